What follows belongs to an exercise in optimizing a design on an open flow for small area, a short achievable clock period and few clock cycles; a production flow would make more cautious choices. Only simulation tests tie the RTL to the original design; equivalence was not proved. Order is by start time. A run may have started before the one above it ended, and the first run may already hold edits. Not every run is shown, and edits may drop behaviour that the tests do not exercise. Power and IR drop assume default switching activity.

### design/flow/design.v
module dz3_pq_engine (
    input  wire         clk,
    input  wire         rst_n,
    input  wire         cmd_valid,
    output wire         cmd_ready,
    input  wire [1:0]   cmd_op,
    input  wire [5:0]   cmd_x,
    input  wire [5:0]   cmd_y,
    input  wire         in_valid,
    output wire         in_ready,
    input  wire [127:0] in_p,
    input  wire [127:0] in_q,
    input  wire [127:0] in_d,
    output reg          out_valid,
    output reg  [127:0] out_p,
    output reg  [127:0] out_q
);
    localparam [1:0] OP_ACC   = 2'd0;
    localparam [1:0] OP_ACC_P = 2'd1;
    localparam [1:0] OP_REC1Q = 2'd2;
    localparam [1:0] OP_REC2  = 2'd3;
    localparam [8:0] BEATS = 9'd258;
    localparam [2:0] S_IDLE   = 3'd0;
    localparam [2:0] S_POWX   = 3'd1;
    localparam [2:0] S_POWY   = 3'd2;
    localparam [2:0] S_INV    = 3'd3;
    localparam [2:0] S_STREAM = 3'd4;
    function [7:0] gf_mul;
        input [7:0] a;
        input [7:0] b;
        reg   [8:0] x;
        reg   [7:0] r;
        integer i;
        begin
            r = 8'd0;
            x = {1'b0, a};
            for (i = 0; i < 8; i = i + 1) begin
                if (b[i])
                    r = r ^ x[7:0];
                x = x << 1;
                if (x[8])
                    x = x ^ 9'h11D;
            end
            gf_mul = r;
        end
    endfunction
    reg [2:0] state;
    reg [1:0] op;
    reg [5:0] pos_x;
    reg [5:0] pos_y;
    reg [7:0] cnt;        
    reg [7:0] acc;        
    reg [7:0] gx;         
    reg [7:0] gy;         
    reg [7:0] k;          
    reg [8:0] beat;
    assign cmd_ready = (state == S_IDLE);
    assign in_ready  = (state == S_STREAM);
    wire [7:0] inv_base = (op == OP_REC2) ? (gx ^ gy) : gx;
    always @(posedge clk) begin
        if (!rst_n) begin
            state <= S_IDLE;
            op    <= 2'd0;
            pos_x <= 6'd0;
            pos_y <= 6'd0;
            cnt   <= 8'd0;
            acc   <= 8'd0;
            gx    <= 8'd0;
            gy    <= 8'd0;
            k     <= 8'd0;
            beat  <= 9'd0;
        end else begin
            case (state)
                S_IDLE: begin
                    if (cmd_valid) begin
                        op    <= cmd_op;
                        pos_x <= cmd_x;
                        pos_y <= cmd_y;
                        beat  <= 9'd0;
                        if (cmd_op == OP_ACC_P) begin
                            state <= S_STREAM;
                        end else begin
                            state <= S_POWX;
                            acc   <= 8'd1;
                            cnt   <= {2'b00, cmd_x};
                        end
                    end
                end
                S_POWX: begin
                    if (cnt != 8'd0) begin
                        acc <= gf_mul(acc, 8'h02);
                        cnt <= cnt - 8'd1;
                    end else begin
                        gx <= acc;
                        if (op == OP_ACC) begin
                            state <= S_STREAM;
                        end else if (op == OP_REC2) begin
                            state <= S_POWY;
                            acc   <= 8'd1;
                            cnt   <= {2'b00, pos_y};
                        end else begin
                            state <= S_INV;
                            acc   <= 8'd1;
                            cnt   <= 8'd254;
                        end
                    end
                end
                S_POWY: begin
                    if (cnt != 8'd0) begin
                        acc <= gf_mul(acc, 8'h02);
                        cnt <= cnt - 8'd1;
                    end else begin
                        gy    <= acc;
                        state <= S_INV;
                        acc   <= 8'd1;
                        cnt   <= 8'd254;
                    end
                end
                S_INV: begin
                    if (cnt != 8'd0) begin
                        acc <= gf_mul(acc, inv_base);
                        cnt <= cnt - 8'd1;
                    end else begin
                        k     <= acc;
                        state <= S_STREAM;
                    end
                end
                S_STREAM: begin
                    if (in_valid) begin
                        beat <= beat + 9'd1;
                        if (beat == BEATS - 9'd1)
                            state <= S_IDLE;
                    end
                end
                default: state <= S_IDLE;
            endcase
        end
    end
    reg [127:0] res_p;
    reg [127:0] res_q;
    integer n;
    reg [7:0] bp, bq, bd, t, sx;
    always @(*) begin
        res_p = 128'd0;
        res_q = 128'd0;
        for (n = 0; n < 16; n = n + 1) begin
            bp = in_p[8*n +: 8];
            bq = in_q[8*n +: 8];
            bd = in_d[8*n +: 8];
            t  = bq ^ ((op == OP_REC2) ? gf_mul(gy, bp) : 8'd0);
            sx = gf_mul(k, t);
            case (op)
                OP_ACC: begin
                    res_p[8*n +: 8] = bp ^ bd;
                    res_q[8*n +: 8] = bq ^ gf_mul(gx, bd);
                end
                OP_ACC_P: begin
                    res_p[8*n +: 8] = bp ^ bd;
                    res_q[8*n +: 8] = bq;
                end
                OP_REC1Q: begin
                    res_p[8*n +: 8] = sx;
                    res_q[8*n +: 8] = 8'd0;
                end
                default: begin
                    res_p[8*n +: 8] = sx;
                    res_q[8*n +: 8] = bp ^ sx;
                end
            endcase
        end
    end
    always @(posedge clk) begin
        if (!rst_n)
            out_valid <= 1'b0;
        else
            out_valid <= in_valid && in_ready;
    end
    always @(posedge clk) begin
        if (in_valid && in_ready) begin
            out_p <= res_p;
            out_q <= res_q;
        end
    end
endmodule
### design/flow/run.sh
#!/bin/bash
# synth_recipe.tcl (not shown) runs the flow's synth.tcl, then flattens the netlist and writes it again
# the make line also repeats each setting of config.mk as NAME=value (left out here)
make -C /OpenROAD-flow-scripts/flow DESIGN_CONFIG=/design/flow/config.mk WORK_HOME=/design/flow/orfs CLKGATE_MAP_FILE= SYNTH_SCRIPT=/design/flow/synth_recipe.tcl finish
### design/flow/config.mk
export PLATFORM = sky130hd
export DESIGN_NAME = dz3_pq_engine
export DESIGN_NICKNAME = dz3_pq_engine
export VERILOG_FILES = /design/flow/design.v
export SDC_FILE = /design/flow/constraint.sdc
export NUM_CORES = 4
export LEC_CHECK = 0
export CAP_MARGIN = 20
export CORE_MARGIN = 2
export CORE_UTILIZATION = 30
export PLACE_DENSITY = 0.5
export SLEW_MARGIN = 20
### design/flow/constraint.sdc
create_clock -name core_clock -period 6.5 [get_ports {clk}]
set_input_delay 1.3000 -clock core_clock [delete_from_list [all_inputs] [get_ports {clk}]]
set_output_delay 1.3000 -clock core_clock [all_outputs]
set_load 0.01 [all_outputs]
==> impl_metrics.csv, run 1 <==
group,metric,value,unit
run_status,status,"timing/DRC/antenna clean",
clock_tree,cts_root_buf,"clkbuf_16",
clock_tree,clock_latency,0.72,ns
critical_path,crit_fanout,27,
die,dieArea,0.223,mm²
synth,syn_inst,9019,
sta,fin_ws,0.283,ns
critical_path,crit_arrival,6.59,ns
pwr,max-vdd-ir-drop,193,µV
cells_and_area,drive_gt1_frac,0.0888,
die,die_h,472,µm
synth,async_flop_share,0,
hold_path,holdPathEnd,"pos_y[3]",
routing,dr.pass1.iters,9,
grt,grt-ovfl-total,0,
clock_tree,numCtsBuffers,48,
pwr,power,12.2,mW
critical_path,startpoint_type,"register",
synth,synth-edff-count,256,
synth,synthTopCellsByArea,"xnor2_1 25%, nand2_1 14%, edfxtp_1 12%, xnor3_1 9.6%, xor2_1 8.5%",
place,routabilityCongestion,1.06,
critical_path,r2r-end,"out_q[18]",
clock_tree,htreeDepth,2,
grt,antenna_found_initial,103,
grt,grt.busiest_layer,"met2",
routing,postRouteAntennaNets,0,
routing,dr_total_vias,73300,
sta,rsz0062_at_grt,"no",
synth,seq_area_frac_synth,0.135,
place,place_hpwl,344000,µm
hold_path,min_path_type,"register to register",
routing,wl_per_cell,36.9,µm
sta,period_share,0.956,
hold_path,min_from,"pos_y[3]",
sta,finClkSkew,0.0382,ns
grt,grt.total_usage,0.393,
sta,relSlewSlack,0.0976,
pwr,p_per_area,155,mW/mm²
clock_tree,cts_resized,0,
sta,tightest_slew,1.35,ns
routing,dr.first_iter.drc_count,11900,
synth,yosys_warnings,1,
place,pre_cts_ws,0.363,ns
grt,grt_pass1_wl,603000,µm
cells_and_area,layout.nets,9823,
synth,netlist_area,0.0658,mm²
critical_path,worstSetupPathType,"register to register",
die,ioPinCount,661,
clock_tree,cts_setup_buffers,0,
synth,syn_nets,9427,
sta,max_freq,161,MHz
cells_and_area,final_common_cell,"nand2_1",
place,port_buffers,660,
critical_path,critPathCaptureType,"register",
grt,grt_max_degree,138,
sta,drv_slew,0,
clock_tree,cts_sinks,317,
cells_and_area,final_cells,12400,
critical_path,r2r_slack,0.28,ns
synth,synth_flop_cell,"edfxtp_1",
routing,drc,0,
synth,synth-seq-cells,317,
die,std_cell_rows,171,
routing,routed_via_density,5.92,
grt,grt_pass1_vias,66400,
critical_path,reg2regPathDepth,14,
clock_tree,holdBufCountCts,0,
cells_and_area,final_cell_mix,"2526 x nand2_1, 1821 x xnor2_1, 698 x nor2_1",
flow_run,drv_cap,0,
hold_path,holdPathStages,2,
sta,min_period,6.22,ns
critical_path,r2r_start,"gy[4]",
sta,setup_viol,0,
sta,final.setup.tns,0,ns
pwr,leakagePower,26.6,nW
synth,avgSynthCellArea,7.30,µm²
place,dpl.cell_count,12200,
die,die_x,472,µm
die,initial_core_util,0.303,
grt,use_met3,0.131,
synth,netlist.area_leader.share,0.246,
routing,wirelength,457000,µm
synth,synth_cell_type_count,89,
critical_path,required,6.87,ns
synth,yosys.area.top_type,"xnor2_1",
sta,hold_violations,0,
cells_and_area,syn_to_final_growth,20.1,%
clock_tree,clk_path_buf_depth,3,
die,core,0.218,mm²
grt,grt_use_met1,0.489,
clock_tree,cts.clk_slew.worst_paths,0.07,ns
grt,use_met2,0.542,
clock_tree,cts_tree,"done",
==> final cells by class <==
cell class	instances	area, µm²
Sequential cell	317	8970
Multi-Input combinational cell	7804	53600
Timing Repair Buffer	1207	11000
Clock buffer	58	1300
Clock inverter	28	255
Fill cell	22800	139000
Antenna cell	66	165
Tap cell	2854	3570
Inverter	37	143
==> critical path: stages, from the launching register on <==
cell	delay (ns)
dfxtp_4	0.74
xor2_1	0.29
xnor2_2	0.50
buf_4	0.48
nand2_1	0.12
xnor2_1	0.24
xnor3_1	0.35
nor2_1	0.23
xor2_1	0.74
nand2_1	0.11
xnor3_1	0.40
xnor3_1	0.23
xnor2_1	0.21
xnor2_1	0.79
a21oi_1	0.39
==> cell usage after synthesis (11+ instances only) <==
cell         n
o211ai_1    47
a21oi_1    379
dfxtp_1     61
nor2b_1     38
nand4_1     12
inv_1       33
a211oi_1    33
o21a_1      13
o21ai_0    284
buf_4       29
buf_2      109
mux2_2      65
nor2_1     703
xnor3_1    282
nand2b_1    43
xor2_1     640
xor3_1      14
clkbuf_1   540
nand3_1     55
a221oi_1   155
a21boi_0    30
o221ai_1    12
a222oi_1    15
and2_1      29
o22ai_1     40
or2_2       11
a31oi_1     18
xor2_2      21
edfxtp_1   256
a32oi_1     11
xnor2_2     15
buf_6       22
a22oi_1     97
mux2i_1     90
xnor2_1   1846
nand2_1   2528
nor3_1      65
and3_1      12
buf_1      159
or3_1       26
nor3b_1     21
==> how the worst max path moves through the flow <==
stage | end | from | cells past startpoint
floorplan | out_p[0] | in_valid | 2
global placement | out_q[18] | in_p[20] | 14
detailed placement | out_q[18] | in_p[16] | 14
CTS | out_q[18] | gy[4] | 14
global route | out_q[18] | gy[4] | 14
finish | out_q[18] | gy[4] | 14
==> per-layer routing <==
layer,share of wire,routed length (µm),vias to the layer above
li1,-,-,30100
met1,0.37,171000,35900
met2,0.39,180000,5780
met3,0.13,59800,1423
met4,0.099,45200,36
met5,0.00057,261,-
==> flip-flops by register name, indices dropped and copies added (netlist names) <==
name / cells
out_p: 128
out_q: 128
beat: 9
acc: 8
cnt: 8
gx: 8
gy: 8
k: 8
pos_y: 6
state: 3
op: 2
out_valid: 1
==> metrics by stage <==
| stage | instance area (µm²) | util | hold WS, ns |
|---|---|---|---|
| floorplan | 65800 | - | 0.440 |
| global placement | 77300 | 0.355 | 0.473 |
| detailed placement | 77300 | 0.355 | 0.481 |
| CTS | 78900 | 0.362 | 0.490 |
| global route | 79000 | 0.363 | 0.518 |
| finish | 79000 | 0.363 | 0.484 |
==> kinds of logic after synthesis <==
| group | count (synthesis) | share of synthesized area |
|---|---|---|
| buffers and inverters | 898 | 0.0579 |
| flip-flops | 317 | 0.135 |
| multiplexers | 156 | 0.0250 |
| adder cells (fa/ha/maj) | 6 | 0.00114 |
| AO/OA/AOI/OAI | 1227 | 0.120 |
| XOR/XNOR | 2823 | 0.443 |
| AND/OR/NAND/NOR | 3592 | 0.218 |
==> report_power, final <==
group	internal, mW	switching, mW
clock network	1.52	1.27
logic	2.34	4.38
registers	2.51	0.195
total	6.37	5.85
Testbench counts, summed over its fixed seeds: cycles 75,100.
==> run 2, diff against run 1 <==
==> design/flow/design.v (replaced) <==
module dz3_pq_engine (
    input  wire         clk,
    input  wire         rst_n,
    input  wire         cmd_valid,
    output wire         cmd_ready,
    input  wire [1:0]   cmd_op,
    input  wire [5:0]   cmd_x,
    input  wire [5:0]   cmd_y,
    input  wire         in_valid,
    output wire         in_ready,
    input  wire [127:0] in_p,
    input  wire [127:0] in_q,
    input  wire [127:0] in_d,
    output reg          out_valid,
    output reg  [127:0] out_p,
    output reg  [127:0] out_q
);
    localparam [1:0] OP_ACC   = 2'd0;
    localparam [1:0] OP_ACC_P = 2'd1;
    localparam [1:0] OP_REC1Q = 2'd2;
    localparam [1:0] OP_REC2  = 2'd3;
    localparam [2:0] PH_IDLE = 3'd0;    
    localparam [2:0] PH_POWY = 3'd1;    
    localparam [2:0] PH_POWX = 3'd2;    
    localparam [2:0] PH_POWN = 3'd3;    
    localparam [2:0] PH_INV  = 3'd4;    
    function [7:0] gf_mul;
        input [7:0] a;
        input [7:0] b;
        reg   [7:0] x;
        reg   [7:0] r;
        integer i;
        begin
            r = 8'd0;
            x = a;
            for (i = 0; i < 8; i = i + 1) begin
                if (b[i])
                    r = r ^ x;
                x = {x[6:0], 1'b0} ^ (x[7] ? 8'h1D : 8'h00);
            end
            gf_mul = r;
        end
    endfunction
    function [63:0] gf_mat;
        input [7:0] c;
        reg   [7:0] x;
        integer j;
        begin
            x = c;
            for (j = 0; j < 8; j = j + 1) begin
                gf_mat[8*j +: 8] = x;
                x = {x[6:0], 1'b0} ^ (x[7] ? 8'h1D : 8'h00);
            end
        end
    endfunction
    reg       p_valid;
    reg [1:0] p_op;
    reg [5:0] p_x;
    reg [5:0] p_y;
    reg [2:0] ph;
    reg [2:0] bit_i;
    reg [7:0] r;         
    reg [7:0] A;         
    reg [7:0] T;         
    reg       streaming;
    reg [8:0] bcnt;
    reg [1:0] d_op;
    reg [63:0] m1;
    reg [63:0] m2;
    wire p_ready  = p_valid && (ph == PH_IDLE);
    assign cmd_ready = !p_valid;
    assign in_ready  = streaming || p_ready;
    wire fire_cmd = cmd_valid && !p_valid;
    wire fire_in  = in_valid && in_ready;
    wire first    = !streaming;           
    reg        e_bit;
    always @(*) begin
        case (ph)
            PH_POWY: e_bit = p_y[bit_i];
            PH_POWX: e_bit = p_x[bit_i];
            PH_POWN: e_bit = (bit_i >= 3'd6) ? 1'b1 : ~p_x[bit_i];
            default: e_bit = (bit_i != 3'd0);       
        endcase
    end
    wire [7:0] r_sq   = gf_mul(r, r);
    wire [7:0] base   = (ph == PH_INV) ? A : 8'h02;
    wire [7:0] r_step = e_bit ? gf_mul(r_sq, base) : r_sq;
    wire [7:0] r_fin  = gf_mul(r_step, T);
    always @(posedge clk) begin
        if (!rst_n) begin
            p_valid <= 1'b0;
            ph      <= PH_IDLE;
        end else begin
            if (fire_cmd) begin
                p_valid <= 1'b1;
                p_op    <= cmd_op;
                p_x     <= cmd_x;
                p_y     <= cmd_y;
                r       <= 8'd1;
                A       <= 8'd1;
                case (cmd_op)
                    OP_ACC:   begin ph <= PH_POWX; bit_i <= 3'd5; end
                    OP_ACC_P: begin ph <= PH_IDLE; r <= 8'd0;    end
                    OP_REC1Q: begin ph <= PH_POWN; bit_i <= 3'd7; end
                    default:  begin ph <= PH_POWY; bit_i <= 3'd5; end
                endcase
            end else if (fire_in && first) begin
                p_valid <= 1'b0;
            end
            if (ph != PH_IDLE) begin
                r     <= r_step;
                bit_i <= bit_i - 3'd1;
                if (bit_i == 3'd0) begin
                    case (ph)
                        PH_POWY: begin
                            T     <= r_step;
                            r     <= 8'd1;
                            ph    <= PH_POWX;
                            bit_i <= 3'd5;
                        end
                        PH_POWX: begin
                            if (p_op == OP_REC2) begin
                                A     <= r_step ^ T;
                                r     <= 8'd1;
                                ph    <= PH_INV;
                                bit_i <= 3'd7;
                            end else begin
                                ph    <= PH_IDLE;
                            end
                        end
                        PH_POWN: begin
                            A  <= r_step;
                            r  <= 8'd0;
                            ph <= PH_IDLE;
                        end
                        default: begin
                            A  <= r_step;
                            r  <= r_fin;
                            ph <= PH_IDLE;
                        end
                    endcase
                end
            end
        end
    end
    always @(posedge clk) begin
        if (!rst_n) begin
            streaming <= 1'b0;
            bcnt      <= 9'd0;
        end else if (fire_in) begin
            if (first) begin
                streaming <= 1'b1;
                bcnt      <= 9'd1;
            end else if (bcnt == 9'd257) begin
                streaming <= 1'b0;
                bcnt      <= 9'd0;
            end else begin
                bcnt      <= bcnt + 9'd1;
            end
        end
    end
    always @(posedge clk) begin
        if (fire_in && first) begin
            d_op <= p_op;
            m1   <= gf_mat(r);
            m2   <= gf_mat(A);
        end
    end
    wire       in_op_rec = first ? p_op[1] : d_op[1];    
    reg          s_v;
    reg  [127:0] s_a;      
    reg  [127:0] s_q;      
    reg  [127:0] s_e;      
    always @(posedge clk) begin
        if (!rst_n) begin
            s_v       <= 1'b0;
            out_valid <= 1'b0;
        end else begin
            s_v       <= fire_in;
            out_valid <= s_v;
        end
    end
    always @(posedge clk) begin
        s_a <= in_op_rec ? in_p : in_d;
        s_q <= in_q;
        s_e <= in_op_rec ? in_p : (in_p ^ in_d);
    end
    wire d_rec   = d_op[1];
    wire d_rec1q = (d_op == OP_REC1Q);
    wire d_rec2  = (d_op == OP_REC2);
    reg [127:0] res_p;
    reg [127:0] res_q;
    reg [7:0]   sum, a, q, e;
    integer n, i, j;
    always @(*) begin
        for (n = 0; n < 16; n = n + 1) begin
            a = s_a[8*n +: 8];
            q = s_q[8*n +: 8];
            e = s_e[8*n +: 8];
            for (i = 0; i < 8; i = i + 1) begin
                sum[i] = 1'b0;
                for (j = 0; j < 8; j = j + 1)
                    sum[i] = sum[i] ^ (m1[8*j+i] & a[j]) ^ (m2[8*j+i] & q[j]);
            end
            res_p[8*n +: 8] = d_rec ? sum : e;
            res_q[8*n +: 8] = (d_rec1q ? 8'd0 : sum) ^ (d_rec2 ? e : 8'd0);
        end
    end
    always @(posedge clk) begin
        out_p <= res_p;
        out_q <= res_q;
    end
endmodule
==> run 2 against run 1 <==
Net effect:
- critical path type unchanged
- core utilization grew 0.14 points
- cell count fell by 19%
- critical path depth is 5 higher
- highest routed layer is now met4
- still clean
- clock skew up 0.016 ns
- largest power group unchanged
- total power grew 140%
- synthesized cell count decreased by 19%
==> impl_metrics.csv, run 2 <==
group,metric,value,unit
synth,synth_flop_cell,"dfxtp_1",
sta,hold_violations,0,
die,initial_core_util,0.301,
clock_tree,cts_sinks,757,
sta,relSlewSlack,0.303,
routing,wl_per_cell,22.4,µm
sta,final.setup.tns,0,ns
sta,period_share,0.923,
critical_path,crit_fanout,14,
die,die_x,430,µm
pwr,leakagePower,25.4,nW
pwr,p_switching,11.9,mW
synth,synthTopCellsByArea,"xnor2_1 26%, dfxtp_1 24%, nand2_1 18%, xor2_1 9.1%, edfxtp_1 5.6%",
clock_tree,numCtsBuffers,91,
clock_tree,htreeDepth,3,
synth,synth_cell_type_count,83,
cells_and_area,post-route-util,0.365,
critical_path,startpoint_type,"register",
routing,drc,0,
synth,yosys.area.top_type,"xnor2_1",
pwr,power,28.8,mW
clock_tree,cts_root_buf,"clkbuf_16",
pwr,p_per_area,438,mW/mm²
grt,grt_max_degree,181,
sta,finalHoldWorstSlack,0.437,ns
clock_tree,clock_latency,0.75,ns
synth,netlist_area,0.0544,mm²
synth,yosysMostFrequentCell,"nand2_1",
grt,grt.total_usage,0.236,
run_status,status,"timing/DRC/antenna clean",
critical_path,crit_arrival,6.46,ns
routing,routed_via_density,4.86,
routing,dr.pass1.iters,5,
pwr,pwr-share-seq,0.239,
cells_and_area,final_common_cell,"nand2_1",
flow_run,drv_cap,0,
grt,grt_pass1_wl,325000,µm
critical_path,required,6.96,ns
routing,dr_total_vias,48900,
place,place_area,0.0628,mm²
place,routabilityCongestion,0.851,
grt,antenna_found_initial,17,
clock_tree,holdBufCountCts,0,
cells_and_area,final_cell_mix,"2549 x nand2_1, 1644 x xnor2_1, 660 x clkdlybuf4s50_1",
synth,syn_inst,7328,
place,pre_cts_ws,0.433,ns
die,core,0.181,mm²
sta,max_freq,167,MHz
die,std_cell_rows,156,
place,dpl.cell_count,9870,
sta,tightest_slew,1.04,ns
pwr,max-vdd-ir-drop,362,µV
synth,avgSynthCellArea,7.43,µm²
pwr,combPwrFrac,0.582,
die,ioPinCount,661,
clock_tree,cts.clk_slew.worst_paths,0.06,ns
synth,seq_area_frac_synth,0.297,
sta,fin_ws,0.497,ns
grt,grt-ovfl-total,0,
synth,synth-seq-cells,757,
cells_and_area,fin_area,0.0658,mm²
pwr,sw_frac_of_total,0.411,
clock_tree,clk_path_buf_depth,3,
critical_path,critPathCaptureType,"register",
clock_tree,cts_tree,"done",
die,die_h,430,µm
sta,rsz0062_at_grt,"no",
cells_and_area,syn_to_final_growth,21.0,%
routing,dr.first_iter.drc_count,4430,
synth,netlist.area_leader.share,0.265,
place,port_buffers,660,
pwr,clkPwrFrac,0.179,
grt,grt_pass1_vias,47200,
synth,ys_top_cells_by_count,"2549 x nand2_1, 1646 x xnor2_1, 656 x dfxtp_1",
routing,wirelength,225000,µm
pwr,intPower,17.0,mW
sta,min_period,6.00,ns
die,dieArea,0.185,mm²
cells_and_area,final_cells,10100,
sta,setup_viol,0,
routing,postRouteAntennaNets,0,
cells_and_area,layout.nets,8003,
sta,drv_slew,0,
cells_and_area,drive_gt1_frac,0.0431,
synth,yosys_warnings,1,
place,place_hpwl,153000,µm
synth,syn_nets,7738,
hold_path,min_path_type,"register to register",
critical_path,worstSetupPathType,"register to register",
synth,async_flop_share,0,
sta,finClkSkew,0.0541,ns
synth,synth-edff-count,101,
run 2: changes by cell type in the layout (fill, tap and decap cells not counted), sizes merged, moves of 215 or more:
cell	change
dfxtp	+595
buf	-400
nor2	-383
xnor3	-252
a21oi	-221
xnor2	-215
run 2: worst paths after layout:
kind | cells past startpoint | slack (ns) | to | startpoint
setup / recovery | 19 | 0.50 | r[3] | r[7]
hold / removal | 1 | 0.44 | out_valid | s_v
setup reg to reg | 19 | 0.50 | r[3] | r[7]
hold reg to reg | 1 | 0.44 | out_valid | s_v
run 2: per-layer routing:
layer / GRT usage / part of all wire / vias to the layer above
li1: - / - / 23000
met1: 0.302 / 0.42 / 23300
met2: 0.392 / 0.47 / 2100
met3: 0.0381 / 0.071 / 461
met4: 0.0996 / 0.042 / 0
met5: 0 / 0 / -
run 2: area by class of cell:
cell class                      instances  area [µm²]
Inverter                               25        93.8
Clock inverter                         33         348
Fill cell                           18700      115000
Tap cell                             2370        2970
Sequential cell                       757       16200
Antenna cell                           21        52.6
Timing Repair Buffer                  807        7810
Multi-Input combinational cell       5911       35800
Clock buffer                          132        2620
run 2: cells by family (layout without fill, tap and decap cells):
family | count (synthesis) | after routing | synth area share
AOI/OAI and AO/OA | 519 | 519 | 0.0518
adders and majority gates | 8 | 8 | 0.00184
other | 0 | 21 | 0
DFF | 757 | 757 | 0.297
xor gates and xnor gates | 2253 | 2253 | 0.373
buffers and inverters | 660 | 997 | 0.0466
muxes | 18 | 18 | 0.00393
and+or+nand+nor | 3113 | 3113 | 0.226
run 2: worst max-delay path, cell delays in order (launching register included):
cell      delay, ns
edfxtp_1       0.86
buf_4          0.27
buf_4          0.15
nand4b_1       0.11
o21ai_0        0.15
a221oi_1       0.28
o211a_1        0.29
xor3_1         0.47
xnor2_1        0.32
xor2_1         0.16
o32ai_1        0.31
xor2_1         0.25
mux2_4         0.34
nand2_4        0.07
xnor3_2        0.44
xnor3_1        0.34
nand2_1        0.08
xnor3_1        0.40
xnor3_1        0.40
o22ai_2        0.07
run 2: repair_timing:
item                                    CTS  global route
resized for setup                         0             2
hold endpoints to repair                  0             0
setup buffers                             0             0
endpoints found under the setup margin    0             2
run 2: power groups by stage:
stage | logic (mW) | clock network (mW) | registers [mW]
floorplan | 10.9 | 0 | 6.79
global placement | 16.6 | 0 | 6.99
detailed placement | 16.7 | 0 | 6.97
CTS | 16.8 | 5.32 | 6.89
global route | 18.1 | 5.49 | 7.00
finish | 16.8 | 5.16 | 6.90
Testbench counts for the RTL of run 2, summed over its fixed seeds: cycles 49,614.
==> run 3, diff against run 2 <==
==> design/flow/design.v (replaced) <==
module dz3_pq_engine (
    input  wire         clk,
    input  wire         rst_n,
    input  wire         cmd_valid,
    output wire         cmd_ready,
    input  wire [1:0]   cmd_op,
    input  wire [5:0]   cmd_x,
    input  wire [5:0]   cmd_y,
    input  wire         in_valid,
    output wire         in_ready,
    input  wire [127:0] in_p,
    input  wire [127:0] in_q,
    input  wire [127:0] in_d,
    output reg          out_valid,
    output reg  [127:0] out_p,
    output reg  [127:0] out_q
);
    localparam [1:0] OP_ACC   = 2'd0;
    localparam [1:0] OP_ACC_P = 2'd1;
    localparam [1:0] OP_REC1Q = 2'd2;
    localparam [1:0] OP_REC2  = 2'd3;
    localparam [2:0] PH_IDLE = 3'd0;    
    localparam [2:0] PH_ZD   = 3'd1;    
    localparam [2:0] PH_ZR   = 3'd2;    
    localparam [2:0] PH_DOWN = 3'd3;    
    localparam [2:0] PH_UP   = 3'd4;    
    function [7:0] zech_inv;
        input [5:0] n;
        begin
            case (n)
            6'd0: zech_inv = 8'h00;
            6'd1: zech_inv = 8'hF4;
            6'd2: zech_inv = 8'hA7;
            6'd3: zech_inv = 8'h9D;
            6'd4: zech_inv = 8'h72;
            6'd5: zech_inv = 8'hED;
            6'd6: zech_inv = 8'h5F;
            6'd7: zech_inv = 8'h54;
            6'd8: zech_inv = 8'hA0;
            6'd9: zech_inv = 8'hA9;
            6'd10: zech_inv = 8'hFB;
            6'd11: zech_inv = 8'h74;
            6'd12: zech_inv = 8'h85;
            6'd13: zech_inv = 8'hE4;
            6'd14: zech_inv = 8'hC0;
            6'd15: zech_inv = 8'h8A;
            6'd16: zech_inv = 8'h67;
            6'd17: zech_inv = 8'hDC;
            6'd18: zech_inv = 8'h26;
            6'd19: zech_inv = 8'h63;
            6'd20: zech_inv = 8'hF2;
            6'd21: zech_inv = 8'hE9;
            6'd22: zech_inv = 8'hB4;
            6'd23: zech_inv = 8'hD2;
            6'd24: zech_inv = 8'h02;
            6'd25: zech_inv = 8'h8E;
            6'd26: zech_inv = 8'hBA;
            6'd27: zech_inv = 8'hAA;
            6'd28: zech_inv = 8'hDE;
            6'd29: zech_inv = 8'h89;
            6'd30: zech_inv = 8'h57;
            6'd31: zech_inv = 8'h59;
            6'd32: zech_inv = 8'hAC;
            6'd33: zech_inv = 8'h2C;
            6'd34: zech_inv = 8'h93;
            6'd35: zech_inv = 8'h09;
            6'd36: zech_inv = 8'h60;
            6'd37: zech_inv = 8'h1E;
            6'd38: zech_inv = 8'hBC;
            6'd39: zech_inv = 8'hA4;
            6'd40: zech_inv = 8'hB3;
            6'd41: zech_inv = 8'h43;
            6'd42: zech_inv = 8'hEB;
            6'd43: zech_inv = 8'hDA;
            6'd44: zech_inv = 8'h6A;
            6'd45: zech_inv = 8'h12;
            6'd46: zech_inv = 8'hC7;
            6'd47: zech_inv = 8'h39;
            6'd48: zech_inv = 8'h04;
            6'd49: zech_inv = 8'h69;
            6'd50: zech_inv = 8'h47;
            6'd51: zech_inv = 8'h98;
            6'd52: zech_inv = 8'h3E;
            6'd53: zech_inv = 8'hD0;
            6'd54: zech_inv = 8'h23;
            6'd55: zech_inv = 8'h82;
            6'd56: zech_inv = 8'h97;
            6'd57: zech_inv = 8'h7B;
            6'd58: zech_inv = 8'h52;
            6'd59: zech_inv = 8'hF6;
            6'd60: zech_inv = 8'hC5;
            6'd61: zech_inv = 8'h2F;
            6'd62: zech_inv = 8'h91;
            6'd63: zech_inv = 8'h1C;
            endcase
        end
    endfunction
    function [63:0] gf_mat;
        input [7:0] c;
        reg   [7:0] x;
        integer j;
        begin
            x = c;
            for (j = 0; j < 8; j = j + 1) begin
                gf_mat[8*j +: 8] = x;
                x = {x[6:0], 1'b0} ^ (x[7] ? 8'h1D : 8'h00);
            end
        end
    endfunction
    reg       p_valid;
    reg       p_free;      
    reg [1:0] p_op;
    reg [5:0] p_x;
    reg [5:0] p_y;
    reg [2:0] ph;
    reg [5:0] cnt;
    reg       xlt;         
    reg [7:0] r;           
    reg [7:0] A;           
    reg       streaming;   
    reg [8:0] bcnt;
    reg       at_last;     
    reg [1:0] d_op;
    reg [63:0] m1;
    reg [63:0] m2;
    assign cmd_ready = p_free;
    assign in_ready  = streaming;
    wire fire_cmd  = cmd_valid && p_free;
    wire fire_in   = in_valid && streaming;
    wire last_beat = fire_in && at_last;
    wire p_ready   = p_valid && (ph == PH_IDLE);
    wire load_d    = p_ready && (!streaming || last_beat);
    wire [7:0] r_up   = {r[6:0], 1'b0} ^ (r[7] ? 8'h1D : 8'h00);    
    wire [7:0] r_down = {1'b0, r[7:1]} ^ (r[0] ? 8'h8E : 8'h00);    
    wire [5:0] d_xy   = xlt ? (p_y - p_x) : (p_x - p_y);
    always @(posedge clk) begin
        if (!rst_n) begin
            p_valid <= 1'b0;
            p_free  <= 1'b1;
            ph      <= PH_IDLE;
        end else begin
            if (fire_cmd) begin
                p_valid <= 1'b1;
                p_free  <= 1'b0;
                p_op    <= cmd_op;
                p_x     <= cmd_x;
                p_y     <= cmd_y;
                cnt     <= cmd_x;
                r       <= 8'd1;
                A       <= 8'd1;
                case (cmd_op)
                    OP_ACC:   ph <= PH_UP;
                    OP_ACC_P: begin ph <= PH_IDLE; r <= 8'd0; end
                    OP_REC1Q: ph <= PH_DOWN;
                    default:  ph <= PH_ZD;
                endcase
            end else if (load_d) begin
                p_valid <= 1'b0;
                p_free  <= 1'b1;
            end
            case (ph)
                PH_ZD: begin
                    xlt <= (p_x < p_y);
                    ph  <= PH_ZR;
                end
                PH_ZR: begin
                    r   <= zech_inv(d_xy);
                    cnt <= xlt ? p_x : p_y;
                    ph  <= PH_DOWN;
                end
                PH_DOWN: begin
                    if (cnt != 6'd0) begin
                        r   <= r_down;
                        cnt <= cnt - 6'd1;
                    end else begin
                        A <= r;
                        if (p_op == OP_REC2) begin
                            cnt <= p_y;
                            ph  <= PH_UP;
                        end else begin
                            r   <= 8'd0;
                            ph  <= PH_IDLE;
                        end
                    end
                end
                PH_UP: begin
                    if (cnt != 6'd0) begin
                        r   <= r_up;
                        cnt <= cnt - 6'd1;
                    end else begin
                        ph  <= PH_IDLE;
                    end
                end
                default: ;
            endcase
        end
    end
    always @(posedge clk) begin
        if (!rst_n) begin
            streaming <= 1'b0;
            bcnt      <= 9'd0;
            at_last   <= 1'b0;
        end else begin
            if (fire_in) begin
                bcnt    <= at_last ? 9'd0 : bcnt + 9'd1;
                at_last <= (bcnt == 9'd256);
            end
            if (load_d)
                streaming <= 1'b1;
            else if (last_beat)
                streaming <= 1'b0;
        end
    end
    always @(posedge clk) begin
        if (load_d) begin
            d_op <= p_op;
            m1   <= gf_mat(r);
            m2   <= gf_mat(A);
        end
    end
    always @(posedge clk) begin
        if (!rst_n)
            out_valid <= 1'b0;
        else
            out_valid <= fire_in;
    end
    wire d_rec   = d_op[1];
    wire d_rec1q = (d_op == OP_REC1Q);
    wire d_rec2  = (d_op == OP_REC2);
    reg [127:0] res_p;
    reg [127:0] res_q;
    reg [7:0]   sum, a, q, e;
    integer n, i, j;
    always @(*) begin
        for (n = 0; n < 16; n = n + 1) begin
            a = d_rec ? in_p[8*n +: 8] : in_d[8*n +: 8];
            q = in_q[8*n +: 8];
            e = d_rec ? in_p[8*n +: 8] : (in_p[8*n +: 8] ^ in_d[8*n +: 8]);
            for (i = 0; i < 8; i = i + 1) begin
                sum[i] = 1'b0;
                for (j = 0; j < 8; j = j + 1)
                    sum[i] = sum[i] ^ (m1[8*j+i] & a[j]) ^ (m2[8*j+i] & q[j]);
            end
            res_p[8*n +: 8] = d_rec ? sum : e;
            res_q[8*n +: 8] = (d_rec1q ? 8'd0 : sum) ^ (d_rec2 ? e : 8'd0);
        end
    end
    always @(posedge clk) begin
        out_p <= res_p;
        out_q <= res_q;
    end
endmodule
--- a/design/flow/config.mk
+++ b/design/flow/config.mk
@@ -7,6 +7,6 @@
 export LEC_CHECK = 0
 export CAP_MARGIN = 20
 export CORE_MARGIN = 2
-export CORE_UTILIZATION = 30
-export PLACE_DENSITY = 0.5
+export CORE_UTILIZATION = 50
+export PLACE_DENSITY = 0.6
 export SLEW_MARGIN = 20
==> run 3 against run 2 <==
Net effect:
- clock power shrank 48%
- count of clock-buffer cells in the layout down 72
- critical path depth decreased by 8
- synthesized area shrank 18%
- fmax up 52%
- combinational power barely moved
- via count fell by 13%
- clock skew decreased by 0.016 ns
- final area decreased by 19%
- synthesized cell count shrank 15%
- sequential power decreased by 41%
==> impl_metrics.csv, run 3 <==
group,metric,value,unit
synth,synth_cell_type_count,64,
synth,synthTopCellsByArea,"xnor2_1 28%, nand2_1 18%, dfxtp_1 12%, xor2_1 9.7%, edfxtp_1 6.5%",
critical_path,worstSetupPathType,"register to register",
grt,grt_pass1_vias,39600,
grt,grt.total_usage,0.375,
synth,async_flop_share,0,
sta,max_freq,253,MHz
die,die_h,303,µm
cells_and_area,drive_gt1_frac,0.0469,
clock_tree,cts_root_buf,"clkbuf_16",
synth,synth-seq-cells,370,
grt,grt.busiest_layer,"met2",
sta,setup_viol,0,
critical_path,crit_arrival,4.36,ns
grt,grt_max_degree,212,
sta,relSlewSlack,0.162,
sta,finClkSkew,0.0379,ns
critical_path,required,6.91,ns
clock_tree,cts_setup_buffers,0,
critical_path,crit_fanout,22,
sta,final.setup.tns,0,ns
routing,drc,0,
routing,dr.first_iter.drc_count,4101,
synth,netlist.area_leader.share,0.284,
clock_tree,cts_sinks,370,
synth,avgSynthCellArea,7.23,µm²
sta,drv_slew,0,
pwr,leakagePower,21.1,nW
critical_path,cp_cell_sequence,"inv_1 -> ha_1 -> inv_1 -> fa_1 -> mux2i_1 -> xor2_2 -> nand2_1 -> and3_1 -> o211ai_1 -> or4b_1 -> a221o_1",
critical_path,startpoint_type,"register",
critical_path,max_stage_delay,0.79,ns
die,core,0.0886,mm²
synth,seq_area_frac_synth,0.187,
sta,min_period,3.95,ns
clock_tree,clk_path_buf_depth,3,
run_status,status,"timing/DRC/antenna clean",
clock_tree,numCtsBuffers,47,
die,initial_core_util,0.506,
die,dieArea,0.0921,mm²
critical_path,critPathCaptureType,"register",
clock_tree,cts.clk_slew.worst_paths,0.06,ns
synth,yosysMostFrequentCell,"nand2_1",
place,routabilityCongestion,0.941,
grt,use_met3,0.0595,
routing,postRouteAntennaNets,0,
die,std_cell_rows,109,
synth,synth-edff-count,97,
pwr,power,23.3,mW
critical_path,cpMostUsedCell,"inv_1",
sta,finalHoldWorstSlack,0.498,ns
cells_and_area,layout.nets,6938,
routing,dr.pass1.iters,5,
sta,period_share,0.608,
cells_and_area,syn_to_final_growth,19.0,%
cells_and_area,final_cell_mix,"2175 x nand2_1, 1454 x xnor2_1, 660 x clkdlybuf4s50_1",
flow_run,drv_cap,0,
synth,yosys_warnings,1,
sta,tightest_slew,1.26,ns
routing,wl_per_cell,23.1,µm
die,ioPinCount,661,
routing,wirelength,179000,µm
routing,dr_total_vias,42500,
synth,synth_flop_cell,"dfxtp_1",
sta,rsz0062_at_grt,"no",
routing,routed_via_density,5.50,
die,die_x,303,µm
pwr,p_per_area,436,mW/mm²
synth,yosys.area.top_type,"xnor2_1",
synth,netlist_area,0.0448,mm²
clock_tree,cts_tree,"done",
cells_and_area,top_regs,"out_p x128, out_q x128",
place,place_hpwl,127000,µm
sta,hold_violations,0,
clock_tree,clock_latency,0.66,ns
pwr,max-vdd-ir-drop,263,µV
synth,syn_inst,6198,
cells_and_area,final_common_cell,"nand2_1",
grt,grt_pass1_wl,259000,µm
synth,syn_nets,6624,
critical_path,critical_path.slowest_cell,"xor2_2",
clock_tree,holdBufCountCts,0,
grt,grt-ovfl-total,0,
grt,grt_use_met1,0.452,
synth,ys_top_cells_by_count,"2175 x nand2_1, 1456 x xnor2_1, 495 x xor2_1",
place,port_buffers,660,
grt,use_met2,0.615,
clock_tree,htreeDepth,2,
clock_tree,cts_resized,0,
grt,antenna_found_initial,25,
hold_path,min_path_type,"register to register",
[run 3: changes by cell type after synthesis, sizes merged, moves of 50 or more]
cell and delta:
xnor3 +50, buf +128, xor2 -77, nor2 -72
o21ai -97, mux2 +131, xnor2 -192, and3 -60
dfxtp -383, nand2 -376, clkbuf -281
[run 3: cells by family (layout without fill, tap and decap cells)]
kind of cell,after synthesis,count (layout),synth area share
simple gates,2579,2579,0.224
other cells,0,23,0
xor+xnor,2031,2031,0.421
buf+inv,513,862,0.0471
mux,199,199,0.0512
flops,370,370,0.187
compound gates,482,482,0.0622
fa+ha+maj,24,24,0.00703
[run 3: stage by stage]
stage               std cells  area [µm²]  setup slack [ns]   util
floorplan                6198       44800              1.28      -
global placement         7623       51700              2.24  0.583
detailed placement       7626       51700              2.25  0.584
CTS                      7710       53300              2.56  0.601
global route             7735       53400              2.30  0.602
finish                   7735       53400              2.55  0.602
[run 3: area by class of cell]
type,count,area [µm²]
fillers,8233,35300
multi-input cells,5315,34400
flip-flops and latches,370,8380
repair buffers,747,7430
well taps,1165,1460
clock buffers,60,1320
clock inverters,24,235
inverters,31,116
diodes,23,57.6
[run 3: power breakdown]
part	total [mW]	internal, mW	switching, mW	leakage [nW]
clock	2.67	1.49	1.17	0.765
sequential	4.06	3.49	0.574	3.21
combinational	16.5	7.51	9.03	17.2
[run 3: final timing paths]
kind / start / endpoint / slack, ns / cells past startpoint
worst max register to register: p_y[0] / r[1] / 2.55 / 11
worst max-delay path: p_y[0] / r[1] / 2.55 / 11
worst min-delay path: p_op[1] / d_op[1] / 0.50 / 0
worst min register to register: p_op[1] / d_op[1] / 0.50 / 0
[run 3: layer usage]
metal | wire, µm | share of wire
met1 | 67100 | 0.38
met2 | 83600 | 0.47
met3 | 15300 | 0.085
met4 | 12800 | 0.071
met5 | 25 | 0.00014
[run 3: worst max-delay path: cells and delay by family (launching register included)]
family,cells,cell delay [ns]
buf+inv,2,0.14
compound gates,2,0.44
fa+ha+maj,2,0.59
mux,1,0.33
flops,1,0.45
xor+xnor,1,0.79
simple gates,3,0.97
Testbench counts for the RTL of run 3, summed over its fixed seeds: cycles 49,728.
==> run 4, diff against run 3 <==
--- a/design/flow/config.mk
+++ b/design/flow/config.mk
@@ -5,8 +5,10 @@
 export SDC_FILE = /design/flow/constraint.sdc
 export NUM_CORES = 4
 export LEC_CHECK = 0
+export ABC_CLOCK_PERIOD_IN_PS = 3000
 export CAP_MARGIN = 20
 export CORE_MARGIN = 2
 export CORE_UTILIZATION = 50
 export PLACE_DENSITY = 0.6
+export SETUP_SLACK_MARGIN = 3.0
 export SLEW_MARGIN = 20
==> run 4 against run 3 <==
Net effect:
- final area up 1.3%
- global-route usage up 0.17 points
- worst hold slack better by 0.012 ns
- flip-flop and latch count unchanged
- setup slack better by 0.46 ns
- critical path type is now primary input to register
- wire length up 1.7%
- synthesized area unchanged
- still clean on timing, DRC and antenna
- highest routed layer unchanged
==> impl_metrics.csv, run 4 <==
group,metric,value,unit
sta,drv_slew,0,
cells_and_area,final_cell_mix,"2174 x nand2_1, 1401 x xnor2_1, 658 x clkdlybuf4s50_1",
pwr,p_per_area,443,mW/mm²
pwr,clkPwrFrac,0.117,
synth,synthTopCellsByArea,"xnor2_1 28%, nand2_1 18%, dfxtp_1 12%, xor2_1 9.7%, edfxtp_1 6.5%",
synth,synth-edff-count,97,
routing,dr_total_vias,42700,
pwr,power,23.9,mW
die,std_cell_rows,109,
pwr,combPwrFrac,0.707,
sta,rsz0062_at_grt,"yes",
place,routabilityCongestion,0.927,
synth,synth_cell_type_count,64,
critical_path,worst-path-buf-inv,1,
sta,max_freq,286,MHz
synth,ys_top_cells_by_count,"2175 x nand2_1, 1456 x xnor2_1, 495 x xor2_1",
pwr,leakagePower,21.6,nW
clock_tree,clock_latency,0.67,ns
synth,synth-compound-area-share,0.0622,
routing,wl_per_cell,23.5,µm
routing,dr.first_iter.drc_count,4390,
die,die_x,303,µm
critical_path,cp.depth,9,
critical_path,startpoint_type,"primary input",
cells_and_area,final_cells,7739,
synth,async_flop_share,0,
routing,dr.pass1.iters,7,
flow_run,drv_cap,0,
routing,drc,0,
grt,grt.total_usage,0.377,
cells_and_area,syn_to_final_growth,20.6,%
synth,syn_nets,6624,
pwr,sw_frac_of_total,0.463,
clock_tree,cts_tree,"done",
routing,wirelength,182000,µm
run_status,status,"timing/DRC/antenna clean",
critical_path,critical_path.slowest_cell,"clkdlybuf4s50_1",
synth,synth-seq-cells,370,
synth,synthMuxAreaShare,0.0512,
cells_and_area,drive_gt1_frac,0.0575,
grt,antenna_found_initial,27,
pwr,p_switching,11.1,mW
place,dpl.cell_count,7615,
synth,syn_inst,6198,
die,dieArea,0.0921,mm²
synth,avgSynthCellArea,7.23,µm²
critical_path,r2r_slack,3.05,ns
sta,finClkSkew,0.0863,ns
critical_path,cp_cell_sequence,"clkdlybuf4s50_1 -> nand2_1 -> xor2_1 -> xnor2_1 -> xnor2_1 -> xnor3_1 -> and3_1 -> o21ai_0 -> o21ai_0",
critical_path,required,7.02,ns
grt,grt-ovfl-total,0,
die,core,0.0886,mm²
hold_path,min_path_type,"register to register",
sta,hold_violations,0,
synth,synth_comb_area_leader,"XOR/XNOR gates",
critical_path,reg2regPathDepth,10,
pwr,intPower,12.9,mW
sta,relSlewSlack,0.132,
hold_path,holdPathStages,0,
grt,grt_pass1_vias,39700,
synth,yosys_warnings,1,
cells_and_area,final_common_cell,"nand2_1",
pwr,max-vdd-ir-drop,280,µV
die,ioPinCount,661,
cells_and_area,layout.nets,6940,
clock_tree,htreeDepth,2,
clock_tree,cts_sinks,370,
sta,tightest_slew,1.30,ns
sta,finalHoldWorstSlack,0.510,ns
pwr,pwr-share-seq,0.176,
sta,setup_viol,0,
clock_tree,numCtsBuffers,47,
synth,seq_area_frac_synth,0.187,
critical_path,worstSetupPathType,"primary input to register",
critical_path,critPathCaptureType,"register",
grt,grt_max_degree,113,
die,die_h,303,µm
critical_path,crit_arrival,4.01,ns
cells_and_area,fillers,8260,
synth,synth_flop_cell,"dfxtp_1",
synth,yosys.area_share.simple,0.224,
place,place_hpwl,128000,µm
die,initial_core_util,0.506,
clock_tree,cts.clk_slew.worst_paths,0.06,ns
synth,netlist.area_leader.share,0.284,
sta,final.setup.tns,0,ns
cells_and_area,top_regs,"out_p x128, out_q x128",
place,port_buffers,660,
routing,postRouteAntennaNets,0,
sta,min_period,3.49,ns
synth,yosys.area.top_type,"xnor2_1",
critical_path,max_stage_delay,0.72,ns
clock_tree,cts_root_buf,"clkbuf_16",
routing,routed_via_density,5.52,
critical_path,critPathTopFamily,"XOR/XNOR gates",
critical_path,crit_fanout,8,
clock_tree,clk_path_buf_depth,3,
synth,yosysMostFrequentCell,"nand2_1",
synth,synth_xor_area_frac,0.421,
synth,netlist_area,0.0448,mm²
synth,synth_fa_ha_area_frac,0.00703,
sta,period_share,0.537,
grt,grt_pass1_wl,261000,µm
[run 4: cell counts after synthesis]
Identical to the previous run, type by type.
[run 4: area by class of cell]
| type | instances | area [µm²] | share of cell area |
|---|---|---|---|
| Clock buffer | 64 | 1340 | 0.0248 |
| Timing Repair Buffer | 749 | 7570 | 0.140 |
| Inverter | 31 | 116 | 0.00215 |
| Tap cell | 1165 | 1460 | 0.0270 |
| Multi-Input combinational cell | 5315 | 34800 | 0.644 |
| Antenna cell | 23 | 57.6 | 0.00106 |
| Sequential cell | 370 | 8380 | 0.155 |
| Clock inverter | 22 | 303 | 0.00560 |
[run 4: power by group through the flow]
stage | clock, mW | sequential [mW] | combinational, mW
2_1_floorplan | 0 | 4.21 | 10.4
3_3_place_gp | 0 | 4.23 | 16.2
3_5_place_dp | 0 | 4.24 | 16.3
4_1_cts | 2.85 | 4.19 | 16.5
5_1_grt | 2.93 | 4.26 | 17.8
6_report | 2.81 | 4.20 | 16.9
[run 4: cell families (layout without fill, tap and decap cells)]
group                      count (synthesis)  after routing
and+or+nand+nor                         2579           2579
adders and majority gates                 24             24
buffers and inverters                    513            866
DFF                                      370            370
muxes                                    199            199
other                                      0             23
AOI/OAI and AO/OA                        482            482
xor gates and xnor gates                2031           2031
[run 4: stage by stage]
stage	instance area (µm²)	worst slack [ns]	util
after floorplan	44900	2.71	-
after global placement	51600	2.25	0.582
after detailed placement	51600	2.20	0.582
after CTS	53500	3.01	0.603
after global routing	54100	2.94	0.610
final	54100	3.01	0.610
[run 4: final timing paths]
kind	end	from
min	d_op[1]	p_op[1]
max	out_q[83]	in_q[83]
max reg2reg	out_q[34]	d_op[1]
min reg2reg	d_op[1]	p_op[1]
[run 4: timing repair]
action	4_1_cts	5_1_grt
hold buffers	0	0
pin swaps	0	3
endpoints found under the setup margin	74	93
gates resized for setup	23	73
setup buffers	3	7
gates cloned	1	3
[run 4: routing by layer]
| metal | share of wire | global-route usage |
|---|---|---|
| met5 | 0.00023 | 0 |
| met4 | 0.080 | 0.275 |
| met1 | 0.37 | 0.451 |
| met2 | 0.47 | 0.617 |
| met3 | 0.080 | 0.0543 |
[run 4: worst reg2reg max path, delay by kind of cell, from the launching register on]
kind / cells / cell delay, ns
buffers and inverters: 2 / 0.58
XOR/XNOR: 3 / 0.99
multiplexers: 1 / 0.57
AO/OA/AOI/OAI: 2 / 0.22
AND/OR/NAND/NOR: 2 / 0.42
flip-flops: 1 / 0.47
==> run 5, diff against run 4 <==
--- a/design/flow/design.v
+++ b/design/flow/design.v
@@ -132,7 +132,8 @@
     wire load_d    = p_ready && (!streaming || last_beat);
     wire [7:0] r_up   = {r[6:0], 1'b0} ^ (r[7] ? 8'h1D : 8'h00);    
     wire [7:0] r_down = {1'b0, r[7:1]} ^ (r[0] ? 8'h8E : 8'h00);    
-    wire [5:0] d_xy   = xlt ? (p_y - p_x) : (p_x - p_y);
+    wire       x_lt_y = (p_x < p_y);
+    wire [5:0] d_xy   = x_lt_y ? (p_y - p_x) : (p_x - p_y);
     always @(posedge clk) begin
         if (!rst_n) begin
             p_valid <= 1'b0;
@@ -160,11 +161,12 @@
             end
             case (ph)
                 PH_ZD: begin
-                    xlt <= (p_x < p_y);
+                    xlt <= x_lt_y;
+                    cnt <= d_xy;
                     ph  <= PH_ZR;
                 end
                 PH_ZR: begin
-                    r   <= zech_inv(d_xy);
+                    r   <= zech_inv(cnt);
                     cnt <= xlt ? p_x : p_y;
                     ph  <= PH_DOWN;
                 end
==> design/flow/flow/run.sh (new file) <==
#!/bin/bash
# Standard layout, with the port buffers made of sky130_fd_sc_hd__buf_2 instead of the
# resizer's default choice. Each tool's full output goes to a log file in this folder.
set -euo pipefail
bash standard.sh "BUFFER_PORTS_ARGS=-buffer_cell sky130_fd_sc_hd__buf_2" finish > standard.log 2>&1
==> design/flow/standard.sh (new file) <==
#!/bin/bash
# synth_recipe.tcl (not shown) runs the flow's synth.tcl, then flattens the netlist and writes it again
# the make line also repeats each setting of config.mk as NAME=value (left out here)
make -C /OpenROAD-flow-scripts/flow DESIGN_CONFIG=/design/flow/config.mk WORK_HOME=/design/flow/orfs CLKGATE_MAP_FILE= SYNTH_SCRIPT=/design/flow/synth_recipe.tcl "${@:-finish}"
--- a/design/flow/config.mk
+++ b/design/flow/config.mk
@@ -10,5 +10,5 @@
 export CORE_MARGIN = 2
 export CORE_UTILIZATION = 50
 export PLACE_DENSITY = 0.6
-export SETUP_SLACK_MARGIN = 3.0
+export SETUP_SLACK_MARGIN = 3.5
 export SLEW_MARGIN = 20
removed: design/flow/run.sh
==> run 5 against run 4 <==
Net effect:
- clock skew fell by 0.059 ns
- final area rose by 10%
- via count is 9.6% higher
- critical path type is now register to register
- highest routed layer unchanged
==> impl_metrics.csv, run 5 <==
group,metric,value,unit
run_status,status,"timing/DRC/antenna clean",
clock_tree,clk_path_buf_depth,3,
grt,grt_pass1_wl,273000,µm
die,initial_core_util,0.504,
pwr,sw_frac_of_total,0.461,
cells_and_area,final_common_cell,"nand2_1",
clock_tree,clock_latency,0.66,ns
sta,setup_viol,0,
place,place_area,0.0506,mm²
critical_path,required,7.04,ns
flow_run,drv_cap,0,
pwr,combPwrFrac,0.745,
synth,syn_inst,6545,
place,port_buffers,660,
routing,dr.max_layer_used,"met5",
critical_path,critPathCaptureType,"register",
cells_and_area,syn_to_final_growth,29.0,%
critical_path,cp_cell_sequence,"ha_4 -> fa_2 -> nor2b_4 -> o2111ai_4 -> a311oi_2 -> a311o_1 -> o22ai_4 -> buf_4 -> buf_6 -> ha_4 -> nor3_4 -> o2bb2ai_1 -> o21ai_0 -> and4_1",
critical_path,crit_arrival,3.93,ns
routing,dr.first_iter.drc_count,4613,
routing,met3_length,16200,µm
die,core,0.0915,mm²
critical_path,r2r_slack,3.11,ns
synth,async_flop_share,0,
die,ioPinCount,661,
synth,synth-edff-count,97,
routing,wl_per_cell,22.7,µm
pwr,intPower,14.5,mW
pwr,power,26.8,mW
place,routabilityCongestion,0.919,
cells_and_area,top_regs,"out_p x128, out_q x128",
sta,finClkSkew,0.0275,ns
sta,drv_slew,0,
critical_path,cpMostUsedCell,"ha_4",
pwr,p_per_area,451,mW/mm²
cells_and_area,final_cell_mix,"2463 x nand2_1, 1044 x xnor2_1, 654 x buf_2",
critical_path,worstSetupPathType,"register to register",
die,die_x,308,µm
sta,rsz0062_at_grt,"yes",
die,die_h,308,µm
critical_path,startpoint_type,"register",
cells_and_area,drive_gt1_frac,0.234,
synth,yosys.area.top_type,"xnor2_1",
routing,drt-met1-wl,69100,µm
cells_and_area,multi_input_area,0.0388,mm²
synth,synth_cell_type_count,100,
cells_and_area,fin_area,0.0595,mm²
sta,hold_violations,0,
sta,final.setup.tns,0,ns
sta,relSlewSlack,0.174,
grt,grt_pass1_vias,43200,
routing,dr_total_vias,46800,
place,place_hpwl,126000,µm
synth,synthTopCellsByArea,"xnor2_1 25%, nand2_1 20%, dfxtp_1 12%, xor2_1 10%, edfxtp_1 6.3%",
routing,wirelength,192000,µm
synth,netlist.area_leader.share,0.247,
synth,syn_nets,6971,
grt,antenna_found_initial,36,
routing,dr.pass1.iters,8,
pwr,pwr-share-seq,0.150,
routing,wl_met2,89900,µm
sta,min_period,3.39,ns
routing,routed_via_density,5.53,
routing,drc,0,
hold_path,min_path_type,"register to register",
routing,postRouteAntennaNets,0,
clock_tree,cts_tree,"done",
synth,avgSynthCellArea,7.05,µm²
critical_path,critical_path.slowest_cell,"edfxtp_1",
clock_tree,htreeDepth,2,
sta,fin_ws,3.11,ns
pwr,p_switching,12.3,mW
place,pre_cts_ws,1.68,ns
die,std_cell_rows,111,
sta,period_share,0.522,
synth,seq_area_frac_synth,0.185,
critical_path,max_stage_delay,0.45,ns
pwr,max-vdd-ir-drop,281,µV
pwr,clkPwrFrac,0.105,
die,dieArea,0.0947,mm²
clock_tree,numCtsBuffers,47,
synth,yosys_warnings,1,
cells_and_area,layout.nets,7621,
sta,max_freq,295,MHz
cells_and_area,seq_area,0.00854,mm²
synth,netlist_area,0.0461,mm²
cells_and_area,fillers,8003,
clock_tree,cts_root_buf,"clkbuf_16",
sta,tightest_slew,1.24,ns
clock_tree,cts.clk_slew.worst_paths,0.06,ns
grt,grt_max_degree,80,
synth,synth_flop_cell,"dfxtp_1",
synth,synth-seq-cells,378,
critical_path,crit_fanout,7,
grt,grt.total_usage,0.379,
synth,yosysMostFrequentCell,"nand2_1",
pwr,leakagePower,26.7,nW
clock_tree,cts_sinks,378,
synth,ys_top_cells_by_count,"2483 x nand2_1, 1303 x xnor2_1, 543 x xor2_1",
grt,grt-ovfl-total,0,
==> run 5: cell count changes after synthesis, sizes merged, moves of 48 or more <==
cell,change
buf,-55
and3,-81
nand2,+310
a21oi,-106
clkbuf,+60
o21ai,+225
mux2,-134
nor2,-198
inv,+263
xor2,+48
mux2i,+77
xnor2,-153
==> run 5: worst paths after layout <==
| kind | startpoint | endpoint | cells past startpoint |
|---|---|---|---|
| worst min register to register | p_valid | p_valid | 2 |
| worst min-delay path | p_valid | p_valid | 2 |
| worst max register to register | p_y[0] | register | 14 |
| worst max-delay path | p_y[0] | register | 14 |
==> run 5: critical path, delay by kind of cell (launching register included) <==
family	cells	cell delay (ns)
AND/OR/NAND/NOR	3	0.70
AO/OA/AOI/OAI	6	1.08
flip-flops	1	0.45
buffers and inverters	2	0.29
adder cells (fa/ha/maj)	3	0.77
==> run 5: final cells by class <==
type                    instances  share of cell area
inverters                     295              0.0188
well taps                    1186              0.0249
clock inverters                15             0.00305
diodes                         35             0.00147
flip-flops and latches        378               0.144
clock buffers                  70              0.0238
multi-input cells            5386               0.653
repair buffers               1087               0.132
==> run 5: metrics by stage <==
step	util	instances	hold slack [ns]
2_1_floorplan	-	6545	0.424
3_3_place_gp	0.553	7967	0.459
3_5_place_dp	0.553	7967	0.465
4_1_cts	0.610	8200	0.473
5_1_grt	0.650	8443	0.504
6_report	0.650	8452	0.486
==> run 5: what timing repair did <==
action                                  in CTS  in global routing
endpoints found under the setup margin     268                146
setup buffers                              134                198
pin swaps                                   73                245
resized for setup                          366                273
gates cloned                                14                 18
hold buffers                                 0                  0
==> run 5: layer usage <==
| layer | vias up | global-route usage |
|---|---|---|
| li1 | 21600 | - |
| met1 | 22200 | 0.440 |
| met2 | 2357 | 0.634 |
| met3 | 598 | 0.0586 |
| met4 | 6 | 0.277 |
| met5 | - | 0 |
==> run 5: cell families after synthesis <==
family / synth area share
compound gates: 0.0762
xor+xnor: 0.413
fa+ha+maj: 0.00684
buf+inv: 0.0657
flops: 0.185
mux: 0.0302
simple gates: 0.223
==> run 5: power by group through the flow <==
stage / Clock [mW] / Sequential [mW] / Combinational, mW
floorplan: 0 / 4.25 / 11.9
global placement: 0 / 4.16 / 16.7
detailed placement: 0 / 4.16 / 16.8
CTS: 2.84 / 4.00 / 18.1
global route: 2.94 / 4.09 / 21.0
finish: 2.81 / 4.01 / 20.0
Testbench counts for the RTL of run 5, summed over its fixed seeds: cycles 49,728.
==> run 6, diff against run 5 <==
==> design/flow/run.sh (new file) <==
#!/bin/bash
# synth_recipe.tcl (not shown) runs the flow's synth.tcl, then flattens the netlist and writes it again
# the make line also repeats each setting of config.mk as NAME=value (left out here)
make -C /OpenROAD-flow-scripts/flow DESIGN_CONFIG=/design/flow/config.mk WORK_HOME=/design/flow/orfs CLKGATE_MAP_FILE= SYNTH_SCRIPT=/design/flow/synth_recipe.tcl finish
removed: design/flow/flow/run.sh
removed: design/flow/standard.sh
==> run 6 against run 5 <==
Net effect:
- worst hold slack got worse by 0.018 ns
- still clean on timing, DRC and antenna
- fmax down 0.33%
- global-route usage increased by 1.5 points
- sequential share of layout area down 2.0 points
- clock power up 5%
- critical path type unchanged
- first-iteration DRC count is 23% higher
==> impl_metrics.csv, run 6 <==
group,metric,value,unit
run_status,status,"timing/DRC/antenna clean",
sta,min_period,3.40,ns
critical_path,max_stage_delay,0.51,ns
hold_path,holdPathEnd,"p_valid",
synth,yosys.area.top_type,"xnor2_1",
critical_path,reg2regPathDepth,13,
sta,fin_ws,3.10,ns
routing,drc,0,
routing,dr.first_iter.drc_count,5664,
critical_path,crit_fanout,4,
synth,netlist.area_leader.share,0.247,
cells_and_area,final_cells,8852,
routing,dr_total_vias,50100,
hold_path,min_path_type,"register to register",
synth,synth-seq-cells,378,
sta,max_freq,294,MHz
cells_and_area,post-route-util,0.754,
cells_and_area,layout.nets,8021,
grt,grt-ovfl-total,0,
critical_path,required,7.01,ns
grt,grt_pass1_wl,283000,µm
sta,final.setup.tns,0,ns
clock_tree,cts_sinks,378,
hold_path,holdPathStages,2,
grt,grt.total_usage,0.393,
die,std_cell_rows,111,
sta,drv_slew,0,
critical_path,startpoint_type,"register",
clock_tree,cts_tree,"done",
critical_path,cpMostUsedCell,"o211ai_1",
synth,syn_nets,6971,
grt,grt_pass1_vias,44500,
routing,wirelength,213000,µm
die,ioPinCount,661,
synth,seq_area_frac_synth,0.185,
cells_and_area,top_regs,"out_p x128, out_q x128",
place,routabilityCongestion,0.942,
grt,antenna_found_initial,39,
place,place_area,0.0540,mm²
sta,relSlewSlack,0.117,
critical_path,cp_cell_sequence,"ha_4 -> fa_2 -> nor2b_4 -> o2111ai_4 -> buf_4 -> a31oi_1 -> or3_4 -> a31oi_4 -> buf_12 -> o211ai_1 -> o32ai_2 -> o211ai_1 -> a211oi_2",
pwr,power,30.3,mW
critical_path,r2r_slack,3.10,ns
place,port_buffers,660,
grt,grt_max_degree,129,
clock_tree,cts.clk_slew.worst_paths,0.05,ns
synth,synthTopCellsByArea,"xnor2_1 25%, nand2_1 20%, dfxtp_1 12%, xor2_1 10%, edfxtp_1 6.3%",
clock_tree,clk_path_buf_depth,3,
sta,rsz0062_at_grt,"yes",
sta,setup_viol,0,
synth,synth_cell_type_count,100,
critical_path,critical_path.slowest_cell,"o211ai_1",
cells_and_area,syn_to_final_growth,49.7,%
die,dieArea,0.0947,mm²
cells_and_area,final_cell_mix,"2287 x nand2_1, 889 x xnor2_1, 571 x buf_4",
critical_path,crit_arrival,3.91,ns
critical_path,critPathCaptureType,"register",
die,die_h,308,µm
place,dpl.cell_count,7973,
routing,routed_via_density,5.66,
flow_run,drv_cap,0,
clock_tree,htreeDepth,2,
critical_path,worstSetupPathType,"register to register",
place,place_hpwl,129000,µm
critical_path,worst-path-buf-inv,2,
critical_path,r2r_start,"p_y[0]",
cells_and_area,fillers,6628,
pwr,p_per_area,438,mW/mm²
sta,hold_violations,0,
routing,wl_per_cell,24.0,µm
sta,finalHoldWorstSlack,0.467,ns
synth,async_flop_share,0,
routing,postRouteAntennaNets,0,
die,initial_core_util,0.504,
cells_and_area,final_common_cell,"nand2_1",
synth,yosys_warnings,1,
synth,syn_inst,6545,
sta,tightest_slew,1.32,ns
synth,netlist_area,0.0461,mm²
cells_and_area,fin_area,0.0690,mm²
clock_tree,clock_latency,0.66,ns
synth,avgSynthCellArea,7.05,µm²
cells_and_area,drive_gt1_frac,0.259,
pwr,max-vdd-ir-drop,299,µV
critical_path,critPathTopFamily,"compound AO/OA/AOI/OAI gates",
die,core,0.0915,mm²
routing,dr.pass1.iters,6,
synth,yosysMostFrequentCell,"nand2_1",
synth,synth_flop_cell,"dfxtp_1",
die,die_x,308,µm
pwr,leakagePower,31.5,nW
hold_path,min_from,"p_valid",
clock_tree,numCtsBuffers,47,
sta,period_share,0.523,
sta,finClkSkew,0.0318,ns
place,pre_cts_ws,1.70,ns
synth,synth-edff-count,97,
synth,ys_top_cells_by_count,"2483 x nand2_1, 1303 x xnor2_1, 543 x xor2_1",
clock_tree,cts_root_buf,"clkbuf_16",
run 6: cell type report:
type,count,area (µm²),area share
diodes,33,82.6,0.00120
clock buffers,60,1330,0.0192
clock inverters,27,353,0.00511
inverters,295,1120,0.0163
multi-input cells,5386,41100,0.595
flip-flops and latches,378,8550,0.124
well taps,1186,1480,0.0215
repair buffers,1487,15000,0.218
run 6: worst max-delay path by stage:
stage          startpoint  cells past startpoint        to  slack, ns
3_5_place_dp        rst_n                     12  register       1.70
4_1_cts            p_y[0]                     15  register       3.16
2_1_floorplan    cmd_x[3]                     10  register       3.22
6_report           p_y[0]                     13  register       3.10
3_3_place_gp        rst_n                     12  register       1.74
5_1_grt          cmd_x[3]                     11  register       2.98
run 6: kinds of logic after synthesis:
logic type | after synthesis | synth area share
AND/OR/NAND/NOR | 2646 | 0.223
XOR/XNOR | 1973 | 0.413
buffers and inverters | 782 | 0.0657
AO/OA/AOI/OAI | 603 | 0.0762
flip-flops | 378 | 0.185
multiplexers | 139 | 0.0302
adder cells (fa/ha/maj) | 24 | 0.00684
run 6: layer usage:
| layer | global-route usage | wire length [µm] | vias to the layer above |
|---|---|---|---|
| met3 | 0.0654 | 21500 | 866 |
| li1 | - | - | 22400 |
| met2 | 0.658 | 97400 | 3087 |
| met5 | 0 | 58 | - |
| met1 | 0.462 | 73600 | 23700 |
| met4 | 0.266 | 19900 | 8 |
run 6: timing repair:
action                                  in CTS  in global routing
hold buffers                                 0                  0
cloned                                       6                 47
gates resized for setup                    865               1192
setup buffers                              300                405
pin swaps                                  310                571
endpoints found under the setup margin     275                210
run 6: worst min-delay path, delay by kind of cell (launching register included):
family	cells	cell delay (ns)
flip-flops	1	0.32
buffers and inverters	1	0.05
AO/OA/AOI/OAI	1	0.05
run 6: power by group:
part | internal, mW | switching [mW]
clock | 1.73 | 1.21
sequential | 3.53 | 0.550
combinational | 11.6 | 11.7
==> run 7, diff against run 6 <==
--- a/design/flow/design.v
+++ b/design/flow/design.v
@@ -20,10 +20,11 @@
     localparam [1:0] OP_REC1Q = 2'd2;
     localparam [1:0] OP_REC2  = 2'd3;
     localparam [2:0] PH_IDLE = 3'd0;    
-    localparam [2:0] PH_ZD   = 3'd1;    
-    localparam [2:0] PH_ZR   = 3'd2;    
-    localparam [2:0] PH_DOWN = 3'd3;    
-    localparam [2:0] PH_UP   = 3'd4;    
+    localparam [2:0] PH_UPX  = 3'd1;    
+    localparam [2:0] PH_DNX  = 3'd2;    
+    localparam [2:0] PH_JNT  = 3'd3;    
+    localparam [2:0] PH_DNM  = 3'd4;    
+    localparam [2:0] PH_UPY  = 3'd5;    
     function [7:0] zech_inv;
         input [5:0] n;
         begin
@@ -110,17 +111,19 @@
     reg       p_valid;
     reg       p_free;      
     reg [1:0] p_op;
-    reg [5:0] p_x;
-    reg [5:0] p_y;
+    reg [5:0] cx;
+    reg [5:0] cy;
+    reg [5:0] cm;
     reg [2:0] ph;
-    reg [5:0] cnt;
-    reg       xlt;         
     reg [7:0] r;           
     reg [7:0] A;           
     reg       streaming;   
     reg [8:0] bcnt;
     reg       at_last;     
-    reg [1:0] d_op;
+    reg       d_sel_lo;    
+    reg       d_sel_hi;    
+    reg       d_rec1q;
+    reg       d_rec2;
     reg [63:0] m1;
     reg [63:0] m2;
     assign cmd_ready = p_free;
@@ -132,92 +135,113 @@
     wire load_d    = p_ready && (!streaming || last_beat);
     wire [7:0] r_up   = {r[6:0], 1'b0} ^ (r[7] ? 8'h1D : 8'h00);    
     wire [7:0] r_down = {1'b0, r[7:1]} ^ (r[0] ? 8'h8E : 8'h00);    
-    wire       x_lt_y = (p_x < p_y);
-    wire [5:0] d_xy   = x_lt_y ? (p_y - p_x) : (p_x - p_y);
+    wire [7:0] f_d    = zech_inv(cx | cy);                          
+    wire       cx_nz  = (cx != 6'd0);
+    wire       cy_nz  = (cy != 6'd0);
+    wire       cm_nz  = (cm != 6'd0);
     always @(posedge clk) begin
         if (!rst_n) begin
             p_valid <= 1'b0;
             p_free  <= 1'b1;
-            ph      <= PH_IDLE;
+        end else if (fire_cmd) begin
+            p_valid <= 1'b1;
+            p_free  <= 1'b0;
+        end else if (load_d) begin
+            p_valid <= 1'b0;
+            p_free  <= 1'b1;
+        end
+    end
+    always @(posedge clk) begin
+        if (fire_cmd) begin
+            p_op <= cmd_op;
+            cx   <= cmd_x;
+            cy   <= cmd_y;
+            cm   <= 6'd0;
+            r    <= 8'd1;
+            A    <= 8'd1;
+            case (cmd_op)
+                OP_ACC:   ph <= PH_UPX;
+                OP_ACC_P: begin ph <= PH_IDLE; r <= 8'd0; end
+                OP_REC1Q: ph <= PH_DNX;
+                default:  ph <= PH_JNT;
+            endcase
         end else begin
-            if (fire_cmd) begin
-                p_valid <= 1'b1;
-                p_free  <= 1'b0;
-                p_op    <= cmd_op;
-                p_x     <= cmd_x;
-                p_y     <= cmd_y;
-                cnt     <= cmd_x;
-                r       <= 8'd1;
-                A       <= 8'd1;
-                case (cmd_op)
-                    OP_ACC:   ph <= PH_UP;
-                    OP_ACC_P: begin ph <= PH_IDLE; r <= 8'd0; end
-                    OP_REC1Q: ph <= PH_DOWN;
-                    default:  ph <= PH_ZD;
-                endcase
-            end else if (load_d) begin
-                p_valid <= 1'b0;
-                p_free  <= 1'b1;
-            end
             case (ph)
-                PH_ZD: begin
-                    xlt <= x_lt_y;
-                    cnt <= d_xy;
-                    ph  <= PH_ZR;
-                end
-                PH_ZR: begin
-                    r   <= zech_inv(cnt);
-                    cnt <= xlt ? p_x : p_y;
-                    ph  <= PH_DOWN;
-                end
-                PH_DOWN: begin
-                    if (cnt != 6'd0) begin
-                        r   <= r_down;
-                        cnt <= cnt - 6'd1;
-                    end else begin
-                        A <= r;
-                        if (p_op == OP_REC2) begin
-                            cnt <= p_y;
-                            ph  <= PH_UP;
-                        end else begin
-                            r   <= 8'd0;
-                            ph  <= PH_IDLE;
-                        end
-                    end
-                end
-                PH_UP: begin
-                    if (cnt != 6'd0) begin
-                        r   <= r_up;
-                        cnt <= cnt - 6'd1;
-                    end else begin
-                        ph  <= PH_IDLE;
-                    end
-                end
-                default: ;
+                PH_UPX: begin
+                    if (cx_nz) begin
+                        r  <= r_up;
+                        cx <= cx - 6'd1;
+                    end else begin
+                        ph <= PH_IDLE;
+                    end
+                end
+                PH_DNX: begin
+                    if (cx_nz) begin
+                        r  <= r_down;
+                        cx <= cx - 6'd1;
+                    end else begin
+                        A  <= r;
+                        r  <= 8'd0;
+                        ph <= PH_IDLE;
+                    end
+                end
+                PH_JNT: begin
+                    if (cx_nz && cy_nz) begin
+                        cx <= cx - 6'd1;
+                        cy <= cy - 6'd1;
+                        cm <= cm + 6'd1;
+                    end else begin
+                        r  <= f_d;
+                        ph <= PH_DNM;
+                    end
+                end
+                PH_DNM: begin
+                    if (cm_nz) begin
+                        r  <= r_down;
+                        cm <= cm - 6'd1;
+                    end else begin
+                        A  <= r;
+                        r  <= f_d;
+                        ph <= PH_UPY;
+                    end
+                end
+                PH_UPY: begin
+                    if (cy_nz) begin
+                        r  <= r_up;
+                        cy <= cy - 6'd1;
+                    end else begin
+                        ph <= PH_IDLE;
+                    end
+                end
+                default: ph <= PH_IDLE;
             endcase
         end
     end
     always @(posedge clk) begin
-        if (!rst_n) begin
+        if (!rst_n)
             streaming <= 1'b0;
-            bcnt      <= 9'd0;
-            at_last   <= 1'b0;
-        end else begin
-            if (fire_in) begin
-                bcnt    <= at_last ? 9'd0 : bcnt + 9'd1;
-                at_last <= (bcnt == 9'd256);
-            end
-            if (load_d)
-                streaming <= 1'b1;
-            else if (last_beat)
-                streaming <= 1'b0;
-        end
+        else if (load_d)
+            streaming <= 1'b1;
+        else if (last_beat)
+            streaming <= 1'b0;
     end
     always @(posedge clk) begin
         if (load_d) begin
-            d_op <= p_op;
-            m1   <= gf_mat(r);
-            m2   <= gf_mat(A);
+            bcnt    <= 9'd0;
+            at_last <= 1'b0;
+        end else if (fire_in) begin
+            bcnt    <= bcnt + 9'd1;
+            at_last <= (bcnt == 9'd256);
+        end
+    end
+    always @(posedge clk) begin
+        if (load_d) begin
+            d_sel_lo <= p_op[1];
+            d_sel_hi <= !p_op[1];
+            d_rec1q  <= (p_op == OP_REC1Q);
+            d_rec2   <= (p_op == OP_REC2);
+            m1       <= gf_mat(r);
+            m2       <= gf_mat(A);
         end
     end
     always @(posedge clk) begin
@@ -226,16 +250,17 @@
         else
             out_valid <= fire_in;
     end
-    wire d_rec   = d_op[1];
-    wire d_rec1q = (d_op == OP_REC1Q);
-    wire d_rec2  = (d_op == OP_REC2);
+    wire d_rec = d_rec1q | d_rec2;
     reg [127:0] res_p;
     reg [127:0] res_q;
     reg [7:0]   sum, a, q, e;
     integer n, i, j;
     always @(*) begin
         for (n = 0; n < 16; n = n + 1) begin
-            a = d_rec ? in_p[8*n +: 8] : in_d[8*n +: 8];
+            if (n < 8)
+                a = d_sel_lo ? in_p[8*n +: 8] : in_d[8*n +: 8];
+            else
+                a = d_sel_hi ? in_d[8*n +: 8] : in_p[8*n +: 8];
             q = in_q[8*n +: 8];
             e = d_rec ? in_p[8*n +: 8] : (in_p[8*n +: 8] ^ in_d[8*n +: 8]);
             for (i = 0; i < 8; i = i + 1) begin
==> design/flow/flow/run.sh (new file) <==
#!/bin/bash
# Standard layout, with the port buffers made of sky130_fd_sc_hd__buf_2 instead of the
# resizer's default choice. Each tool's full output goes to a log file in this folder.
set -euo pipefail
bash standard.sh "BUFFER_PORTS_ARGS=-buffer_cell sky130_fd_sc_hd__buf_2" finish > standard.log 2>&1
==> design/flow/standard.sh (new file) <==
#!/bin/bash
# synth_recipe.tcl (not shown) runs the flow's synth.tcl, then flattens the netlist and writes it again
# the make line also repeats each setting of config.mk as NAME=value (left out here)
make -C /OpenROAD-flow-scripts/flow DESIGN_CONFIG=/design/flow/config.mk WORK_HOME=/design/flow/orfs CLKGATE_MAP_FILE= SYNTH_SCRIPT=/design/flow/synth_recipe.tcl "${@:-finish}"
--- a/design/flow/config.mk
+++ b/design/flow/config.mk
@@ -10,5 +10,5 @@
 export CORE_MARGIN = 2
 export CORE_UTILIZATION = 50
 export PLACE_DENSITY = 0.6
-export SETUP_SLACK_MARGIN = 3.5
+export SETUP_SLACK_MARGIN = 3.3
 export SLEW_MARGIN = 20
removed: design/flow/run.sh
==> run 7 against run 6 <==
Net effect:
- total power is 16% lower
- synthesized area is 4.3% lower
- register-to-register slack better by 0.12 ns
- first-iteration DRC count is 10% lower
- global-route usage is 2.9 points lower
- core utilization is 19 points lower
- fmax is 3.7% higher
- die area is 4.3% lower
- worst hold slack better by 0.013 ns
- critical path depth is 5 lower
- largest cell class unchanged
==> impl_metrics.csv, run 7 <==
group,metric,value,unit
run_status,status,"timing/DRC/antenna clean",
synth,synth_cell_type_count,68,
synth,avgSynthCellArea,7.18,µm²
synth,synth-edff-count,87,
clock_tree,clock_latency,0.65,ns
sta,drv_slew,0,
critical_path,reg2regPathDepth,8,
sta,finalHoldWorstSlack,0.480,ns
critical_path,r2r-end,"out_q[27]",
cells_and_area,fin_area,0.0495,mm²
routing,routed_via_density,5.38,
cells_and_area,post-route-util,0.568,
cells_and_area,final_cells,7705,
synth,yosys.area_share.simple,0.226,
hold_path,holdPathEnd,"p_valid",
die,ioPinCount,661,
routing,postRouteAntennaNets,0,
clock_tree,clk_path_buf_depth,3,
sta,rsz0062_at_grt,"no",
synth,async_flop_share,0,
grt,grt-ovfl-total,0,
synth,synth-compound-area-share,0.0342,
pwr,sw_frac_of_total,0.501,
critical_path,r2r_slack,3.22,ns
routing,drc,0,
cells_and_area,final_common_cell,"nand2_1",
die,die_x,301,µm
critical_path,worstSetupPathType,"register to register",
die,die_h,301,µm
cells_and_area,final_cell_mix,"2210 x nand2_1, 1801 x xnor2_1, 660 x buf_2",
cells_and_area,layout.nets,6913,
hold_path,holdPathStages,2,
sta,fin_ws,3.22,ns
sta,min_period,3.28,ns
critical_path,required,7.03,ns
synth,synth_xor_area_frac,0.445,
synth,synth_flop_cell,"dfxtp_1",
clock_tree,numCtsBuffers,45,
place,place_area,0.0471,mm²
synth,syn_inst,6141,
pwr,combPwrFrac,0.709,
pwr,leakagePower,20.3,nW
routing,wl_per_cell,22.4,µm
synth,seq_area_frac_synth,0.188,
die,core,0.0872,mm²
routing,dr_total_vias,41400,
synth,syn_nets,6565,
sta,setup_viol,0,
synth,synth-seq-cells,371,
routing,dr.first_iter.drc_count,5080,
synth,synthTopCellsByArea,"xnor2_1 36%, nand2_1 19%, dfxtp_1 13%, xor2_1 8.4%, edfxtp_1 5.9%",
sta,finClkSkew,0.0316,ns
critical_path,crit_arrival,3.81,ns
synth,synth_fa_ha_area_frac,0.00641,
sta,period_share,0.505,
critical_path,startpoint_type,"register",
pwr,intPower,12.7,mW
clock_tree,cts_root_buf,"clkbuf_16",
routing,dr.pass1.iters,6,
synth,yosys.area.top_type,"xnor2_1",
place,place_hpwl,120000,µm
pwr,pwr-share-seq,0.182,
die,initial_core_util,0.506,
routing,wirelength,172000,µm
grt,grt_pass1_wl,249000,µm
sta,relSlewSlack,0.195,
pwr,max-vdd-ir-drop,283,µV
synth,synth_comb_area_leader,"XOR/XNOR gates",
pwr,clkPwrFrac,0.109,
synth,netlist_area,0.0441,mm²
place,dpl.cell_count,7535,
synth,ys_top_cells_by_count,"2210 x nand2_1, 1815 x xnor2_1, 423 x xor2_1",
synth,yosys_warnings,1,
place,routabilityCongestion,0.899,
grt,grt_max_degree,142,
grt,grt.total_usage,0.364,
clock_tree,htreeDepth,2,
hold_path,min_from,"p_valid",
place,port_buffers,660,
cells_and_area,drive_gt1_frac,0.160,
die,std_cell_rows,108,
grt,grt_pass1_vias,37400,
flow_run,drv_cap,0,
synth,netlist.area_leader.share,0.360,
sta,hold_violations,0,
pwr,power,25.4,mW
grt,antenna_found_initial,47,
sta,max_freq,305,MHz
pwr,p_per_area,514,mW/mm²
sta,final.setup.tns,0,ns
hold_path,min_path_type,"register to register",
die,dieArea,0.0906,mm²
critical_path,r2r_start,"m2[35]",
cells_and_area,syn_to_final_growth,12.2,%
clock_tree,cts_tree,"done",
place,pre_cts_ws,2.93,ns
critical_path,critPathCaptureType,"register",
cells_and_area,top_regs,"out_p x128, out_q x128",
clock_tree,cts.clk_slew.worst_paths,0.07,ns
synth,synthMuxAreaShare,0.0467,
critical_path,crit_fanout,16,
synth,yosysMostFrequentCell,"nand2_1",
sta,tightest_slew,1.21,ns
clock_tree,cts_sinks,371,
pwr,p_switching,12.7,mW
run 7: routing by layer:
layer	wire, µm	GRT usage	vias up
met5	209	0	-
li1	-	-	19400
met3	19600	0.0816	342
met1	70600	0.500	19500
met2	76700	0.563	2170
met4	5270	0.116	36
run 7: kinds of logic (layout without fill, tap and decap cells):
group	Yosys count	count (layout)
compound gates	269	269
xor+xnor	2240	2240
fa+ha+maj	22	22
buf+inv	499	883
flops	371	371
mux	141	141
other cells	0	25
simple gates	2599	2599
run 7: cell type report:
type                       instances  area [µm²]
inverter                          28         109
clock inverter                    25         287
sequential                       371        8300
antenna                           25        62.6
tap                             1155        1450
clock buffer                      58        1290
multi-input combinational       5271       33600
timing repair buffer             772        4400
fill                            8441       37700
run 7: how the worst max path moves through the flow:
stage | depth (start not counted) | slack [ns] | to | from
detailed placement | 9 | 2.93 | out_q[28] | in_q[25]
global placement | 9 | 2.95 | out_q[28] | in_q[25]
CTS | 9 | 3.26 | out_q[72] | d_sel_hi
global route | 10 | 3.27 | out_q[70] | m2[54]
floorplan | 4 | 3.56 | d_rec1q | in_valid
finish | 8 | 3.22 | out_q[27] | m2[35]
run 7: critical path: stages (launching register included):
cell and delay (ns):
edfxtp_1 1.08, nand2_1 0.15, xnor2_1 0.24, xnor2_1 0.11, xnor2_1 0.69, xnor2_1 0.27, xnor2_1 0.37, nor2_1 0.09
xnor2_1 0.15
run 7: repair_timing:
action,4_1_cts,5_1_grt
gates resized for setup,12,18
endpoints found under the setup margin,123,80
hold buffers,0,0
setup buffers,4,57
cloned,0,0
run 7: power by group through the flow:
stage | clock (mW) | sequential, mW | combinational (mW)
detailed placement | 0 | 4.81 | 17.2
floorplan | 0 | 4.51 | 12.1
global placement | 0 | 4.80 | 17.1
finish | 2.77 | 4.62 | 18.0
CTS | 2.79 | 4.75 | 17.4
global route | 2.87 | 4.67 | 19.1
Testbench counts for the RTL of run 7, summed over its fixed seeds: cycles 49,727.
==> run 8, diff against run 7 <==
==> design/flow/config.mk (replaced) <==
export PLATFORM = sky130hd
export DESIGN_NAME = dz3_pq_engine
export DESIGN_NICKNAME = dz3_pq_engine
export VERILOG_FILES = /design/flow/design.v
export SDC_FILE = /design/flow/constraint.sdc
export NUM_CORES = 4
export LEC_CHECK = 0
export CAP_MARGIN = 20
export CORE_MARGIN = 2
export CORE_UTILIZATION = 50
export PLACE_DENSITY = 0.6
export SETUP_SLACK_MARGIN = 3.6
export SLEW_MARGIN = 20
==> run 8 against run 7 <==
Net effect:
- cell count up 0.19%
- final area up 0.89%
- die area unchanged
- via count up 0.42%
- synthesized cell count unchanged
- total power down 0.10%
- first-iteration DRC count down 15%
- non-clock buffer count up 23
- setup slack better by 0.36 ns
- flip-flop and latch count unchanged
- critical path type unchanged
- largest power group unchanged
- highest routed layer unchanged
==> impl_metrics.csv, run 8 <==
group,metric,value,unit
clock_tree,clk_path_buf_depth,3,
synth,avgSynthCellArea,7.18,µm²
sta,period_share,0.449,
sta,tightest_slew,1.29,ns
critical_path,reg2regPathDepth,9,
cells_and_area,final_cell_mix,"2209 x nand2_1, 1785 x xnor2_1, 660 x buf_2",
synth,ys_top_cells_by_count,"2210 x nand2_1, 1815 x xnor2_1, 423 x xor2_1",
cells_and_area,fin_area,0.0499,mm²
run_status,status,"timing/DRC/antenna clean",
sta,final.setup.tns,0,ns
clock_tree,htreeDepth,2,
hold_path,min_path_type,"register to register",
place,port_buffers,660,
critical_path,startpoint_type,"register",
critical_path,cp-startpoint,"m2[1]",
grt,grt_pass1_vias,38100,
cells_and_area,multi_input_area,0.0338,mm²
routing,dr_total_vias,41600,
synth,yosys.area.top_type,"xnor2_1",
synth,synth-edff-count,87,
grt,use_met2,0.565,
critical_path,r2r_start,"m2[1]",
sta,setup_viol,0,
die,ioPinCount,661,
synth,synth-seq-cells,371,
die,core,0.0872,mm²
flow_run,drv_cap,0,
sta,max_freq,342,MHz
clock_tree,numCtsBuffers,47,
critical_path,critPathCaptureType,"register",
cells_and_area,drive_gt1_frac,0.166,
cells_and_area,fillers,8367,
die,die_x,301,µm
synth,yosys_warnings,1,
routing,wirelength,172000,µm
cells_and_area,post-route-util,0.573,
clock_tree,cts_root_buf,"clkbuf_16",
die,die_h,301,µm
synth,synth_flop_cell,"dfxtp_1",
place,dpl.cell_count,7543,
grt,grt_max_degree,126,
synth,syn_inst,6141,
critical_path,crit_fanout,9,
grt,grt.busiest_layer,"met2",
pwr,max-vdd-ir-drop,269,µV
place,pre_cts_ws,2.98,ns
cells_and_area,layout.nets,6938,
routing,dr.first_iter.drc_count,4319,
grt,grt-ovfl-total,0,
cells_and_area,top_regs,"out_p x128, out_q x128",
synth,syn_nets,6565,
pwr,p_per_area,509,mW/mm²
grt,grt_use_met1,0.503,
cells_and_area,final_common_cell,"nand2_1",
sta,finClkSkew,0.0537,ns
sta,relSlewSlack,0.139,
grt,grt_pass1_wl,251000,µm
critical_path,crit_arrival,3.41,ns
hold_path,min_from,"p_op[1]",
place,place_area,0.0472,mm²
die,std_cell_rows,108,
clock_tree,holdBufCountCts,0,
sta,rsz0062_at_grt,"yes",
sta,min_period,2.92,ns
routing,routed_via_density,5.39,
routing,wl_per_cell,22.3,µm
cells_and_area,final_cells,7720,
place,routabilityCongestion,0.905,
cells_and_area,seq_area,0.00830,mm²
synth,yosysMostFrequentCell,"nand2_1",
sta,hold_violations,0,
critical_path,required,6.99,ns
synth,seq_area_frac_synth,0.188,
sta,fin_ws,3.58,ns
routing,drc,0,
clock_tree,clock_latency,0.63,ns
clock_tree,cts_tree,"done",
grt,grt.total_usage,0.365,
die,initial_core_util,0.506,
sta,drv_slew,0,
synth,synthTopCellsByArea,"xnor2_1 36%, nand2_1 19%, dfxtp_1 13%, xor2_1 8.4%, edfxtp_1 5.9%",
routing,dr.pass1.iters,6,
grt,antenna_found_initial,48,
routing,postRouteAntennaNets,0,
clock_tree,cts.clk_slew.worst_paths,0.06,ns
die,dieArea,0.0906,mm²
synth,netlist.area_leader.share,0.360,
clock_tree,cts_sinks,371,
critical_path,worstSetupPathType,"register to register",
sta,finalHoldWorstSlack,0.482,ns
grt,use_met3,0.0763,
pwr,power,25.4,mW
pwr,leakagePower,20.6,nW
place,place_hpwl,121000,µm
synth,async_flop_share,0,
hold_path,holdPathStages,0,
synth,synth_cell_type_count,68,
synth,netlist_area,0.0441,mm²
cells_and_area,syn_to_final_growth,13.2,%
## run 8: cell counts after synthesis
Identical to the previous run, type by type.
## run 8: area by class of cell
type                    instances  share of cell area
clock buffers                  62              0.0263
well taps                    1155              0.0289
inverters                      28             0.00226
flip-flops and latches        371               0.166
clock inverters                22             0.00464
diodes                         16            0.000802
multi-input cells            5271               0.676
repair buffers                795              0.0949
## run 8: power breakdown
part / switching (mW) / leakage, nW / internal [mW]
clock network: 1.14 / 0.735 / 1.51
logic: 10.8 / 16.6 / 7.50
registers: 0.702 / 3.21 / 3.74
total: 12.6 / 20.6 / 12.8
## run 8: per-layer routing
layer | routed length [µm] | vias to the layer above | part of all wire
li1 | - | 19400 | -
met1 | 71400 | 19700 | 0.42
met2 | 75800 | 2105 | 0.44
met3 | 18400 | 398 | 0.11
met4 | 6040 | 50 | 0.035
met5 | 305 | - | 0.0018
## run 8: worst paths after layout
check / to / slack [ns]
hold / removal: d_sel_lo / 0.48
setup reg to reg: out_q[73] / 3.58
setup / recovery: out_q[73] / 3.58
hold reg to reg: d_sel_lo / 0.48
## run 8: logic make-up after synthesis
kind of cell / count (synthesis) / synth area share
compound gates: 269 / 0.0342
xor+xnor: 2240 / 0.445
fa+ha+maj: 22 / 0.00641
buf+inv: 499 / 0.0530
flops: 371 / 0.188
mux: 141 / 0.0467
simple gates: 2599 / 0.226
## run 8: worst max-delay path, stage by stage (launching register included)
cell	delay, ns
edfxtp_1	0.78
buf_16	0.23
nand2_1	0.07
xor2_1	0.17
xnor2_1	0.16
xnor2_1	0.48
xnor2_1	0.15
xnor2_1	0.46
nor2_1	0.11
xnor2_1	0.16
## run 8: what timing repair did
action,CTS,global route
cloned,0,0
setup buffers,74,2
gates resized for setup,26,36
setup endpoints to repair,243,58
pin swaps,0,1
==> run 9, diff against run 8 <==
--- a/design/flow/config.mk
+++ b/design/flow/config.mk
@@ -7,7 +7,7 @@
 export LEC_CHECK = 0
 export CAP_MARGIN = 20
 export CORE_MARGIN = 2
-export CORE_UTILIZATION = 50
-export PLACE_DENSITY = 0.6
-export SETUP_SLACK_MARGIN = 3.6
+export CORE_UTILIZATION = 60
+export PLACE_DENSITY = 0.7
+export SETUP_SLACK_MARGIN = 3.45
 export SLEW_MARGIN = 20
==> run 9 against run 8 <==
Net effect:
- still clean on timing, DRC and antenna
- clock skew is 0.0096 ns lower
- flip-flop and latch count stayed put
- via count is 2.3% higher
- synthesized cell count stayed put
- total power is 0.47% lower
- sequential share of layout area is 0.20 points higher
- cell count is 2.6% lower
- wire length is 4.8% lower
- first-iteration DRC count is 27% higher
- final area is 1.2% lower
- register-to-register slack worse by 0.17 ns
- largest power group unchanged
==> impl_metrics.csv, run 9 <==
group,metric,value,unit
critical_path,cpMostUsedCell,"xnor2_1",
cells_and_area,final_cell_mix,"2209 x nand2_1, 1806 x xnor2_1, 660 x buf_2",
sta,hold_violations,0,
clock_tree,cts_sinks,371,
critical_path,max_stage_delay,0.57,ns
sta,min_period,3.09,ns
critical_path,critical_path.slowest_cell,"xnor2_1",
critical_path,crit_fanout,26,
synth,seq_area_frac_synth,0.188,
grt,grt_pass1_vias,37400,
pwr,p_per_area,512,mW/mm²
critical_path,worstSetupPathType,"register to register",
synth,synth-seq-cells,371,
synth,synth_flop_cell,"dfxtp_1",
routing,dr.pass1.iters,7,
synth,yosysMostFrequentCell,"nand2_1",
synth,netlist_area,0.0441,mm²
grt,use_met3,0.100,
grt,grt.busiest_layer,"met2",
pwr,combPwrFrac,0.717,
sta,setup_viol,0,
synth,yosys_warnings,1,
synth,synthTopCellsByArea,"xnor2_1 36%, nand2_1 19%, dfxtp_1 13%, xor2_1 8.4%, edfxtp_1 5.9%",
die,core,0.0728,mm²
grt,grt_use_met1,0.541,
cells_and_area,layout.nets,6925,
run_status,status,"timing/DRC/antenna clean",
grt,grt_pass1_wl,235000,µm
critical_path,critPathCaptureType,"register",
routing,postRouteAntennaNets,0,
grt,grt.total_usage,0.406,
clock_tree,holdBufCountCts,0,
routing,dr.first_iter.drc_count,5503,
critical_path,worst-path-buf-inv,1,
pwr,leakagePower,20.4,nW
routing,dr_total_vias,42600,
critical_path,required,7.00,ns
grt,grt-ovfl-total,0,
critical_path,critPathTopFamily,"XOR/XNOR gates",
sta,final.setup.tns,0,ns
synth,avgSynthCellArea,7.18,µm²
grt,antenna_found_initial,40,
synth,async_flop_share,0,
clock_tree,cts_root_buf,"clkbuf_16",
critical_path,cp_cell_sequence,"buf_4 -> nand2_1 -> xnor2_1 -> xnor2_1 -> xnor2_1 -> xnor2_1 -> xnor2_1 -> nor2_1 -> xnor2_1",
synth,yosys.area.top_type,"xnor2_1",
cells_and_area,final_common_cell,"nand2_1",
flow_run,drv_cap,0,
pwr,intPower,12.6,mW
pwr,sw_frac_of_total,0.500,
synth,syn_inst,6141,
sta,rsz0062_at_grt,"no",
routing,wirelength,164000,µm
pwr,clkPwrFrac,0.102,
synth,netlist.area_leader.share,0.360,
cells_and_area,syn_to_final_growth,11.8,%
sta,relSlewSlack,0.134,
hold_path,min_path_type,"register to register",
place,port_buffers,660,
sta,finClkSkew,0.0441,ns
sta,drv_slew,0,
clock_tree,cts_tree,"done",
clock_tree,clock_latency,0.62,ns
sta,max_freq,324,MHz
die,die_h,275,µm
critical_path,startpoint_type,"register",
place,place_hpwl,113000,µm
synth,synth-edff-count,87,
synth,ys_top_cells_by_count,"2210 x nand2_1, 1815 x xnor2_1, 423 x xor2_1",
grt,use_met2,0.627,
routing,wl_per_cell,21.8,µm
clock_tree,clk_path_buf_depth,3,
die,dieArea,0.0757,mm²
die,initial_core_util,0.606,
pwr,pwr-share-seq,0.180,
pwr,p_switching,12.6,mW
pwr,max-vdd-ir-drop,359,µV
die,ioPinCount,661,
critical_path,crit_arrival,3.59,ns
synth,syn_nets,6565,
die,die_x,275,µm
synth,synth_cell_type_count,68,
sta,tightest_slew,1.30,ns
routing,drc,0,
routing,routed_via_density,5.66,
clock_tree,cts.clk_slew.worst_paths,0.06,ns
clock_tree,numCtsBuffers,44,
die,std_cell_rows,99,
sta,finalHoldWorstSlack,0.499,ns
sta,period_share,0.475,
grt,grt_max_degree,111,
clock_tree,htreeDepth,2,
cells_and_area,drive_gt1_frac,0.161,
place,routabilityCongestion,0.951,
cells_and_area,top_regs,"out_p x128, out_q x128",
==> run 9: changes by cell type in the layout (fill, tap and decap cells not counted), sizes merged <==
cell	previous run	this run
diode	16	28
buf	793	784
clkinvlp	9	3
clkbuf	64	59
inv	29	33
bufinv	2	3
clkinv	10	11
or2	8	9
==> run 9: metal layers <==
| metal | wire length (µm) | part of all wire |
|---|---|---|
| met1 | 62500 | 0.38 |
| met2 | 71800 | 0.44 |
| met3 | 22000 | 0.13 |
| met4 | 7230 | 0.044 |
| met5 | 131 | 0.00080 |
==> run 9: final cells by class <==
| class | count | area (µm²) |
|---|---|---|
| diodes | 28 | 70.1 |
| clock buffers | 59 | 1260 |
| clock inverters | 22 | 240 |
| fillers | 6354 | 23500 |
| inverters | 28 | 113 |
| multi-input cells | 5272 | 33600 |
| flip-flops and latches | 371 | 8300 |
| well taps | 959 | 1200 |
| repair buffers | 784 | 4560 |
==> run 9: per-stage QoR <==
step	total power, mW	setup WS (ns)	cell area (µm²)	cells	utilization
3_3_place_gp	21.6	3.01	46800	7332	0.643
4_1_cts	24.5	3.45	48500	7432	0.666
3_5_place_dp	21.8	3.00	46800	7332	0.643
2_1_floorplan	16.6	3.56	44100	6141	-
6_report	25.3	3.41	49300	7523	0.677
5_1_grt	26.4	3.46	49300	7518	0.677
==> run 9: timing repair <==
item,CTS,global route
cloned,0,1
resized for setup,10,21
endpoints found under the setup margin,200,118
pin swaps,0,2
setup buffers,19,62
==> run 9: kinds of logic after synthesis <==
kind of cell / share of synthesized area
simple gates: 0.226
xor+xnor: 0.445
buf+inv: 0.0530
flops: 0.188
compound gates: 0.0342
mux: 0.0467
fa+ha+maj: 0.00641
==> run 9: final timing paths <==
kind	startpoint	end	slack (ns)	cells after the start
max	m2[9]	out_q[25]	3.41	9
min	cm[5]	cm[5]	0.50	2
max reg2reg	m2[9]	out_q[25]	3.41	9
min reg2reg	cm[5]	cm[5]	0.50	2
==> run 9: power groups by stage <==
stage	Sequential [mW]	Combinational (mW)	Clock, mW
after floorplan	4.51	12.1	0
final	4.56	18.1	2.59
after global placement	4.77	16.8	0
after detailed placement	4.76	17.0	0
after global routing	4.61	19.1	2.68
after CTS	4.66	17.2	2.59
==> run 9: worst reg2reg max path, cell delays in order, from the launching register on <==
cell	delay, ns
edfxtp_1	0.52
buf_4	0.47
nand2_1	0.15
xnor2_1	0.16
xnor2_1	0.15
xnor2_1	0.57
xnor2_1	0.18
xnor2_1	0.51
nor2_1	0.11
xnor2_1	0.17
==> run 10, diff against run 9 <==
--- a/design/flow/config.mk
+++ b/design/flow/config.mk
@@ -7,7 +7,7 @@
 export LEC_CHECK = 0
 export CAP_MARGIN = 20
 export CORE_MARGIN = 2
-export CORE_UTILIZATION = 60
-export PLACE_DENSITY = 0.7
-export SETUP_SLACK_MARGIN = 3.45
+export CORE_UTILIZATION = 50
+export PLACE_DENSITY = 0.6
+export SETUP_SLACK_MARGIN = 3.9
 export SLEW_MARGIN = 20
==> run 10 against run 9 <==
Net effect:
- sequential share of layout area down 1.0 points
- largest cell class unchanged
- worst hold slack worse by 0.014 ns
- register-to-register slack improved by 0.48 ns
- cell count rose by 3.5%
- synthesized cell count stayed put
- critical path depth fell by 1
- clock power is 2% higher
- synthesized area unchanged
- critical endpoint is now out_p[26]
==> impl_metrics.csv, run 10 <==
group,metric,value,unit
run_status,status,"timing/DRC/antenna clean",
routing,wl_per_cell,23.2,µm
cells_and_area,fillers,8124,
synth,yosysMostFrequentCell,"nand2_1",
sta,min_period,2.71,ns
clock_tree,numCtsBuffers,46,
sta,drv_slew,0,
die,die_h,301,µm
sta,period_share,0.417,
synth,synthMuxAreaShare,0.0467,
synth,synth_flop_cell,"dfxtp_1",
sta,rsz0062_at_grt,"yes",
clock_tree,holdBufCountCts,0,
routing,dr.pass1.iters,5,
clock_tree,htreeDepth,2,
grt,grt.total_usage,0.375,
synth,synth-compound-area-share,0.0342,
grt,grt_pass1_wl,257000,µm
sta,tightest_slew,1.13,ns
critical_path,crit_arrival,3.13,ns
synth,synthTopCellsByArea,"xnor2_1 36%, nand2_1 19%, dfxtp_1 13%, xor2_1 8.4%, edfxtp_1 5.9%",
die,initial_core_util,0.506,
cells_and_area,layout.nets,7001,
grt,use_met3,0.0916,
routing,dr_total_vias,42700,
grt,grt_pass1_vias,38300,
synth,netlist_area,0.0441,mm²
place,dpl.cell_count,7550,
synth,async_flop_share,0,
cells_and_area,drive_gt1_frac,0.207,
sta,finClkSkew,0.0334,ns
pwr,max-vdd-ir-drop,348,µV
clock_tree,clk_path_buf_depth,3,
grt,antenna_found_initial,40,
critical_path,r2r_slack,3.89,ns
clock_tree,cts.clk_slew.worst_paths,0.06,ns
clock_tree,cts_tree,"done",
clock_tree,cts_sinks,371,
synth,synth-seq-cells,371,
cells_and_area,multi_input_area,0.0354,mm²
synth,avgSynthCellArea,7.18,µm²
place,routabilityCongestion,0.922,
cells_and_area,final_cells,7789,
critical_path,worstSetupPathType,"primary input to register",
synth,seq_area_frac_synth,0.188,
synth,netlist.area_leader.share,0.360,
synth,synth_xor_area_frac,0.445,
critical_path,critPathCaptureType,"register",
synth,synth_comb_area_leader,"XOR/XNOR gates",
clock_tree,cts_root_buf,"clkbuf_16",
synth,synth_cell_type_count,68,
die,std_cell_rows,108,
hold_path,min_path_type,"register to register",
place,port_buffers,660,
clock_tree,clock_latency,0.62,ns
place,place_hpwl,122000,µm
grt,use_met2,0.573,
sta,setup_viol,0,
synth,syn_inst,6141,
die,core,0.0872,mm²
routing,postRouteAntennaNets,0,
pwr,leakagePower,22.2,nW
grt,grt_max_degree,123,
routing,dr.first_iter.drc_count,4680,
flow_run,drv_cap,0,
sta,final.setup.tns,0,ns
die,ioPinCount,661,
routing,wirelength,181000,µm
pwr,p_per_area,521,mW/mm²
critical_path,required,6.92,ns
synth,synth-edff-count,87,
sta,max_freq,369,MHz
cells_and_area,top_regs,"out_p x128, out_q x128",
critical_path,crit_fanout,8,
routing,drc,0,
grt,grt.busiest_layer,"met2",
synth,yosys.area_share.simple,0.226,
grt,grt-ovfl-total,0,
synth,syn_nets,6565,
routing,routed_via_density,5.48,
synth,yosys_warnings,1,
synth,synth_fa_ha_area_frac,0.00641,
die,dieArea,0.0906,mm²
synth,yosys.area.top_type,"xnor2_1",
cells_and_area,final_cell_mix,"2202 x nand2_1, 1596 x xnor2_1, 630 x buf_2",
synth,ys_top_cells_by_count,"2210 x nand2_1, 1815 x xnor2_1, 423 x xor2_1",
sta,relSlewSlack,0.240,
die,die_x,301,µm
sta,hold_violations,0,
cells_and_area,seq_area,0.00830,mm²
cells_and_area,final_common_cell,"nand2_1",
cells_and_area,syn_to_final_growth,19.0,%
critical_path,startpoint_type,"primary input",
grt,grt_use_met1,0.514,
==> run 10: cell counts after synthesis <==
Identical to the previous run, type by type.
==> run 10: final cells by class <==
class,instances,share of cell area
flip-flops and latches,371,0.158
inverters,28,0.00210
well taps,1155,0.0275
clock inverters,21,0.00400
diodes,19,0.000906
repair buffers,858,0.108
clock buffers,65,0.0254
multi-input cells,5272,0.674
==> run 10: layer usage <==
layer / vias up / routed length, µm
met3: 504 / 21400
met2: 2437 / 78400
met4: 38 / 7760
met1: 20200 / 72800
met5: - / 244
li1: 19500 / -
==> run 10: cell families after synthesis <==
group	count (synthesis)
compound gates	269
xor+xnor	2240
fa+ha+maj	22
buf+inv	499
flops	371
mux	141
simple gates	2599
==> run 10: report_power, final <==
group | switching [mW] | internal (mW)
Sequential | 0.643 | 3.74
Clock | 1.16 | 1.49
Combinational | 11.6 | 8.71
Total | 13.4 | 13.9
==> run 10: timing repair <==
| item | in CTS | in global routing |
|---|---|---|
| setup endpoints to repair | 264 | 252 |
| setup buffers | 99 | 21 |
| gates cloned | 5 | 9 |
| pin swaps | 8 | 125 |
| resized for setup | 147 | 219 |
==> run 10: stage by stage <==
stage | hold WS, ns | instance area, µm² | utilization | total power, mW | setup WS [ns]
2_1_floorplan | 0.406 | 44300 | - | 16.6 | 3.90
3_3_place_gp | 0.457 | 47200 | 0.542 | 21.9 | 2.88
3_5_place_dp | 0.467 | 47200 | 0.542 | 22.0 | 2.86
4_1_cts | 0.482 | 50900 | 0.584 | 25.8 | 3.90
5_1_grt | 0.500 | 52500 | 0.602 | 28.6 | 3.81
6_report | 0.485 | 52500 | 0.602 | 27.3 | 3.79
==> run 10: critical path: stages <==
cell and delay (ns):
buf_2 0.20, nand2_1 0.09, xor2_1 0.15, xnor2_1 0.18, xnor2_2 0.44, xnor2_1 0.16
xnor2_1 0.38, a21oi_1 0.21
==> run 10: worst paths after layout <==
kind,cells after the start,end,from
setup / recovery,8,out_p[26],in_q[27]
hold / removal,0,m2[1],A[1]
setup reg to reg,10,out_q[57],m2[49]
hold reg to reg,0,m2[1],A[1]
==> run 11, diff against run 10 <==
==> design/flow/flow/run.sh (replaced) <==
#!/bin/bash
# Standard layout, with two changes to how it is made:
#  - the port buffers are sky130_fd_sc_hd__buf_2 instead of the resizer's default choice;
#  - the pins of each byte lane (in_p, in_q, in_d, out_p, out_q bytes n) are placed as one
#    contiguous group, so each lane's logic sits next to its own pins.
# Each tool's full output goes to a log file in this folder.
set -euo pipefail
GROUPS_ARGS=$(cat flow/pin_groups.txt)
bash standard.sh "BUFFER_PORTS_ARGS=-buffer_cell sky130_fd_sc_hd__buf_2" \
    "PLACE_PINS_ARGS=$GROUPS_ARGS" finish > standard.log 2>&1
==> design/flow/flow/pin_groups.txt (new file) <==
-group_pins {in_p[0] in_p[1] in_p[2] in_p[3] in_p[4] in_p[5] in_p[6] in_p[7] in_q[0] in_q[1] in_q[2] in_q[3] in_q[4] in_q[5] in_q[6] in_q[7] in_d[0] in_d[1] in_d[2] in_d[3] in_d[4] in_d[5] in_d[6] in_d[7] out_p[0] out_p[1] out_p[2] out_p[3] out_p[4] out_p[5] out_p[6] out_p[7] out_q[0] out_q[1] out_q[2] out_q[3] out_q[4] out_q[5] out_q[6] out_q[7]} -group_pins {in_p[8] in_p[9] in_p[10] in_p[11] in_p[12] in_p[13] in_p[14] in_p[15] in_q[8] in_q[9] in_q[10] in_q[11] in_q[12] in_q[13] in_q[14] in_q[15] in_d[8] in_d[9] in_d[10] in_d[11] in_d[12] in_d[13] in_d[14] in_d[15] out_p[8] out_p[9] out_p[10] out_p[11] out_p[12] out_p[13] out_p[14] out_p[15] out_q[8] out_q[9] out_q[10] out_q[11] out_q[12] out_q[13] out_q[14] out_q[15]} -group_pins {in_p[16] in_p[17] in_p[18] in_p[19] in_p[20] in_p[21] in_p[22] in_p[23] in_q[16] in_q[17] in_q[18] in_q[19] in_q[20] in_q[21] in_q[22] in_q[23] in_d[16] in_d[17] in_d[18] in_d[19] in_d[20] in_d[21] in_d[22] in_d[23] out_p[16] out_p[17] out_p[18] out_p[19] out_p[20] out_p[21] out_p[22] out_p[23] out_q[16] out_q[17] out_q[18] out_q[19] out_q[20] out_q[21] out_q[22] out_q[23]} -group_pins {in_p[24] in_p[25] in_p[26] in_p[27] in_p[28] in_p[29] in_p[30] in_p[31] in_q[24] in_q[25] in_q[26] in_q[27] in_q[28] in_q[29] in_q[30] in_q[31] in_d[24] in_d[25] in_d[26] in_d[27] in_d[28] in_d[29] in_d[30] in_d[31] out_p[24] out_p[25] out_p[26] out_p[27] out_p[28] out_p[29] out_p[30] out_p[31] out_q[24] out_q[25] out_q[26] out_q[27] out_q[28] out_q[29] out_q[30] out_q[31]} -group_pins {in_p[32] in_p[33] in_p[34] in_p[35] in_p[36] in_p[37] in_p[38] in_p[39] in_q[32] in_q[33] in_q[34] in_q[35] in_q[36] in_q[37] in_q[38] in_q[39] in_d[32] in_d[33] in_d[34] in_d[35] in_d[36] in_d[37] in_d[38] in_d[39] out_p[32] out_p[33] out_p[34] out_p[35] out_p[36] out_p[37] out_p[38] out_p[39] out_q[32] out_q[33] out_q[34] out_q[35] out_q[36] out_q[37] out_q[38] out_q[39]} -group_pins {in_p[40] in_p[41] in_p[42] in_p[43] in_p[44] in_p[45] in_p[46] in_p[47] in_q[40] in_q[41] in_q[42] in_q[43] in_q[44] in_q[45] in_q[46] in_q[47] in_d[40] in_d[41] in_d[42] in_d[43] in_d[44] in_d[45] in_d[46] in_d[47] out_p[40] out_p[41] out_p[42] out_p[43] out_p[44] out_p[45] out_p[46] out_p[47] out_q[40] out_q[41] out_q[42] out_q[43] out_q[44] out_q[45] out_q[46] out_q[47]} -group_pins {in_p[48] in_p[49] in_p[50] in_p[51] in_p[52] in_p[53] in_p[54] in_p[55] in_q[48] in_q[49] in_q[50] in_q[51] in_q[52] in_q[53] in_q[54] in_q[55] in_d[48] in_d[49] in_d[50] in_d[51] in_d[52] in_d[53] in_d[54] in_d[55] out_p[48] out_p[49] out_p[50] out_p[51] out_p[52] out_p[53] out_p[54] out_p[55] out_q[48] out_q[49] out_q[50] out_q[51] out_q[52] out_q[53] out_q[54] out_q[55]} -group_pins {in_p[56] in_p[57] in_p[58] in_p[59] in_p[60] in_p[61] in_p[62] in_p[63] in_q[56] in_q[57] in_q[58] in_q[59] in_q[60] in_q[61] in_q[62] in_q[63] in_d[56] in_d[57] in_d[58] in_d[59] in_d[60] in_d[61] in_d[62] in_d[63] out_p[56] out_p[57] out_p[58] out_p[59] out_p[60] out_p[61] out_p[62] out_p[63] out_q[56] out_q[57] out_q[58] out_q[59] out_q[60] out_q[61] out_q[62] out_q[63]} -group_pins {in_p[64] in_p[65] in_p[66] in_p[67] in_p[68] in_p[69] in_p[70] in_p[71] in_q[64] in_q[65] in_q[66] in_q[67] in_q[68] in_q[69] in_q[70] in_q[71] in_d[64] in_d[65] in_d[66] in_d[67] in_d[68] in_d[69] in_d[70] in_d[71] out_p[64] out_p[65] out_p[66] out_p[67] out_p[68] out_p[69] out_p[70] out_p[71] out_q[64] out_q[65] out_q[66] out_q[67] out_q[68] out_q[69] out_q[70] out_q[71]} -group_pins {in_p[72] in_p[73] in_p[74] in_p[75] in_p[76] in_p[77] in_p[78] in_p[79] in_q[72] in_q[73] in_q[74] in_q[75] in_q[76] in_q[77] in_q[78] in_q[79] in_d[72] in_d[73] in_d[74] in_d[75] in_d[76] in_d[77] in_d[78] in_d[79] out_p[72] out_p[73] out_p[74] out_p[75] out_p[76] out_p[77] out_p[78] out_p[79] out_q[72] out_q[73] out_q[74] out_q[75] out_q[76] out_q[77] out_q[78] out_q[79]} -group_pins {in_p[80] in_p[81] in_p[82] in_p[83] in_p[84] in_p[85] in_p[86] in_p[87] in_q[80] in_q[81] in_q[82] in_q[83] in_q[84] in_q[85] in_q[86] in_q[87] in_d[80] in_d[81] in_d[82] in_d[83] in_d[84] in_d[85] in_d[86] in_d[87] out_p[80] out_p[81] out_p[82] out_p[83] out_p[84] out_p[85] out_p[86] out_p[87] out_q[80] out_q[81] out_q[82] out_q[83] out_q[84] out_q[85] out_q[86] out_q[87]} -group_pins {in_p[88] in_p[89] in_p[90] in_p[91] in_p[92] in_p[93] in_p[94] in_p[95] in_q[88] in_q[89] in_q[90] in_q[91] in_q[92] in_q[93] in_q[94] in_q[95] in_d[88] in_d[89] in_d[90] in_d[91] in_d[92] in_d[93] in_d[94] in_d[95] out_p[88] out_p[89] out_p[90] out_p[91] out_p[92] out_p[93] out_p[94] out_p[95] out_q[88] out_q[89] out_q[90] out_q[91] out_q[92] out_q[93] out_q[94] out_q[95]} -group_pins {in_p[96] in_p[97] in_p[98] in_p[99] in_p[100] in_p[101] in_p[102] in_p[103] in_q[96] in_q[97] in_q[98] in_q[99] in_q[100] in_q[101] in_q[102] in_q[103] in_d[96] in_d[97] in_d[98] in_d[99] in_d[100] in_d[101] in_d[102] in_d[103] out_p[96] out_p[97] out_p[98] out_p[99] out_p[100] out_p[101] out_p[102] out_p[103] out_q[96] out_q[97] out_q[98] out_q[99] out_q[100] out_q[101] out_q[102] out_q[103]} -group_pins {in_p[104] in_p[105] in_p[106] in_p[107] in_p[108] in_p[109] in_p[110] in_p[111] in_q[104] in_q[105] in_q[106] in_q[107] in_q[108] in_q[109] in_q[110] in_q[111] in_d[104] in_d[105] in_d[106] in_d[107] in_d[108] in_d[109] in_d[110] in_d[111] out_p[104] out_p[105] out_p[106] out_p[107] out_p[108] out_p[109] out_p[110] out_p[111] out_q[104] out_q[105] out_q[106] out_q[107] out_q[108] out_q[109] out_q[110] out_q[111]} -group_pins {in_p[112] in_p[113] in_p[114] in_p[115] in_p[116] in_p[117] in_p[118] in_p[119] in_q[112] in_q[113] in_q[114] in_q[115] in_q[116] in_q[117] in_q[118] in_q[119] in_d[112] in_d[113] in_d[114] in_d[115] in_d[116] in_d[117] in_d[118] in_d[119] out_p[112] out_p[113] out_p[114] out_p[115] out_p[116] out_p[117] out_p[118] out_p[119] out_q[112] out_q[113] out_q[114] out_q[115] out_q[116] out_q[117] out_q[118] out_q[119]} -group_pins {in_p[120] in_p[121] in_p[122] in_p[123] in_p[124] in_p[125] in_p[126] in_p[127] in_q[120] in_q[121] in_q[122] in_q[123] in_q[124] in_q[125] in_q[126] in_q[127] in_d[120] in_d[121] in_d[122] in_d[123] in_d[124] in_d[125] in_d[126] in_d[127] out_p[120] out_p[121] out_p[122] out_p[123] out_p[124] out_p[125] out_p[126] out_p[127] out_q[120] out_q[121] out_q[122] out_q[123] out_q[124] out_q[125] out_q[126] out_q[127]}
--- a/design/flow/config.mk
+++ b/design/flow/config.mk
@@ -9,5 +9,5 @@
 export CORE_MARGIN = 2
 export CORE_UTILIZATION = 50
 export PLACE_DENSITY = 0.6
-export SETUP_SLACK_MARGIN = 3.9
+export SETUP_SLACK_MARGIN = 3.6
 export SLEW_MARGIN = 20
==> run 11 against run 10 <==
Net effect:
- still clean
- synthesized cell count unchanged
- total power decreased by 12%
- clock power decreased by 7.9%
- wire length decreased by 0.17%
- setup slack got worse by 0.19 ns
- flip-flop and latch count unchanged
- register-to-register slack got worse by 0.29 ns
- fmax decreased by 6.4%
- sequential share of layout area increased by 1.0 points
- sequential power increased by 3%
- critical endpoint is now out_q[68]
- largest power group unchanged
==> impl_metrics.csv, run 11 <==
group,metric,value,unit
pwr,p_switching,11.6,mW
grt,grt.total_usage,0.380,
sta,relSlewSlack,0.199,
sta,final.setup.tns,0,ns
die,dieArea,0.0906,mm²
pwr,intPower,12.5,mW
synth,synth_xor_area_frac,0.445,
place,dpl.cell_count,7547,
routing,dr.pass1.iters,6,
pwr,power,24.1,mW
pwr,combPwrFrac,0.712,
clock_tree,cts_tree,"done",
sta,finClkSkew,0.0312,ns
die,die_x,301,µm
cells_and_area,drive_gt1_frac,0.157,
die,die_h,301,µm
synth,synthTopCellsByArea,"xnor2_1 36%, nand2_1 19%, dfxtp_1 13%, xor2_1 8.4%, edfxtp_1 5.9%",
synth,synth-edff-count,87,
place,port_buffers,660,
cells_and_area,top_regs,"out_p x128, out_q x128",
synth,syn_nets,6565,
routing,drc,0,
grt,antenna_found_initial,63,
synth,ys_top_cells_by_count,"2210 x nand2_1, 1815 x xnor2_1, 423 x xor2_1",
synth,synth-seq-cells,371,
critical_path,critical_path.slowest_cell,"buf_4",
sta,min_period,2.90,ns
synth,yosysMostFrequentCell,"nand2_1",
sta,tightest_slew,1.20,ns
synth,yosys.area.top_type,"xnor2_1",
die,std_cell_rows,108,
clock_tree,clk_path_buf_depth,3,
clock_tree,cts_root_buf,"clkbuf_16",
synth,yosys_warnings,1,
pwr,p_per_area,489,mW/mm²
clock_tree,numCtsBuffers,42,
sta,max_freq,345,MHz
sta,drv_slew,0,
cells_and_area,layout.nets,6905,
critical_path,startpoint_type,"register",
synth,synth-compound-area-share,0.0342,
critical_path,crit_fanout,64,
routing,dr_total_vias,42400,
pwr,clkPwrFrac,0.101,
synth,async_flop_share,0,
synth,seq_area_frac_synth,0.188,
cells_and_area,fillers,8342,
place,routabilityCongestion,1.03,
pwr,max-vdd-ir-drop,289,µV
critical_path,max_stage_delay,0.74,ns
place,place_hpwl,126000,µm
grt,grt_pass1_wl,261000,µm
cells_and_area,syn_to_final_growth,11.8,%
grt,grt_pass1_vias,38400,
hold_path,min_path_type,"register to register",
critical_path,critPathCaptureType,"register",
grt,grt-ovfl-total,0,
routing,postRouteAntennaNets,0,
clock_tree,holdBufCountCts,0,
cells_and_area,final_cell_mix,"2208 x nand2_1, 1812 x xnor2_1, 660 x buf_2",
clock_tree,cts.clk_slew.worst_paths,0.06,ns
synth,syn_inst,6141,
critical_path,required,7.00,ns
critical_path,cpMostUsedCell,"xnor2_1",
synth,synth_comb_area_leader,"XOR/XNOR gates",
routing,dr.first_iter.drc_count,5400,
clock_tree,clock_latency,0.64,ns
synth,synthMuxAreaShare,0.0467,
die,core,0.0872,mm²
critical_path,cp_cell_sequence,"buf_4 -> nand2_1 -> xor2_1 -> xnor2_1 -> xnor2_1 -> xnor2_1 -> xnor2_1 -> nor2_1 -> xnor2_1",
sta,period_share,0.445,
routing,wl_per_cell,23.3,µm
cells_and_area,post-route-util,0.566,
cells_and_area,final_cells,7723,
die,ioPinCount,661,
pwr,leakagePower,20.2,nW
run_status,status,"timing/DRC/antenna clean",
sta,hold_violations,0,
synth,synth_cell_type_count,68,
synth,yosys.area_share.simple,0.226,
cells_and_area,fin_area,0.0493,mm²
sta,rsz0062_at_grt,"no",
flow_run,drv_cap,0,
cells_and_area,final_common_cell,"nand2_1",
synth,avgSynthCellArea,7.18,µm²
sta,setup_viol,0,
synth,synth_flop_cell,"dfxtp_1",
synth,synth_fa_ha_area_frac,0.00641,
clock_tree,htreeDepth,2,
die,initial_core_util,0.506,
pwr,pwr-share-seq,0.187,
synth,netlist_area,0.0441,mm²
pwr,sw_frac_of_total,0.482,
routing,routed_via_density,5.49,
synth,netlist.area_leader.share,0.360,
critical_path,crit_arrival,3.39,ns
place,place_area,0.0472,mm²
grt,grt_max_degree,145,
critical_path,worstSetupPathType,"register to register",
clock_tree,cts_sinks,371,
routing,wirelength,180000,µm
## run 11: changes by cell type in the layout (fill, tap and decap cells not counted), moves of 6 or more
cell	previous run	this run
nand2_1	2202	2208
buf_16	7	1
xnor2_2	216	5
clkbuf_8	12	4
buf_2	630	660
xor2_2	7	0
diode_2	19	55
xnor2_1	1596	1812
buf_12	39	20
buf_4	141	77
clkbuf_4	20	0
clkbuf_16	53	43
xor2_1	416	423
## run 11: path summary, 6_finish.rpt
kind / slack, ns / start / cells after the start / end
setup / recovery: 3.60 / m2[54] / 9 / out_q[68]
hold reg to reg: 0.48 / p_valid / 2 / p_valid
setup reg to reg: 3.60 / m2[54] / 9 / out_q[68]
hold / removal: 0.48 / p_valid / 2 / p_valid
## run 11: kinds of logic (layout without fill, tap and decap cells)
kind of cell	Yosys count	after routing
other cells	0	55
compound gates	269	269
buf+inv	499	871
simple gates	2599	2599
mux	141	141
xor+xnor	2240	2240
flops	371	371
fa+ha+maj	22	22
## run 11: power groups by stage
stage | Sequential, mW | Combinational (mW) | Clock [mW]
after global routing | 4.56 | 18.3 | 2.55
after CTS | 4.56 | 16.7 | 2.46
final | 4.50 | 17.2 | 2.44
after global placement | 4.62 | 16.4 | 0
after detailed placement | 4.62 | 16.6 | 0
after floorplan | 4.51 | 12.1 | 0
## run 11: cell type report
| type | instances | area, µm² | area share |
|---|---|---|---|
| multi-input cells | 5271 | 33500 | 0.680 |
| clock buffers | 55 | 1160 | 0.0235 |
| clock inverters | 21 | 213 | 0.00431 |
| diodes | 55 | 138 | 0.00279 |
| inverters | 28 | 113 | 0.00228 |
| flip-flops and latches | 371 | 8300 | 0.168 |
| well taps | 1155 | 1450 | 0.0293 |
| repair buffers | 767 | 4410 | 0.0895 |
## run 11: stage by stage
stage / setup WS (ns) / hold slack, ns
5_1_grt: 3.58 / 0.527
4_1_cts: 3.53 / 0.482
3_3_place_gp: 3.27 / 0.471
2_1_floorplan: 3.70 / 0.406
3_5_place_dp: 3.26 / 0.475
6_report: 3.60 / 0.481
## run 11: critical path, delay by kind of cell, from the launching register on
kind | cells | cell delay, ns
XOR/XNOR | 6 | 1.43
buffers and inverters | 1 | 0.74
flip-flops | 1 | 0.32
AND/OR/NAND/NOR | 2 | 0.23
## run 11: layer usage
metal,share of wire,GRT usage
met1,0.41,0.519
met2,0.44,0.581
met3,0.12,0.0887
met4,0.040,0.141
met5,0.0011,0.00529
## run 11: repair_timing
item,in CTS,in global routing
setup endpoints to repair,169,97
cloned,0,0
setup buffers,4,41
resized for setup,14,21
==> run 12, diff against run 11 <==
--- a/design/flow/config.mk
+++ b/design/flow/config.mk
@@ -9,5 +9,5 @@
 export CORE_MARGIN = 2
 export CORE_UTILIZATION = 50
 export PLACE_DENSITY = 0.6
-export SETUP_SLACK_MARGIN = 3.6
-export SLEW_MARGIN = 20
+export SETUP_SLACK_MARGIN = 3.9
+export SLEW_MARGIN = 50
==> run 12 against run 11 <==
Net effect:
- wire length fell by 2.7%
- global-route usage fell by 1.2 points
- final area rose by 1.7%
- highest routed layer unchanged
==> impl_metrics.csv, run 12 <==
group,metric,value,unit
critical_path,required,7.00,ns
cells_and_area,fin_area,0.0502,mm²
synth,yosysMostFrequentCell,"nand2_1",
pwr,max-vdd-ir-drop,355,µV
synth,synth_flop_cell,"dfxtp_1",
die,die_h,301,µm
synth,syn_inst,6141,
sta,period_share,0.404,
die,initial_core_util,0.506,
sta,drv_slew,0,
synth,seq_area_frac_synth,0.188,
sta,min_period,2.62,ns
critical_path,reg2regPathDepth,8,
routing,dr_total_vias,42300,
grt,grt_pass1_wl,256000,µm
run_status,status,"timing/DRC/antenna clean",
grt,grt-ovfl-total,0,
routing,wirelength,175000,µm
hold_path,min_path_type,"register to register",
pwr,p_per_area,487,mW/mm²
hold_path,holdPathStages,2,
synth,avgSynthCellArea,7.18,µm²
cells_and_area,syn_to_final_growth,13.7,%
grt,grt.total_usage,0.369,
synth,synth-edff-count,87,
sta,finClkSkew,0.0296,ns
die,ioPinCount,661,
grt,grt_pass1_vias,38700,
synth,netlist_area,0.0441,mm²
critical_path,crit_fanout,10,
cells_and_area,final_common_cell,"nand2_1",
cells_and_area,final_cell_mix,"2206 x nand2_1, 1801 x xnor2_1, 660 x buf_2",
critical_path,crit_arrival,3.13,ns
routing,dr.first_iter.drc_count,4692,
synth,synth_cell_type_count,68,
sta,max_freq,381,MHz
synth,synth-seq-cells,371,
critical_path,r2r_slack,3.88,ns
grt,antenna_found_initial,61,
flow_run,drv_cap,0,
clock_tree,clk_path_buf_depth,3,
sta,hold_violations,0,
cells_and_area,layout.nets,6961,
synth,synthTopCellsByArea,"xnor2_1 36%, nand2_1 19%, dfxtp_1 13%, xor2_1 8.4%, edfxtp_1 5.9%",
clock_tree,holdBufCountCts,0,
synth,yosys_warnings,1,
synth,async_flop_share,0,
sta,tightest_slew,0.780,ns
clock_tree,cts_root_buf,"clkbuf_16",
place,place_area,0.0477,mm²
die,dieArea,0.0906,mm²
routing,routed_via_density,5.44,
hold_path,holdPathEnd,"p_valid",
place,port_buffers,660,
routing,postRouteAntennaNets,0,
place,place_hpwl,124000,µm
pwr,leakagePower,20.6,nW
clock_tree,numCtsBuffers,42,
routing,drc,0,
place,routabilityCongestion,0.980,
routing,wl_per_cell,22.6,µm
clock_tree,clock_latency,0.63,ns
critical_path,worstSetupPathType,"register to register",
grt,grt_max_degree,131,
cells_and_area,top_regs,"out_p x128, out_q x128",
die,die_x,301,µm
clock_tree,cts_tree,"done",
clock_tree,cts_sinks,371,
sta,setup_viol,0,
synth,ys_top_cells_by_count,"2210 x nand2_1, 1815 x xnor2_1, 423 x xor2_1",
critical_path,r2r-end,"out_q[10]",
critical_path,startpoint_type,"register",
synth,yosys.area.top_type,"xnor2_1",
die,core,0.0872,mm²
cells_and_area,drive_gt1_frac,0.168,
sta,rsz0062_at_grt,"no",
clock_tree,cts.clk_slew.worst_paths,0.06,ns
hold_path,min_from,"p_valid",
routing,dr.pass1.iters,5,
sta,final.setup.tns,0,ns
critical_path,r2r_start,"m1[2]",
synth,syn_nets,6565,
die,std_cell_rows,108,
clock_tree,htreeDepth,2,
synth,netlist.area_leader.share,0.360,
sta,relSlewSlack,0.480,
critical_path,critPathCaptureType,"register",
[run 12: cell counts after synthesis]
Identical to the previous run, type by type.
[run 12: power breakdown]
group          switching [mW]  internal, mW  total [mW]
clock                    1.09          1.55        2.64
sequential              0.586          3.74        4.33
combinational            9.91          7.56        17.5
total                    11.6          12.9        24.4
[run 12: through the flow]
stage | util | cells | setup slack, ns | hold WS [ns] | total power [mW]
2_1_floorplan | - | 6141 | 3.90 | 0.406 | 16.6
3_3_place_gp | 0.541 | 7550 | 3.13 | 0.472 | 20.9
3_5_place_dp | 0.547 | 7593 | 3.26 | 0.486 | 21.2
4_1_cts | 0.568 | 7688 | 3.85 | 0.495 | 24.0
5_1_grt | 0.575 | 7761 | 3.89 | 0.523 | 25.8
6_report | 0.576 | 7771 | 3.88 | 0.490 | 24.4
[run 12: worst max-delay path, cell delays in order, from the launching register on]
cell and delay [ns]:
edfxtp_1 0.80, buf_4 0.46, nand2_1 0.11, xnor2_1 0.20, xnor2_1 0.16, xnor2_1 0.11
xnor2_1 0.43, nor2_2 0.07, xnor2_1 0.16
[run 12: kinds of logic after synthesis]
| family | Yosys count | share of synthesized area |
|---|---|---|
| simple gates | 2599 | 0.226 |
| xor+xnor | 2240 | 0.445 |
| buf+inv | 499 | 0.0530 |
| flops | 371 | 0.188 |
| compound gates | 269 | 0.0342 |
| mux | 141 | 0.0467 |
| fa+ha+maj | 22 | 0.00641 |
[run 12: layer usage]
layer / routed length (µm) / global-route usage / share of wire / vias up
met5: 138 / 0 / 0.00079 / -
met4: 7490 / 0.154 / 0.043 / 20
met3: 18100 / 0.0732 / 0.10 / 406
met2: 79300 / 0.582 / 0.45 / 2264
met1: 70400 / 0.489 / 0.40 / 20100
li1: - / - / - / 19500
[run 12: area by class of cell]
class                           instances  area [µm²]
Tap cell                             1155        1450
Timing Repair Buffer                  822        4970
Sequential cell                       371        8300
Antenna cell                           47         118
Fill cell                            8198       37000
Multi-Input combinational cell       5272       33700
Clock buffer                           56        1190
Clock inverter                         20         337
Inverter                               28         116
[run 12: worst max path at each step]
stage | cells after the start | slack [ns] | end | start
2_1_floorplan | 9 | 3.90 | out_q[3] | in_q[1]
3_3_place_gp | 7 | 3.13 | r[0] | cmd_valid
3_5_place_dp | 10 | 3.26 | out_q[122] | d_sel_hi
4_1_cts | 10 | 3.85 | out_q[122] | d_sel_hi
5_1_grt | 9 | 3.89 | out_q[58] | in_q[56]
6_report | 8 | 3.88 | out_q[10] | m1[2]
[run 12: what timing repair did]
action	in CTS	in global routing
setup endpoints to repair	228	110
gates resized for setup	42	32
setup buffers	18	27
pin swaps	3	9
gates cloned	1	5
==> run 13, diff against run 12 <==
--- a/design/flow/config.mk
+++ b/design/flow/config.mk
@@ -9,5 +9,5 @@
 export CORE_MARGIN = 2
 export CORE_UTILIZATION = 50
 export PLACE_DENSITY = 0.6
-export SETUP_SLACK_MARGIN = 3.9
+export SETUP_SLACK_MARGIN = 3.6
 export SLEW_MARGIN = 50
==> run 13 against run 12 <==
Net effect:
- still clean on timing, DRC and antenna
- synthesized cell count did not move
- clock power down 2%
- sequential share of layout area up 0.20 points
- register-to-register slack got worse by 0.21 ns
- final area shrank 1.2%
- flip-flop and latch count unchanged
- largest power group unchanged
==> impl_metrics.csv, run 13 <==
group,metric,value,unit
synth,ys_top_cells_by_count,"2210 x nand2_1, 1815 x xnor2_1, 423 x xor2_1",
clock_tree,clock_latency,0.64,ns
critical_path,worst-path-buf-inv,2,
clock_tree,numCtsBuffers,44,
synth,synth_flop_cell,"dfxtp_1",
grt,grt_pass1_vias,38700,
sta,drv_slew,0,
grt,grt.total_usage,0.381,
routing,postRouteAntennaNets,0,
place,place_hpwl,129000,µm
sta,finClkSkew,0.0796,ns
cells_and_area,syn_to_final_growth,12.4,%
die,ioPinCount,661,
cells_and_area,layout.nets,6919,
critical_path,cp.depth,10,
critical_path,required,7.04,ns
synth,yosys_warnings,1,
grt,antenna_found_initial,70,
pwr,max-vdd-ir-drop,330,µV
sta,period_share,0.436,
die,initial_core_util,0.506,
sta,setup_viol,0,
clock_tree,clk_path_buf_depth,3,
cells_and_area,final_common_cell,"nand2_1",
sta,rsz0062_at_grt,"yes",
sta,tightest_slew,0.848,ns
synth,yosysMostFrequentCell,"nand2_1",
cells_and_area,fin_area,0.0496,mm²
routing,wl_per_cell,23.2,µm
grt,grt_pass1_wl,263000,µm
routing,dr.pass1.iters,5,
sta,relSlewSlack,0.434,
place,dpl.cell_count,7588,
clock_tree,htreeDepth,2,
synth,async_flop_share,0,
place,place_area,0.0476,mm²
clock_tree,cts_tree,"done",
pwr,p_per_area,490,mW/mm²
run_status,status,"timing/DRC/antenna clean",
die,core,0.0872,mm²
synth,netlist_area,0.0441,mm²
critical_path,cp_cell_sequence,"buf_6 -> buf_12 -> mux2_4 -> nand2_1 -> xnor2_1 -> xnor2_1 -> xnor2_1 -> xnor2_1 -> nor2_1 -> xnor2_1",
critical_path,crit_arrival,3.37,ns
routing,dr.first_iter.drc_count,5091,
die,std_cell_rows,108,
critical_path,critical_path.slowest_cell,"mux2_4",
cells_and_area,final_cells,7742,
routing,drc,0,
routing,dr_total_vias,42400,
clock_tree,cts_sinks,371,
clock_tree,cts.clk_slew.worst_paths,0.06,ns
grt,grt-ovfl-total,0,
sta,max_freq,353,MHz
place,port_buffers,660,
critical_path,critPathCaptureType,"register",
cells_and_area,final_cell_mix,"2209 x nand2_1, 1812 x xnor2_1, 660 x buf_2",
critical_path,critPathTopFamily,"XOR/XNOR gates",
hold_path,min_path_type,"register to register",
hold_path,holdPathStages,2,
synth,seq_area_frac_synth,0.188,
routing,wirelength,180000,µm
sta,min_period,2.83,ns
synth,syn_inst,6141,
critical_path,reg2regPathDepth,10,
cells_and_area,drive_gt1_frac,0.160,
synth,netlist.area_leader.share,0.360,
critical_path,worstSetupPathType,"register to register",
sta,fin_ws,3.67,ns
routing,routed_via_density,5.48,
critical_path,crit_fanout,40,
sta,hold_violations,0,
synth,avgSynthCellArea,7.18,µm²
sta,final.setup.tns,0,ns
clock_tree,cts_root_buf,"clkbuf_16",
place,routabilityCongestion,1.03,
synth,synth-seq-cells,371,
place,pre_cts_ws,3.32,ns
synth,synthTopCellsByArea,"xnor2_1 36%, nand2_1 19%, dfxtp_1 13%, xor2_1 8.4%, edfxtp_1 5.9%",
pwr,leakagePower,20.3,nW
synth,synth_cell_type_count,68,
critical_path,startpoint_type,"register",
synth,yosys.area.top_type,"xnor2_1",
grt,grt_max_degree,145,
synth,syn_nets,6565,
critical_path,cpMostUsedCell,"xnor2_1",
die,dieArea,0.0906,mm²
die,die_h,301,µm
die,die_x,301,µm
synth,synth-edff-count,87,
critical_path,max_stage_delay,0.41,ns
cells_and_area,top_regs,"out_p x128, out_q x128",
flow_run,drv_cap,0,
run 13: cell types whose count changed in the layout (fill, tap and decap cells not counted), moves of 4 or more:
cell / change
buf_4: -31
buf_6: -5
clkinv_2: +4
diode_2: +9
xnor2_1: +11
xnor2_2: -11
run 13: path summary, 6_finish.rpt:
check	startpoint	slack, ns	end
setup reg to reg	d_sel_lo	3.67	out_q[31]
hold / removal	p_valid	0.48	p_valid
setup / recovery	d_sel_lo	3.67	out_q[31]
hold reg to reg	p_valid	0.48	p_valid
run 13: what timing repair did:
item	in CTS	in global routing
resized for setup	8	12
setup buffers	4	9
hold buffers	0	0
setup endpoints to repair	60	53
pin swaps	0	0
run 13: power breakdown:
part / internal [mW] / total (mW) / switching, mW / leakage (nW)
logic: 7.37 / 17.3 / 9.92 / 16.4
clock network: 1.47 / 2.59 / 1.12 / 0.751
registers: 3.74 / 4.42 / 0.675 / 3.21
run 13: logic make-up after synthesis:
family | Yosys count | synth area share
mux | 141 | 0.0467
xor+xnor | 2240 | 0.445
fa+ha+maj | 22 | 0.00641
simple gates | 2599 | 0.226
flops | 371 | 0.188
buf+inv | 499 | 0.0530
compound gates | 269 | 0.0342
run 13: worst reg2reg max path: cells and delay by family (launching register included):
family        cells  cell delay, ns
xor+xnor          5            1.06
buf+inv           2            0.68
mux               1            0.44
flops             1            0.35
simple gates      2            0.21
run 13: stage by stage:
stage	power (mW)	hold WS (ns)	utilization
2_1_floorplan	16.6	0.406	-
3_3_place_gp	21.0	0.471	0.541
3_5_place_dp	21.3	0.475	0.546
4_1_cts	23.9	0.483	0.565
5_1_grt	25.6	0.520	0.568
6_report	24.3	0.480	0.569
run 13: cell type report:
| type | count | area, µm² |
|---|---|---|
| fill | 8326 | 37600 |
| tap | 1155 | 1450 |
| sequential | 371 | 8300 |
| multi-input combinational | 5271 | 33600 |
| clock inverter | 28 | 302 |
| timing repair buffer | 779 | 4520 |
| antenna | 56 | 140 |
| clock buffer | 54 | 1210 |
| inverter | 28 | 113 |
run 13: routing by layer:
metal  vias to the layer above  GRT usage  wire length [µm]
li1                      19400          -                 -
met1                     20200      0.514             72800
met2                      2404      0.585             79200
met3                       398     0.0878             20300
met4                        32      0.149              7130
met5                         -          0               232
==> run 14, diff against run 13 <==
--- a/design/flow/config.mk
+++ b/design/flow/config.mk
@@ -9,5 +9,5 @@
 export CORE_MARGIN = 2
 export CORE_UTILIZATION = 50
 export PLACE_DENSITY = 0.6
-export SETUP_SLACK_MARGIN = 3.6
+export SETUP_SLACK_MARGIN = 4.15
 export SLEW_MARGIN = 50
==> run 14 against run 13 <==
Net effect:
- count of clock-buffer cells in the layout rose by 7
- non-clock buffer count rose by 262
- wire length rose by 11%
- flip-flop and latch count did not move
- register-to-register slack improved by 0.28 ns
- setup slack improved by 0.28 ns
- global-route usage rose by 2.2 points
- worst hold slack improved by 0.0099 ns
- final area rose by 18%
- via count rose by 6.8%
==> impl_metrics.csv, run 14 <==
group,metric,value,unit
die,dieArea,0.0906,mm²
routing,dr_total_vias,45300,
sta,min_period,2.56,ns
sta,drv_slew,0,
run_status,status,"timing/DRC/antenna clean",
die,ioPinCount,661,
clock_tree,cts_tree,"done",
grt,grt_pass1_wl,276000,µm
synth,async_flop_share,0,
clock_tree,cts_sinks,371,
grt,antenna_found_initial,63,
critical_path,critPathTopFamily,"XOR/XNOR gates",
grt,grt_pass1_vias,40500,
clock_tree,cts_root_buf,"clkbuf_16",
critical_path,required,6.98,ns
synth,netlist.area_leader.share,0.360,
place,place_hpwl,130000,µm
grt,grt.total_usage,0.403,
critical_path,crit_fanout,8,
die,core,0.0872,mm²
pwr,max-vdd-ir-drop,348,µV
cells_and_area,final_cell_mix,"1818 x nand2_1, 1495 x xnor2_1, 414 x xor2_1",
synth,synth_cell_type_count,68,
sta,finClkSkew,0.0264,ns
die,die_h,301,µm
synth,synthTopCellsByArea,"xnor2_1 36%, nand2_1 19%, dfxtp_1 13%, xor2_1 8.4%, edfxtp_1 5.9%",
routing,drc,0,
sta,rsz0062_at_grt,"yes",
routing,dr.pass1.iters,6,
routing,wirelength,200000,µm
cells_and_area,fillers,7214,
synth,synth-edff-count,87,
grt,grt_max_degree,145,
critical_path,startpoint_type,"register",
sta,period_share,0.393,
sta,tightest_slew,0.848,ns
cells_and_area,syn_to_final_growth,33.1,%
routing,routed_via_density,5.66,
pwr,leakagePower,25.0,nW
place,pre_cts_ws,3.17,ns
critical_path,critPathCaptureType,"register",
synth,synth_flop_cell,"dfxtp_1",
sta,final.setup.tns,0,ns
routing,postRouteAntennaNets,0,
die,die_x,301,µm
critical_path,cp_cell_sequence,"buf_4 -> buf_6 -> buf_16 -> mux2_4 -> buf_4 -> nand2_2 -> xnor2_1 -> xnor2_2 -> xnor2_2 -> xnor2_2 -> nor2_1 -> xnor2_1",
sta,hold_violations,0,
synth,synth-seq-cells,371,
cells_and_area,post-route-util,0.674,
synth,netlist_area,0.0441,mm²
pwr,p_per_area,495,mW/mm²
grt,grt-ovfl-total,0,
clock_tree,clk_path_buf_depth,3,
flow_run,drv_cap,0,
synth,ys_top_cells_by_count,"2210 x nand2_1, 1815 x xnor2_1, 423 x xor2_1",
synth,yosys.area.top_type,"xnor2_1",
synth,yosys_warnings,1,
cells_and_area,final_common_cell,"nand2_1",
critical_path,critical_path.slowest_cell,"edfxtp_1",
clock_tree,htreeDepth,2,
synth,yosysMostFrequentCell,"nand2_1",
routing,wl_per_cell,25.0,µm
critical_path,max_stage_delay,0.45,ns
synth,avgSynthCellArea,7.18,µm²
synth,syn_nets,6565,
sta,fin_ws,3.94,ns
critical_path,cpMostUsedCell,"xnor2_2",
critical_path,crit_arrival,3.04,ns
hold_path,min_path_type,"register to register",
clock_tree,numCtsBuffers,43,
clock_tree,cts.clk_slew.worst_paths,0.06,ns
die,std_cell_rows,108,
critical_path,worstSetupPathType,"register to register",
place,port_buffers,660,
cells_and_area,drive_gt1_frac,0.336,
sta,setup_viol,0,
sta,relSlewSlack,0.434,
die,initial_core_util,0.506,
synth,syn_inst,6141,
cells_and_area,layout.nets,7183,
place,routabilityCongestion,0.948,
clock_tree,clock_latency,0.61,ns
sta,max_freq,391,MHz
critical_path,worst-path-buf-inv,4,
cells_and_area,top_regs,"out_p x128, out_q x128",
synth,seq_area_frac_synth,0.188,
pwr,power,29.1,mW
routing,dr.first_iter.drc_count,5064,
[run 14: what timing repair did]
item | CTS | global route
cloned | 16 | 19
pin swaps | 314 | 493
setup buffers | 130 | 110
endpoints found under the setup margin | 546 | 496
hold buffers | 0 | 0
gates resized for setup | 689 | 669
[run 14: final timing paths]
kind,slack [ns],from,to,depth (start not counted)
min reg2reg,0.49,p_valid,p_valid,2
max reg2reg,3.94,d_sel_hi,out_q[112],12
min,0.49,p_valid,p_valid,2
max,3.94,d_sel_hi,out_q[112],12
[run 14: stage by stage]
stage	area, µm²	hold slack [ns]	instances
6_report	58700	0.490	7998
5_1_grt	58700	0.521	7983
4_1_cts	54200	0.495	7817
3_5_place_dp	48400	0.484	7591
3_3_place_gp	47900	0.476	7553
2_1_floorplan	46500	0.406	6141
[run 14: per-layer routing]
metal	global-route usage	part of all wire	vias up	wire (µm)
li1	-	-	19900	-
met1	0.531	0.38	21600	75300
met2	0.612	0.43	2964	86300
met3	0.108	0.13	761	25900
met4	0.184	0.060	38	12100
met5	0	0.0011	-	218
[run 14: layout make-up]
cell class / count / area [µm²] / area share
Multi-Input combinational cell: 5274 / 37900 / 0.645
Timing Repair Buffer: 1041 / 9070 / 0.155
Inverter: 28 / 123 / 0.00209
Tap cell: 1155 / 1450 / 0.0246
Clock buffer: 61 / 1230 / 0.0210
Clock inverter: 19 / 277 / 0.00471
Sequential cell: 371 / 8550 / 0.146
Antenna cell: 49 / 123 / 0.00209
[run 14: cell families after synthesis]
| group | count (synthesis) | share of synthesized area |
|---|---|---|
| AOI/OAI and AO/OA | 269 | 0.0342 |
| adders and majority gates | 22 | 0.00641 |
| muxes | 141 | 0.0467 |
| buffers and inverters | 499 | 0.0530 |
| xor gates and xnor gates | 2240 | 0.445 |
| and+or+nand+nor | 2599 | 0.226 |
| DFF | 371 | 0.188 |
[run 14: power breakdown]
part           internal (mW)  total (mW)  switching (mW)
registers               3.88        4.61           0.727
clock network           1.51        2.58            1.07
logic                   10.4        21.9            11.5
[run 14: tightest hold or removal path, stage by stage (launching register included)]
cell,delay (ns)
dfxtp_1,0.31
o21ai_0,0.06
a21boi_0,0.08
==> run 15, diff against run 14 <==
--- a/design/flow/config.mk
+++ b/design/flow/config.mk
@@ -7,7 +7,7 @@
 export LEC_CHECK = 0
 export CAP_MARGIN = 20
 export CORE_MARGIN = 2
-export CORE_UTILIZATION = 50
-export PLACE_DENSITY = 0.6
-export SETUP_SLACK_MARGIN = 4.15
+export CORE_UTILIZATION = 55
+export PLACE_DENSITY = 0.7
+export SETUP_SLACK_MARGIN = 3.9
 export SLEW_MARGIN = 50
==> run 15 against run 14 <==
Net effect:
- critical path depth decreased by 4
- flip-flop and latch count did not move
- first-iteration DRC count grew 3.5%
- synthesized cell count unchanged
- wire length down 17%
- die area decreased by 9.0%
- register-to-register slack got worse by 0.06 ns
- largest power group unchanged
- synthesized area is the same
- sequential share of layout area grew 2.1 points
- clock power decreased by 3%
- count of clock-buffer cells in the layout down 5
- critical path type unchanged
- core utilization fell by 4.5 points
==> impl_metrics.csv, run 15 <==
group,metric,value,unit
synth,syn_nets,6565,
die,die_h,287,µm
routing,dr.pass1.iters,5,
synth,netlist_area,0.0441,mm²
synth,yosys.area.top_type,"xnor2_1",
sta,drv_slew,0,
synth,seq_area_frac_synth,0.188,
synth,ys_top_cells_by_count,"2210 x nand2_1, 1815 x xnor2_1, 423 x xor2_1",
critical_path,cpMostUsedCell,"xnor2_1",
critical_path,required,6.99,ns
pwr,intPower,12.7,mW
cells_and_area,post-route-util,0.629,
routing,wirelength,165000,µm
pwr,sw_frac_of_total,0.472,
critical_path,max_stage_delay,0.81,ns
die,die_x,287,µm
sta,final.setup.tns,0,ns
grt,antenna_found_initial,70,
cells_and_area,drive_gt1_frac,0.166,
critical_path,startpoint_type,"register",
clock_tree,clock_latency,0.61,ns
clock_tree,cts_sinks,371,
routing,routed_via_density,5.56,
sta,min_period,2.62,ns
clock_tree,numCtsBuffers,41,
grt,grt_pass1_wl,244000,µm
die,dieArea,0.0825,mm²
routing,postRouteAntennaNets,0,
synth,netlist.area_leader.share,0.360,
run_status,status,"timing/DRC/antenna clean",
synth,synthTopCellsByArea,"xnor2_1 36%, nand2_1 19%, dfxtp_1 13%, xor2_1 8.4%, edfxtp_1 5.9%",
synth,yosys_warnings,1,
place,routabilityCongestion,0.929,
cells_and_area,fillers,7019,
sta,setup_viol,0,
critical_path,critical_path.slowest_cell,"edfxtp_1",
cells_and_area,final_cell_mix,"2207 x nand2_1, 1803 x xnor2_1, 660 x buf_2",
grt,grt.total_usage,0.381,
critical_path,worst-path-buf-inv,1,
grt,grt-ovfl-total,0,
critical_path,crit_arrival,3.10,ns
clock_tree,cts.clk_slew.worst_paths,0.06,ns
place,place_hpwl,116000,µm
sta,period_share,0.403,
pwr,pwr-share-seq,0.182,
cells_and_area,syn_to_final_growth,13.0,%
synth,synth_flop_cell,"dfxtp_1",
synth,async_flop_share,0,
critical_path,critPathTopFamily,"XOR/XNOR gates",
clock_tree,cts_root_buf,"clkbuf_16",
die,ioPinCount,661,
synth,synth_cell_type_count,68,
clock_tree,htreeDepth,2,
routing,wl_per_cell,21.5,µm
die,core,0.0793,mm²
hold_path,min_path_type,"register to register",
flow_run,drv_cap,0,
pwr,p_switching,11.4,mW
sta,relSlewSlack,0.444,
cells_and_area,layout.nets,6954,
pwr,p_per_area,483,mW/mm²
place,port_buffers,660,
pwr,clkPwrFrac,0.103,
synth,synth-seq-cells,371,
clock_tree,cts_tree,"done",
clock_tree,holdBufCountCts,0,
pwr,max-vdd-ir-drop,250,µV
cells_and_area,final_common_cell,"nand2_1",
clock_tree,clk_path_buf_depth,3,
cells_and_area,top_regs,"out_p x128, out_q x128",
critical_path,crit_fanout,9,
pwr,leakagePower,20.5,nW
synth,syn_inst,6141,
critical_path,worstSetupPathType,"register to register",
grt,grt_max_degree,145,
pwr,combPwrFrac,0.715,
sta,max_freq,382,MHz
grt,grt_pass1_vias,39300,
sta,hold_violations,0,
synth,yosysMostFrequentCell,"nand2_1",
die,std_cell_rows,103,
routing,dr_total_vias,42700,
critical_path,cp_cell_sequence,"buf_4 -> nand2_1 -> xnor2_1 -> xnor2_1 -> xnor2_1 -> xnor2_1 -> nor2_1 -> xnor2_1",
sta,tightest_slew,0.833,ns
synth,synth-edff-count,87,
sta,rsz0062_at_grt,"yes",
routing,dr.first_iter.drc_count,5242,
critical_path,critPathCaptureType,"register",
routing,drc,0,
synth,avgSynthCellArea,7.18,µm²
sta,finClkSkew,0.0207,ns
die,initial_core_util,0.557,
==> run 15: cell types whose count changed in the layout (fill, tap and decap cells not counted), sizes merged <==
| cell | previous run | this run |
|---|---|---|
| buf | 994 | 813 |
| clkbuf | 106 | 59 |
| diode | 49 | 68 |
| clkinvlp | 3 | 6 |
| bufbuf | 2 | 0 |
| clkinv | 11 | 9 |
| or2 | 10 | 8 |
| inv | 29 | 28 |
==> run 15: worst reg2reg max path: stages, from the launching register on <==
cell and delay [ns]:
edfxtp_1 0.81, buf_4 0.43, nand2_1 0.11, xnor2_1 0.21, xnor2_1 0.15, xnor2_1 0.10
xnor2_1 0.44, nor2_1 0.11, xnor2_1 0.14
==> run 15: layout make-up <==
cell class / instances / area [µm²] / area share
tap: 1050 / 1310 / 0.0264
sequential: 371 / 8300 / 0.166
clock inverter: 19 / 265 / 0.00532
antenna: 68 / 170 / 0.00341
inverter: 28 / 113 / 0.00226
clock buffer: 56 / 1160 / 0.0233
multi-input combinational: 5272 / 33700 / 0.675
timing repair buffer: 816 / 4870 / 0.0976
==> run 15: final timing paths <==
kind	startpoint	end	slack, ns	depth (start not counted)
setup / recovery	m1[59]	out_q[107]	3.88	8
hold / removal	p_valid	p_valid	0.49	2
setup reg to reg	m1[59]	out_q[107]	3.88	8
hold reg to reg	p_valid	p_valid	0.49	2
==> run 15: cells by family after synthesis <==
kind of cell,count (synthesis),share of synthesized area
compound gates,269,0.0342
xor+xnor,2240,0.445
fa+ha+maj,22,0.00641
buf+inv,499,0.0530
flops,371,0.188
mux,141,0.0467
simple gates,2599,0.226
==> run 15: stage by stage <==
| stage | std cells | instance area (µm²) | power, mW | hold WS, ns | worst slack [ns] |
|---|---|---|---|---|---|
| global route | 7668 | 49800 | 25.4 | 0.513 | 3.82 |
| floorplan | 6141 | 44300 | 16.6 | 0.406 | 3.90 |
| detailed placement | 7492 | 47500 | 20.9 | 0.484 | 3.33 |
| CTS | 7581 | 49300 | 23.6 | 0.494 | 3.89 |
| finish | 7680 | 49900 | 24.1 | 0.488 | 3.88 |
| global placement | 7442 | 47000 | 20.5 | 0.473 | 3.05 |
==> run 15: layer usage <==
layer	routed length, µm	global-route usage	vias up	share of wire
li1	-	-	19500	-
met1	61500	0.475	20100	0.37
met2	74600	0.600	2591	0.45
met3	19000	0.0837	558	0.12
met4	9990	0.225	22	0.060
met5	208	0.00872	-	0.0013
==> run 15: timing repair <==
| action | in CTS | in global routing |
|---|---|---|
| endpoints found under the setup margin | 210 | 130 |
| cloned | 2 | 3 |
| setup buffers | 12 | 25 |
| gates resized for setup | 31 | 31 |
| pin swaps | 1 | 13 |
==> run 15: power groups by stage <==
stage	clock network, mW	logic [mW]	registers (mW)
floorplan	0	12.1	4.51
global placement	0	15.9	4.64
detailed placement	0	16.5	4.44
CTS	2.52	16.7	4.38
global route	2.60	18.4	4.43
finish	2.49	17.2	4.38
==> run 16, diff against run 15 <==
--- a/design/flow/config.mk
+++ b/design/flow/config.mk
@@ -8,6 +8,7 @@
 export CAP_MARGIN = 20
 export CORE_MARGIN = 2
 export CORE_UTILIZATION = 55
+export CTS_BUF_LIST = sky130_fd_sc_hd__clkbuf_4 sky130_fd_sc_hd__clkbuf_8
 export PLACE_DENSITY = 0.7
 export SETUP_SLACK_MARGIN = 3.9
 export SLEW_MARGIN = 50
==> run 16 against run 15 <==
Net effect:
- still clean
- worst hold slack improved by 0.0035 ns
- non-clock buffer count rose by 4
- clock skew rose by 0.019 ns
- total power fell by 0.61%
- synthesized area did not move
- fmax rose by 1.2%
- die area did not move
- setup slack improved by 0.032 ns
- combinational power barely moved
- register-to-register slack improved by 0.03 ns
- via count rose by 0.84%
- critical endpoint is now out_q[90]
- largest power group unchanged
==> impl_metrics.csv, run 16 <==
group,metric,value,unit
critical_path,worstSetupPathType,"register to register",
cells_and_area,top_regs,"out_p x128, out_q x128",
synth,seq_area_frac_synth,0.188,
synth,yosysMostFrequentCell,"nand2_1",
clock_tree,cts_sinks,371,
critical_path,critPathCaptureType,"register",
synth,netlist_area,0.0441,mm²
routing,routed_via_density,5.58,
pwr,max-vdd-ir-drop,271,µV
sta,relSlewSlack,0.471,
grt,grt-ovfl-total,0,
place,place_hpwl,116000,µm
grt,antenna_found_initial,68,
synth,synthTopCellsByArea,"xnor2_1 36%, nand2_1 19%, dfxtp_1 13%, xor2_1 8.4%, edfxtp_1 5.9%",
sta,period_share,0.398,
cells_and_area,fillers,7065,
pwr,leakagePower,20.6,nW
grt,grt_pass1_vias,39600,
synth,netlist.area_leader.share,0.360,
sta,finClkSkew,0.0402,ns
critical_path,crit_fanout,9,
critical_path,r2r_slack,3.92,ns
flow_run,drv_cap,0,
synth,avgSynthCellArea,7.18,µm²
routing,dr_total_vias,43100,
synth,yosys.area.top_type,"xnor2_1",
cells_and_area,multi_input_area,0.0336,mm²
clock_tree,clock_latency,0.73,ns
die,std_cell_rows,103,
cells_and_area,final_common_cell,"nand2_1",
cells_and_area,syn_to_final_growth,13.0,%
die,dieArea,0.0825,mm²
clock_tree,clk_path_buf_depth,3,
sta,final.setup.tns,0,ns
sta,rsz0062_at_grt,"yes",
synth,syn_inst,6141,
cells_and_area,drive_gt1_frac,0.173,
routing,drc,0,
sta,min_period,2.58,ns
cells_and_area,seq_area,0.00830,mm²
sta,drv_slew,0,
place,routabilityCongestion,0.929,
synth,synth_cell_type_count,68,
die,ioPinCount,661,
clock_tree,numCtsBuffers,61,
sta,setup_viol,0,
synth,synth_flop_cell,"dfxtp_1",
routing,wl_per_cell,21.4,µm
critical_path,crit_arrival,3.20,ns
synth,synth-seq-cells,371,
run_status,status,"timing/DRC/antenna clean",
sta,hold_violations,0,
clock_tree,cts.clk_slew.worst_paths,0.07,ns
grt,grt_pass1_wl,243000,µm
clock_tree,cts_tree,"done",
critical_path,startpoint_type,"register",
die,initial_core_util,0.557,
pwr,power,23.9,mW
routing,dr.pass1.iters,6,
grt,grt_max_degree,145,
sta,tightest_slew,0.794,ns
sta,max_freq,387,MHz
routing,postRouteAntennaNets,0,
clock_tree,htreeDepth,2,
hold_path,min_path_type,"register to register",
routing,dr.first_iter.drc_count,4958,
clock_tree,holdBufCountCts,0,
routing,wirelength,166000,µm
cells_and_area,final_cell_mix,"2207 x nand2_1, 1806 x xnor2_1, 660 x buf_2",
place,port_buffers,660,
clock_tree,cts_root_buf,"clkbuf_8",
critical_path,required,7.12,ns
synth,ys_top_cells_by_count,"2210 x nand2_1, 1815 x xnor2_1, 423 x xor2_1",
synth,synth-edff-count,87,
cells_and_area,layout.nets,6978,
die,die_h,287,µm
synth,yosys_warnings,1,
synth,syn_nets,6565,
pwr,p_per_area,480,mW/mm²
die,die_x,287,µm
synth,async_flop_share,0,
grt,grt.total_usage,0.379,
die,core,0.0793,mm²
[run 16: cell counts after synthesis]
Identical to the previous run, type by type.
[run 16: critical path, stage by stage (launching register included)]
cell and delay [ns]:
edfxtp_1 0.87, buf_4 0.44, nand2_1 0.11, xnor2_1 0.21, xnor2_1 0.15, xnor2_1 0.10, xnor2_1 0.33, nor2_1 0.09
xnor2_1 0.21
[run 16: metrics by stage]
step           cell area (µm²)  instances  setup slack (ns)  hold WS (ns)   util
6_report                 49800       7724              3.92         0.492  0.629
2_1_floorplan            44300       6141              3.90         0.406      -
3_3_place_gp             47000       7442              3.05         0.473  0.593
3_5_place_dp             47500       7492              3.33         0.484  0.600
5_1_grt                  49800       7711              3.85         0.507  0.628
4_1_cts                  49200       7624              3.90         0.494  0.621
[run 16: kinds of logic (layout without fill, tap and decap cells)]
| kind of cell | after synthesis | count (layout) | share of synthesized area |
|---|---|---|---|
| other | 0 | 68 | 0 |
| multiplexers | 141 | 141 | 0.0467 |
| buffers and inverters | 499 | 963 | 0.0530 |
| adder cells (fa/ha/maj) | 22 | 22 | 0.00641 |
| AND/OR/NAND/NOR | 2599 | 2600 | 0.226 |
| flip-flops | 371 | 371 | 0.188 |
| XOR/XNOR | 2240 | 2240 | 0.445 |
| AO/OA/AOI/OAI | 269 | 269 | 0.0342 |
[run 16: worst paths after layout]
check	startpoint	to	cells after the start
min	p_valid	p_valid	2
max	m1[58]	out_q[90]	8
min reg2reg	p_valid	p_valid	2
max reg2reg	m1[58]	out_q[90]	8
[run 16: metal layers]
| layer | part of all wire | vias up | global-route usage | wire length (µm) |
|---|---|---|---|---|
| met2 | 0.45 | 2670 | 0.600 | 74600 |
| met3 | 0.12 | 576 | 0.0803 | 19100 |
| met5 | 0.00067 | - | 0 | 111 |
| met1 | 0.37 | 20300 | 0.475 | 61600 |
| li1 | - | 19600 | - | - |
| met4 | 0.061 | 20 | 0.222 | 10000 |
[run 16: cell type report]
cell class,instances,share of cell area
Inverter,28,0.00226
Tap cell,1050,0.0264
Antenna cell,68,0.00341
Clock buffer,95,0.0241
Sequential cell,371,0.167
Clock inverter,20,0.00427
Multi-Input combinational cell,5272,0.675
Timing Repair Buffer,820,0.0979
[run 16: what timing repair did]
item                                    CTS  global route
endpoints found under the setup margin  211            89
resized for setup                        32            35
pin swaps                                 2            22
cloned                                    1             4
setup buffers                            16            25
hold endpoints to repair                  0             0
[run 16: report_power, final]
group / switching, mW / internal, mW
Combinational: 9.69 / 7.52
Sequential: 0.611 / 3.74
Clock: 1.05 / 1.31
==> run 17, diff against run 16 <==
==> design/flow/config.mk (replaced) <==
export PLATFORM = sky130hd
export DESIGN_NAME = dz3_pq_engine
export DESIGN_NICKNAME = dz3_pq_engine
export VERILOG_FILES = /design/flow/design.v
export SDC_FILE = /design/flow/constraint.sdc
export NUM_CORES = 4
export LEC_CHECK = 0
export CAP_MARGIN = 20
export CORE_MARGIN = 2
export CORE_UTILIZATION = 60
export PLACE_DENSITY = 0.75
export SETUP_SLACK_MARGIN = 4.0
export SLEW_MARGIN = 50
==> run 17 against run 16 <==
Net effect:
- still clean on timing, DRC and antenna
- die area fell by 8.2%
- setup slack improved by 0.024 ns
- first-iteration DRC count rose by 4.2%
- sequential share of layout area fell by 1.4 points
- combinational power rose by 9%
- register-to-register slack improved by 0.05 ns
- count of clock-buffer cells in the layout fell by 33
- global-route usage rose by 4.3 points
- non-clock buffer count rose by 58
- fmax rose by 0.92%
- worst hold slack improved by 0.020 ns
- total power rose by 6.8%
- critical path type is now primary input to register
- largest cell class unchanged
==> impl_metrics.csv, run 17 <==
group,metric,value,unit
run_status,status,"timing/DRC/antenna clean",
sta,drv_slew,0,
die,die_h,275,µm
critical_path,worst-path-buf-inv,1,
critical_path,worstSetupPathType,"primary input to register",
clock_tree,clk_path_buf_depth,3,
grt,antenna_found_initial,64,
synth,async_flop_share,0,
grt,grt.busiest_layer,"met2",
sta,min_period,2.56,ns
sta,final.setup.tns,0,ns
sta,tightest_slew,0.811,ns
clock_tree,clock_latency,0.59,ns
cells_and_area,fillers,5512,
grt,grt_max_degree,129,
synth,synth_flop_cell,"dfxtp_1",
sta,rsz0062_at_grt,"yes",
grt,use_met2,0.672,
critical_path,max_stage_delay,0.30,ns
clock_tree,numCtsBuffers,41,
clock_tree,htreeDepth,2,
place,place_hpwl,117000,µm
die,ioPinCount,661,
synth,synth-edff-count,87,
synth,yosys.area.top_type,"xnor2_1",
cells_and_area,top_regs,"out_p x128, out_q x128",
sta,max_freq,391,MHz
critical_path,startpoint_type,"primary input",
grt,grt-ovfl-total,0,
sta,finClkSkew,0.0151,ns
grt,grt.total_usage,0.422,
die,core,0.0728,mm²
synth,netlist.area_leader.share,0.360,
place,pre_cts_ws,3.29,ns
synth,avgSynthCellArea,7.18,µm²
critical_path,cpMostUsedCell,"xnor2_1",
clock_tree,holdBufCountCts,0,
critical_path,crit_arrival,3.07,ns
synth,seq_area_frac_synth,0.188,
routing,dr_total_vias,43800,
synth,syn_nets,6565,
sta,period_share,0.394,
cells_and_area,seq_area,0.00830,mm²
pwr,leakagePower,22.7,nW
sta,fin_ws,3.94,ns
critical_path,cp_cell_sequence,"clkbuf_4 -> nand2_1 -> xnor2_1 -> xnor2_1 -> xnor2_1 -> xnor2_1 -> xnor2_2 -> nor2_1 -> xnor2_1",
clock_tree,cts_sinks,371,
synth,synthTopCellsByArea,"xnor2_1 36%, nand2_1 19%, dfxtp_1 13%, xor2_1 8.4%, edfxtp_1 5.9%",
synth,netlist_area,0.0441,mm²
synth,synth_cell_type_count,68,
clock_tree,cts_root_buf,"clkbuf_16",
cells_and_area,syn_to_final_growth,23.3,%
cells_and_area,drive_gt1_frac,0.315,
cells_and_area,final_common_cell,"xnor2_1",
place,port_buffers,660,
synth,yosysMostFrequentCell,"nand2_1",
grt,grt_use_met1,0.512,
pwr,p_per_area,470,mW/mm²
grt,grt_pass1_wl,247000,µm
routing,postRouteAntennaNets,0,
synth,ys_top_cells_by_count,"2210 x nand2_1, 1815 x xnor2_1, 423 x xor2_1",
sta,hold_violations,0,
flow_run,drv_cap,0,
place,routabilityCongestion,0.968,
pwr,max-vdd-ir-drop,380,µV
die,std_cell_rows,99,
routing,wirelength,172000,µm
synth,synth-seq-cells,371,
grt,grt_pass1_vias,40100,
hold_path,min_path_type,"register to register",
die,die_x,275,µm
grt,use_met3,0.101,
routing,wl_per_cell,22.5,µm
routing,dr.first_iter.drc_count,5164,
critical_path,critPathTopFamily,"XOR/XNOR gates",
die,dieArea,0.0757,mm²
synth,yosys_warnings,1,
critical_path,crit_fanout,8,
sta,setup_viol,0,
sta,relSlewSlack,0.459,
critical_path,required,7.01,ns
synth,syn_inst,6141,
die,initial_core_util,0.606,
critical_path,critPathCaptureType,"register",
cells_and_area,final_cell_mix,"1600 x xnor2_1, 1480 x nand2_1, 682 x nand2_2",
routing,routed_via_density,5.73,
clock_tree,cts.clk_slew.worst_paths,0.06,ns
routing,drc,0,
cells_and_area,multi_input_area,0.0374,mm²
clock_tree,cts_tree,"done",
routing,dr.pass1.iters,6,
critical_path,critical_path.slowest_cell,"xnor2_1",
cells_and_area,layout.nets,7016,
[run 17: metrics by stage]
| stage | power (mW) | util | std cells | instance area [µm²] | hold WS (ns) |
|---|---|---|---|---|---|
| floorplan | 17.3 | - | 6141 | 49100 | 0.406 |
| global placement | 21.1 | 0.684 | 7366 | 49800 | 0.476 |
| detailed placement | 21.4 | 0.689 | 7394 | 50200 | 0.489 |
| CTS | 24.3 | 0.719 | 7507 | 52400 | 0.497 |
| global route | 26.8 | 0.746 | 7637 | 54300 | 0.532 |
| finish | 25.6 | 0.747 | 7653 | 54400 | 0.512 |
[run 17: final timing paths]
path,from,endpoint,slack (ns),depth (start not counted)
setup / recovery,in_q[36],out_q[35],3.94,9
hold / removal,streaming,streaming,0.51,2
setup reg to reg,m2[35],out_q[35],3.97,9
hold reg to reg,streaming,streaming,0.51,2
[run 17: cell families after synthesis]
family,after synthesis,synth area share
compound gates,269,0.0342
xor+xnor,2240,0.445
fa+ha+maj,22,0.00641
buf+inv,499,0.0530
flops,371,0.188
mux,141,0.0467
simple gates,2599,0.226
[run 17: cell type report]
class,count,share of cell area
multi-input cells,5272,0.687
flip-flops and latches,371,0.153
repair buffers,878,0.107
clock buffers,62,0.0223
well taps,959,0.0221
clock inverters,13,0.00354
diodes,70,0.00322
inverters,28,0.00212
[run 17: worst reg2reg max path, stage by stage (launching register included)]
cell and delay (ns):
edfxtp_1 0.48, buf_4 0.37, nand2_1 0.17, xnor2_1 0.28, xnor2_1 0.14, xnor2_1 0.30, xnor2_1 0.16, xnor2_2 0.24
nor2_1 0.08, xnor2_1 0.22
[run 17: routing by layer]
layer,vias to the layer above,routed length [µm]
met5,-,106
met4,16,12400
met3,769,19700
met2,2792,78000
met1,20600,61700
li1,19600,-
[run 17: power breakdown]
group | internal [mW] | switching, mW | total (mW)
combinational | 8.41 | 10.4 | 18.8
sequential | 3.74 | 0.589 | 4.33
clock | 1.45 | 1.01 | 2.47
total | 13.6 | 12.0 | 25.6
[run 17: what timing repair did]
action	4_1_cts	5_1_grt
gates cloned	8	10
pin swaps	11	172
resized for setup	66	227
setup buffers	30	62
setup endpoints to repair	233	192
==> run 18, diff against run 17 <==
--- a/design/flow/config.mk
+++ b/design/flow/config.mk
@@ -7,7 +7,8 @@
 export LEC_CHECK = 0
 export CAP_MARGIN = 20
 export CORE_MARGIN = 2
-export CORE_UTILIZATION = 60
-export PLACE_DENSITY = 0.75
-export SETUP_SLACK_MARGIN = 4.0
+export CORE_UTILIZATION = 55
+export CTS_BUF_LIST = sky130_fd_sc_hd__clkbuf_2 sky130_fd_sc_hd__clkbuf_4 sky130_fd_sc_hd__clkbuf_8
+export PLACE_DENSITY = 0.7
+export SETUP_SLACK_MARGIN = 3.95
 export SLEW_MARGIN = 50
==> run 18 against run 17 <==
Net effect:
- wire length is 0.77% lower
- sequential share of layout area grew 0.81 points
- highest routed layer unchanged
- combinational power fell by 5%
- setup slack improved by 0.011 ns
- critical path depth is the same
- via count shrank 1.0%
- worst hold slack worse by 0.016 ns
- critical path type is now register to register
- clock skew rose by 0.017 ns
- cell count up 1.3%
- global-route usage shrank 2.8 points
- synthesized cell count unchanged
==> impl_metrics.csv, run 18 <==
group,metric,value,unit
sta,relSlewSlack,0.405,
clock_tree,htreeDepth,3,
clock_tree,numCtsBuffers,67,
routing,dr.pass1.iters,8,
routing,drc,0,
sta,min_period,2.55,ns
grt,antenna_found_initial,62,
critical_path,max_stage_delay,0.45,ns
die,ioPinCount,661,
synth,syn_inst,6141,
synth,synth-seq-cells,371,
die,die_h,287,µm
cells_and_area,drive_gt1_frac,0.237,
synth,synth_cell_type_count,68,
critical_path,cpMostUsedCell,"xnor2_1",
sta,max_freq,392,MHz
cells_and_area,final_cells,7751,
critical_path,worstSetupPathType,"register to register",
routing,met3_length,20400,µm
critical_path,cp-startpoint,"m2[49]",
critical_path,r2r_start,"m2[49]",
grt,grt_pass1_wl,251000,µm
critical_path,critPathCaptureType,"register",
cells_and_area,layout.nets,7020,
synth,netlist_area,0.0441,mm²
synth,synthTopCellsByArea,"xnor2_1 36%, nand2_1 19%, dfxtp_1 13%, xor2_1 8.4%, edfxtp_1 5.9%",
run_status,status,"timing/DRC/antenna clean",
synth,synth-edff-count,87,
critical_path,cp_cell_sequence,"buf_8 -> nand2_1 -> xor2_1 -> xnor2_1 -> xnor2_1 -> xnor2_1 -> xnor2_1 -> nor2_2 -> xnor2_1",
die,std_cell_rows,103,
critical_path,required,7.08,ns
routing,dr_total_vias,43400,
sta,rsz0062_at_grt,"yes",
synth,syn_nets,6565,
flow_run,drv_cap,0,
sta,finClkSkew,0.0319,ns
clock_tree,clock_latency,0.69,ns
critical_path,crit_fanout,66,
synth,yosysMostFrequentCell,"nand2_1",
clock_tree,cts_sinks,371,
critical_path,critical_path.slowest_cell,"buf_8",
cells_and_area,final_cell_mix,"1877 x nand2_1, 1750 x xnor2_1, 660 x buf_2",
synth,seq_area_frac_synth,0.188,
grt,grt.total_usage,0.395,
pwr,max-vdd-ir-drop,246,µV
die,dieArea,0.0825,mm²
clock_tree,holdBufCountCts,0,
pwr,leakagePower,21.4,nW
synth,yosys.area.top_type,"xnor2_1",
hold_path,min_from,"cm[5]",
synth,avgSynthCellArea,7.18,µm²
clock_tree,cts_root_buf,"clkbuf_8",
routing,wirelength,171000,µm
hold_path,min_path_type,"register to register",
sta,final.setup.tns,0,ns
grt,grt_max_degree,99,
die,initial_core_util,0.557,
routing,drt-met1-wl,64600,µm
synth,synth_flop_cell,"dfxtp_1",
place,port_buffers,660,
sta,period_share,0.392,
pwr,p_per_area,479,mW/mm²
grt,grt_pass1_vias,40000,
die,die_x,287,µm
routing,dr.max_layer_used,"met5",
cells_and_area,syn_to_final_growth,17.2,%
routing,wl_met2,75900,µm
place,dpl.cell_count,7488,
cells_and_area,top_regs,"out_p x128, out_q x128",
sta,drv_slew,0,
routing,wl_per_cell,22.0,µm
synth,async_flop_share,0,
die,core,0.0793,mm²
synth,ys_top_cells_by_count,"2210 x nand2_1, 1815 x xnor2_1, 423 x xor2_1",
critical_path,startpoint_type,"register",
routing,postRouteAntennaNets,0,
cells_and_area,final_common_cell,"nand2_1",
place,routabilityCongestion,0.931,
synth,netlist.area_leader.share,0.360,
critical_path,crit_arrival,3.13,ns
clock_tree,cts.clk_slew.worst_paths,0.06,ns
sta,hold_violations,0,
clock_tree,cts_tree,"done",
routing,dr.first_iter.drc_count,5262,
place,place_hpwl,118000,µm
clock_tree,clk_path_buf_depth,3,
grt,grt-ovfl-total,0,
sta,setup_viol,0,
sta,tightest_slew,0.890,ns
routing,routed_via_density,5.60,
synth,yosys_warnings,1,
run 18: critical path, delay by kind of cell, from the launching register on:
family,cells,cell delay (ns)
DFF,1,0.39
and+or+nand+nor,2,0.21
xor gates and xnor gates,6,1.33
buffers and inverters,1,0.45
run 18: cell families (layout without fill, tap and decap cells):
| kind of cell | count (synthesis) | count (layout) | share of synthesized area |
|---|---|---|---|
| simple gates | 2599 | 2600 | 0.226 |
| xor+xnor | 2240 | 2240 | 0.445 |
| buf+inv | 499 | 1003 | 0.0530 |
| flops | 371 | 371 | 0.188 |
| compound gates | 269 | 269 | 0.0342 |
| mux | 141 | 141 | 0.0467 |
| fa+ha+maj | 22 | 22 | 0.00641 |
| other cells | 0 | 55 | 0 |
run 18: worst paths after layout:
kind	to	slack, ns	cells past startpoint
max	out_q[9]	3.95	9
min	cm[5]	0.50	2
max reg2reg	out_q[9]	3.95	9
min reg2reg	cm[5]	0.50	2
run 18: routing by layer:
layer / up-vias / GRT usage
met5: - / 0
met4: 38 / 0.208
met3: 613 / 0.105
met2: 2721 / 0.607
met1: 20400 / 0.505
li1: 19600 / -
run 18: report_power, final:
part	switching (mW)	leakage, nW	total, mW	internal (mW)
Combinational	10.0	17.4	17.9	7.88
Sequential	0.607	3.21	4.35	3.74
Clock	1.14	0.778	2.50	1.37
run 18: final cells by class:
class                           instances  area (µm²)
Clock inverter                         25         290
Multi-Input combinational cell       5272       35000
Fill cell                            6882       27600
Antenna cell                           55         138
Clock buffer                           94        1190
Inverter                               28         116
Timing Repair Buffer                  855        5290
Timing Repair inverter                  1        5.00
Tap cell                             1050        1310
Sequential cell                       371        8300
run 18: repair_timing:
action	CTS	global route
endpoints found under the hold margin	0	0
gates cloned	6	3
pin swaps	4	31
gates resized for setup	57	60
setup buffers	28	51
setup endpoints to repair	247	121
run 18: through the flow:
stage               worst slack (ns)  hold WS [ns]  power, mW  cell area (µm²)   util
detailed placement              3.08         0.483       21.2            48700  0.614
finish                          3.95         0.496       24.8            51700  0.652
global placement                3.11         0.475       20.8            48200  0.608
CTS                             3.95         0.497       24.1            50800  0.641
global route                    3.87         0.513       26.1            51600  0.652
floorplan                       3.93         0.406       16.9            46900      -
==> run 19, diff against run 18 <==
==> design/flow/flow/run.sh (replaced) <==
#!/bin/bash
# Standard layout, with two changes to how it is made:
#  - the port buffers are sky130_fd_sc_hd__buf_1 instead of the resizer's default choice;
#  - the pins of each byte lane (in_p, in_q, in_d, out_p, out_q bytes n) are placed as one
#    contiguous group, so each lane's logic sits next to its own pins.
# Each tool's full output goes to a log file in this folder.
set -euo pipefail
GROUPS_ARGS=$(cat flow/pin_groups.txt)
bash standard.sh "BUFFER_PORTS_ARGS=-buffer_cell sky130_fd_sc_hd__buf_1" \
    "PLACE_PINS_ARGS=$GROUPS_ARGS" finish > standard.log 2>&1
--- a/design/flow/config.mk
+++ b/design/flow/config.mk
@@ -8,7 +8,7 @@
 export CAP_MARGIN = 20
 export CORE_MARGIN = 2
 export CORE_UTILIZATION = 55
-export CTS_BUF_LIST = sky130_fd_sc_hd__clkbuf_2 sky130_fd_sc_hd__clkbuf_4 sky130_fd_sc_hd__clkbuf_8
+export CTS_BUF_LIST = sky130_fd_sc_hd__clkbuf_4 sky130_fd_sc_hd__clkbuf_8
 export PLACE_DENSITY = 0.7
-export SETUP_SLACK_MARGIN = 3.95
+export SETUP_SLACK_MARGIN = 3.9
 export SLEW_MARGIN = 50
==> run 19 against run 18 <==
Net effect:
- total power fell by 3.7%
- setup slack lost 0.053 ns
- critical path type is now primary input to register
- synthesized cell count unchanged
- register-to-register slack worse by 0.04 ns
- count of clock-buffer cells in the layout is 8 higher
- cell count decreased by 0.57%
- synthesized area stayed put
- combinational power is 6% lower
==> impl_metrics.csv, run 19 <==
group,metric,value,unit
sta,max_freq,384,MHz
routing,dr_total_vias,43300,
routing,dr.pass1.iters,5,
grt,antenna_found_initial,70,
cells_and_area,top_regs,"out_p x128, out_q x128",
hold_path,min_path_type,"register to register",
sta,min_period,2.60,ns
pwr,max-vdd-ir-drop,250,µV
clock_tree,holdBufCountCts,0,
synth,synth_xor_area_frac,0.445,
synth,yosys.area.top_type,"xnor2_1",
sta,finClkSkew,0.0487,ns
cells_and_area,final_common_cell,"nand2_1",
die,core,0.0793,mm²
die,dieArea,0.0825,mm²
die,die_x,287,µm
die,std_cell_rows,103,
sta,hold_violations,0,
critical_path,startpoint_type,"primary input",
synth,synth_comb_area_leader,"XOR/XNOR gates",
clock_tree,clk_path_buf_depth,3,
routing,postRouteAntennaNets,0,
flow_run,drv_cap,0,
grt,grt-ovfl-total,0,
sta,final.setup.tns,0,ns
sta,relSlewSlack,0.449,
sta,drv_slew,0,
cells_and_area,final_cell_mix,"2206 x nand2_1, 1806 x xnor2_1, 603 x buf_1",
synth,netlist_area,0.0441,mm²
synth,seq_area_frac_synth,0.188,
synth,syn_nets,6565,
synth,synth_flop_cell,"dfxtp_1",
place,place_hpwl,116000,µm
grt,grt_max_degree,161,
critical_path,r2r_start,"m2[43]",
hold_path,holdPathStages,2,
synth,yosys_warnings,1,
sta,rsz0062_at_grt,"yes",
synth,yosysMostFrequentCell,"nand2_1",
synth,synth-compound-area-share,0.0342,
clock_tree,cts.clk_slew.worst_paths,0.05,ns
hold_path,holdPathEnd,"p_valid",
synth,ys_top_cells_by_count,"2210 x nand2_1, 1815 x xnor2_1, 423 x xor2_1",
routing,wl_per_cell,21.7,µm
cells_and_area,layout.nets,6963,
grt,grt.total_usage,0.384,
critical_path,worstSetupPathType,"primary input to register",
routing,dr.first_iter.drc_count,5137,
place,routabilityCongestion,0.956,
synth,yosys.area_share.simple,0.226,
cells_and_area,syn_to_final_growth,11.4,%
synth,synth-edff-count,87,
run_status,status,"timing/DRC/antenna clean",
synth,netlist.area_leader.share,0.360,
sta,tightest_slew,0.826,ns
synth,synth-seq-cells,371,
synth,synth_cell_type_count,68,
grt,grt_pass1_vias,40000,
synth,synthMuxAreaShare,0.0467,
die,ioPinCount,661,
clock_tree,htreeDepth,3,
sta,period_share,0.400,
synth,synthTopCellsByArea,"xnor2_1 36%, nand2_1 19%, dfxtp_1 13%, xor2_1 8.4%, edfxtp_1 5.9%",
sta,setup_viol,0,
clock_tree,clock_latency,0.70,ns
critical_path,crit_fanout,8,
routing,wirelength,167000,µm
synth,avgSynthCellArea,7.18,µm²
clock_tree,cts_sinks,371,
cells_and_area,fin_area,0.0491,mm²
critical_path,r2r-end,"out_q[43]",
pwr,p_per_area,486,mW/mm²
routing,drc,0,
critical_path,r2r_slack,3.91,ns
die,die_h,287,µm
place,place_area,0.0467,mm²
pwr,leakagePower,18.9,nW
clock_tree,cts_root_buf,"clkbuf_8",
synth,synth_fa_ha_area_frac,0.00641,
place,dpl.cell_count,7485,
hold_path,min_from,"p_valid",
critical_path,reg2regPathDepth,10,
grt,grt_pass1_wl,246000,µm
synth,syn_inst,6141,
die,initial_core_util,0.557,
cells_and_area,drive_gt1_frac,0.0806,
synth,async_flop_share,0,
cells_and_area,final_cells,7707,
critical_path,crit_arrival,3.18,ns
routing,routed_via_density,5.61,
critical_path,critPathCaptureType,"register",
place,port_buffers,660,
critical_path,required,7.08,ns
clock_tree,numCtsBuffers,67,
clock_tree,cts_tree,"done",
-- run 19: per-layer routing --
layer | up-vias | track usage | wire length (µm)
met5 | - | 0.00116 | 101
met4 | 16 | 0.246 | 11400
met3 | 684 | 0.0923 | 19900
met2 | 2766 | 0.600 | 74500
met1 | 20300 | 0.474 | 61100
li1 | 19500 | - | -
-- run 19: final cells by class --
cell class,instances,area (µm²)
Antenna cell,66,165
Inverter,28,113
Sequential cell,371,8300
Timing Repair Buffer,798,4040
Timing Repair inverter,1,5.00
Multi-Input combinational cell,5272,33700
Clock buffer,102,1280
Clock inverter,19,223
Tap cell,1050,1310
Fill cell,7134,30100
-- run 19: logic make-up after synthesis --
family          count (synthesis)
flops                         371
compound gates                269
buf+inv                       499
xor+xnor                     2240
simple gates                 2599
mux                           141
fa+ha+maj                      22
-- run 19: how the worst max path moves through the flow --
| stage | start | end | cells past startpoint |
|---|---|---|---|
| floorplan | in_q[1] | out_q[3] | 9 |
| global placement | in_q[110] | out_q[105] | 9 |
| detailed placement | in_q[110] | out_q[105] | 9 |
| CTS | cx[3] | r[3] | 8 |
| global route | ph[2] | cm[5] | 10 |
| finish | in_q[108] | out_q[107] | 9 |
-- run 19: report_power, final --
group          total, mW  switching (mW)  internal (mW)
Combinational       16.9            9.67           7.27
Clock               2.50            1.11           1.40
Sequential          4.42           0.678           3.74
-- run 19: per-stage QoR --
step / setup WS (ns) / total power, mW / util / hold WS (ns)
detailed placement: 3.17 / 20.6 / 0.589 / 0.481
global route: 3.80 / 25.2 / 0.620 / 0.515
finish: 3.90 / 23.9 / 0.620 / 0.487
CTS: 3.87 / 23.3 / 0.612 / 0.493
floorplan: 3.90 / 16.6 / - / 0.406
global placement: 3.18 / 20.3 / 0.583 / 0.469
-- run 19: critical path, cell delays in order --
cell and delay [ns]:
buf_1 0.39, nand2_1 0.13, xor2_1 0.17, xnor2_1 0.14, xnor2_1 0.33, xnor2_1 0.14
xnor2_1 0.27, nor2_1 0.09, xnor2_1 0.22
-- run 19: repair_timing --
item / CTS / global route
gates cloned: 3 / 3
gates resized for setup: 38 / 107
pin swaps: 3 / 14
endpoints found under the setup margin: 222 / 116
setup buffers: 13 / 15
==> run 20, diff against run 19 <==
==> design/flow/flow/run.sh (replaced) <==
#!/bin/bash
# Standard layout, with two changes to how it is made:
#  - the port buffers are sky130_fd_sc_hd__buf_2 instead of the resizer's default choice;
#  - the pins of each byte lane (in_p, in_q, in_d, out_p, out_q bytes n) are placed as one
#    contiguous group, so each lane's logic sits next to its own pins.
# Each tool's full output goes to a log file in this folder.
set -euo pipefail
GROUPS_ARGS=$(cat flow/pin_groups.txt)
bash standard.sh "BUFFER_PORTS_ARGS=-buffer_cell sky130_fd_sc_hd__buf_2" \
    "PLACE_PINS_ARGS=$GROUPS_ARGS" finish > standard.log 2>&1
--- a/design/flow/config.mk
+++ b/design/flow/config.mk
@@ -9,6 +9,6 @@
 export CORE_MARGIN = 2
 export CORE_UTILIZATION = 55
 export CTS_BUF_LIST = sky130_fd_sc_hd__clkbuf_4 sky130_fd_sc_hd__clkbuf_8
-export PLACE_DENSITY = 0.7
+export PLACE_DENSITY = 0.75
 export SETUP_SLACK_MARGIN = 3.9
 export SLEW_MARGIN = 50
==> run 20 against run 19 <==
Net effect:
- core utilization is 0.75 points higher
- sequential share of layout area is 0.20 points lower
- critical endpoint is now out_q[61]
- wire length is 0.98% lower
- highest routed layer unchanged
- synthesized cell count stayed put
- first-iteration DRC count is 1.4% higher
- flip-flop and latch count stayed put
==> impl_metrics.csv, run 20 <==
group,metric,value,unit
routing,dr.pass1.iters,6,
sta,finalHoldWorstSlack,0.490,ns
clock_tree,holdBufCountCts,0,
sta,hold_violations,0,
die,die_x,287,µm
sta,drv_slew,0,
grt,grt-ovfl-total,0,
sta,final.setup.tns,0,ns
clock_tree,htreeDepth,2,
routing,dr_total_vias,43500,
synth,ys_top_cells_by_count,"2210 x nand2_1, 1815 x xnor2_1, 423 x xor2_1",
synth,netlist.area_leader.share,0.360,
synth,synth-seq-cells,371,
clock_tree,cts_tree,"done",
place,pre_cts_ws,3.24,ns
critical_path,critPathCaptureType,"output port",
routing,drc,0,
clock_tree,clock_latency,0.73,ns
place,place_hpwl,113000,µm
critical_path,startpoint_type,"register",
routing,postRouteAntennaNets,0,
critical_path,crit_fanout,1,
die,ioPinCount,661,
place,place_area,0.0474,mm²
critical_path,max_stage_delay,0.41,ns
synth,yosys.area.top_type,"xnor2_1",
flow_run,drv_cap,0,
cells_and_area,syn_to_final_growth,12.8,%
critical_path,required,5.20,ns
synth,syn_inst,6141,
pwr,max-vdd-ir-drop,222,µV
synth,netlist_area,0.0441,mm²
sta,min_period,2.60,ns
die,core,0.0793,mm²
die,die_h,287,µm
die,initial_core_util,0.557,
synth,synth-edff-count,87,
synth,async_flop_share,0,
clock_tree,cts_sinks,371,
synth,yosys_warnings,1,
critical_path,crit_arrival,1.30,ns
sta,period_share,0.399,
sta,setup_viol,0,
grt,grt_pass1_wl,244000,µm
sta,tightest_slew,0.770,ns
critical_path,critical_path.slowest_cell,"dfxtp_1",
routing,wl_per_cell,21.5,µm
clock_tree,cts_root_buf,"clkbuf_8",
pwr,p_per_area,479,mW/mm²
synth,synth_cell_type_count,68,
grt,antenna_found_initial,73,
grt,grt_pass1_vias,40700,
synth,syn_nets,6565,
synth,avgSynthCellArea,7.18,µm²
sta,rsz0062_at_grt,"no",
cells_and_area,layout.nets,6959,
critical_path,cp_cell_sequence,"buf_2",
pwr,leakagePower,20.5,nW
critical_path,worstSetupPathType,"register to output port",
critical_path,worst-path-buf-inv,1,
synth,synthTopCellsByArea,"xnor2_1 36%, nand2_1 19%, dfxtp_1 13%, xor2_1 8.4%, edfxtp_1 5.9%",
hold_path,min_path_type,"register to register",
run_status,status,"timing/DRC/antenna clean",
routing,wirelength,165000,µm
sta,finClkSkew,0.0404,ns
critical_path,critPathTopFamily,"flip-flops",
cells_and_area,fin_area,0.0497,mm²
grt,grt.total_usage,0.379,
routing,dr.first_iter.drc_count,5210,
cells_and_area,top_regs,"out_p x128, out_q x128",
routing,routed_via_density,5.65,
synth,seq_area_frac_synth,0.188,
clock_tree,cts.clk_slew.worst_paths,0.07,ns
place,routabilityCongestion,0.945,
die,std_cell_rows,103,
grt,grt_max_degree,145,
cells_and_area,final_cell_mix,"2206 x nand2_1, 1810 x xnor2_1, 660 x buf_2",
sta,fin_ws,3.90,ns
die,dieArea,0.0825,mm²
clock_tree,clk_path_buf_depth,3,
cells_and_area,drive_gt1_frac,0.170,
place,port_buffers,660,
synth,synth_flop_cell,"dfxtp_1",
cells_and_area,final_common_cell,"nand2_1",
sta,relSlewSlack,0.487,
clock_tree,numCtsBuffers,61,
synth,yosysMostFrequentCell,"nand2_1",
sta,max_freq,385,MHz
## run 20: changes by cell type in the layout (fill, tap and decap cells not counted), sizes merged
| cell | previous run | this run |
|---|---|---|
| clkinv | 12 | 14 |
| bufinv | 3 | 4 |
| clkbuf | 161 | 97 |
| buf | 739 | 796 |
| diode | 66 | 71 |
| bufbuf | 0 | 1 |
| inv | 31 | 30 |
| clkinvlp | 2 | 1 |
## run 20: area by class of cell
cell class                 count  area (µm²)
tap                         1050        1310
timing repair buffer         801        4770
fill                        6899       29500
clock inverter                21         225
inverter                      28         113
antenna                       71         178
sequential                   371        8300
multi-input combinational   5272       33700
clock buffer                  93        1180
## run 20: per-layer routing
layer  vias up  share of wire  track usage
met2      3029           0.45        0.596
met4        20          0.068        0.250
met1     20200           0.35        0.456
met3       737           0.13        0.101
li1      19500              -            -
met5         -        0.00070            0
## run 20: worst paths after layout
check	start	to	slack (ns)	cells past startpoint
setup / recovery	out_q[61]	out_q[61]	3.90	1
hold / removal	p_valid	p_valid	0.49	2
setup reg to reg	m2[34]	out_q[90]	3.94	9
hold reg to reg	p_valid	p_valid	0.49	2
## run 20: logic make-up after synthesis
| kind of cell | share of synthesized area |
|---|---|
| compound gates | 0.0342 |
| xor+xnor | 0.445 |
| fa+ha+maj | 0.00641 |
| buf+inv | 0.0530 |
| flops | 0.188 |
| mux | 0.0467 |
| simple gates | 0.226 |
## run 20: worst min-delay path: cells and delay by family, from the launching register on
family,cells,cell delay (ns)
flip-flops,1,0.31
AO/OA/AOI/OAI,2,0.13
## run 20: where the power goes
group | leakage [nW] | switching, mW | internal [mW]
logic | 16.6 | 9.64 | 7.47
clock network | 0.751 | 1.06 | 1.32
registers | 3.21 | 0.607 | 3.74
total | 20.5 | 11.3 | 12.5
## run 20: repair_timing
action,4_1_cts,5_1_grt
hold endpoints to repair,0,0
resized for setup,40,36
pin swaps,1,11
setup buffers,13,26
gates cloned,3,3
endpoints found under the setup margin,276,131
## run 20: stage by stage
| step | utilization | power (mW) | cells |
|---|---|---|---|
| 5_1_grt | 0.627 | 25.1 | 7693 |
| 4_1_cts | 0.620 | 23.3 | 7606 |
| 3_5_place_dp | 0.598 | 20.7 | 7476 |
| 6_report | 0.628 | 23.8 | 7707 |
| 3_3_place_gp | 0.593 | 20.4 | 7443 |
| 2_1_floorplan | - | 16.6 | 6141 |

static timing again, ports no longer ideal:
The results above use ideal ports. As a check the final layouts listed here were re-extracted and re-timed, cells and wires unchanged.
Step 1 (the two cells are an assumption about what drives the block):
set clk [get_ports {clk}]
set_driving_cell -lib_cell sky130_fd_sc_hd__clkbuf_16 $clk
set_driving_cell -lib_cell sky130_fd_sc_hd__buf_2 [delete_from_list [all_inputs] $clk]
Step 2 moves the port delays by t, midway between the first and last clock arrival at a register: inputs arrive t later, outputs are due t later. That takes back most of the time a late clock gives input paths.
Slacks: ideal ports / drivers / drivers and shift; pairs: ideal ports / drivers.
run	shift t [ns]	setup slack, ns	worst setup path at the end	clock arrival spread, ns	pins driven straight from the clock port
run 1	0.804	0.283 / 0.283 / 0.022	input to register	0.039 / 0.038	1
run 2	0.806	0.497 / 0.497 / 0.497	register to register	0.058 / 0.058	1
run 3	0.716	2.551 / 2.551 / 2.118	input to register	0.046 / 0.046	1
run 4	0.702	3.008 / 2.996 / 2.294	input to register	0.086 / 0.086	1
run 5	0.716	3.109 / 3.109 / 2.595	input to register	0.027 / 0.027	1
run 6	0.724	3.098 / 3.098 / 2.453	input to register	0.036 / 0.036	1
run 7	0.703	3.219 / 3.219 / 2.865	input to register	0.031 / 0.032	1
run 8	0.674	3.580 / 3.580 / 2.973	input to register	0.054 / 0.054	1
run 9	0.665	3.413 / 3.413 / 2.834	input to register	0.044 / 0.044	1
run 10	0.677	3.791 / 3.794 / 3.116	input to register	0.033 / 0.033	1
run 11	0.692	3.605 / 3.605 / 3.124	input to register	0.033 / 0.032	1
run 12	0.679	3.875 / 3.868 / 3.189	input to register	0.030 / 0.029	1
run 13	0.666	3.669 / 3.669 / 3.147	input to register	0.080 / 0.080	1
run 14	0.675	3.944 / 3.944 / 3.270	input to register	0.033 / 0.033	1
run 15	0.670	3.883 / 3.880 / 3.210	input to register	0.021 / 0.022	1
run 16	0.777	3.916 / 3.894 / 3.252	input to register	0.044 / 0.044	1
run 17	0.656	3.939 / 3.887 / 3.231	input to register	0.015 / 0.016	1
run 18	0.744	3.950 / 3.936 / 3.260	input to register	0.032 / 0.033	1
run 19	0.750	3.898 / 3.838 / 3.102	input to register	0.054 / 0.055	1
run 20	0.774	3.903 / 3.841 / 3.211	input to register	0.040 / 0.041	1
After both steps setup and hold are still met in every run listed. The setup slack of run 19, which loses most, moves by -0.060 ns with the drivers and by -0.796 ns with both steps.
